Background: an optimization exercise with open tools, aiming at small area, a short achievable clock period and few clock cycles per item. Do not read the settings as production practice.
Where RTL was checked, it was by simulation tests only, not by an equivalence proof against the original.
The runs stand in the order in which they began. Some may have run side by side, so a run need not build on the results above it, and the first need not be the original design.
The series may have gaps, and a smaller design here may also do less where the tests do not look.
Only the layout flow was run in runs 1, 11, 14, 15, 22 and 25; the RTL was not checked for function there.
Power is estimated from default activity; no workload was simulated.

<file path="flow/config.mk">
export PLATFORM = sky130hd
export DESIGN_NAME = ashlar_ctl
export DESIGN_NICKNAME = ashlar_ctl
export VERILOG_FILES = /design/flow/design.v
export SDC_FILE = /design/flow/constraint.sdc
export NUM_CORES = 4
export LEC_CHECK = 0
export CAP_MARGIN = 20
export CORE_MARGIN = 2
export CORE_UTILIZATION = 40
export SLEW_MARGIN = 20
</file>
<file path="flow/design.v">
module ashlar_encode (
    input  wire [127:0] data,
    output wire [31:0]  check
);
    function [7:0] xtime(input [7:0] x);
        xtime = {x[6:0], 1'b0} ^ (x[7] ? 8'h1D : 8'h00);
    endfunction
    function [7:0] mul_apow(input [7:0] x, input integer k);
        integer n;
        begin
            mul_apow = x;
            for (n = 0; n < k; n = n + 1)
                mul_apow = xtime(mul_apow);
        end
    endfunction
    function [7:0] gf_mul(input [7:0] a, input [7:0] b);
        integer n;
        reg [7:0] p, t;
        begin
            p = 8'h00;
            t = a;
            for (n = 0; n < 8; n = n + 1) begin
                if (b[n]) p = p ^ t;
                t = xtime(t);
            end
            gf_mul = p;
        end
    endfunction
    localparam [7:0] INV_ALPHA_PLUS_1 = 8'hF4;    
    genvar j;
    generate
        for (j = 0; j < 2; j = j + 1) begin : g_cw
            reg [7:0] a, b, s8, s9;
            integer i;
            always @(*) begin
                a = 8'h00;
                b = 8'h00;
                for (i = 0; i < 8; i = i + 1) begin
                    b = b ^ data[16*i + 8*j +: 8];
                    a = a ^ mul_apow(data[16*i + 8*j +: 8], 9 - i);
                end
                s8 = gf_mul(a ^ b, INV_ALPHA_PLUS_1);
                s9 = b ^ s8;
            end
            assign check[8*j +: 8]      = s8;
            assign check[16 + 8*j +: 8] = s9;
        end
    endgenerate
endmodule
module ashlar_syndrome (
    input  wire [159:0] word,
    output wire [31:0]  synd
);
    function [7:0] xtime(input [7:0] x);
        xtime = {x[6:0], 1'b0} ^ (x[7] ? 8'h1D : 8'h00);
    endfunction
    function [7:0] mul_apow(input [7:0] x, input integer k);
        integer n;
        begin
            mul_apow = x;
            for (n = 0; n < k; n = n + 1)
                mul_apow = xtime(mul_apow);
        end
    endfunction
    genvar j;
    generate
        for (j = 0; j < 2; j = j + 1) begin : g_cw
            reg [7:0] s0, s1;
            integer i;
            always @(*) begin
                s0 = 8'h00;
                s1 = 8'h00;
                for (i = 0; i < 10; i = i + 1) begin
                    s0 = s0 ^ word[16*i + 8*j +: 8];
                    s1 = s1 ^ mul_apow(word[16*i + 8*j +: 8], 9 - i);
                end
            end
            assign synd[16*j +: 8]     = s0;
            assign synd[16*j + 8 +: 8] = s1;
        end
    endgenerate
endmodule
module ashlar_delta (
    input  wire [7:0] s0,
    input  wire [7:0] s1,
    output wire [7:0] d8,
    output wire [7:0] d9
);
    function [7:0] xtime(input [7:0] x);
        xtime = {x[6:0], 1'b0} ^ (x[7] ? 8'h1D : 8'h00);
    endfunction
    function [7:0] gf_mul(input [7:0] a, input [7:0] b);
        integer n;
        reg [7:0] p, t;
        begin
            p = 8'h00;
            t = a;
            for (n = 0; n < 8; n = n + 1) begin
                if (b[n]) p = p ^ t;
                t = xtime(t);
            end
            gf_mul = p;
        end
    endfunction
    assign d8 = gf_mul(s0 ^ s1, 8'hF4);
    assign d9 = s0 ^ d8;
endmodule
module ashlar_locate (
    input  wire [7:0] s0,
    input  wire [7:0] s1,
    output reg  [9:0] hit
);
    function [7:0] xtime(input [7:0] x);
        xtime = {x[6:0], 1'b0} ^ (x[7] ? 8'h1D : 8'h00);
    endfunction
    reg [7:0] prod;
    integer k;
    always @(*) begin
        prod = s0;
        for (k = 0; k < 10; k = k + 1) begin
            hit[9 - k] = (s1 == prod);
            prod = xtime(prod);
        end
    end
endmodule
module ashlar_inc32 (
    input  wire [31:0] x,
    input  wire        en,
    output reg  [31:0] y,
    output wire        all_ones
);
    reg [32:0] pre;
    integer k;
    always @(*) begin
        pre[0] = 1'b1;
        for (k = 0; k < 32; k = k + 1)
            pre[k + 1] = pre[k] & x[k];
        for (k = 0; k < 32; k = k + 1)
            y[k] = x[k] ^ (en & pre[k]);
    end
    assign all_ones = pre[32];
endmodule
module ashlar_ctl (
    input  wire         clk,
    input  wire         rst,
    input  wire         in_valid,
    output wire         in_ready,
    input  wire [1:0]   in_op,         
    input  wire [159:0] in_word,
    input  wire [127:0] in_wdata,
    input  wire [15:0]  in_wmask,
    output wire         out_valid,
    output wire [1:0]   out_outcome,   
    output wire [3:0]   out_column,
    output wire [31:0]  out_synd,
    output wire [127:0] out_data,
    output wire [31:0]  out_check,
    input  wire         erase_en,
    input  wire         clr_counts,
    input  wire         clr_erase,
    output wire         erased,
    output wire [3:0]   erased_col,
    input  wire [3:0]   csr_sel,
    output reg  [31:0]  csr_rdata
);
    localparam [1:0] OP_ENCODE = 2'd1, OP_MERGE = 2'd2;
    localparam [1:0] OC_CLEAN = 2'd0, OC_CORRECTED = 2'd1, OC_UNCORR = 2'd2, OC_POISON = 2'd3;
    localparam [31:0] POISON_XOR = 32'h0303_0101;
    integer i;
    wire is_enc   = (in_op == OP_ENCODE);
    wire is_merge = (in_op == OP_MERGE);
    wire [31:0] synd_in;
    ashlar_syndrome u_synd (.word(in_word), .synd(synd_in));
    reg [15:0]  sel_in;    
    reg [127:0] merged;
    always @(*) begin
        for (i = 0; i < 16; i = i + 1) begin
            sel_in[i] = is_enc || (is_merge && in_wmask[i]);
            merged[8*i +: 8] = sel_in[i] ? in_wdata[8*i +: 8] : in_word[8*i +: 8];
        end
    end
    reg         v2;
    reg [31:0]  synd;
    reg [127:0] mdata;
    reg [15:0]  keep;      
    always @(posedge clk) begin
        if (rst)
            v2 <= 1'b0;
        else
            v2 <= in_valid && in_ready;
        synd  <= is_enc ? 32'd0 : synd_in;
        mdata <= merged;
        keep  <= ~sel_in;
    end
    wire [31:0] menc;
    ashlar_encode u_enc (.data(mdata), .check(menc));
    wire [7:0] s00 = synd[7:0],   s10 = synd[15:8];
    wire [7:0] s01 = synd[23:16], s11 = synd[31:24];
    wire [9:0] hit0, hit1;
    ashlar_locate u_loc0 (.s0(s00), .s1(s10), .hit(hit0));
    ashlar_locate u_loc1 (.s0(s01), .s1(s11), .hit(hit1));
    reg        mark;
    reg [3:0]  mark_col;
    reg [9:0] allow;
    always @(*) begin
        for (i = 0; i < 10; i = i + 1)
            allow[i] = !mark || (mark_col == i);
    end
    wire nz0 = (s00 != 8'h00);
    wire nz1 = (s01 != 8'h00);
    wire clean0 = !nz0 && (s10 == 8'h00);
    wire clean1 = !nz1 && (s11 == 8'h00);
    wire [9:0] p0 = hit0 & allow & {10{nz0}};      
    wire [9:0] p1 = hit1 & allow & {10{nz1}};
    wire is_poison  = (synd[15:0] == 16'h0102) && (synd[31:16] == 16'h0102);
    wire clean_both = clean0 && clean1;
    wire [9:0] coh = (p0 & p1) | (clean0 ? p1 : 10'd0) | (clean1 ? p0 : 10'd0);
    wire corrected = |coh;
    wire uncorr    = !is_poison && !clean_both && !corrected;
    wire bad       = is_poison || uncorr;
    reg [3:0] column;
    always @(*) begin
        column = 4'd0;
        for (i = 0; i < 10; i = i + 1)
            if (coh[i]) column = column | i[3:0];
    end
    reg [15:0]  fixb;      
    reg [127:0] result;
    always @(*) begin
        for (i = 0; i < 16; i = i + 1) begin
            fixb[i] = keep[i] & coh[i/2] & ((i % 2) ? p1[i/2] : p0[i/2]);
            result[8*i +: 8] = mdata[8*i +: 8] ^ (fixb[i] ? ((i % 2) ? s01 : s00) : 8'h00);
        end
    end
    wire [7:0] d80, d90, d81, d91;
    ashlar_delta u_dl0 (.s0(s00), .s1(s10), .d8(d80), .d9(d90));
    ashlar_delta u_dl1 (.s0(s01), .s1(s11), .d8(d81), .d9(d91));
    wire fixk0 = |(fixb & 16'h5555);
    wire fixk1 = |(fixb & 16'hAAAA);
    assign out_outcome = is_poison ? OC_POISON : clean_both ? OC_CLEAN
                        : corrected ? OC_CORRECTED : OC_UNCORR;
    assign out_check   = menc
                        ^ {fixk1 ? d91 : 8'h00, fixk0 ? d90 : 8'h00,
                           fixk1 ? d81 : 8'h00, fixk0 ? d80 : 8'h00}
                        ^ (bad ? POISON_XOR : 32'd0);
    assign out_valid   = v2;
    assign out_column  = column;
    assign out_synd    = synd;
    assign out_data    = result;
    reg  [31:0] ce_count, ue_count;
    reg  [31:0] col_ce [0:9];
    reg  [31:0] tq;        
    wire ce_inc = v2 && corrected;
    wire ue_inc = v2 && uncorr;
    wire [31:0] ce_nx, ue_nx, tq_nx;
    wire        ce_ones, ue_ones, tq_ones;
    ashlar_inc32 u_ce (.x(ce_count), .en(ce_inc), .y(ce_nx), .all_ones(ce_ones));
    ashlar_inc32 u_ue (.x(ue_count), .en(ue_inc), .y(ue_nx), .all_ones(ue_ones));
    ashlar_inc32 u_tq (.x(tq), .en(ce_inc && ce_count[1:0] != 2'd2), .y(tq_nx), .all_ones(tq_ones));
    wire [31:0] col_nx [0:9];
    wire [9:0]  col_ones;
    genvar g;
    generate
        for (g = 0; g < 10; g = g + 1) begin : g_col
            ashlar_inc32 u_col (.x(col_ce[g]), .en(ce_inc && coh[g] && !col_ones[g]),
                                .y(col_nx[g]), .all_ones(col_ones[g]));
        end
    endgenerate
    reg        nq;         
    reg        fv;         
    reg  [9:0] fa, fb;
    reg  [3:0] sidx;       
    wire ce_hi = &ce_count[31:3];
    wire slow  = erase_en && !mark && (!nq || ce_hi);
    wire scan  = slow && !fv && !v2;
    assign in_ready = !slow || (fv && !v2);
    reg  [9:0]  pick;      
    reg  [31:0] cnt;
    always @(*) begin
        for (i = 0; i < 10; i = i + 1)
            pick[i] = scan ? (sidx == i) : coh[i];
        cnt = 32'd0;
        for (i = 0; i < 10; i = i + 1)
            cnt = cnt | (pick[i] ? col_ce[i] : 32'd0);
    end
    wire c_gt  = (cnt > tq);
    wire c_eq  = (cnt == tq);
    wire c_ge64 = |cnt[31:6];
    wire c_ge63 = c_ge64 || (&cnt[5:0]);
    wire a_val = c_ge64 && (ce_ones || c_gt);
    wire b_val = c_ge63 && (ce_ones || c_gt || c_eq);
    reg  [9:0] qual;
    reg        mark_next;
    reg  [3:0] mark_col_next;
    always @(*) begin
        for (i = 0; i < 10; i = i + 1)
            qual[i] = fv ? (coh[i] ? fb[i] : fa[i]) : (coh[i] && b_val);
        mark_next     = mark;
        mark_col_next = mark_col;
        if (ce_inc && erase_en && !mark) begin
            for (i = 9; i >= 0; i = i - 1) begin
                if (qual[i]) begin
                    mark_next     = 1'b1;
                    mark_col_next = i[3:0];
                end
            end
        end
    end
    always @(posedge clk) begin
        if (rst || clr_counts) begin
            ce_count <= 32'd0;
            ue_count <= 32'd0;
            tq       <= 32'd0;
            for (i = 0; i < 10; i = i + 1)
                col_ce[i] <= 32'd0;
        end else begin
            ce_count <= ce_nx;
            ue_count <= ue_nx;
            tq       <= (ce_inc && ce_ones) ? 32'd0 : tq_nx;
            for (i = 0; i < 10; i = i + 1)
                col_ce[i] <= col_nx[i];
        end
        if (rst || clr_erase) begin
            mark     <= 1'b0;
            mark_col <= 4'd0;
        end else begin
            mark     <= mark_next;
            mark_col <= mark_col_next;
        end
        if (rst || clr_counts) begin
            nq   <= 1'b1;
            fv   <= 1'b0;
            sidx <= 4'd0;
        end else if (ce_inc) begin
            nq   <= nq && !b_val && !ce_ones;
            fv   <= 1'b0;
            sidx <= 4'd0;
        end else if (scan) begin
            fa[sidx] <= a_val;
            fb[sidx] <= b_val;
            if (sidx == 4'd9) begin
                fv   <= 1'b1;
                nq   <= !(|fa[8:0]) && !a_val;
                sidx <= 4'd0;
            end else begin
                sidx <= sidx + 4'd1;
            end
        end
    end
    assign erased     = mark;
    assign erased_col = mark_col;
    always @(*) begin
        case (csr_sel)
            4'd0:  csr_rdata = ce_count;
            4'd1:  csr_rdata = ue_count;
            4'd2:  csr_rdata = col_ce[0];
            4'd3:  csr_rdata = col_ce[1];
            4'd4:  csr_rdata = col_ce[2];
            4'd5:  csr_rdata = col_ce[3];
            4'd6:  csr_rdata = col_ce[4];
            4'd7:  csr_rdata = col_ce[5];
            4'd8:  csr_rdata = col_ce[6];
            4'd9:  csr_rdata = col_ce[7];
            4'd10: csr_rdata = col_ce[8];
            4'd11: csr_rdata = col_ce[9];
            4'd12: csr_rdata = {27'd0, mark_col, mark};
            default: csr_rdata = 32'd0;
        endcase
    end
endmodule
</file>
<file path="flow/constraint.sdc">
create_clock -name core_clock -period 14.0 [get_ports {clk}]
set_input_delay 2.8000 -clock core_clock [delete_from_list [all_inputs] [get_ports {clk}]]
set_output_delay 2.8000 -clock core_clock [all_outputs]
set_load 0.01 [all_outputs]
</file>
<file path="flow/run.sh">
#!/bin/bash
# synth_recipe.tcl (not shown) runs the flow's synth.tcl, then flattens the netlist and writes it again
# the make line also repeats each setting of config.mk as NAME=value (left out here)
make -C /OpenROAD-flow-scripts/flow DESIGN_CONFIG=/design/flow/config.mk WORK_HOME=/design/flow/orfs CLKGATE_MAP_FILE= SYNTH_SCRIPT=/design/flow/synth_recipe.tcl finish
</file>
==> results of run 1 <==
## worst paths after layout
check	cells past startpoint	startpoint	endpoint
setup / recovery	14	synd[18]	out_check[30]
hold reg to reg	2	tq[27]	tq[27]
hold / removal	2	tq[27]	tq[27]
setup reg to reg	29	ce_count[22]	mark_col[1]
## stage by stage
stage	worst slack (ns)	utilization, %
global route	3.75	48.9
CTS	4.30	48.9
detailed placement	3.65	46.5
finish	4.06	48.9
global placement	3.71	46.5
floorplan	6.28	-
## cell families (layout without fill, tap and decap cells)
kind of cell	after synthesis	in the layout	share of synthesized area, %
adder cells (fa/ha/maj)	50	50	1.36
multiplexers	24	24	0.538
other	0	14	0
flip-flops	624	624	27.6
AO/OA/AOI/OAI	824	824	13.9
buffers and inverters	463	932	4.15
XOR/XNOR	1435	1435	29.1
AND/OR/NAND/NOR	2276	2276	23.3
## synthesized netlist by cell type (50+ instances only)
library cell and count:
xnor2_1 990, nor3_1 86, nand4_1 96, and2_1 61
nand3_1 233, nor2_1 540, a22oi_1 57, a21oi_1 110
ha_1 50, clkbuf_1 243, or3_1 56, inv_1 108
a22o_1 111, o21ai_0 93, nand2_1 835, xor2_1 383
and3_1 121, dfxtp_1 604, a221oi_1 118
## cell type report
| class | instances | area share, % |
|---|---|---|
| clock buffer | 104 | 3.88 |
| antenna | 14 | 0.0627 |
| multi-input combinational | 4609 | 56.7 |
| timing repair buffer | 668 | 11.4 |
| clock inverter | 35 | 0.979 |
| inverter | 125 | 0.840 |
| sequential | 624 | 22.7 |
| tap | 1512 | 3.39 |
## sequential cells by signal, summed over array words and instances, names as in the netlist, 16 cells and up
signal / cells
mdata: 128
synd: 32
ce_count: 32
ue_count: 32
tq: 32
keep: 16
col_ce: 320
## critical path, cell delays in order, from the launching register on
cell             delay [ns]
dfxtp_1                0.75
buf_4                  0.40
xnor2_2                0.26
xnor3_1                0.23
or3b_1                 0.40
a2111oi_4              0.75
o21ai_0                0.46
a21boi_1               0.25
buf_4                  0.22
nor2_1                 0.78
or3_1                  0.46
nand3b_1               0.15
xor2_1                 0.17
xnor2_1                0.51
clkdlybuf4s50_1        0.66
## per-layer routing
layer,vias up,part of all wire (%),GRT usage [%]
met4,12,8.7,30.5
met5,-,0.035,0
met2,3019,44,67.8
met3,896,10,10.9
met1,22600,37,51.1
li1,20500,-,-
## cells in the final DEF, fill, tap and decap left out, types with 46 or more instances in the layout
master,netlist,final
nand2_1,835,835
a21oi_1,110,107
inv_1,108,108
xor2_1,383,383
or3_1,56,56
a221oi_1,118,118
dfxtp_1,604,597
ha_1,50,50
clkdlybuf4s50_1,0,552
clkbuf_16,0,77
and2_1,61,61
and3_1,121,121
nand3_1,233,233
nor3_1,86,80
nand4_1,96,96
nor2_1,540,532
a222oi_1,46,46
o21ai_0,93,93
a22oi_1,57,57
xnor2_1,990,990
a22o_1,111,111
buf_4,16,116
==> results.yml, run 1 <==
global_routing:
  antenna_found_initial: 23
  grt_usage_pct: 43.0
  overflow: 0
  grt_max_degree: 98
  grt_pass1_wl_um: 356000
  grt_pass1_vias: 44500
clocking:
  ctsResizeCount: 0
  postCtsSetupRepairBufs: 0
  path_clk_slew_ns: 0.06
  htree_levels: 3
  numCtsBuffers: 77
  clk_latency_ns: 0.69
  cts_buffer_depth: 3
  cts_tree: "built"
  cts-hold-fix-buffers: 0
  clock-sinks: 624
  clock-root-buffer: "clkbuf_16"
sta:
  fin_crit_sh_pct: 71.0
  hold_viol: 0
  fin_skew_ns: 0.0346
  rsz0062_at_grt: "false"
  worstMarginPinSlew_ns: 1.29
  setup_viol: 0
  holdWs_ns: 0.489
  fmax_mhz: 101
  finalMaxSlewViolations: 0
  min_period_ns: 9.94
  max_slew_margin_pct: 13.8
  final.setup.tns_ns: 0
worst_setup_path:
  worstPathArrival_ns: 7.14
  start_kind: "flop"
  worstSetupEndpointType: "output port"
  ff2ff_setup_slack_ns: 5.63
  critPathRequiredTime_ns: 11.20
  crit_path_max_fanout: 17
  crit_type: "reg2out"
yosys:
  synth.largest_area_cell: "dfxtp_1"
  yosysSeqAreaShare_pct: 27.6
  syn_area_per_cell_sq_um: 8.08
  synth_seq_cells: 624
  synth_cell_type_count: 110
  synth_cells: 5696
  synth_edf_count: 20
  syn_nets: 6062
  yosysWarnings: 8
  ys_top_cells_by_area: "dfxtp_1 26%, xnor2_1 19%, xor2_1 7.3%"
  dominantRegCellSynth: "dfxtp_1"
  synth_top_area_share_pct: 26.3
  async_flop_share_pct: 0
  syn_area_sq_mm: 0.0460
worst_hold_path:
  worstHoldPathType: "reg2reg"
layout:
  drive_gt1_share_pct: 6.13
  final-instance-count-excl-fill: 7691
  final_area_sq_mm: 0.0559
  final-seq-area_sq_mm: 0.0127
  fillers: 11200
  area_delta_synth_final_pct: 21.4
  multi_input_area_sq_mm: 0.0317
  nets: 6471
placement:
  dp_hpwl_um: 204000
  placedCellCount: 7537
  placed_area_sq_mm: 0.0531
  gp_congestion: 1.09
  io_buffers: 552
route:
  wirelength_um: 261000
  dr.pass1.iters: 7
  vias: 47000
  dr.first_iter.drc_count: 6319
  wl_per_cell_um: 34.0
  ant_nets: 0
  viasPerCell: 6.12
  drc: 0
floorplan:
  core_area_sq_mm: 0.114
  initial_utilization_pct: 40.3
  ioPinCount: 553
  rows: 124
  die_w_um: 343
  die_h_um: 343
  fp.dieArea_sq_mm: 0.118
flow_run:
  maxCapViolCount: 0
status:
  outcome: "finished clean"
Power of run 1 is not shown: the default activity estimate is doubtful for this run.
==> inputs of run 2 (changes only) <==
--- a/flow/design.v
+++ b/flow/design.v
@@ -129,16 +129,25 @@
     output reg  [31:0] y,
     output wire        all_ones
 );
-    reg [32:0] pre;
-    integer k;
+    reg [3:0] blk;         
+    reg [4:0] pre;         
+    reg       c;
+    integer b, k;
     always @(*) begin
+        for (b = 0; b < 4; b = b + 1)
+            blk[b] = &x[8*b +: 8];
         pre[0] = 1'b1;
-        for (k = 0; k < 32; k = k + 1)
-            pre[k + 1] = pre[k] & x[k];
-        for (k = 0; k < 32; k = k + 1)
-            y[k] = x[k] ^ (en & pre[k]);
+        for (b = 0; b < 4; b = b + 1)
+            pre[b + 1] = pre[b] & blk[b];
+        for (b = 0; b < 4; b = b + 1) begin
+            c = en & pre[b];
+            for (k = 0; k < 8; k = k + 1) begin
+                y[8*b + k] = x[8*b + k] ^ c;
+                c = c & x[8*b + k];
+            end
+        end
     end
-    assign all_ones = pre[32];
+    assign all_ones = pre[4];
 endmodule
 module ashlar_ctl (
     input  wire         clk,
@@ -257,21 +266,15 @@
     ashlar_inc32 u_ce (.x(ce_count), .en(ce_inc), .y(ce_nx), .all_ones(ce_ones));
     ashlar_inc32 u_ue (.x(ue_count), .en(ue_inc), .y(ue_nx), .all_ones(ue_ones));
     ashlar_inc32 u_tq (.x(tq), .en(ce_inc && ce_count[1:0] != 2'd2), .y(tq_nx), .all_ones(tq_ones));
-    wire [31:0] col_nx [0:9];
-    wire [9:0]  col_ones;
-    genvar g;
-    generate
-        for (g = 0; g < 10; g = g + 1) begin : g_col
-            ashlar_inc32 u_col (.x(col_ce[g]), .en(ce_inc && coh[g] && !col_ones[g]),
-                                .y(col_nx[g]), .all_ones(col_ones[g]));
-        end
-    endgenerate
     reg        nq;         
     reg        fv;         
     reg  [9:0] fa, fb;
     reg  [3:0] sidx;       
+    reg  een;
+    always @(posedge clk)
+        een <= erase_en;
     wire ce_hi = &ce_count[31:3];
-    wire slow  = erase_en && !mark && (!nq || ce_hi);
+    wire slow  = een && !mark && (!nq || ce_hi);
     wire scan  = slow && !fv && !v2;
     assign in_ready = !slow || (fv && !v2);
     reg  [9:0]  pick;      
@@ -283,6 +286,19 @@
         for (i = 0; i < 10; i = i + 1)
             cnt = cnt | (pick[i] ? col_ce[i] : 32'd0);
     end
+    reg  [31:0] cnt_inc;
+    reg  [32:0] cpre;
+    integer k;
+    always @(*) begin
+        cpre[0] = 1'b1;
+        for (k = 0; k < 32; k = k + 1)
+            cpre[k + 1] = cpre[k] & cnt[k];
+        for (k = 0; k < 32; k = k + 1)
+            cnt_inc[k] = cnt[k] ^ (cpre[k] & !cpre[32]);
+    end
+    wire        cclr  = rst || clr_counts;
+    wire [31:0] col_d = cnt_inc & {32{!cclr}};
+    wire [9:0]  col_ld = {10{cclr}} | ({10{ce_inc}} & coh);
     wire c_gt  = (cnt > tq);
     wire c_eq  = (cnt == tq);
     wire c_ge64 = |cnt[31:6];
@@ -297,7 +313,7 @@
             qual[i] = fv ? (coh[i] ? fb[i] : fa[i]) : (coh[i] && b_val);
         mark_next     = mark;
         mark_col_next = mark_col;
-        if (ce_inc && erase_en && !mark) begin
+        if (ce_inc && een && !mark) begin
             for (i = 9; i >= 0; i = i - 1) begin
                 if (qual[i]) begin
                     mark_next     = 1'b1;
@@ -311,15 +327,14 @@
             ce_count <= 32'd0;
             ue_count <= 32'd0;
             tq       <= 32'd0;
-            for (i = 0; i < 10; i = i + 1)
-                col_ce[i] <= 32'd0;
         end else begin
             ce_count <= ce_nx;
             ue_count <= ue_nx;
             tq       <= (ce_inc && ce_ones) ? 32'd0 : tq_nx;
-            for (i = 0; i < 10; i = i + 1)
-                col_ce[i] <= col_nx[i];
         end
+        for (i = 0; i < 10; i = i + 1)
+            if (col_ld[i])
+                col_ce[i] <= col_d;
         if (rst || clr_erase) begin
             mark     <= 1'b0;
             mark_col <= 4'd0;
--- a/flow/config.mk
+++ b/flow/config.mk
@@ -8,4 +8,5 @@
 export CAP_MARGIN = 20
 export CORE_MARGIN = 2
 export CORE_UTILIZATION = 40
+export SETUP_SLACK_MARGIN = 5
 export SLEW_MARGIN = 20
==> run 2 against run 1 <==
Compared with the run above:
- via count decreased by 20%
- area after synthesis decreased by 9.4%
- sequential share of layout area increased by 8.2 points
- fmax increased by 9.9%
- utilization increased by 0.81 points
- synthesized cell count decreased by 24%
- register-to-register slack got worse by 0.05 ns
- non-clock buffer count decreased by 14
- count of clock-buffer cells in the layout decreased by 10
- critical path type unchanged
- largest cell class unchanged
==> results.yml, run 2 <==
sta:
  fin_crit_sh_pct: 64.6
  fmax_mhz: 111
  final.setup.tns_ns: 0
  hold_viol: 0
  worstMarginPinSlew_ns: 1.23
  min_period_ns: 9.05
  rsz0062_at_grt: "true"
  holdWs_ns: 0.530
  setup_slack_ns: 4.95
  fin_skew_ns: 0.0454
  max_slew_margin_pct: 17.6
  setup_viol: 0
  finalMaxSlewViolations: 0
yosys:
  dominantRegCellSynth: "edfxtp_1"
  synth-simple-area-share_pct: 15.9
  async_flop_share_pct: 0
  yosysWarnings: 7
  synthMuxAreaShare_pct: 1.07
  synth_cells: 4325
  yosysSeqAreaShare_pct: 38.2
  synth_xor_area_share_pct: 25.7
  synthTopCellsByCount: "908 x xnor2_1, 699 x nand2_1, 340 x edfxtp_1, 285 x dfxtp_1, 204 x xor2_1"
  synth_compound_gate_area_share_pct: 12.4
  synth_fa_ha_area_share_pct: 3.66
  syn_area_sq_mm: 0.0417
  synth_seq_cells: 625
  syn_nets: 4763
  synth.largest_area_cell: "edfxtp_1"
  synth_top_area_share_pct: 24.5
  synth_comb_area_leader: "XOR/XNOR gates"
  synth_edf_count: 340
  synth_cell_type_count: 96
  post-synth-top-count-cell: "xnor2_1"
  syn_area_per_cell_sq_um: 9.64
  ys_top_cells_by_area: "edfxtp_1 24%, xnor2_1 19%, dfxtp_1 14%"
clocking:
  postCtsSetupRepairBufs: 0
  clk_latency_ns: 0.66
  cts_tree: "built"
  htree_levels: 3
  path_clk_slew_ns: 0.06
  clock-root-buffer: "clkbuf_16"
  clock-sinks: 625
  numCtsBuffers: 73
  cts_buffer_depth: 3
route:
  wirelength_um: 189000
  ant_nets: 0
  dr.pass1.iters: 13
  vias: 37700
  viasPerCell: 6.01
  wl_per_cell_um: 30.2
  drc: 0
  dr.first_iter.drc_count: 5525
layout:
  nets: 5261
  final-seq-area_sq_mm: 0.0159
  final_cell_mix: "907 x xnor2_1, 692 x nand2_1, 552 x clkdlybuf4s50_1"
  drive_gt1_share_pct: 6.59
  reg_top3: "col_ce x320, mdata x128"
  fillers: 9472
  layout_commonest_cell: "xnor2_1"
  final-instance-count-excl-fill: 6267
  area_delta_synth_final_pct: 23.5
  multi_input_area_sq_mm: 0.0248
  largest_reg_flops: 320
  regMostFlops: "col_ce"
worst_setup_path:
  worstSetupEndpointType: "output port"
  cp.depth: 17
  crit_path_max_incr_delay_ns: 0.62
  cp_common_cell: "a21oi_1"
  start_kind: "flop"
  worstPathArrival_ns: 6.25
  critPathRequiredTime_ns: 11.20
  crit_path_max_fanout: 30
  r2r_cells: 18
  critical_path.top_delay_family: "simple AND/OR/NAND/NOR gates"
  cp.buffers_inverters: 3
  critical_path.cell_chain: "buf_4 > xnor3_1 > xnor2_1 > or3_1 > a22oi_1 > nand2_1 > a21oi_1 > nor2_1 > and2_1 > nand2_1 > or3_1 > a21oi_1 > buf_4 > a21oi_1 > xor2_1 > xnor2_1 > clkdlybuf4s50_1"
  ff2ff_setup_slack_ns: 5.58
  crit_slowest_cell: "clkdlybuf4s50_1"
  crit_type: "reg2out"
placement:
  io_buffers: 552
  gp_congestion: 1.03
  dp_slack_ns: 5.27
  dp_hpwl_um: 140000
  placedCellCount: 6128
global_routing:
  grt_max_degree: 61
  grt_busiest_layer: "met2"
  overflow: 0
  use_met2_pct: 51.9
  grt_pass1_wl_um: 267000
  grt_pass1_vias: 36600
  antenna_found_initial: 6
  grt_usage_pct: 34.4
  grtUsageMet1_pct: 46.3
  grt_use_met3_pct: 9.01
floorplan:
  rows: 118
  ioPinCount: 553
  die_w_um: 327
  core_area_sq_mm: 0.103
  fp.dieArea_sq_mm: 0.107
  initial_utilization_pct: 40.3
  die_h_um: 327
worst_hold_path:
  worstHoldPathType: "reg2reg"
  hold_depth: 2
status:
  outcome: "finished clean"
flow_run:
  maxCapViolCount: 0
## run 2: changes by cell type after synthesis, moves of 136 or more
cell and delta:
nor2_1 -373, dfxtp_1 -319, xor2_1 -179, nand2_1 -136
edfxtp_1 +320, nand3_1 -142
## run 2: timing repair
item | in CTS | in global routing
resized for setup | 8 | 8
hold buffers | 0 | 0
pin swaps | 0 | 0
endpoints found under the setup margin | 24 | 69
## run 2: per-layer routing
metal  vias up  share of wire [%]
li1      16300                  -
met1     18200                 40
met2      2617                 43
met3       590                 12
met4         2                5.2
met5         -             0.0069
## run 2: final timing paths
check | from | endpoint
setup / recovery | synd[3] | out_check[25]
hold / removal | tq[31] | tq[31]
setup reg to reg | synd[18] | col_ce[4][16]
hold reg to reg | tq[31] | tq[31]
## run 2: worst min-delay path: stages, from the launching register on
cell and delay [ns]:
dfxtp_1 0.34, xnor2_1 0.08, nor2_1 0.07
## run 2: area by class of cell
cell class              instances  area share (%)
clock inverters                42           0.763
clock buffers                  94            3.91
well taps                    1380            3.35
diodes                          3          0.0146
inverters                      86           0.627
flip-flops and latches        625            30.9
repair buffers                654            12.2
multi-input cells            3383            48.2
## run 2: per-stage QoR
stage / instance area (sq um) / utilization [%]
after floorplan: 41700 / -
after global placement: 48900 / 47.3
after detailed placement: 48900 / 47.3
after CTS: 51400 / 49.7
after global routing: 51500 / 49.7
final: 51500 / 49.7
## run 2: cell families after synthesis
kind of cell	Yosys count
fa+ha+maj	122
buf+inv	317
simple gates	1407
flops	625
xor+xnor	1155
compound gates	655
mux	44
Testbench counts for the RTL of run 2, summed over its fixed seeds: cycles 24,008, items 24,000.
Power of run 2 is not shown: the default activity estimate is doubtful for this run.
==> inputs of run 3 (changes only) <==
==> flow/flow/run.sh (new file) <==
#!/bin/bash
set -e
export SETUP_SLACK_MARGIN=7.5
bash standard.sh > standard.log 2>&1
==> flow/standard.sh (new file) <==
#!/bin/bash
# synth_recipe.tcl (not shown) runs the flow's synth.tcl, then flattens the netlist and writes it again
# the make line also repeats each setting of config.mk as NAME=value (left out here)
make -C /OpenROAD-flow-scripts/flow DESIGN_CONFIG=/design/flow/config.mk WORK_HOME=/design/flow/orfs CLKGATE_MAP_FILE= SYNTH_SCRIPT=/design/flow/synth_recipe.tcl "${@:-finish}"
--- a/flow/config.mk
+++ b/flow/config.mk
@@ -8,5 +8,4 @@
 export CAP_MARGIN = 20
 export CORE_MARGIN = 2
 export CORE_UTILIZATION = 40
-export SETUP_SLACK_MARGIN = 5
 export SLEW_MARGIN = 20
removed: flow/run.sh
==> run 3 against run 2 <==
Compared with the run above:
- register-to-register slack better by 1.6 ns
- first-iteration DRC count up 13%
- final area up 20%
- routed wire length up 14%
- count of clock-buffer cells in the layout up 5
- critical path depth down 8
- worst setup slack better by 1.9 ns
- final cell count up 8.2%
- critical path type is now in2out
- highest routed layer unchanged
==> results.yml, run 3 <==
yosys:
  post-synth-top-count-cell: "xnor2_1"
  synth_cell_type_count: 96
  synth_edf_count: 340
  syn_area_per_cell_sq_um: 9.64
  syn_nets: 4763
  yosysSeqAreaShare_pct: 38.2
  dominantRegCellSynth: "edfxtp_1"
  async_flop_share_pct: 0
  syn_area_sq_mm: 0.0417
  synth_seq_cells: 625
  synth_cells: 4325
  synth_top_area_share_pct: 24.5
  ys_top_cells_by_area: "edfxtp_1 24%, xnor2_1 19%, dfxtp_1 14%"
  yosysWarnings: 7
  synthTopCellsByCount: "908 x xnor2_1, 699 x nand2_1, 340 x edfxtp_1, 285 x dfxtp_1, 204 x xor2_1"
  synth.largest_area_cell: "edfxtp_1"
clocking:
  cts_buffer_depth: 3
  clock-sinks: 625
  htree_levels: 3
  cts_tree: "built"
  clk_latency_ns: 0.68
  clock-root-buffer: "clkbuf_16"
  numCtsBuffers: 73
  cts-hold-fix-buffers: 0
  path_clk_slew_ns: 0.06
layout:
  nets: 5773
  multi_input_area_sq_mm: 0.0295
  final_cell_mix: "710 x xnor2_1, 614 x nand2_1, 392 x buf_4"
  layout_commonest_cell: "xnor2_1"
  final_area_sq_mm: 0.0620
  drive_gt1_share_pct: 30.0
  reg_top3: "col_ce x320, mdata x128"
  area_delta_synth_final_pct: 48.8
  regMostFlops: "col_ce"
  final_util_pct: 59.9
  fillers: 8333
  largest_reg_flops: 320
  final-seq-area_sq_mm: 0.0161
flow_run:
  maxCapViolCount: 0
sta:
  max_slew_margin_pct: 15.1
  worstMarginPinSlew_ns: 1.27
  fin_skew_ns: 0.0341
  fmax_mhz: 139
  rsz0062_at_grt: "true"
  min_period_ns: 7.20
  final.setup.tns_ns: 0
  fin_crit_sh_pct: 51.4
  finalMaxSlewViolations: 0
  setup_viol: 0
  hold_viol: 0
floorplan:
  ioPinCount: 553
  rows: 118
  fp.dieArea_sq_mm: 0.107
  core_area_sq_mm: 0.103
  die_h_um: 327
  die_w_um: 327
  initial_utilization_pct: 40.3
global_routing:
  antenna_found_initial: 11
  grt_max_degree: 49
  overflow: 0
  grt_usage_pct: 37.4
  grt_pass1_vias: 39600
  grt_pass1_wl_um: 289000
route:
  dr.first_iter.drc_count: 6223
  dr.pass1.iters: 8
  vias: 41800
  wl_per_cell_um: 31.9
  viasPerCell: 6.17
  wirelength_um: 216000
  drc: 0
  ant_nets: 0
placement:
  dp_hpwl_um: 138000
  io_buffers: 552
  gp_congestion: 0.980
  placed_area_sq_mm: 0.0493
status:
  outcome: "finished clean"
worst_setup_path:
  worstPathArrival_ns: 4.40
  crit_type: "in2out"
  worstSetupEndpointType: "output port"
  start_kind: "primary input"
  critPathRequiredTime_ns: 11.20
  crit_path_max_fanout: 8
worst_hold_path:
  worstHoldPathType: "reg2reg"
run 3: metal layers:
| layer | track usage [%] | routed length [um] | part of all wire [%] | vias up |
|---|---|---|---|---|
| met2 | 56.4 | 92500 | 43 | 3357 |
| li1 | - | - | - | 17400 |
| met3 | 11.6 | 29200 | 13 | 966 |
| met4 | 18.5 | 14900 | 6.9 | 10 |
| met1 | 48.5 | 79800 | 37 | 20100 |
| met5 | 0 | 172 | 0.079 | - |
run 3: path summary, 6_finish.rpt:
check,startpoint,end,slack [ns],cells past startpoint
worst min register to register,tq[31],tq[31],0.54,2
worst max register to register,synd[17],mark_col[1],7.17,27
worst min-delay path,tq[31],tq[31],0.54,2
worst max-delay path,csr_sel[2],csr_rdata[14],6.80,9
run 3: kinds of logic (layout without fill, tap and decap cells):
logic type / after synthesis / in the layout / synth area share (%)
xor gates and xnor gates: 1155 / 1155 / 25.7
muxes: 44 / 44 / 1.07
and+or+nand+nor: 1407 / 1411 / 15.9
AOI/OAI and AO/OA: 655 / 656 / 12.4
adders and majority gates: 122 / 122 / 3.66
DFF: 625 / 625 / 38.2
other: 0 / 7 / 0
buffers and inverters: 317 / 1382 / 3.11
run 3: timing repair:
item,4_1_cts,5_1_grt
gates cloned,36,14
resized for setup,1348,558
pin swaps,188,264
setup endpoints to repair,591,477
setup buffers,268,199
run 3: layout make-up:
class / count / share of cell area [%]
clock inverter: 36 / 0.579
tap: 1380 / 2.78
timing repair buffer: 1161 / 19.3
clock buffer: 99 / 3.30
inverter: 86 / 0.527
antenna: 7 / 0.0282
multi-input combinational: 3388 / 47.6
sequential: 625 / 25.9
run 3: worst max-delay path, stage by stage:
cell and delay (ns):
buf_12 0.10, nand2b_4 0.19, nor2_4 0.09, buf_6 0.14, buf_16 0.16, a22o_1 0.25
a221oi_2 0.23, nand3_2 0.24, buf_6 0.19
run 3: per-stage QoR:
stage	hold slack, ns	setup slack, ns	std cells
finish	0.538	6.80	6782
global route	0.570	6.71	6781
CTS	0.531	6.79	6562
detailed placement	0.502	5.24	6123
global placement	0.509	5.28	6123
floorplan	0.483	7.33	4325
Power of run 3 is left out: the tool's default activity adds up to more than one toggle a clock period on the data nets, which glitch-free logic cannot reach.
==> inputs of run 4 (changes only) <==
==> flow/flow/run.sh (replaced) <==
#!/bin/bash
set -e
export SETUP_SLACK_MARGIN=7
bash standard.sh > standard.log 2>&1
==> run 4 against run 3 <==
Compared with the run above:
- count of clock-buffer cells in the layout up 4
- fmax down 1.0%
- area after synthesis unchanged
- critical endpoint is now csr_rdata[15]
- register-to-register slack got worse by 0.15 ns
==> results.yml, run 4 <==
status:
  outcome: "finished clean"
yosys:
  ys_top_cells_by_area: "edfxtp_1 24%, xnor2_1 19%, dfxtp_1 14%"
  syn_area_sq_mm: 0.0417
  synth_edf_count: 340
  synth_top_area_share_pct: 24.5
  synth_seq_cells: 625
  syn_nets: 4763
  yosysSeqAreaShare_pct: 38.2
  syn_area_per_cell_sq_um: 9.64
  synth_cell_type_count: 96
  yosysWarnings: 7
  dominantRegCellSynth: "edfxtp_1"
  async_flop_share_pct: 0
  synthTopCellsByCount: "908 x xnor2_1, 699 x nand2_1, 340 x edfxtp_1, 285 x dfxtp_1, 204 x xor2_1"
  synth.largest_area_cell: "edfxtp_1"
  post-synth-top-count-cell: "xnor2_1"
  synth_cells: 4325
layout:
  final-instance-count-excl-fill: 6622
  layout_commonest_cell: "xnor2_1"
  area_delta_synth_final_pct: 40.8
  largest_reg_flops: 320
  nets: 5606
  drive_gt1_share_pct: 22.3
  fillers: 8879
  regMostFlops: "col_ce"
  reg_top3: "col_ce x320, mdata x128"
  final_cell_mix: "780 x xnor2_1, 671 x nand2_1, 425 x clkdlybuf4s50_1"
route:
  wl_per_cell_um: 31.2
  viasPerCell: 6.11
  dr.pass1.iters: 10
  ant_nets: 0
  wirelength_um: 206000
  drc: 0
  vias: 40500
  dr.first_iter.drc_count: 6033
worst_setup_path:
  start_kind: "primary input"
  critPathRequiredTime_ns: 11.20
  crit_type: "in2out"
  crit_path_max_fanout: 4
  reg2reg_from: "synd[19]"
  startpoint: "csr_sel[3]"
  worstSetupEndpointType: "output port"
  worstPathArrival_ns: 4.47
placement:
  placedCellCount: 6129
  dp_hpwl_um: 140000
  io_buffers: 552
  gp_congestion: 1.00
floorplan:
  die_h_um: 327
  initial_utilization_pct: 40.3
  die_w_um: 327
  core_area_sq_mm: 0.103
  ioPinCount: 553
  rows: 118
  fp.dieArea_sq_mm: 0.107
clocking:
  clk_latency_ns: 0.68
  clock-sinks: 625
  clock-root-buffer: "clkbuf_16"
  cts-hold-fix-buffers: 0
  htree_levels: 3
  numCtsBuffers: 75
  path_clk_slew_ns: 0.06
  cts_buffer_depth: 3
  cts_tree: "built"
sta:
  finalMaxSlewViolations: 0
  fin_skew_ns: 0.0547
  worstMarginPinSlew_ns: 1.15
  holdWs_ns: 0.556
  max_slew_margin_pct: 23.3
  rsz0062_at_grt: "true"
  fin_crit_sh_pct: 51.9
  final.setup.tns_ns: 0
  hold_viol: 0
  setup_viol: 0
  fmax_mhz: 138
  min_period_ns: 7.27
worst_hold_path:
  worstHoldPathType: "reg2reg"
  hold_start: "tq[15]"
global_routing:
  grt_usage_pct: 36.7
  overflow: 0
  grt_max_degree: 59
  antenna_found_initial: 15
  grt_pass1_vias: 38500
  grt_pass1_wl_um: 284000
flow_run:
  maxCapViolCount: 0
==> run 4: cell counts after synthesis <==
Identical to the previous run, type by type.
==> run 4: area by class of cell <==
type / count / area [sq um] / share of cell area [%]
multi-input cells: 3384 / 27800 / 47.3
repair buffers: 996 / 10200 / 17.4
diodes: 11 / 27.5 / 0.0469
clock buffers: 103 / 2160 / 3.67
inverters: 86 / 323 / 0.550
well taps: 1380 / 1730 / 2.94
clock inverters: 37 / 439 / 0.748
flip-flops and latches: 625 / 16100 / 27.3
==> run 4: cells by family (layout without fill, tap and decap cells) <==
logic type      after synthesis  after routing  share of synthesized area (%)
flops                       625            625                           38.2
buf+inv                     317           1222                           3.11
simple gates               1407           1408                           15.9
fa+ha+maj                   122            122                           3.66
mux                          44             44                           1.07
xor+xnor                   1155           1155                           25.7
other cells                   0             11                              0
compound gates              655            655                           12.4
==> run 4: through the flow <==
| step | worst slack (ns) | util [%] | cell area (sq um) |
|---|---|---|---|
| 6_report | 6.73 | 56.7 | 58700 |
| 5_1_grt | 6.65 | 56.7 | 58700 |
| 4_1_cts | 6.81 | 54.3 | 56200 |
| 3_5_place_dp | 5.06 | 47.3 | 49000 |
| 3_3_place_gp | 5.11 | 47.3 | 49000 |
| 2_1_floorplan | 6.99 | - | 41700 |
==> run 4: repair_timing <==
item | in CTS | in global routing
endpoints found under the setup margin | 545 | 211
setup buffers | 196 | 118
resized for setup | 859 | 287
hold endpoints to repair | 0 | 0
pin swaps | 134 | 162
cloned | 20 | 8
==> run 4: final timing paths <==
check | endpoint | slack [ns] | depth (start not counted)
hold reg to reg | tq[15] | 0.56 | 2
hold / removal | tq[15] | 0.56 | 2
setup / recovery | csr_rdata[15] | 6.73 | 11
setup reg to reg | mark_col[0] | 7.02 | 30
==> run 4: critical path: stages <==
cell	delay, ns
buf_12	0.09
nand2b_4	0.14
buf_6	0.14
buf_6	0.11
nor2_4	0.05
buf_6	0.13
buf_16	0.14
a22o_1	0.19
a221oi_2	0.22
nand3_2	0.25
buf_6	0.20
==> run 4: per-layer routing <==
metal | up-vias | track usage, % | part of all wire, %
met5 | - | 0 | 0.035
met4 | 10 | 18.1 | 6.1
met3 | 788 | 11.2 | 13
met2 | 3269 | 54.6 | 42
met1 | 19400 | 48.3 | 38
li1 | 17000 | - | -
Power of run 4 is left out for the same reason.
==> inputs of run 5 (changes only) <==
==> flow/flow/run.sh (replaced) <==
#!/bin/bash
set -e
export SETUP_SLACK_MARGIN=6
bash standard.sh > standard.log 2>&1
==> run 5 against run 4 <==
Compared with the run above:
- still clean
- worst hold slack got worse by 0.026 ns
- utilization fell by 5.9 points
- area after synthesis did not move
- critical path depth rose by 6
- first-iteration DRC count fell by 13%
- flip-flop and latch count did not move
- sequential share of layout area rose by 3.0 points
- clock skew fell by 0.0078 ns
- final area fell by 10%
- largest cell class unchanged
==> results.yml, run 5 <==
global_routing:
  grt_max_degree: 61
  antenna_found_initial: 10
  grt_pass1_vias: 36800
  overflow: 0
  grt_pass1_wl_um: 268000
  grt_usage_pct: 34.6
layout:
  largest_reg_flops: 320
  area_delta_synth_final_pct: 26.2
  reg_top3: "col_ce x320, mdata x128"
  regMostFlops: "col_ce"
  final_cell_mix: "865 x xnor2_1, 686 x nand2_1, 548 x clkdlybuf4s50_1"
  nets: 5288
  layout_commonest_cell: "xnor2_1"
  drive_gt1_share_pct: 9.51
placement:
  gp_congestion: 1.03
  io_buffers: 552
  dp_hpwl_um: 140000
  dp_slack_ns: 5.27
worst_setup_path:
  crit_type: "reg2out"
  worstPathArrival_ns: 5.13
  critPathRequiredTime_ns: 11.20
  start_kind: "flop"
  worstSetupEndpointType: "output port"
  crit_path_max_fanout: 30
clocking:
  clk_latency_ns: 0.67
  path_clk_slew_ns: 0.06
  clock-root-buffer: "clkbuf_16"
  numCtsBuffers: 73
  clock-sinks: 625
  htree_levels: 3
  cts_buffer_depth: 3
  cts_tree: "built"
yosys:
  post-synth-top-count-cell: "xnor2_1"
  yosysSeqAreaShare_pct: 38.2
  async_flop_share_pct: 0
  synth_edf_count: 340
  synth.largest_area_cell: "edfxtp_1"
  synth_cells: 4325
  ys_top_cells_by_area: "edfxtp_1 24%, xnor2_1 19%, dfxtp_1 14%"
  syn_area_sq_mm: 0.0417
  dominantRegCellSynth: "edfxtp_1"
  syn_nets: 4763
  syn_area_per_cell_sq_um: 9.64
  yosysWarnings: 7
  synthTopCellsByCount: "908 x xnor2_1, 699 x nand2_1, 340 x edfxtp_1, 285 x dfxtp_1, 204 x xor2_1"
  synth_cell_type_count: 96
  synth_seq_cells: 625
  synth_top_area_share_pct: 24.5
floorplan:
  fp.dieArea_sq_mm: 0.107
  rows: 118
  die_w_um: 327
  core_area_sq_mm: 0.103
  ioPinCount: 553
  initial_utilization_pct: 40.3
  die_h_um: 327
sta:
  min_period_ns: 7.93
  fmax_mhz: 126
  finalMaxSlewViolations: 0
  max_slew_margin_pct: 21.5
  rsz0062_at_grt: "true"
  setup_viol: 0
  fin_skew_ns: 0.0469
  final.setup.tns_ns: 0
  setup_slack_ns: 6.07
  worstMarginPinSlew_ns: 1.17
  hold_viol: 0
  fin_crit_sh_pct: 56.6
flow_run:
  maxCapViolCount: 0
route:
  ant_nets: 0
  dr.first_iter.drc_count: 5255
  viasPerCell: 6.05
  vias: 38100
  wl_per_cell_um: 30.3
  wirelength_um: 191000
  dr.pass1.iters: 9
  drc: 0
status:
  outcome: "finished clean"
worst_hold_path:
  worstHoldPathType: "reg2reg"
-- run 5: layout make-up --
cell class,count,area (sq um)
diodes,4,10.0
clock buffers,94,2010
clock inverters,42,393
fillers,9396,50900
inverters,86,323
multi-input cells,3384,25600
flip-flops and latches,625,16000
well taps,1380,1730
repair buffers,680,6620
-- run 5: through the flow --
step	utilization, %	instances	cell area, sq um	hold slack (ns)
2_1_floorplan	-	4325	41700	0.483
3_3_place_gp	47.3	6128	48900	0.507
3_5_place_dp	47.3	6128	48900	0.520
4_1_cts	50.2	6271	52000	0.534
5_1_grt	50.8	6294	52600	0.572
6_report	50.8	6295	52600	0.530
-- run 5: critical path: stages, from the launching register on --
cell,delay [ns]
dfxtp_1,0.35
buf_12,0.24
xnor3_2,0.53
xnor2_1,0.16
or3_1,0.37
a22oi_2,0.41
nand2_4,0.19
a21oi_4,0.29
nor2_4,0.10
and2_1,0.17
nand2_1,0.08
or3_1,0.16
a21oi_2,0.05
buf_6,0.17
a21oi_1,0.17
xor2_1,0.24
xnor2_2,0.18
clkdlybuf4s50_1,0.59
-- run 5: final timing paths --
kind                                    from             to  slack (ns)  cells after the start
worst max-delay path                 synd[3]  out_check[25]        6.07                     17
worst min-delay path                  tq[31]         tq[31]        0.53                      2
worst max register to register  ce_count[19]    mark_col[0]        6.11                     29
worst min register to register        tq[31]         tq[31]        0.53                      2
-- run 5: metal layers --
layer / part of all wire [%] / vias to the layer above / global-route usage (%)
met5: 0.028 / - / 0
met4: 5.3 / 10 / 15.3
met3: 12 / 618 / 9.56
met2: 43 / 2701 / 52.0
met1: 40 / 18400 / 46.2
li1: - / 16400 / -
-- run 5: cell families (layout without fill, tap and decap cells) --
logic type	after synthesis	count (layout)	synth area share (%)
flops	625	625	38.2
simple gates	1407	1408	15.9
fa+ha+maj	122	122	3.66
other cells	0	4	0
mux	44	44	1.07
compound gates	655	655	12.4
buf+inv	317	902	3.11
xor+xnor	1155	1155	25.7
-- run 5: repair_timing --
item,in CTS,in global routing
setup buffers,7,19
hold buffers,0,0
gates resized for setup,127,94
hold endpoints to repair,0,0
pin swaps,6,13
endpoints found under the setup margin,365,92
gates cloned,0,1
Power of run 5 is not shown: the default activity estimate is doubtful for this run.
==> inputs of run 6 (changes only) <==
--- a/flow/design.v
+++ b/flow/design.v
@@ -188,26 +188,33 @@
             merged[8*i +: 8] = sel_in[i] ? in_wdata[8*i +: 8] : in_word[8*i +: 8];
         end
     end
+    wire [9:0] hit0_in, hit1_in;
+    ashlar_locate u_loc0 (.s0(synd_in[7:0]),   .s1(synd_in[15:8]),  .hit(hit0_in));
+    ashlar_locate u_loc1 (.s0(synd_in[23:16]), .s1(synd_in[31:24]), .hit(hit1_in));
     reg         v2;
     reg [31:0]  synd;
     reg [127:0] mdata;
     reg [15:0]  keep;      
+    reg [9:0]   pz0, pz1;
+    reg         cz0, cz1, poison;
     always @(posedge clk) begin
         if (rst)
             v2 <= 1'b0;
         else
             v2 <= in_valid && in_ready;
-        synd  <= is_enc ? 32'd0 : synd_in;
-        mdata <= merged;
-        keep  <= ~sel_in;
+        synd   <= is_enc ? 32'd0 : synd_in;
+        mdata  <= merged;
+        keep   <= ~sel_in;
+        pz0    <= (is_enc || synd_in[7:0] == 8'h00)   ? 10'd0 : hit0_in;
+        pz1    <= (is_enc || synd_in[23:16] == 8'h00) ? 10'd0 : hit1_in;
+        cz0    <= is_enc || synd_in[15:0] == 16'h0000;
+        cz1    <= is_enc || synd_in[31:16] == 16'h0000;
+        poison <= !is_enc && synd_in == 32'h0102_0102;
     end
     wire [31:0] menc;
     ashlar_encode u_enc (.data(mdata), .check(menc));
     wire [7:0] s00 = synd[7:0],   s10 = synd[15:8];
     wire [7:0] s01 = synd[23:16], s11 = synd[31:24];
-    wire [9:0] hit0, hit1;
-    ashlar_locate u_loc0 (.s0(s00), .s1(s10), .hit(hit0));
-    ashlar_locate u_loc1 (.s0(s01), .s1(s11), .hit(hit1));
     reg        mark;
     reg [3:0]  mark_col;
     reg [9:0] allow;
@@ -215,13 +222,11 @@
         for (i = 0; i < 10; i = i + 1)
             allow[i] = !mark || (mark_col == i);
     end
-    wire nz0 = (s00 != 8'h00);
-    wire nz1 = (s01 != 8'h00);
-    wire clean0 = !nz0 && (s10 == 8'h00);
-    wire clean1 = !nz1 && (s11 == 8'h00);
-    wire [9:0] p0 = hit0 & allow & {10{nz0}};      
-    wire [9:0] p1 = hit1 & allow & {10{nz1}};
-    wire is_poison  = (synd[15:0] == 16'h0102) && (synd[31:16] == 16'h0102);
+    wire clean0 = cz0;
+    wire clean1 = cz1;
+    wire [9:0] p0 = pz0 & allow;      
+    wire [9:0] p1 = pz1 & allow;
+    wire is_poison  = poison;
     wire clean_both = clean0 && clean1;
     wire [9:0] coh = (p0 & p1) | (clean0 ? p1 : 10'd0) | (clean1 ? p0 : 10'd0);
     wire corrected = |coh;
==> run 6 against run 5 <==
Compared with the run above:
- still clean on timing, DRC and antenna
- utilization down 0.29 points
- final area decreased by 5.7%
- via count fell by 11%
- routed wire length down 13%
- count of clock-buffer cells in the layout is 6 higher
- first-iteration DRC count shrank 22%
- area after synthesis down 5.2%
- die area shrank 5.1%
- worst hold slack lost 0.0098 ns
- synthesized cell count is 7.4% lower
- global-route usage decreased by 3.0 points
- fmax is essentially flat
- largest cell class unchanged
==> results.yml, run 6 <==
status:
  outcome: "finished clean"
route:
  wl_met1_um: 64200
  ant_nets: 0
  viasPerCell: 5.75
  wl_per_cell_um: 28.0
  dr.first_iter.drc_count: 4085
  met3_length_um: 17300
  drc: 0
  dr.pass1.iters: 8
  routed-wl-met2_um: 75600
  vias: 34000
  wirelength_um: 166000
  top_layer: "met5"
yosys:
  synth.largest_area_cell: "edfxtp_1"
  dominantRegCellSynth: "edfxtp_1"
  synth_fa_ha_area_share_pct: 3.86
  yosysWarnings: 7
  synth_compound_gate_area_share_pct: 10.8
  synth_top_area_share_pct: 25.8
  synth_xor_area_share_pct: 24.8
  async_flop_share_pct: 0
  ys_top_cells_by_area: "edfxtp_1 26%, xnor2_1 19%, dfxtp_1 16%"
  post-synth-top-count-cell: "xnor2_1"
  syn_area_sq_mm: 0.0395
  synth_cells: 4007
  synthMuxAreaShare_pct: 0.427
  synth_edf_count: 340
  syn_nets: 4445
  synth_comb_area_leader: "XOR/XNOR gates"
  synth_seq_cells: 648
  syn_area_per_cell_sq_um: 9.87
  synth-simple-area-share_pct: 15.8
  synthTopCellsByCount: "865 x xnor2_1, 648 x nand2_1, 340 x edfxtp_1, 308 x dfxtp_1, 226 x xor2_1"
  synth_cell_type_count: 84
  yosysSeqAreaShare_pct: 41.4
floorplan:
  fp.dieArea_sq_mm: 0.101
  initial_utilization_pct: 40.3
  core_area_sq_mm: 0.0981
  die_w_um: 318
  ioPinCount: 553
  rows: 115
  die_h_um: 318
clocking:
  clock-sinks: 648
  clk_latency_ns: 0.65
  clock-root-buffer: "clkbuf_16"
  numCtsBuffers: 74
  cts-hold-fix-buffers: 0
  htree_levels: 3
  path_clk_slew_ns: 0.06
  cts_buffer_depth: 3
  cts_tree: "built"
worst_setup_path:
  start_kind: "primary input"
  crit_path_max_fanout: 31
  crit_path_max_incr_delay_ns: 0.60
  critPathRequiredTime_ns: 11.20
  cp.buffers_inverters: 3
  crit_type: "in2out"
  worstPathArrival_ns: 5.12
  critical_path.cell_chain: "clkdlybuf4s18_2 > nand2b_1 > nor2_2 > buf_4 > a22o_1 > a221oi_1 > nand3_1 > clkdlybuf4s50_1"
  critical_path.top_delay_family: "buffers and inverters"
  worstSetupEndpointType: "output port"
  crit_slowest_cell: "clkdlybuf4s50_1"
sta:
  fin_crit_sh_pct: 56.6
  worstMarginPinSlew_ns: 1.08
  final.setup.tns_ns: 0
  rsz0062_at_grt: "true"
  fin_skew_ns: 0.0318
  hold_viol: 0
  setup_viol: 0
  max_slew_margin_pct: 27.4
  finalMaxSlewViolations: 0
  min_period_ns: 7.92
  fmax_mhz: 126
layout:
  largest_reg_flops: 320
  drive_gt1_share_pct: 7.55
  layout_commonest_cell: "xnor2_1"
  final_cell_mix: "855 x xnor2_1, 638 x nand2_1, 545 x clkdlybuf4s50_1"
  reg_top3: "col_ce x320, mdata x128"
  area_delta_synth_final_pct: 25.5
  fillers: 9152
  regMostFlops: "col_ce"
  nets: 4997
placement:
  gp_congestion: 0.976
  io_buffers: 552
  dp_hpwl_um: 121000
global_routing:
  overflow: 0
  grt_pass1_wl_um: 234000
  grt_max_degree: 74
  antenna_found_initial: 13
  grt_usage_pct: 31.6
  grt_pass1_vias: 33400
flow_run:
  maxCapViolCount: 0
worst_hold_path:
  worstHoldPathType: "reg2reg"
run 6: cell types whose count changed after synthesis, sizes merged, moves of 25 or more:
cell | before | now
a221oi | 121 | 89
a22oi | 72 | 27
clkbuf | 160 | 135
mux2i | 39 | 9
nand2 | 699 | 648
nor2 | 168 | 124
o21ai | 69 | 138
xnor2 | 913 | 869
run 6: routing by layer:
layer,up-vias,global-route usage (%)
li1,15100,-
met1,16300,40.4
met2,2131,51.3
met3,461,6.79
met4,8,13.8
met5,-,0
run 6: logic make-up (layout without fill, tap and decap cells):
family,count (synthesis),in the layout
xor gates and xnor gates,1103,1103
DFF,648,648
muxes,16,16
AOI/OAI and AO/OA,565,565
other,0,7
and+or+nand+nor,1278,1278
adders and majority gates,122,122
buffers and inverters,275,888
run 6: path summary, 6_finish.rpt:
| kind | startpoint | endpoint | slack (ns) | depth (start not counted) |
|---|---|---|---|---|
| worst max-delay path | csr_sel[1] | csr_rdata[6] | 6.08 | 8 |
| worst min-delay path | tq[31] | tq[31] | 0.52 | 2 |
| worst max register to register | ce_count[18] | mark_col[3] | 6.58 | 24 |
| worst min register to register | tq[31] | tq[31] | 0.52 | 2 |
run 6: layout make-up:
type	instances	area [sq um]	share of cell area, %
clock inverter	37	430	0.868
antenna	7	17.5	0.0353
tap	1287	1610	3.25
multi-input combinational	3084	22300	45.0
sequential	648	16400	33.0
clock buffer	100	2140	4.32
timing repair buffer	658	6360	12.8
inverter	93	349	0.704
run 6: stage by stage:
step                hold slack (ns)  utilization [%]  worst slack [ns]  std cells  cell area (sq um)
floorplan                     0.483                -              6.85       4007              39500
global placement              0.502             47.6              5.01       5759              46700
detailed placement            0.508             47.6              4.99       5761              46700
CTS                           0.524             50.4              6.00       5900              49400
global route                  0.536             50.5              5.96       5911              49600
finish                        0.520             50.5              6.08       5914              49600
run 6: timing repair:
action,CTS,global route
setup buffers,2,6
setup endpoints to repair,42,19
gates resized for setup,33,22
pin swaps,4,7
run 6: worst min-delay path, stage by stage, from the launching register on:
cell and delay, ns:
dfxtp_1 0.34, xnor2_1 0.08, nor2_1 0.07
Testbench counts for the RTL of run 6, summed over its fixed seeds: cycles 24,008, items 24,000.
Power of run 6 is left out: the tool's default activity adds up to more than one toggle a clock period on the data nets, which glitch-free logic cannot reach.
==> inputs of run 7 (changes only) <==
==> flow/flow/run.sh (replaced) <==
#!/bin/bash
set -e
export SETUP_SLACK_MARGIN=7
bash standard.sh > standard.log 2>&1
==> run 7 against run 6 <==
Compared with the run above:
- final cell count increased by 2.6%
- global-route usage increased by 1.3 points
- via count increased by 4.0%
- flip-flop and latch count unchanged
- critical endpoint is now csr_rdata[2]
- still clean
==> results.yml, run 7 <==
yosys:
  post-synth-top-count-cell: "xnor2_1"
  ys_top_cells_by_area: "edfxtp_1 26%, xnor2_1 19%, dfxtp_1 16%"
  syn_area_per_cell_sq_um: 9.87
  yosysWarnings: 7
  yosysSeqAreaShare_pct: 41.4
  synth_cell_type_count: 84
  synth_top_area_share_pct: 25.8
  synthTopCellsByCount: "865 x xnor2_1, 648 x nand2_1, 340 x edfxtp_1, 308 x dfxtp_1, 226 x xor2_1"
  syn_area_sq_mm: 0.0395
  synth_cells: 4007
  synth_edf_count: 340
  async_flop_share_pct: 0
  syn_nets: 4445
  synth.largest_area_cell: "edfxtp_1"
  dominantRegCellSynth: "edfxtp_1"
  synth_seq_cells: 648
layout:
  final_area_sq_mm: 0.0531
  drive_gt1_share_pct: 16.1
  area_delta_synth_final_pct: 34.3
  reg_top3: "col_ce x320, mdata x128"
  largest_reg_flops: 320
  nets: 5155
  regMostFlops: "col_ce"
  layout_commonest_cell: "xnor2_1"
  final_cell_mix: "798 x xnor2_1, 636 x nand2_1, 488 x clkdlybuf4s50_1"
placement:
  gp_congestion: 0.951
  dp_hpwl_um: 123000
  io_buffers: 552
  placed_area_sq_mm: 0.0468
worst_setup_path:
  worstPathArrival_ns: 4.46
  crit_path_max_fanout: 16
  crit_path_max_incr_delay_ns: 0.34
  worstSetupEndpointType: "output port"
  r2r_cells: 24
  crit_type: "in2out"
  critPathRequiredTime_ns: 11.20
  start_kind: "primary input"
  crit_slowest_cell: "nor4_4"
  critical_path.cell_chain: "buf_12 > buf_4 > nor4_4 > clkbuf_16 > a22oi_1 > and3_1 > nand4_1 > buf_2"
global_routing:
  antenna_found_initial: 10
  overflow: 0
  grt_usage_pct: 32.8
  grt_max_degree: 74
  grt_pass1_vias: 34200
  grt_pass1_wl_um: 242000
clocking:
  htree_levels: 3
  clock-root-buffer: "clkbuf_16"
  clock-sinks: 648
  cts_buffer_depth: 3
  path_clk_slew_ns: 0.06
  cts_tree: "built"
  numCtsBuffers: 75
  clk_latency_ns: 0.68
route:
  ant_nets: 0
  viasPerCell: 5.83
  dr.pass1.iters: 9
  vias: 35400
  wl_per_cell_um: 28.7
  drc: 0
  dr.first_iter.drc_count: 4501
  wirelength_um: 174000
sta:
  finalMaxSlewViolations: 0
  fin_crit_sh_pct: 51.8
  setup_viol: 0
  fmax_mhz: 138
  hold_viol: 0
  fin_skew_ns: 0.0512
  min_period_ns: 7.26
  max_slew_margin_pct: 25.7
  final.setup.tns_ns: 0
  worstMarginPinSlew_ns: 1.11
  rsz0062_at_grt: "true"
floorplan:
  rows: 115
  ioPinCount: 553
  initial_utilization_pct: 40.3
  core_area_sq_mm: 0.0981
  die_w_um: 318
  die_h_um: 318
  fp.dieArea_sq_mm: 0.101
worst_hold_path:
  hold_depth: 2
  worstHoldPathType: "reg2reg"
status:
  outcome: "finished clean"
flow_run:
  maxCapViolCount: 0
-- run 7: per-stage QoR --
step	worst slack [ns]	hold slack [ns]	instances	utilization, %
final	6.74	0.537	6067	54.1
after global routing	6.64	0.572	6067	54.1
after CTS	6.73	0.544	5980	52.4
after detailed placement	4.81	0.526	5764	47.7
after global placement	4.88	0.501	5764	47.6
after floorplan	7.03	0.483	4007	-
-- run 7: cell type report --
| type | count | area [sq um] |
|---|---|---|
| fillers | 8715 | 45100 |
| repair buffers | 815 | 8180 |
| flip-flops and latches | 648 | 16400 |
| multi-input cells | 3084 | 23900 |
| diodes | 3 | 7.51 |
| clock inverters | 38 | 487 |
| well taps | 1287 | 1610 |
| inverters | 93 | 349 |
| clock buffers | 99 | 2060 |
-- run 7: worst paths after layout --
check               startpoint      endpoint  slack (ns)
hold / removal          tq[31]        tq[31]        0.54
hold reg to reg         tq[31]        tq[31]        0.54
setup / recovery    csr_sel[3]  csr_rdata[2]        6.74
setup reg to reg  ce_count[15]   mark_col[3]        7.19
-- run 7: critical path, delay by kind of cell --
family                 cells  cell delay (ns)
AND/OR/NAND/NOR            3             0.82
AO/OA/AOI/OAI              1             0.09
buffers and inverters      4             0.74
-- run 7: layer usage --
metal / global-route usage, % / vias to the layer above / wire length [um]
li1: - / 15400 / -
met4: 16.5 / 6 / 9430
met5: 0 / - / 40
met1: 41.3 / 17100 / 67000
met3: 8.01 / 518 / 18800
met2: 52.5 / 2292 / 79200
-- run 7: what timing repair did --
action,CTS,global route
gates cloned,9,4
hold endpoints to repair,0,0
hold buffers,0,0
pin swaps,87,111
gates resized for setup,474,186
setup buffers,70,80
setup endpoints to repair,81,158
-- run 7: cells by family (layout without fill, tap and decap cells) --
| logic type | count (synthesis) | in the layout | share of synthesized area [%] |
|---|---|---|---|
| and+or+nand+nor | 1278 | 1278 | 15.8 |
| xor gates and xnor gates | 1103 | 1103 | 24.8 |
| DFF | 648 | 648 | 41.4 |
| AOI/OAI and AO/OA | 565 | 565 | 10.8 |
| buffers and inverters | 275 | 1045 | 2.92 |
| adders and majority gates | 122 | 122 | 3.86 |
| muxes | 16 | 16 | 0.427 |
| other | 0 | 3 | 0 |
Power of run 7 is left out for the same reason.
==> inputs of run 8 (changes only) <==
==> flow/flow/run.sh (replaced) <==
#!/bin/bash
set -e
export SETUP_SLACK_MARGIN=6.5
export BUFFER_PORTS_ARGS="-buffer_cell sky130_fd_sc_hd__buf_1"
bash standard.sh > standard.log 2>&1
==> run 8 against run 7 <==
Compared with the run above:
- die area is the same
- final cell count shrank 2.4%
- highest routed layer unchanged
- first-iteration DRC count shrank 3.3%
- sequential share of layout area grew 4.5 points
- final area shrank 13%
- routed wire length shrank 6.9%
- count of clock-buffer cells in the layout shrank 3
- still clean on timing, DRC and antenna
==> results.yml, run 8 <==
clocking:
  clock-sinks: 648
  clk_latency_ns: 0.67
  numCtsBuffers: 76
  path_clk_slew_ns: 0.05
  cts_buffer_depth: 3
  cts_tree: "built"
  clock-root-buffer: "clkbuf_16"
  htree_levels: 3
worst_setup_path:
  critPathRequiredTime_ns: 11.20
  crit_type: "in2out"
  reg2reg_from: "ce_count[22]"
  startpoint: "csr_sel[0]"
  crit_path_max_fanout: 32
  start_kind: "primary input"
  worstPathArrival_ns: 4.71
  worstSetupEndpointType: "output port"
route:
  vias: 34400
  viasPerCell: 5.81
  wirelength_um: 162000
  dr.first_iter.drc_count: 4354
  wl_per_cell_um: 27.4
  drc: 0
  dr.pass1.iters: 13
  ant_nets: 0
sta:
  setup_viol: 0
  min_period_ns: 7.51
  max_slew_margin_pct: 19.5
  fmax_mhz: 133
  rsz0062_at_grt: "true"
  final.setup.tns_ns: 0
  fin_skew_ns: 0.0480
  worstMarginPinSlew_ns: 1.21
  finalMaxSlewViolations: 0
  hold_viol: 0
  fin_crit_sh_pct: 53.6
worst_hold_path:
  hold_start: "tq[31]"
  worstHoldPathType: "reg2reg"
floorplan:
  rows: 115
  core_area_sq_mm: 0.0981
  initial_utilization_pct: 40.3
  fp.dieArea_sq_mm: 0.101
  die_w_um: 318
  die_h_um: 318
  ioPinCount: 553
global_routing:
  antenna_found_initial: 8
  grt_usage_pct: 30.9
  grt_max_degree: 43
  grt_pass1_vias: 33600
  overflow: 0
  grt_pass1_wl_um: 230000
yosys:
  yosysSeqAreaShare_pct: 41.4
  syn_nets: 4445
  yosysWarnings: 7
  synth_cells: 4007
  synth_top_area_share_pct: 25.8
  async_flop_share_pct: 0
  syn_area_sq_mm: 0.0395
  ys_top_cells_by_area: "edfxtp_1 26%, xnor2_1 19%, dfxtp_1 16%"
  post-synth-top-count-cell: "xnor2_1"
  dominantRegCellSynth: "edfxtp_1"
  synth_cell_type_count: 84
  synth_seq_cells: 648
  synthTopCellsByCount: "865 x xnor2_1, 648 x nand2_1, 340 x edfxtp_1, 308 x dfxtp_1, 226 x xor2_1"
  synth.largest_area_cell: "edfxtp_1"
  synth_edf_count: 340
  syn_area_per_cell_sq_um: 9.87
layout:
  final-seq-area_sq_mm: 0.0164
  nets: 5005
  drive_gt1_share_pct: 7.95
  reg_top3: "col_ce x320, mdata x128"
  final_cell_mix: "849 x xnor2_1, 637 x nand2_1, 545 x buf_1"
  layout_commonest_cell: "xnor2_1"
  fillers: 9515
  multi_input_area_sq_mm: 0.0224
  largest_reg_flops: 320
  regMostFlops: "col_ce"
  area_delta_synth_final_pct: 16.8
flow_run:
  maxCapViolCount: 0
placement:
  io_buffers: 552
  dp_hpwl_um: 118000
  gp_congestion: 0.988
status:
  outcome: "finished clean"
run 8: cell count changes in the layout (fill, tap and decap cells not counted), moves of 37 or more:
cell	before	now
buf_1	0	545
clkdlybuf4s50_1	488	0
buf_4	185	103
a221oi_1	17	89
a221oi_2	66	0
xnor2_1	798	849
buf_6	46	7
xnor2_2	54	17
run 8: metrics by stage:
step | hold slack (ns) | std cells | area [sq um] | util (%) | setup WS (ns)
after floorplan | 0.483 | 4007 | 39500 | - | 6.85
after global placement | 0.501 | 5763 | 43300 | 44.1 | 5.51
after detailed placement | 0.507 | 5763 | 43300 | 44.1 | 5.47
after CTS | 0.524 | 5907 | 45900 | 46.8 | 6.45
after global routing | 0.585 | 5919 | 46200 | 47.1 | 6.48
final | 0.517 | 5920 | 46200 | 47.1 | 6.49
run 8: path summary, 6_finish.rpt:
path                                      end  cells past startpoint  slack [ns]
worst max-delay path             csr_rdata[0]                      8        6.49
worst min-delay path                   tq[31]                      2        0.52
worst max register to register  col_ce[1][10]                     13        6.67
worst min register to register         tq[31]                      2        0.52
run 8: what timing repair did:
action	4_1_cts	5_1_grt
resized for setup	28	39
pin swaps	8	13
hold buffers	0	0
setup buffers	4	7
setup endpoints to repair	46	34
run 8: layout make-up:
class,instances,area share [%]
diodes,4,0.0217
clock buffers,96,4.37
clock inverters,44,1.00
inverters,93,0.756
multi-input cells,3084,48.5
flip-flops and latches,648,35.5
well taps,1287,3.49
repair buffers,664,6.43
run 8: metal layers:
| layer | vias to the layer above | global-route usage [%] | part of all wire, % |
|---|---|---|---|
| met1 | 16500 | 39.5 | 39 |
| met3 | 509 | 7.47 | 11 |
| met5 | - | 0 | 0.035 |
| li1 | 15200 | - | - |
| met4 | 8 | 14.8 | 5.6 |
| met2 | 2169 | 48.9 | 45 |
run 8: worst max-delay path: stages:
cell      delay [ns]
clkbuf_4        0.22
nand2b_1        0.22
nor2_2          0.06
buf_6           0.25
a222oi_1        0.34
and3_1          0.21
nand4_1         0.33
buf_1           0.25
run 8: kinds of logic after synthesis:
family                   after synthesis  share of synthesized area, %
AO/OA/AOI/OAI                        565                          10.8
flip-flops                           648                          41.4
buffers and inverters                275                          2.92
adder cells (fa/ha/maj)              122                          3.86
multiplexers                          16                         0.427
XOR/XNOR                            1103                          24.8
AND/OR/NAND/NOR                     1278                          15.8
Power of run 8 is left out for the same reason.
==> inputs of run 9 (changes only) <==
==> flow/flow/run.sh (replaced) <==
#!/bin/bash
set -e
export SETUP_SLACK_MARGIN=7
export BUFFER_PORTS_ARGS="-buffer_cell sky130_fd_sc_hd__buf_1"
bash standard.sh > standard.log 2>&1
==> run 9 against run 8 <==
Compared with the run above:
- clock skew fell by 0.00061 ns
- fmax rose by 1.6%
- via count rose by 2.7%
- critical path type is now reg2out
==> results.yml, run 9 <==
yosys:
  yosysSeqAreaShare_pct: 41.4
  synth_top_area_share_pct: 25.8
  synth.largest_area_cell: "edfxtp_1"
  async_flop_share_pct: 0
  syn_nets: 4445
  syn_area_sq_mm: 0.0395
  yosysWarnings: 7
  post-synth-top-count-cell: "xnor2_1"
  syn_area_per_cell_sq_um: 9.87
  synthTopCellsByCount: "865 x xnor2_1, 648 x nand2_1, 340 x edfxtp_1, 308 x dfxtp_1, 226 x xor2_1"
  synth_cells: 4007
  synth_cell_type_count: 84
  ys_top_cells_by_area: "edfxtp_1 26%, xnor2_1 19%, dfxtp_1 16%"
  synth_seq_cells: 648
  dominantRegCellSynth: "edfxtp_1"
  synth_edf_count: 340
sta:
  rsz0062_at_grt: "true"
  max_slew_margin_pct: 32.8
  final.setup.tns_ns: 0
  min_period_ns: 7.39
  fin_skew_ns: 0.0474
  hold_viol: 0
  fin_crit_sh_pct: 52.8
  finalMaxSlewViolations: 0
  fmax_mhz: 135
  setup_slack_ns: 6.61
  worstMarginPinSlew_ns: 1.00
  setup_viol: 0
clocking:
  cts_buffer_depth: 3
  path_clk_slew_ns: 0.06
  clk_latency_ns: 0.69
  cts-hold-fix-buffers: 0
  clock-sinks: 648
  clock-root-buffer: "clkbuf_16"
  htree_levels: 3
  numCtsBuffers: 75
  cts_tree: "built"
route:
  wl_per_cell_um: 28.1
  dr.first_iter.drc_count: 4637
  drc: 0
  dr.pass1.iters: 11
  viasPerCell: 5.85
  wirelength_um: 170000
  vias: 35300
  ant_nets: 0
floorplan:
  fp.dieArea_sq_mm: 0.101
  initial_utilization_pct: 40.3
  ioPinCount: 553
  rows: 115
  die_w_um: 318
  core_area_sq_mm: 0.0981
  die_h_um: 318
layout:
  final_util_pct: 50.3
  drive_gt1_share_pct: 14.8
  reg_top3: "col_ce x320, mdata x128"
  regMostFlops: "col_ce"
  largest_reg_flops: 320
  final_cell_mix: "818 x xnor2_1, 637 x nand2_1, 505 x buf_1"
  area_delta_synth_final_pct: 24.8
  layout_commonest_cell: "xnor2_1"
  nets: 5125
worst_setup_path:
  crit_path_max_fanout: 3
  cp_common_cell: "xnor2_4"
  critPathRequiredTime_ns: 11.20
  r2r_cells: 24
  critical_path.cell_chain: "xnor2_2 > xnor3_2 > xnor2_4 > xnor2_2 > xor2_2 > xor2_1 > xnor2_1 > xor2_1 > xnor3_2 > xnor2_4 > xor2_4 > buf_12 > xnor2_4 > xor2_2 > buf_2"
  start_kind: "flop"
  crit_type: "reg2out"
  timing.rr.end: "mark_col[3]"
  crit_slowest_cell: "xnor3_2"
  ff2ff_setup_slack_ns: 7.16
  worstPathArrival_ns: 4.59
  worstSetupEndpointType: "output port"
  crit_path_max_incr_delay_ns: 0.51
  cp.buffers_inverters: 2
  reg2reg_from: "ce_count[15]"
  critical_path.top_delay_family: "XOR/XNOR gates"
placement:
  io_buffers: 552
  gp_congestion: 0.995
  dp_slack_ns: 5.35
  dp_hpwl_um: 120000
worst_hold_path:
  hold_end: "tq[31]"
  hold_start: "tq[31]"
  worstHoldPathType: "reg2reg"
  hold_depth: 2
global_routing:
  grt_pass1_wl_um: 236000
  grt_max_degree: 44
  antenna_found_initial: 11
  grt_pass1_vias: 34100
  overflow: 0
  grt_usage_pct: 31.8
flow_run:
  maxCapViolCount: 0
status:
  outcome: "finished clean"
run 9: cell counts after synthesis:
Identical to the previous run, type by type.
run 9: cell families (layout without fill, tap and decap cells):
logic type / Yosys count / in the layout / synth area share (%)
AO/OA/AOI/OAI: 565 / 565 / 10.8
XOR/XNOR: 1103 / 1103 / 24.8
adder cells (fa/ha/maj): 122 / 122 / 3.86
buffers and inverters: 275 / 1017 / 2.92
flip-flops: 648 / 648 / 41.4
multiplexers: 16 / 16 / 0.427
other: 0 / 4 / 0
AND/OR/NAND/NOR: 1278 / 1278 / 15.8
run 9: worst reg2reg max path, cell delays in order (launching register included):
cell	delay (ns)
dfxtp_1	0.46
nand4_1	0.27
or4_1	0.67
o21a_2	0.34
nor3_2	0.19
buf_4	0.28
or2_1	0.68
buf_4	0.36
a222oi_1	0.12
and3_1	0.32
inv_1	0.20
ha_1	0.27
a21o_1	0.18
a21o_1	0.18
a21o_1	0.18
a21o_1	0.17
a21o_1	0.17
a21o_1	0.17
a21oi_1	0.17
o31ai_2	0.13
nor3_4	0.27
nor2_2	0.15
a311o_1	0.41
and3_1	0.16
a32o_1	0.20
run 9: per-stage QoR:
step / cell area, sq um / std cells / hold slack, ns
after floorplan: 39600 / 4007 / 0.483
after global placement: 43300 / 5758 / 0.505
after detailed placement: 43300 / 5758 / 0.506
after CTS: 48000 / 5974 / 0.524
after global routing: 49300 / 6039 / 0.573
final: 49300 / 6040 / 0.516
run 9: layout make-up:
class | count | area [sq um]
antenna | 4 | 10.0
clock buffer | 96 | 2110
clock inverter | 43 | 586
fill | 8966 | 48800
inverter | 93 | 349
multi-input combinational | 3084 | 23600
sequential | 648 | 16400
tap | 1287 | 1610
timing repair buffer | 785 | 4660
run 9: worst max-delay path by stage:
stage               endpoint  depth (start not counted)  slack, ns        from
2_1_floorplan  csr_rdata[16]                          7       7.03  csr_sel[2]
3_3_place_gp    csr_rdata[0]                          8       5.41  csr_sel[3]
3_5_place_dp    csr_rdata[2]                          8       5.35  csr_sel[0]
4_1_cts        out_check[12]                         15       6.79  mdata[111]
5_1_grt        out_check[12]                         15       6.47   mdata[27]
6_report       out_check[12]                         15       6.61   mdata[27]
run 9: what timing repair did:
action,CTS,global route
endpoints found under the setup margin,126,157
setup buffers,72,57
cloned,5,5
hold endpoints to repair,0,0
gates resized for setup,267,147
pin swaps,79,78
run 9: layer usage:
layer	vias to the layer above	GRT usage, %	routed length, um
met5	-	0	23
met1	16800	40.6	64700
met2	2509	50.9	76600
met3	587	6.80	18800
li1	15400	-	-
met4	4	15.7	9870
Power of run 9 is left out for the same reason.
==> inputs of run 10 (changes only) <==
==> flow/flow/run.sh (replaced) <==
#!/bin/bash
set -e
export SETUP_SLACK_MARGIN=6.5
export BUFFER_PORTS_ARGS="-buffer_cell sky130_fd_sc_hd__buf_1"
bash standard.sh > standard.log 2>&1
--- a/flow/config.mk
+++ b/flow/config.mk
@@ -7,5 +7,6 @@
 export LEC_CHECK = 0
 export CAP_MARGIN = 20
 export CORE_MARGIN = 2
-export CORE_UTILIZATION = 40
+export CORE_UTILIZATION = 55
+export CTS_BUF_LIST = sky130_fd_sc_hd__clkbuf_8
 export SLEW_MARGIN = 20
==> run 10 against run 9 <==
Compared with the run above:
- die area fell by 27%
- first-iteration DRC count increased by 4.7%
- worst setup slack worse by 0.069 ns
- synthesized cell count stayed put
- final area is 7.0% lower
- critical path depth is 7 lower
- utilization increased by 14 points
- sequential share of layout area up 2.5 points
- critical endpoint is now csr_rdata[0]
- fmax fell by 0.92%
- routed wire length is 5.6% lower
- still clean on timing, DRC and antenna
- worst hold slack better by 0.015 ns
- flip-flop and latch count unchanged
==> results.yml, run 10 <==
sta:
  final.setup.tns_ns: 0
  rsz0062_at_grt: "true"
  worstMarginPinSlew_ns: 1.10
  max_slew_margin_pct: 26.4
  fin_crit_sh_pct: 53.3
  fmax_mhz: 134
  finalMaxSlewViolations: 0
  setup_viol: 0
  min_period_ns: 7.46
  hold_viol: 0
  fin_skew_ns: 0.0870
floorplan:
  rows: 98
  die_w_um: 272
  ioPinCount: 553
  initial_utilization_pct: 55.4
  core_area_sq_mm: 0.0714
  fp.dieArea_sq_mm: 0.0740
  die_h_um: 272
clocking:
  clock-sinks: 648
  clk_latency_ns: 0.79
  cts-hold-fix-buffers: 0
  clock-root-buffer: "clkbuf_8"
  htree_levels: 3
  numCtsBuffers: 112
  cts_buffer_depth: 3
  cts_tree: "built"
  path_clk_slew_ns: 0.06
yosys:
  synth_seq_cells: 648
  synthMuxAreaShare_pct: 0.427
  syn_nets: 4445
  synth_cell_type_count: 84
  dominantRegCellSynth: "edfxtp_1"
  syn_area_per_cell_sq_um: 9.87
  synth_fa_ha_area_share_pct: 3.86
  synth_comb_area_leader: "XOR/XNOR gates"
  synth-simple-area-share_pct: 15.8
  async_flop_share_pct: 0
  yosysSeqAreaShare_pct: 41.4
  post-synth-top-count-cell: "xnor2_1"
  synthTopCellsByCount: "865 x xnor2_1, 648 x nand2_1, 340 x edfxtp_1, 308 x dfxtp_1, 226 x xor2_1"
  synth_compound_gate_area_share_pct: 10.8
  synth_edf_count: 340
  synth.largest_area_cell: "edfxtp_1"
  synth_cells: 4007
  synth_xor_area_share_pct: 24.8
  yosysWarnings: 7
  syn_area_sq_mm: 0.0395
  ys_top_cells_by_area: "edfxtp_1 26%, xnor2_1 19%, dfxtp_1 16%"
  synth_top_area_share_pct: 25.8
worst_hold_path:
  hold_start: "tq[31]"
  hold_depth: 2
  hold_end: "tq[31]"
  worstHoldPathType: "reg2reg"
global_routing:
  grt_pass1_wl_um: 228000
  overflow: 0
  grt_usage_pct: 42.1
  antenna_found_initial: 4
  grt_pass1_vias: 33500
  grt_max_degree: 55
layout:
  nets: 5034
  largest_reg_flops: 320
  fillers: 6187
  final_cell_mix: "847 x xnor2_1, 638 x nand2_1, 547 x buf_1"
  layout_commonest_cell: "xnor2_1"
  area_delta_synth_final_pct: 16.0
  final-instance-count-excl-fill: 5647
  drive_gt1_share_pct: 8.99
  regMostFlops: "col_ce"
  reg_top3: "col_ce x320, mdata x128"
placement:
  gp_congestion: 1.03
  placedCellCount: 5422
  io_buffers: 552
  dp_hpwl_um: 114000
worst_setup_path:
  r2r_cells: 20
  worstPathArrival_ns: 4.66
  ff2ff_setup_slack_ns: 6.75
  timing.rr.end: "nq"
  crit_path_max_fanout: 32
  start_kind: "primary input"
  worstSetupEndpointType: "output port"
  crit_type: "in2out"
  reg2reg_from: "ce_count[21]"
  critPathRequiredTime_ns: 11.20
route:
  ant_nets: 0
  dr.pass1.iters: 9
  vias: 35000
  wl_per_cell_um: 28.4
  viasPerCell: 6.19
  wirelength_um: 160000
  dr.first_iter.drc_count: 4854
  drc: 0
status:
  outcome: "finished clean"
flow_run:
  maxCapViolCount: 0
## run 10: cell counts after synthesis
Identical to the previous run, type by type.
## run 10: worst max path at each step
| stage | startpoint | endpoint | slack (ns) | cells after the start |
|---|---|---|---|---|
| 2_1_floorplan | csr_sel[1] | csr_rdata[7] | 6.85 | 7 |
| 3_5_place_dp | csr_sel[3] | csr_rdata[2] | 6.08 | 8 |
| 6_report | csr_sel[3] | csr_rdata[0] | 6.54 | 8 |
| 5_1_grt | mdata[13] | out_check[10] | 6.47 | 14 |
| 4_1_cts | mdata[78] | out_check[26] | 6.51 | 14 |
| 3_3_place_gp | csr_sel[3] | csr_rdata[2] | 6.11 | 8 |
## run 10: kinds of logic after synthesis
group / after synthesis
multiplexers: 16
AND/OR/NAND/NOR: 1278
adder cells (fa/ha/maj): 122
XOR/XNOR: 1103
AO/OA/AOI/OAI: 565
buffers and inverters: 275
flip-flops: 648
## run 10: through the flow
step | area, sq um | hold slack [ns] | worst slack [ns] | util (%)
6_report | 45900 | 0.531 | 6.54 | 64.3
5_1_grt | 45900 | 0.567 | 6.47 | 64.2
4_1_cts | 45600 | 0.537 | 6.51 | 63.9
3_5_place_dp | 42800 | 0.518 | 6.08 | 60.0
3_3_place_gp | 42800 | 0.502 | 6.11 | 60.0
2_1_floorplan | 39500 | 0.483 | 6.85 | -
## run 10: final cells by class
cell class                 instances  area (sq um)  share of cell area, %
multi-input combinational       3084         22400                   48.9
sequential                       648         16400                   35.7
timing repair buffer             657          2890                   6.31
clock buffer                     133          1830                   3.99
tap                              950          1190                   2.59
clock inverter                    80           786                   1.71
inverter                          93           349                  0.761
antenna                            2          5.00                 0.0109
## run 10: metal layers
metal / track usage [%] / vias up / share of wire, % / wire length, um
li1: - / 15200 / - / -
met1: 54.4 / 16700 / 37 / 59700
met2: 66.4 / 2514 / 45 / 72000
met3: 9.17 / 580 / 12 / 18700
met4: 22.0 / 4 / 6.3 / 10100
met5: 0 / - / 0.0093 / 15
## run 10: what timing repair did
item | 4_1_cts | 5_1_grt
pin swaps | 8 | 8
setup buffers | 5 | 5
gates resized for setup | 26 | 35
endpoints found under the setup margin | 43 | 63
## run 10: critical path: stages
cell and delay [ns]:
buf_4 0.18, nand2b_2 0.26, nor3_2 0.12, buf_4 0.55, a22oi_1 0.15, and3_1 0.22
nand4_1 0.18, buf_1 0.19
Power of run 10 is left out for the same reason.
==> inputs of run 11 (changes only) <==
--- a/flow/design.v
+++ b/flow/design.v
@@ -188,6 +188,8 @@
             merged[8*i +: 8] = sel_in[i] ? in_wdata[8*i +: 8] : in_word[8*i +: 8];
         end
     end
+    wire [31:0] enc_in;
+    ashlar_encode u_enc (.data(merged), .check(enc_in));
     wire [9:0] hit0_in, hit1_in;
     ashlar_locate u_loc0 (.s0(synd_in[7:0]),   .s1(synd_in[15:8]),  .hit(hit0_in));
     ashlar_locate u_loc1 (.s0(synd_in[23:16]), .s1(synd_in[31:24]), .hit(hit1_in));
@@ -195,6 +197,7 @@
     reg [31:0]  synd;
     reg [127:0] mdata;
     reg [15:0]  keep;      
+    reg [31:0]  menc;      
     reg [9:0]   pz0, pz1;
     reg         cz0, cz1, poison;
     always @(posedge clk) begin
@@ -205,14 +208,13 @@
         synd   <= is_enc ? 32'd0 : synd_in;
         mdata  <= merged;
         keep   <= ~sel_in;
+        menc   <= enc_in;
         pz0    <= (is_enc || synd_in[7:0] == 8'h00)   ? 10'd0 : hit0_in;
         pz1    <= (is_enc || synd_in[23:16] == 8'h00) ? 10'd0 : hit1_in;
         cz0    <= is_enc || synd_in[15:0] == 16'h0000;
         cz1    <= is_enc || synd_in[31:16] == 16'h0000;
         poison <= !is_enc && synd_in == 32'h0102_0102;
     end
-    wire [31:0] menc;
-    ashlar_encode u_enc (.data(mdata), .check(menc));
     wire [7:0] s00 = synd[7:0],   s10 = synd[15:8];
     wire [7:0] s01 = synd[23:16], s11 = synd[31:24];
     reg        mark;
@@ -282,11 +284,11 @@
     wire slow  = een && !mark && (!nq || ce_hi);
     wire scan  = slow && !fv && !v2;
     assign in_ready = !slow || (fv && !v2);
-    reg  [9:0]  pick;      
+    reg  [9:0]  pick;
     reg  [31:0] cnt;
     always @(*) begin
         for (i = 0; i < 10; i = i + 1)
-            pick[i] = scan ? (sidx == i) : coh[i];
+            pick[i] = scan ? (sidx == i) : (pz0[i] | pz1[i]);
         cnt = 32'd0;
         for (i = 0; i < 10; i = i + 1)
             cnt = cnt | (pick[i] ? col_ce[i] : 32'd0);
==> run 11 against run 10 <==
Compared with the run above:
- non-clock buffer count up 4
- critical endpoint is now csr_rdata[15]
- global-route usage down 0.99 points
- register-to-register slack worse by 0.10 ns
- fmax about the same
- largest cell class unchanged
- worst hold slack better by 0.0042 ns
- clock skew down 0.016 ns
- utilization down 0.15 points
- via count down 1.4%
- highest routed layer unchanged
- still clean
- synthesized cell count down 1.4%
- critical path depth unchanged
==> results.yml, run 11 <==
status:
  outcome: "finished clean"
layout:
  drive_gt1_share_pct: 8.72
  area_delta_synth_final_pct: 14.9
  nets: 4969
  reg_top3: "col_ce x320, mdata x128"
  layout_commonest_cell: "xnor2_1"
  final_cell_mix: "821 x xnor2_1, 548 x buf_1, 340 x dfxtp_1, 340 x edfxtp_1, 268 x nand2_1"
  largest_reg_flops: 320
  regMostFlops: "col_ce"
route:
  viasPerCell: 6.16
  drc: 0
  routed-wl-met2_um: 72400
  wl_met1_um: 60600
  wirelength_um: 161000
  dr.pass1.iters: 9
  ant_nets: 0
  wl_per_cell_um: 28.8
  vias: 34500
  dr.first_iter.drc_count: 4087
  met3_length_um: 17100
  top_layer: "met5"
flow_run:
  maxCapViolCount: 0
worst_setup_path:
  r2r_cells: 24
  crit_type: "in2out"
  critPathRequiredTime_ns: 11.20
  worstPathArrival_ns: 4.65
  worstSetupEndpointType: "output port"
  crit_path_max_fanout: 27
  start_kind: "primary input"
yosys:
  yosysSeqAreaShare_pct: 41.7
  async_flop_share_pct: 0
  syn_nets: 4389
  post-synth-top-count-cell: "xnor2_1"
  syn_area_per_cell_sq_um: 10.3
  dominantRegCellSynth: "edfxtp_1"
  synth_cells: 3951
  yosysWarnings: 7
  synth_seq_cells: 680
  syn_area_sq_mm: 0.0408
  synth_edf_count: 340
  synthTopCellsByCount: "822 x xnor2_1, 340 x dfxtp_1, 340 x edfxtp_1, 278 x nand2_1, 230 x inv_1"
  ys_top_cells_by_area: "edfxtp_1 25%, xnor2_1 18%, dfxtp_1 17%"
  synth_top_area_share_pct: 25.0
  synth.largest_area_cell: "edfxtp_1"
  synth_cell_type_count: 81
placement:
  io_buffers: 552
  gp_congestion: 1.01
  dp_hpwl_um: 116000
sta:
  worstMarginPinSlew_ns: 1.19
  fin_crit_sh_pct: 53.2
  finalMaxSlewViolations: 0
  fmax_mhz: 134
  fin_skew_ns: 0.0708
  rsz0062_at_grt: "true"
  setup_viol: 0
  max_slew_margin_pct: 20.5
  final.setup.tns_ns: 0
  min_period_ns: 7.45
  hold_viol: 0
worst_hold_path:
  worstHoldPathType: "reg2reg"
  hold_depth: 2
floorplan:
  rows: 99
  core_area_sq_mm: 0.0732
  die_w_um: 276
  die_h_um: 276
  initial_utilization_pct: 55.8
  ioPinCount: 553
  fp.dieArea_sq_mm: 0.0764
clocking:
  path_clk_slew_ns: 0.06
  numCtsBuffers: 116
  clk_latency_ns: 0.78
  cts_tree: "built"
  clock-sinks: 680
  cts_buffer_depth: 3
  cts-hold-fix-buffers: 0
  clock-root-buffer: "clkbuf_8"
  postCtsSetupRepairBufs: 0
  htree_levels: 3
global_routing:
  grt_usage_pct: 41.1
  grt_max_degree: 70
  overflow: 0
  grt_pass1_wl_um: 231000
  antenna_found_initial: 3
  grt_pass1_vias: 33800
-- run 11: cell types whose count changed after synthesis, sizes merged, moves of 23 or more --
| cell | before | now |
|---|---|---|
| mux2i | 9 | 125 |
| xnor2 | 869 | 829 |
| xnor3 | 6 | 29 |
| a222oi | 43 | 12 |
| inv | 77 | 230 |
| nand3 | 71 | 134 |
| nand2 | 648 | 278 |
| o21ai | 138 | 60 |
| a22o | 118 | 153 |
| dfxtp | 308 | 340 |
-- run 11: worst max-delay path: stages --
cell	delay, ns
buf_2	0.25
nand2_1	0.17
nor2_2	0.35
buf_8	0.35
a22o_1	0.21
a221oi_1	0.05
nand3_1	0.24
buf_1	0.19
-- run 11: area by class of cell --
type,instances,area (sq um)
multi-input cells,2842,22300
fillers,6141,26300
well taps,959,1200
flip-flops and latches,680,17000
clock buffers,139,1910
inverters,230,863
clock inverters,80,653
diodes,3,7.51
repair buffers,661,2950
-- run 11: metrics by stage --
stage | hold slack, ns | utilization [%] | cells | cell area, sq um | setup slack [ns]
3_3_place_gp | 0.502 | 60.4 | 5372 | 44200 | 5.85
2_1_floorplan | 0.483 | - | 3951 | 40800 | 6.85
6_report | 0.535 | 64.1 | 5594 | 46900 | 6.55
3_5_place_dp | 0.524 | 60.4 | 5372 | 44200 | 5.81
5_1_grt | 0.568 | 64.1 | 5593 | 46900 | 6.49
4_1_cts | 0.538 | 64.0 | 5591 | 46800 | 6.50
-- run 11: layer usage --
metal  GRT usage, %  vias up
li1               -    15000
met1           52.2    16400
met2           64.9     2389
met3           8.66      636
met4           23.9        2
met5              0        -
-- run 11: worst paths after layout --
path / from / to / slack [ns]
worst max register to register: ce_count[16] / mark_col[2] / 6.65
worst max-delay path: csr_sel[1] / csr_rdata[15] / 6.55
worst min register to register: tq[31] / tq[31] / 0.53
worst min-delay path: tq[31] / tq[31] / 0.53
-- run 11: logic make-up (layout without fill, tap and decap cells) --
group,Yosys count,count (layout),share of synthesized area (%)
multiplexers,145,145,3.76
other,0,3,0
buffers and inverters,429,1110,4.22
AND/OR/NAND/NOR,929,929,11.3
AO/OA/AOI/OAI,564,564,10.7
adder cells (fa/ha/maj),122,122,3.74
flip-flops,680,680,41.7
XOR/XNOR,1082,1082,24.6
-- run 11: what timing repair did --
item                       CTS  global route
gates resized for setup     14            24
setup endpoints to repair   32            56
pin swaps                    0             2
gates cloned                 0             0
Power of run 11 is not shown: the default activity estimate is doubtful for this run.
==> inputs of run 12 (changes only) <==
--- a/flow/design.v
+++ b/flow/design.v
@@ -188,8 +188,6 @@
             merged[8*i +: 8] = sel_in[i] ? in_wdata[8*i +: 8] : in_word[8*i +: 8];
         end
     end
-    wire [31:0] enc_in;
-    ashlar_encode u_enc (.data(merged), .check(enc_in));
     wire [9:0] hit0_in, hit1_in;
     ashlar_locate u_loc0 (.s0(synd_in[7:0]),   .s1(synd_in[15:8]),  .hit(hit0_in));
     ashlar_locate u_loc1 (.s0(synd_in[23:16]), .s1(synd_in[31:24]), .hit(hit1_in));
@@ -197,7 +195,6 @@
     reg [31:0]  synd;
     reg [127:0] mdata;
     reg [15:0]  keep;      
-    reg [31:0]  menc;      
     reg [9:0]   pz0, pz1;
     reg         cz0, cz1, poison;
     always @(posedge clk) begin
@@ -208,13 +205,14 @@
         synd   <= is_enc ? 32'd0 : synd_in;
         mdata  <= merged;
         keep   <= ~sel_in;
-        menc   <= enc_in;
         pz0    <= (is_enc || synd_in[7:0] == 8'h00)   ? 10'd0 : hit0_in;
         pz1    <= (is_enc || synd_in[23:16] == 8'h00) ? 10'd0 : hit1_in;
         cz0    <= is_enc || synd_in[15:0] == 16'h0000;
         cz1    <= is_enc || synd_in[31:16] == 16'h0000;
         poison <= !is_enc && synd_in == 32'h0102_0102;
     end
+    wire [31:0] menc;
+    ashlar_encode u_enc (.data(mdata), .check(menc));
     wire [7:0] s00 = synd[7:0],   s10 = synd[15:8];
     wire [7:0] s01 = synd[23:16], s11 = synd[31:24];
     reg        mark;
@@ -284,11 +282,11 @@
     wire slow  = een && !mark && (!nq || ce_hi);
     wire scan  = slow && !fv && !v2;
     assign in_ready = !slow || (fv && !v2);
-    reg  [9:0]  pick;
+    reg  [9:0]  pick;      
     reg  [31:0] cnt;
     always @(*) begin
         for (i = 0; i < 10; i = i + 1)
-            pick[i] = scan ? (sidx == i) : (pz0[i] | pz1[i]);
+            pick[i] = scan ? (sidx == i) : coh[i];
         cnt = 32'd0;
         for (i = 0; i < 10; i = i + 1)
             cnt = cnt | (pick[i] ? col_ce[i] : 32'd0);
--- a/flow/config.mk
+++ b/flow/config.mk
@@ -7,6 +7,6 @@
 export LEC_CHECK = 0
 export CAP_MARGIN = 20
 export CORE_MARGIN = 2
-export CORE_UTILIZATION = 55
+export CORE_UTILIZATION = 80
 export CTS_BUF_LIST = sky130_fd_sc_hd__clkbuf_8
 export SLEW_MARGIN = 20
==> run 12 against run 11 <==
Compared with the run above:
- the flow now stops in 5_1_grt
- synthesized cell count increased by 1.4%
- area after synthesis is 3.2% lower
==> results.yml, run 12 <==
status:
  lastStage: "5_1_grt"
  first-error: "[ERROR GRT-0232] Routing congestion too high. Check the congestion heatmap in the GUI."
  outcome: "stopped before the end"
clocking:
  cts_buffer_depth: 3
  htree_levels: 3
  cts-hold-fix-buffers: 0
  numCtsBuffers: 102
  clock-sinks: 648
  clock-root-buffer: "clkbuf_8"
yosys:
  post-synth-top-count-cell: "xnor2_1"
  async_flop_share_pct: 0
  synth_cell_type_count: 84
  dominantRegCellSynth: "edfxtp_1"
  syn_area_sq_mm: 0.0395
  synth_seq_cells: 648
  synth_top_area_share_pct: 25.8
  syn_area_per_cell_sq_um: 9.87
  synth_cells: 4007
  ys_top_cells_by_area: "edfxtp_1 26%, xnor2_1 19%, dfxtp_1 16%"
  synth_edf_count: 340
  yosysWarnings: 7
  syn_nets: 4445
  synth.largest_area_cell: "edfxtp_1"
  yosysSeqAreaShare_pct: 41.4
  synthTopCellsByCount: "865 x xnor2_1, 648 x nand2_1, 340 x edfxtp_1, 308 x dfxtp_1, 226 x xor2_1"
placement:
  dp_hpwl_um: 110000
  gp_congestion: 1.19
  io_buffers: 552
  placedCellCount: 5125
global_routing:
  overflow: 650
  grt_usage_pct: 91.4
  grt_max_degree: 74
floorplan:
  rows: 81
  die_h_um: 226
  ioPinCount: 553
  die_w_um: 226
  initial_utilization_pct: 80.9
[run 12: changes by cell type after synthesis, sizes merged, moves of 31 or more]
cell,previous run,this run
mux2i,125,9
dfxtp,340,308
nand2,278,648
a222oi,12,43
a22o,153,118
inv,230,77
nand3,134,71
xnor2,829,869
o21ai,60,138
[run 12: cell families after synthesis]
logic type | share of synthesized area [%]
compound gates | 10.8
xor+xnor | 24.8
fa+ha+maj | 3.86
buf+inv | 2.92
flops | 41.4
mux | 0.427
simple gates | 15.8
[run 12: repair_timing]
item / in CTS
gates cloned: 0
resized for setup: 31
setup endpoints to repair: 46
pin swaps: 7
setup buffers: 6
[run 12: how the worst max path moves through the flow]
stage / start / endpoint / slack [ns] / depth (start not counted)
after floorplan: csr_sel[1] / csr_rdata[7] / 6.85 / 7
after global placement: csr_sel[3] / csr_rdata[21] / 6.19 / 8
after detailed placement: csr_sel[3] / csr_rdata[21] / 6.09 / 8
after CTS: csr_sel[0] / csr_rdata[15] / 6.48 / 8
[run 12: metrics by stage]
stage          worst slack [ns]  hold slack, ns  util, %  area (sq um)
2_1_floorplan              6.85           0.483        -         39500
3_3_place_gp               6.19           0.503     86.6         42300
3_5_place_dp               6.09           0.539     86.7         42400
4_1_cts                    6.48           0.546     91.7         44800
[run 12: layer usage]
metal  track usage, %  overflow
met5             65.5         5
met4             96.1       234
met3             84.6        43
met2              101       335
met1             88.0        33
Testbench counts for the RTL of run 12, summed over its fixed seeds: cycles 24,008, items 24,000.
==> inputs of run 13 (changes only) <==
==> flow/config.mk (replaced) <==
export PLATFORM = sky130hd
export DESIGN_NAME = ashlar_ctl
export DESIGN_NICKNAME = ashlar_ctl
export VERILOG_FILES = /design/flow/design.v
export SDC_FILE = /design/flow/constraint.sdc
export NUM_CORES = 4
export LEC_CHECK = 0
export CAP_MARGIN = 5
export CORE_MARGIN = 2
export CORE_UTILIZATION = 55
export CTS_BUF_LIST = sky130_fd_sc_hd__clkbuf_8
export SLEW_MARGIN = 5
==> run 13 against run 12 <==
Compared with the run above:
- area after synthesis is the same
- the run now finishes clean
- synthesized cell count stayed put
==> results.yml, run 13 <==
layout:
  area_delta_synth_final_pct: 15.3
  regMostFlops: "col_ce"
  drive_gt1_share_pct: 8.69
  layout_commonest_cell: "xnor2_1"
  nets: 5037
  largest_reg_flops: 320
  reg_top3: "col_ce x320, mdata x128"
  final_cell_mix: "849 x xnor2_1, 638 x nand2_1, 546 x buf_1"
clocking:
  htree_levels: 3
  cts_tree: "built"
  cts_buffer_depth: 3
  path_clk_slew_ns: 0.06
  numCtsBuffers: 111
  clock-root-buffer: "clkbuf_8"
  clock-sinks: 648
  clk_latency_ns: 0.76
worst_setup_path:
  worstPathArrival_ns: 4.88
  cp.depth: 14
  critical_path.top_delay_family: "XOR/XNOR gates"
  crit_slowest_cell: "xnor2_1"
  worstSetupEndpointType: "output port"
  cp.buffers_inverters: 1
  critPathRequiredTime_ns: 11.20
  critical_path.cell_chain: "xor2_2 > xnor3_1 > xnor2_2 > xnor2_1 > xnor2_1 > xor2_1 > xnor2_2 > xor2_1 > xnor3_2 > xnor2_4 > xor2_4 > xnor2_2 > xnor2_1 > buf_1"
  crit_path_max_fanout: 5
  crit_path_max_incr_delay_ns: 0.54
  ff2ff_setup_slack_ns: 6.76
  start_kind: "flop"
  r2r_cells: 19
  crit_type: "reg2out"
global_routing:
  antenna_found_initial: 2
  grt_pass1_wl_um: 228000
  grt_usage_pct: 42.2
  overflow: 0
  grt_max_degree: 55
  grt_pass1_vias: 33800
floorplan:
  ioPinCount: 553
  initial_utilization_pct: 55.4
  core_area_sq_mm: 0.0714
  rows: 98
  die_w_um: 272
  fp.dieArea_sq_mm: 0.0740
  die_h_um: 272
yosys:
  syn_area_per_cell_sq_um: 9.87
  synthTopCellsByCount: "865 x xnor2_1, 648 x nand2_1, 340 x edfxtp_1, 308 x dfxtp_1, 226 x xor2_1"
  synth_edf_count: 340
  dominantRegCellSynth: "edfxtp_1"
  synth_seq_cells: 648
  ys_top_cells_by_area: "edfxtp_1 26%, xnor2_1 19%, dfxtp_1 16%"
  yosysWarnings: 7
  post-synth-top-count-cell: "xnor2_1"
  synth.largest_area_cell: "edfxtp_1"
  synth_cells: 4007
  yosysSeqAreaShare_pct: 41.4
  syn_nets: 4445
  synth_top_area_share_pct: 25.8
  async_flop_share_pct: 0
  synth_cell_type_count: 84
  syn_area_sq_mm: 0.0395
sta:
  fin_skew_ns: 0.0678
  final.setup.tns_ns: 0
  worstMarginPinSlew_ns: 1.28
  hold_viol: 0
  min_period_ns: 7.68
  holdWs_ns: 0.532
  max_slew_margin_pct: 14.2
  fin_crit_sh_pct: 54.9
  rsz0062_at_grt: "true"
  fmax_mhz: 130
  finalMaxSlewViolations: 0
  setup_viol: 0
route:
  dr.first_iter.drc_count: 4812
  wirelength_um: 161000
  wl_per_cell_um: 28.5
  vias: 35000
  dr.pass1.iters: 9
  drc: 0
  viasPerCell: 6.20
  ant_nets: 0
worst_hold_path:
  hold_depth: 2
  worstHoldPathType: "reg2reg"
status:
  outcome: "finished clean"
placement:
  io_buffers: 552
  dp_hpwl_um: 114000
  gp_congestion: 1.03
flow_run:
  maxCapViolCount: 0
-- run 13: cell counts after synthesis --
No cell type changed its count.
-- run 13: cells by family after synthesis --
family / count (synthesis) / synth area share [%]
buf+inv: 275 / 2.92
xor+xnor: 1103 / 24.8
mux: 16 / 0.427
simple gates: 1278 / 15.8
fa+ha+maj: 122 / 3.86
compound gates: 565 / 10.8
flops: 648 / 41.4
-- run 13: metrics by stage --
step / instance area [sq um] / util [%] / cells / setup slack [ns]
6_report: 45600 / 63.9 / 5647 / 6.32
5_1_grt: 45600 / 63.9 / 5646 / 6.12
4_1_cts: 45300 / 63.5 / 5639 / 6.50
3_5_place_dp: 42800 / 60.0 / 5422 / 6.09
3_3_place_gp: 42800 / 60.0 / 5422 / 6.11
2_1_floorplan: 39500 / - / 4007 / 6.85
-- run 13: path summary, 6_finish.rpt --
path | from | endpoint
max | mdata[13] | out_check[28]
min reg2reg | tq[31] | tq[31]
min | tq[31] | tq[31]
max reg2reg | ce_count[21] | nq
-- run 13: worst reg2reg max path: stages (launching register included) --
cell,delay (ns)
dfxtp_1,0.54
nand4_1,0.23
or4_4,0.64
o21ai_4,0.48
a21boi_2,0.11
buf_4,0.25
or2_1,0.49
buf_4,0.32
a22o_1,0.21
nor4_2,0.73
inv_1,0.30
ha_1,0.39
a21o_1,0.11
a21oi_1,0.06
o31ai_1,0.77
o21ai_0,0.17
a22oi_1,0.82
nor3_1,0.13
a21oi_1,0.15
o221ai_1,0.11
-- run 13: layer usage --
layer  global-route usage [%]  up-vias  part of all wire, %
met5                        0        -               0.0075
met4                     21.4        2                  6.3
met3                     9.82      608                   11
met2                     66.7     2501                   45
met1                     54.3    16700                   38
li1                         -    15200                    -
-- run 13: layout make-up --
cell class                      count  area (sq um)
Inverter                           93           349
Antenna cell                        1          2.50
Tap cell                          950          1190
Sequential cell                   648         16400
Timing Repair Buffer              661          2920
Multi-Input combinational cell   3084         22400
Fill cell                        6211         25800
Clock inverter                     81           589
Clock buffer                      129          1780
-- run 13: repair_timing --
action,CTS,global route
endpoints found under the hold margin,0,0
gates resized for setup,21,39
setup buffers,7,7
hold buffers,0,0
pin swaps,8,10
setup endpoints to repair,41,64
Power of run 13 is not shown: default switching activity piles up to over one toggle a cycle in this logic, so the estimate is an artifact.
==> inputs of run 14 (changes only) <==
--- a/flow/design.v
+++ b/flow/design.v
@@ -275,11 +275,8 @@
     reg        fv;         
     reg  [9:0] fa, fb;
     reg  [3:0] sidx;       
-    reg  een;
-    always @(posedge clk)
-        een <= erase_en;
     wire ce_hi = &ce_count[31:3];
-    wire slow  = een && !mark && (!nq || ce_hi);
+    wire slow  = !mark && (!nq || ce_hi);
     wire scan  = slow && !fv && !v2;
     assign in_ready = !slow || (fv && !v2);
     reg  [9:0]  pick;      
@@ -318,7 +315,7 @@
             qual[i] = fv ? (coh[i] ? fb[i] : fa[i]) : (coh[i] && b_val);
         mark_next     = mark;
         mark_col_next = mark_col;
-        if (ce_inc && een && !mark) begin
+        if (ce_inc && erase_en && !mark) begin
             for (i = 9; i >= 0; i = i - 1) begin
                 if (qual[i]) begin
                     mark_next     = 1'b1;
--- a/flow/config.mk
+++ b/flow/config.mk
@@ -5,8 +5,8 @@
 export SDC_FILE = /design/flow/constraint.sdc
 export NUM_CORES = 4
 export LEC_CHECK = 0
-export CAP_MARGIN = 5
+export CAP_MARGIN = 20
 export CORE_MARGIN = 2
 export CORE_UTILIZATION = 55
 export CTS_BUF_LIST = sky130_fd_sc_hd__clkbuf_8
-export SLEW_MARGIN = 5
+export SLEW_MARGIN = 20
==> run 14 against run 13 <==
Compared with the run above:
- critical endpoint is now csr_rdata[13]
- via count is 6.4% higher
- highest routed layer unchanged
- register-to-register slack better by 0.05 ns
- routed wire length is 5.2% higher
- fmax is 2.5% higher
- utilization is 0.57 points lower
- critical path type is now in2out
- still clean
- synthesized cell count is 5.6% higher
==> results.yml, run 14 <==
layout:
  final_cell_mix: "887 x xnor2_1, 682 x nand2_1, 548 x buf_1"
  drive_gt1_share_pct: 8.08
  area_delta_synth_final_pct: 14.5
  nets: 5234
  final-instance-count-excl-fill: 5863
  largest_reg_flops: 320
  reg_top3: "col_ce x320, mdata x128"
  layout_commonest_cell: "xnor2_1"
  regMostFlops: "col_ce"
clocking:
  clock-sinks: 647
  cts_buffer_depth: 3
  clock-root-buffer: "clkbuf_8"
  htree_levels: 3
  cts_tree: "built"
  clk_latency_ns: 0.78
  numCtsBuffers: 111
  path_clk_slew_ns: 0.06
sta:
  fmax_mhz: 133
  fin_crit_sh_pct: 53.5
  worstMarginPinSlew_ns: 1.11
  fin_skew_ns: 0.0677
  max_slew_margin_pct: 25.5
  setup_viol: 0
  min_period_ns: 7.50
  finalMaxSlewViolations: 0
  holdWs_ns: 0.524
  hold_viol: 0
  rsz0062_at_grt: "true"
  final.setup.tns_ns: 0
worst_setup_path:
  ff2ff_setup_slack_ns: 6.81
  r2r_cells: 15
  worstPathArrival_ns: 4.70
  reg2reg_from: "mark_col[1]"
  crit_path_max_fanout: 32
  critPathRequiredTime_ns: 11.20
  crit_slowest_cell: "a22o_1"
  critical_path.cell_chain: "buf_2 > nand2b_2 > nor3_2 > buf_4 > a22o_1 > a221oi_1 > nand3_1 > buf_1"
  start_kind: "primary input"
  worstSetupEndpointType: "output port"
  timing.rr.end: "col_ce[4][21]"
  crit_path_max_incr_delay_ns: 0.33
  crit_type: "in2out"
yosys:
  synth_cells: 4232
  synth_top_area_share_pct: 24.9
  ys_top_cells_by_area: "edfxtp_1 25%, xnor2_1 19%, dfxtp_1 15%"
  syn_nets: 4670
  async_flop_share_pct: 0
  synth_seq_cells: 647
  syn_area_per_cell_sq_um: 9.67
  yosysSeqAreaShare_pct: 40.0
  synthTopCellsByCount: "896 x xnor2_1, 692 x nand2_1, 340 x edfxtp_1, 307 x dfxtp_1, 207 x xor2_1"
  dominantRegCellSynth: "edfxtp_1"
  synth.largest_area_cell: "edfxtp_1"
  yosysWarnings: 7
  syn_area_sq_mm: 0.0409
  post-synth-top-count-cell: "xnor2_1"
  synth_cell_type_count: 95
  synth_edf_count: 340
global_routing:
  grt_pass1_wl_um: 240000
  grt_usage_pct: 42.5
  grt_max_degree: 64
  overflow: 0
  antenna_found_initial: 7
  grt_pass1_vias: 35700
floorplan:
  die_h_um: 277
  initial_utilization_pct: 55.3
  die_w_um: 277
  core_area_sq_mm: 0.0741
  ioPinCount: 553
  fp.dieArea_sq_mm: 0.0766
  rows: 100
route:
  drc: 0
  viasPerCell: 6.35
  dr.pass1.iters: 10
  wl_per_cell_um: 28.9
  wirelength_um: 169000
  vias: 37200
  dr.first_iter.drc_count: 5104
  ant_nets: 0
worst_hold_path:
  hold_start: "tq[31]"
  hold_depth: 2
  worstHoldPathType: "reg2reg"
  hold_end: "tq[31]"
placement:
  dp_hpwl_um: 122000
  io_buffers: 552
  gp_congestion: 1.05
  placedCellCount: 5649
status:
  outcome: "finished clean"
flow_run:
  maxCapViolCount: 0
run 14: kinds of logic after synthesis:
| logic type | count (synthesis) | synth area share [%] |
|---|---|---|
| buf+inv | 304 | 3.05 |
| simple gates | 1351 | 15.6 |
| fa+ha+maj | 122 | 3.73 |
| xor+xnor | 1112 | 24.0 |
| flops | 647 | 40.0 |
| mux | 25 | 0.645 |
| compound gates | 671 | 13.0 |
run 14: worst max-delay path by stage:
stage          startpoint             to  slack (ns)  cells past startpoint
5_1_grt         mdata[85]   out_check[0]        6.44                     13
3_3_place_gp   csr_sel[1]  csr_rdata[22]        6.23                      8
3_5_place_dp   csr_sel[1]  csr_rdata[22]        6.20                      8
4_1_cts         mdata[51]  out_check[22]        6.53                     13
6_report       csr_sel[3]  csr_rdata[13]        6.50                      8
2_1_floorplan  csr_sel[2]  csr_rdata[15]        6.84                      7
run 14: per-layer routing:
metal	GRT usage, %	vias up	wire length [um]
li1	-	16100	-
met1	54.6	17700	63400
met2	65.8	2700	75100
met3	9.80	648	19500
met4	24.6	2	11300
met5	0	-	11
run 14: area by class of cell:
type,count,area [sq um]
sequential,647,16400
clock inverter,76,586
antenna,6,15.0
clock buffer,129,1780
inverter,100,375
tap,969,1210
timing repair buffer,655,2870
multi-input combinational,3281,23700
fill,6537,27200
run 14: timing repair:
action,in CTS,in global routing
setup buffers,2,0
resized for setup,13,20
pin swaps,1,5
endpoints found under the setup margin,46,26
hold buffers,0,0
run 14: critical path, delay by kind of cell:
kind	cells	cell delay [ns]
buf+inv	3	0.70
simple gates	3	0.56
compound gates	2	0.57
run 14: per-stage QoR:
stage	utilization [%]	cell area (sq um)	worst slack, ns
2_1_floorplan	-	40900	6.84
3_3_place_gp	59.8	44300	6.23
3_5_place_dp	59.8	44300	6.20
4_1_cts	63.1	46700	6.53
5_1_grt	63.3	46900	6.44
6_report	63.3	46900	6.50
Power of run 14 is not shown: the default activity estimate is doubtful for this run.
==> inputs of run 15 (changes only) <==
--- a/flow/config.mk
+++ b/flow/config.mk
@@ -8,5 +8,7 @@
 export CAP_MARGIN = 20
 export CORE_MARGIN = 2
 export CORE_UTILIZATION = 55
-export CTS_BUF_LIST = sky130_fd_sc_hd__clkbuf_8
+export CTS_BUF_LIST = sky130_fd_sc_hd__clkbuf_16
+export CTS_CLUSTER_DIAMETER = 100
+export CTS_CLUSTER_SIZE = 30
 export SLEW_MARGIN = 20
==> run 15 against run 14 <==
Compared with the run above:
- global-route usage fell by 0.26 points
- via count fell by 1.1%
- area after synthesis did not move
- first-iteration DRC count rose by 5.6%
- worst setup slack got worse by 0.019 ns
- final cell count fell by 2.5%
- synthesized cell count did not move
- clock skew fell by 0.018 ns
- non-clock buffer count fell by 2
- critical path type unchanged
- critical endpoint unchanged
==> results.yml, run 15 <==
layout:
  multi_input_area_sq_mm: 0.0236
  area_delta_synth_final_pct: 11.7
  regMostFlops: "col_ce"
  largest_reg_flops: 320
  final_cell_mix: "893 x xnor2_1, 682 x nand2_1, 548 x buf_1"
  reg_top3: "col_ce x320, mdata x128"
  layout_commonest_cell: "xnor2_1"
  drive_gt1_share_pct: 5.77
  fillers: 6615
  final-instance-count-excl-fill: 5718
  nets: 5157
  final-seq-area_sq_mm: 0.0164
clocking:
  clock-sinks: 647
  clk_latency_ns: 0.63
  clock-root-buffer: "clkbuf_16"
  cts_tree: "built"
  cts_buffer_depth: 3
  numCtsBuffers: 36
  postCtsSetupRepairBufs: 0
  htree_levels: 2
  path_clk_slew_ns: 0.11
global_routing:
  grt_max_degree: 64
  antenna_found_initial: 5
  overflow: 0
  use_met2_pct: 65.3
  grt_use_met3_pct: 9.37
  grt_pass1_vias: 35100
  grt_pass1_wl_um: 239000
  grtUsageMet1_pct: 54.5
  grt_usage_pct: 42.2
  grt_busiest_layer: "met2"
yosys:
  yosysSeqAreaShare_pct: 40.0
  dominantRegCellSynth: "edfxtp_1"
  syn_area_sq_mm: 0.0409
  synth_cells: 4232
  synthTopCellsByCount: "896 x xnor2_1, 692 x nand2_1, 340 x edfxtp_1, 307 x dfxtp_1, 207 x xor2_1"
  synth_seq_cells: 647
  synth_cell_type_count: 95
  syn_nets: 4670
  ys_top_cells_by_area: "edfxtp_1 25%, xnor2_1 19%, dfxtp_1 15%"
  post-synth-top-count-cell: "xnor2_1"
  synth_edf_count: 340
  synth.largest_area_cell: "edfxtp_1"
  async_flop_share_pct: 0
  yosysWarnings: 7
  syn_area_per_cell_sq_um: 9.67
  synth_top_area_share_pct: 24.9
worst_setup_path:
  ff2ff_setup_slack_ns: 6.79
  crit_type: "in2out"
  crit_path_max_incr_delay_ns: 0.33
  cp-endpoint: "csr_rdata[13]"
  timing.rr.end: "col_ce[8][21]"
  critPathRequiredTime_ns: 11.20
  worstPathArrival_ns: 4.71
  start_kind: "primary input"
  reg2reg_from: "mark_col[3]"
  critical_path.cell_chain: "buf_2 > nand2b_2 > nor3_2 > buf_4 > a22o_1 > a221oi_1 > nand3_1 > buf_1"
  worstSetupEndpointType: "output port"
  r2r_cells: 14
  crit_slowest_cell: "a22o_1"
  startpoint: "csr_sel[3]"
  crit_path_max_fanout: 32
sta:
  worstMarginPinSlew_ns: 1.16
  final.setup.tns_ns: 0
  fin_skew_ns: 0.0498
  setup_slack_ns: 6.49
  max_slew_margin_pct: 21.9
  finalMaxSlewViolations: 0
  rsz0062_at_grt: "true"
  fin_crit_sh_pct: 53.7
  fmax_mhz: 133
  min_period_ns: 7.51
  hold_viol: 0
  setup_viol: 0
floorplan:
  die_h_um: 277
  fp.dieArea_sq_mm: 0.0766
  rows: 100
  ioPinCount: 553
  die_w_um: 277
  core_area_sq_mm: 0.0741
  initial_utilization_pct: 55.3
route:
  drc: 0
  viasPerCell: 6.44
  wl_per_cell_um: 29.4
  ant_nets: 0
  vias: 36800
  dr.pass1.iters: 9
  wirelength_um: 168000
  dr.first_iter.drc_count: 5392
status:
  outcome: "finished clean"
worst_hold_path:
  worstHoldPathType: "reg2reg"
placement:
  io_buffers: 552
  gp_congestion: 1.05
  placedCellCount: 5649
  dp_slack_ns: 6.20
  dp_hpwl_um: 122000
flow_run:
  maxCapViolCount: 0
run 15: cell count changes in the layout (fill, tap and decap cells not counted), sizes merged:
cell	previous run	this run
bufinv	7	0
clkbuf	130	39
clkinvlp	7	0
inv	116	97
diode	6	4
buf	654	652
clkinv	46	29
run 15: kinds of logic after synthesis:
kind of cell / Yosys count / synth area share (%)
AOI/OAI and AO/OA: 671 / 13.0
and+or+nand+nor: 1351 / 15.6
DFF: 647 / 40.0
muxes: 25 / 0.645
buffers and inverters: 304 / 3.05
adders and majority gates: 122 / 3.73
xor gates and xnor gates: 1112 / 24.0
run 15: layout make-up:
class / count / area share [%]
well taps: 969 / 2.65
flip-flops and latches: 647 / 35.8
diodes: 4 / 0.0219
inverters: 100 / 0.821
clock buffers: 38 / 2.08
multi-input cells: 3281 / 51.6
clock inverters: 26 / 0.772
repair buffers: 653 / 6.23
run 15: repair_timing:
action | CTS | global route
pin swaps | 0 | 1
hold buffers | 0 | 0
endpoints found under the setup margin | 32 | 25
resized for setup | 8 | 13
run 15: layer usage:
metal | vias to the layer above | wire length, um | share of wire [%]
met5 | - | 43 | 0.026
met1 | 17600 | 62800 | 37
li1 | 15900 | - | -
met2 | 2626 | 73600 | 44
met4 | 4 | 11800 | 7.0
met3 | 650 | 19800 | 12
run 15: through the flow:
step | area [sq um] | utilization, % | hold slack, ns
3_5_place_dp | 44300 | 59.8 | 0.509
3_3_place_gp | 44300 | 59.8 | 0.501
6_report | 45700 | 61.7 | 0.536
4_1_cts | 45600 | 61.6 | 0.537
2_1_floorplan | 40900 | - | 0.483
5_1_grt | 45700 | 61.7 | 0.562
run 15: critical path, delay by kind of cell:
| kind | cells | cell delay [ns] |
|---|---|---|
| buffers and inverters | 3 | 0.71 |
| AOI/OAI and AO/OA | 2 | 0.57 |
| and+or+nand+nor | 3 | 0.57 |
run 15: worst min-delay path by stage:
stage | start | end | slack, ns | depth (start not counted)
6_report | tq[31] | tq[31] | 0.54 | 2
5_1_grt | tq[31] | tq[31] | 0.56 | 2
4_1_cts | tq[31] | tq[31] | 0.54 | 2
3_5_place_dp | tq[31] | tq[31] | 0.51 | 2
3_3_place_gp | tq[31] | tq[31] | 0.50 | 2
2_1_floorplan | tq[31] | tq[31] | 0.48 | 2
Power of run 15 is not shown: the default activity estimate is doubtful for this run.
==> inputs of run 16 (changes only) <==
--- a/flow/design.v
+++ b/flow/design.v
@@ -275,8 +275,11 @@
     reg        fv;         
     reg  [9:0] fa, fb;
     reg  [3:0] sidx;       
+    reg  een;
+    always @(posedge clk)
+        een <= erase_en;
     wire ce_hi = &ce_count[31:3];
-    wire slow  = !mark && (!nq || ce_hi);
+    wire slow  = een && !mark && (!nq || ce_hi);
     wire scan  = slow && !fv && !v2;
     assign in_ready = !slow || (fv && !v2);
     reg  [9:0]  pick;      
@@ -315,7 +318,7 @@
             qual[i] = fv ? (coh[i] ? fb[i] : fa[i]) : (coh[i] && b_val);
         mark_next     = mark;
         mark_col_next = mark_col;
-        if (ce_inc && erase_en && !mark) begin
+        if (ce_inc && een && !mark) begin
             for (i = 9; i >= 0; i = i - 1) begin
                 if (qual[i]) begin
                     mark_next     = 1'b1;
==> run 16 against run 15 <==
Compared with the run above:
- clock skew fell by 0.015 ns
- final cell count is 4.0% lower
- non-clock buffer count up 2
- worst hold slack gained 0.0058 ns
- critical path depth is the same
- worst setup slack about the same
- critical path type unchanged
- final area fell by 3.4%
==> results.yml, run 16 <==
status:
  outcome: "finished clean"
layout:
  layout_commonest_cell: "xnor2_1"
  fillers: 6314
  reg_top3: "col_ce x320, mdata x128"
  regMostFlops: "col_ce"
  largest_reg_flops: 320
  final-instance-count-excl-fill: 5490
  final_area_sq_mm: 0.0442
  final_cell_mix: "855 x xnor2_1, 638 x nand2_1, 548 x buf_1"
  area_delta_synth_final_pct: 11.7
  drive_gt1_share_pct: 6.30
  nets: 4951
route:
  vias: 34200
  viasPerCell: 6.23
  wirelength_um: 158000
  ant_nets: 0
  drc: 0
  dr.first_iter.drc_count: 5125
  dr.pass1.iters: 10
  wl_per_cell_um: 28.9
worst_setup_path:
  reg2reg_from: "ce_count[21]"
  cp.depth: 8
  r2r_cells: 20
  startpoint: "csr_sel[3]"
  crit_type: "in2out"
  worstPathArrival_ns: 4.71
  timing.rr.end: "mark_col[0]"
  worstSetupEndpointType: "output port"
  crit_path_max_fanout: 31
  start_kind: "primary input"
  crit_path_max_incr_delay_ns: 0.53
  cp_common_cell: "buf_4"
  crit_slowest_cell: "buf_4"
  critPathRequiredTime_ns: 11.20
  critical_path.top_delay_family: "buffers and inverters"
  ff2ff_setup_slack_ns: 6.79
  critical_path.cell_chain: "buf_4 > nand2b_2 > nor2_4 > buf_4 > a222oi_1 > o21a_1 > nand4_1 > buf_1"
  cp.buffers_inverters: 3
clocking:
  clock-root-buffer: "clkbuf_16"
  clk_latency_ns: 0.69
  numCtsBuffers: 31
  cts-hold-fix-buffers: 0
  path_clk_slew_ns: 0.11
  cts_tree: "built"
  cts_buffer_depth: 3
  clock-sinks: 648
  htree_levels: 1
sta:
  fin_skew_ns: 0.0350
  setup_viol: 0
  fin_crit_sh_pct: 53.7
  min_period_ns: 7.51
  rsz0062_at_grt: "false"
  worstMarginPinSlew_ns: 1.09
  finalMaxSlewViolations: 0
  final.setup.tns_ns: 0
  fmax_mhz: 133
  hold_viol: 0
  max_slew_margin_pct: 26.6
  holdWs_ns: 0.542
global_routing:
  grt_max_degree: 55
  antenna_found_initial: 3
  overflow: 0
  grt_pass1_vias: 32600
  grt_pass1_wl_um: 225000
  grt_usage_pct: 41.4
yosys:
  synth_comb_area_leader: "XOR/XNOR gates"
  post-synth-top-count-cell: "xnor2_1"
  syn_nets: 4445
  synth-simple-area-share_pct: 15.8
  synth_cells: 4007
  synthTopCellsByCount: "865 x xnor2_1, 648 x nand2_1, 340 x edfxtp_1, 308 x dfxtp_1, 226 x xor2_1"
  synth.largest_area_cell: "edfxtp_1"
  synth_xor_area_share_pct: 24.8
  async_flop_share_pct: 0
  dominantRegCellSynth: "edfxtp_1"
  ys_top_cells_by_area: "edfxtp_1 26%, xnor2_1 19%, dfxtp_1 16%"
  syn_area_sq_mm: 0.0395
  yosysSeqAreaShare_pct: 41.4
  synth_edf_count: 340
  synth_fa_ha_area_share_pct: 3.86
  synth_top_area_share_pct: 25.8
  synth_compound_gate_area_share_pct: 10.8
  yosysWarnings: 7
  synth_cell_type_count: 84
  syn_area_per_cell_sq_um: 9.87
  synthMuxAreaShare_pct: 0.427
  synth_seq_cells: 648
floorplan:
  initial_utilization_pct: 55.4
  die_h_um: 272
  core_area_sq_mm: 0.0714
  fp.dieArea_sq_mm: 0.0740
  rows: 98
  die_w_um: 272
  ioPinCount: 553
worst_hold_path:
  hold_end: "tq[31]"
  hold_start: "tq[31]"
  hold_depth: 2
  worstHoldPathType: "reg2reg"
placement:
  placed_area_sq_mm: 0.0428
  placedCellCount: 5422
  dp_hpwl_um: 114000
  gp_congestion: 1.03
  io_buffers: 552
flow_run:
  maxCapViolCount: 0
run 16: changes by cell type in the layout (fill, tap and decap cells not counted), sizes merged, moves of 12 or more:
cell / before / now
a22o: 133 / 118
xor2: 209 / 228
a22oi: 93 / 27
a221oi: 138 / 89
o21ai: 53 / 138
nor2: 152 / 124
a21oi: 61 / 47
xnor2: 900 / 869
nand2: 692 / 648
a221o: 14 / 0
a211oi: 22 / 10
run 16: tightest hold or removal path, cell delays in order (launching register included):
cell and delay, ns:
dfxtp_1 0.36, xnor2_1 0.08, nor2_1 0.07
run 16: worst max path at each step:
stage | end | slack [ns]
final | csr_rdata[1] | 6.49
after global routing | out_check[12] | 6.46
after CTS | out_check[12] | 6.50
after detailed placement | csr_rdata[2] | 6.08
after global placement | csr_rdata[2] | 6.11
after floorplan | csr_rdata[7] | 6.85
run 16: layout make-up:
cell class              instances  area, sq um  share of cell area, %
multi-input cells            3084        22300                   50.5
flip-flops and latches        648        16400                   37.1
repair buffers                655         2870                   6.49
well taps                     950         1190                   2.69
clock buffers                  31          776                   1.76
inverters                      93          349                  0.790
clock inverters                27          277                  0.626
diodes                          2         5.00                 0.0113
run 16: stage by stage:
step / setup WS [ns] / utilization, %
3_3_place_gp: 6.11 / 60.0
4_1_cts: 6.50 / 61.6
6_report: 6.49 / 61.9
5_1_grt: 6.46 / 61.9
2_1_floorplan: 6.85 / -
3_5_place_dp: 6.08 / 60.0
run 16: cell families after synthesis:
family,count (synthesis)
and+or+nand+nor,1278
xor gates and xnor gates,1103
DFF,648
AOI/OAI and AO/OA,565
buffers and inverters,275
adders and majority gates,122
muxes,16
run 16: repair_timing:
| action | in CTS | in global routing |
|---|---|---|
| endpoints found under the setup margin | 39 | 63 |
| pin swaps | 6 | 5 |
| setup buffers | 3 | 5 |
| resized for setup | 17 | 29 |
run 16: per-layer routing:
metal | share of wire (%) | routed length [um] | global-route usage (%)
met5 | 0.0051 | 8 | 0
met4 | 5.9 | 9350 | 19.5
met1 | 38 | 60100 | 54.4
met2 | 45 | 71500 | 66.2
met3 | 11 | 17500 | 7.75
Testbench counts for the RTL of run 16, summed over its fixed seeds: cycles 24,008, items 24,000.
Power of run 16 is left out: the tool's default activity adds up to more than one toggle a clock period on the data nets, which glitch-free logic cannot reach.
==> inputs of run 17 (changes only) <==
--- a/flow/config.mk
+++ b/flow/config.mk
@@ -9,6 +9,6 @@
 export CORE_MARGIN = 2
 export CORE_UTILIZATION = 55
 export CTS_BUF_LIST = sky130_fd_sc_hd__clkbuf_16
-export CTS_CLUSTER_DIAMETER = 100
-export CTS_CLUSTER_SIZE = 30
+export CTS_CLUSTER_DIAMETER = 80
+export CTS_CLUSTER_SIZE = 20
 export SLEW_MARGIN = 20
==> run 17 against run 16 <==
Compared with the run above:
- sequential share of layout area fell by 0.28 points
- register-to-register slack improved by 0.02 ns
- global-route usage rose by 0.19 points
- largest cell class unchanged
- still clean
==> results.yml, run 17 <==
sta:
  rsz0062_at_grt: "false"
  fmax_mhz: 133
  max_slew_margin_pct: 25.4
  hold_viol: 0
  holdWs_ns: 0.536
  final.setup.tns_ns: 0
  worstMarginPinSlew_ns: 1.11
  min_period_ns: 7.51
  finalMaxSlewViolations: 0
  fin_crit_sh_pct: 53.7
  setup_viol: 0
  fin_skew_ns: 0.0313
route:
  viasPerCell: 6.25
  dr.first_iter.drc_count: 4828
  wirelength_um: 158000
  dr.pass1.iters: 9
  drc: 0
  wl_per_cell_um: 28.8
  ant_nets: 0
  vias: 34400
flow_run:
  maxCapViolCount: 0
layout:
  final_cell_mix: "856 x xnor2_1, 638 x nand2_1, 548 x buf_1"
  reg_top3: "col_ce x320, mdata x128"
  nets: 4960
  drive_gt1_share_pct: 6.32
  multi_input_area_sq_mm: 0.0223
  layout_commonest_cell: "xnor2_1"
  area_delta_synth_final_pct: 12.5
  largest_reg_flops: 320
  regMostFlops: "col_ce"
  final-seq-area_sq_mm: 0.0164
  final_area_sq_mm: 0.0445
  fillers: 6298
worst_setup_path:
  crit_path_max_fanout: 31
  critPathRequiredTime_ns: 11.20
  cp_common_cell: "buf_4"
  critical_path.cell_chain: "buf_4 > nand2b_2 > nor2_4 > buf_4 > a222oi_1 > o21a_1 > nand4_1 > buf_1"
  crit_path_max_incr_delay_ns: 0.43
  start_kind: "primary input"
  worstSetupEndpointType: "output port"
  crit_slowest_cell: "a222oi_1"
  crit_type: "in2out"
  worstPathArrival_ns: 4.71
  critical_path.top_delay_family: "buffers and inverters"
  ff2ff_setup_slack_ns: 6.81
  cp.buffers_inverters: 3
yosys:
  synth_edf_count: 340
  synth_comb_area_leader: "XOR/XNOR gates"
  yosysSeqAreaShare_pct: 41.4
  syn_area_per_cell_sq_um: 9.87
  yosysWarnings: 7
  async_flop_share_pct: 0
  synth_cells: 4007
  synth_xor_area_share_pct: 24.8
  synth_seq_cells: 648
  synthMuxAreaShare_pct: 0.427
  dominantRegCellSynth: "edfxtp_1"
  synth_top_area_share_pct: 25.8
  synth_compound_gate_area_share_pct: 10.8
  ys_top_cells_by_area: "edfxtp_1 26%, xnor2_1 19%, dfxtp_1 16%"
  synthTopCellsByCount: "865 x xnor2_1, 648 x nand2_1, 340 x edfxtp_1, 308 x dfxtp_1, 226 x xor2_1"
  syn_area_sq_mm: 0.0395
  synth_fa_ha_area_share_pct: 3.86
  synth.largest_area_cell: "edfxtp_1"
  post-synth-top-count-cell: "xnor2_1"
  synth-simple-area-share_pct: 15.8
  syn_nets: 4445
  synth_cell_type_count: 84
floorplan:
  rows: 98
  initial_utilization_pct: 55.4
  fp.dieArea_sq_mm: 0.0740
  die_h_um: 272
  ioPinCount: 553
  core_area_sq_mm: 0.0714
  die_w_um: 272
worst_hold_path:
  worstHoldPathType: "reg2reg"
placement:
  io_buffers: 552
  dp_hpwl_um: 114000
  gp_congestion: 1.03
  placed_area_sq_mm: 0.0428
global_routing:
  overflow: 0
  antenna_found_initial: 4
  grt_pass1_vias: 32700
  grt_pass1_wl_um: 225000
  grt_usage_pct: 41.6
  grt_max_degree: 55
clocking:
  clock-root-buffer: "clkbuf_16"
  htree_levels: 2
  cts_tree: "built"
  numCtsBuffers: 43
  clock-sinks: 648
  cts_buffer_depth: 3
  path_clk_slew_ns: 0.08
  clk_latency_ns: 0.63
status:
  outcome: "finished clean"
[run 17: cell counts after synthesis]
No cell type changed its count.
[run 17: what timing repair did]
action,4_1_cts,5_1_grt
hold buffers,0,0
endpoints found under the setup margin,38,53
pin swaps,3,4
setup buffers,2,3
gates resized for setup,20,21
[run 17: cell type report]
class / instances / share of cell area [%]
Antenna cell: 1 / 0.00563
Clock buffer: 46 / 2.59
Clock inverter: 31 / 0.588
Inverter: 93 / 0.785
Multi-Input combinational cell: 3084 / 50.1
Sequential cell: 648 / 36.8
Tap cell: 950 / 2.67
Timing Repair Buffer: 652 / 6.40
[run 17: logic make-up (layout without fill, tap and decap cells)]
logic type	after synthesis	in the layout
simple gates	1278	1278
xor+xnor	1103	1103
other cells	0	1
buf+inv	275	822
compound gates	565	565
flops	648	648
mux	16	16
fa+ha+maj	122	122
[run 17: stage by stage]
stage / util (%) / cells / worst slack (ns)
floorplan: - / 4007 / 6.85
global placement: 60.0 / 5422 / 6.11
detailed placement: 60.0 / 5422 / 6.08
CTS: 62.1 / 5501 / 6.53
global route: 62.3 / 5504 / 6.51
finish: 62.3 / 5505 / 6.49
[run 17: tightest hold or removal path, stage by stage, from the launching register on]
cell and delay, ns:
dfxtp_1 0.35, xnor2_1 0.08, nor2_1 0.07
[run 17: worst paths after layout]
path	start	end	depth (start not counted)
worst max register to register	ce_count[15]	nq	20
worst min-delay path	tq[31]	tq[31]	2
worst min register to register	tq[31]	tq[31]	2
worst max-delay path	csr_sel[3]	csr_rdata[1]	8
[run 17: metal layers]
layer / share of wire [%] / track usage (%) / vias up
met1: 38 / 54.3 / 16400
met5: 0.034 / 0 / -
met2: 45 / 66.5 / 2468
met4: 5.8 / 19.8 / 4
met3: 11 / 8.22 / 538
li1: - / - / 15000
Power of run 17 is left out for the same reason.
==> inputs of run 18 (changes only) <==
--- a/flow/config.mk
+++ b/flow/config.mk
@@ -11,4 +11,5 @@
 export CTS_BUF_LIST = sky130_fd_sc_hd__clkbuf_16
 export CTS_CLUSTER_DIAMETER = 80
 export CTS_CLUSTER_SIZE = 20
+export GPL_TIMING_DRIVEN = 0
 export SLEW_MARGIN = 20
==> run 18 against run 17 <==
Compared with the run above:
- worst setup slack lost 0.032 ns
- first-iteration DRC count rose by 4.8%
- area after synthesis unchanged
- die area is the same
- critical path depth is 1 higher
- largest cell class unchanged
- still clean
- critical endpoint is now csr_rdata[13]
- synthesized cell count unchanged
- final cell count is 2.0% higher
- routed wire length is 7.1% higher
- register-to-register slack lost 0.30 ns
- count of clock-buffer cells in the layout is the same
- sequential share of layout area shrank 0.61 points
==> results.yml, run 18 <==
status:
  outcome: "finished clean"
worst_setup_path:
  crit_type: "in2out"
  worstPathArrival_ns: 4.74
  crit_path_max_fanout: 10
  worstSetupEndpointType: "output port"
  critical_path.top_delay_family: "buffers and inverters"
  critical_path.cell_chain: "buf_2 > buf_8 > nand2b_4 > nor2_2 > clkbuf_8 > a22o_2 > a221oi_4 > nand3_2 > buf_1"
  start_kind: "primary input"
  crit_path_max_incr_delay_ns: 0.39
  cp.buffers_inverters: 4
  crit_slowest_cell: "a221oi_4"
  critPathRequiredTime_ns: 11.20
placement:
  dp_hpwl_um: 126000
  gp_congestion: 1.05
  placedCellCount: 5516
  io_buffers: 548
yosys:
  ys_top_cells_by_area: "edfxtp_1 26%, xnor2_1 19%, dfxtp_1 16%"
  dominantRegCellSynth: "edfxtp_1"
  post-synth-top-count-cell: "xnor2_1"
  synth_edf_count: 340
  synth.largest_area_cell: "edfxtp_1"
  synthTopCellsByCount: "865 x xnor2_1, 648 x nand2_1, 340 x edfxtp_1, 308 x dfxtp_1, 226 x xor2_1"
  synth_seq_cells: 648
  synth_fa_ha_area_share_pct: 3.86
  synth_cell_type_count: 84
  syn_area_sq_mm: 0.0395
  synth_cells: 4007
  synth_top_area_share_pct: 25.8
  synth_compound_gate_area_share_pct: 10.8
  synth_comb_area_leader: "XOR/XNOR gates"
  yosysWarnings: 7
  syn_nets: 4445
  async_flop_share_pct: 0
  syn_area_per_cell_sq_um: 9.87
  yosysSeqAreaShare_pct: 41.4
  synthMuxAreaShare_pct: 0.427
  synth_xor_area_share_pct: 24.8
  synth-simple-area-share_pct: 15.8
sta:
  worstMarginPinSlew_ns: 1.23
  fin_crit_sh_pct: 53.9
  fmax_mhz: 133
  rsz0062_at_grt: "true"
  fin_skew_ns: 0.0475
  max_slew_margin_pct: 18.1
  hold_viol: 0
  min_period_ns: 7.54
  final.setup.tns_ns: 0
  setup_viol: 0
  finalMaxSlewViolations: 0
flow_run:
  maxCapViolCount: 0
floorplan:
  initial_utilization_pct: 55.4
  die_h_um: 272
  core_area_sq_mm: 0.0714
  rows: 98
  fp.dieArea_sq_mm: 0.0740
  ioPinCount: 553
  die_w_um: 272
layout:
  final-instance-count-excl-fill: 5613
  area_delta_synth_final_pct: 14.4
  drive_gt1_share_pct: 6.68
  regMostFlops: "col_ce"
  layout_commonest_cell: "xnor2_1"
  reg_top3: "col_ce x320, mdata x128"
  largest_reg_flops: 320
  nets: 5064
  final_cell_mix: "853 x xnor2_1, 638 x nand2_1, 556 x buf_1"
  fillers: 6296
clocking:
  path_clk_slew_ns: 0.08
  numCtsBuffers: 43
  clk_latency_ns: 0.64
  htree_levels: 2
  cts-hold-fix-buffers: 0
  cts_tree: "built"
  cts_buffer_depth: 3
  clock-sinks: 648
  clock-root-buffer: "clkbuf_16"
global_routing:
  grt_max_degree: 33
  grt_pass1_vias: 33500
  grt_usage_pct: 44.3
  antenna_found_initial: 7
  grt_pass1_wl_um: 235000
  overflow: 0
route:
  vias: 35500
  dr.first_iter.drc_count: 5060
  drc: 0
  viasPerCell: 6.32
  wl_per_cell_um: 30.2
  wirelength_um: 170000
  dr.pass1.iters: 9
  ant_nets: 0
worst_hold_path:
  worstHoldPathType: "reg2reg"
## run 18: area by class of cell
class	count	area [sq um]	area share (%)
antenna	4	10.0	0.0221
buffer	182	1120	2.49
clock buffer	46	1150	2.54
clock inverter	32	219	0.484
inverter	93	349	0.772
multi-input combinational	3084	22500	49.8
sequential	648	16400	36.2
tap	950	1190	2.63
timing repair buffer	574	2290	5.06
## run 18: final timing paths
kind / slack (ns) / start / cells past startpoint / endpoint
setup / recovery: 6.46 / csr_sel[2] / 9 / csr_rdata[13]
hold / removal: 0.54 / tq[31] / 2 / tq[31]
setup reg to reg: 6.51 / ce_count[21] / 24 / mark_col[3]
hold reg to reg: 0.54 / tq[31] / 2 / tq[31]
## run 18: worst min-delay path, cell delays in order (launching register included)
cell and delay (ns):
dfxtp_1 0.35, xnor2_1 0.08, nor2_1 0.08
## run 18: cells by family (layout without fill, tap and decap cells)
logic type	Yosys count	after routing
AO/OA/AOI/OAI	565	565
XOR/XNOR	1103	1103
adder cells (fa/ha/maj)	122	122
buffers and inverters	275	927
flip-flops	648	648
multiplexers	16	16
other	0	4
AND/OR/NAND/NOR	1278	1278
## run 18: metrics by stage
step	hold WS [ns]	util, %	setup slack (ns)	area [sq um]
2_1_floorplan	0.483	-	6.85	39500
3_3_place_gp	0.501	59.9	3.98	42800
3_5_place_dp	0.516	60.3	4.60	43000
4_1_cts	0.540	63.1	6.48	45000
5_1_grt	0.580	63.4	6.48	45200
6_report	0.538	63.4	6.46	45200
## run 18: what timing repair did
action,4_1_cts,5_1_grt
setup endpoints to repair,59,51
resized for setup,137,55
setup buffers,12,1
pin swaps,11,13
endpoints found under the hold margin,0,0
## run 18: per-layer routing
| layer | vias to the layer above | global-route usage, % | routed length, um | share of wire, % |
|---|---|---|---|---|
| met4 | 8 | 26.9 | 13100 | 7.8 |
| met5 | - | 0 | 51 | 0.030 |
| met3 | 708 | 11.1 | 20800 | 12 |
| met1 | 16900 | 55.1 | 61100 | 36 |
| met2 | 2681 | 69.5 | 74500 | 44 |
| li1 | 15200 | - | - | - |
Power of run 18 is left out for the same reason.
==> inputs of run 19 (changes only) <==
==> flow/flow/run.sh (replaced) <==
#!/bin/bash
set -e
export SETUP_SLACK_MARGIN=6.25
export BUFFER_PORTS_ARGS="-buffer_cell sky130_fd_sc_hd__buf_1"
bash standard.sh > standard.log 2>&1
--- a/flow/config.mk
+++ b/flow/config.mk
@@ -11,5 +11,4 @@
 export CTS_BUF_LIST = sky130_fd_sc_hd__clkbuf_16
 export CTS_CLUSTER_DIAMETER = 80
 export CTS_CLUSTER_SIZE = 20
-export GPL_TIMING_DRIVEN = 0
 export SLEW_MARGIN = 20
==> run 19 against run 18 <==
Compared with the run above:
- routed wire length is 6.6% lower
- clock skew fell by 0.015 ns
- critical path type unchanged
- fmax fell by 1.3%
- die area unchanged
==> results.yml, run 19 <==
sta:
  min_period_ns: 7.64
  finalMaxSlewViolations: 0
  max_slew_margin_pct: 20.5
  fmax_mhz: 131
  worstMarginPinSlew_ns: 1.19
  setup_viol: 0
  final.setup.tns_ns: 0
  fin_skew_ns: 0.0321
  hold_viol: 0
  fin_crit_sh_pct: 54.6
  rsz0062_at_grt: "false"
worst_setup_path:
  critPathRequiredTime_ns: 11.20
  r2r_cells: 24
  crit_path_max_fanout: 32
  timing.rr.end: "mark_col[3]"
  start_kind: "primary input"
  reg2reg_from: "ce_count[21]"
  crit_type: "in2out"
  ff2ff_setup_slack_ns: 6.68
  worstSetupEndpointType: "output port"
  worstPathArrival_ns: 4.84
layout:
  regMostFlops: "col_ce"
  nets: 4957
  area_delta_synth_final_pct: 12.2
  multi_input_area_sq_mm: 0.0222
  final_cell_mix: "859 x xnor2_1, 638 x nand2_1, 548 x buf_1"
  fillers: 6320
  final-seq-area_sq_mm: 0.0164
  largest_reg_flops: 320
  layout_commonest_cell: "xnor2_1"
  diodes: 0
  reg_top3: "col_ce x320, mdata x128"
  drive_gt1_share_pct: 5.89
worst_hold_path:
  hold_depth: 2
  hold_end: "tq[31]"
  hold_start: "tq[31]"
  worstHoldPathType: "reg2reg"
route:
  drc: 0
  dr.first_iter.drc_count: 5053
  ant_nets: 0
  dr.pass1.iters: 8
  wl_per_cell_um: 28.8
  wirelength_um: 158000
  viasPerCell: 6.24
  vias: 34300
yosys:
  synth_xor_area_share_pct: 24.8
  syn_area_per_cell_sq_um: 9.87
  syn_area_sq_mm: 0.0395
  synth_comb_area_leader: "XOR/XNOR gates"
  synth-simple-area-share_pct: 15.8
  synth_cells: 4007
  ys_top_cells_by_area: "edfxtp_1 26%, xnor2_1 19%, dfxtp_1 16%"
  syn_nets: 4445
  synthMuxAreaShare_pct: 0.427
  synth_fa_ha_area_share_pct: 3.86
  synth_cell_type_count: 84
  synthTopCellsByCount: "865 x xnor2_1, 648 x nand2_1, 340 x edfxtp_1, 308 x dfxtp_1, 226 x xor2_1"
  yosysSeqAreaShare_pct: 41.4
  synth_top_area_share_pct: 25.8
  dominantRegCellSynth: "edfxtp_1"
  synth_seq_cells: 648
  yosysWarnings: 7
  post-synth-top-count-cell: "xnor2_1"
  synth.largest_area_cell: "edfxtp_1"
  synth_compound_gate_area_share_pct: 10.8
  synth_edf_count: 340
  async_flop_share_pct: 0
floorplan:
  ioPinCount: 553
  fp.dieArea_sq_mm: 0.0740
  die_w_um: 272
  rows: 98
  core_area_sq_mm: 0.0714
  initial_utilization_pct: 55.4
  die_h_um: 272
placement:
  gp_congestion: 1.03
  dp_hpwl_um: 114000
  io_buffers: 552
global_routing:
  overflow: 0
  antenna_found_initial: 4
  grt_max_degree: 55
  grt_pass1_vias: 32700
  grt_usage_pct: 41.6
  grt_pass1_wl_um: 225000
status:
  outcome: "finished clean"
clocking:
  cts_buffer_depth: 3
  clock-sinks: 648
  numCtsBuffers: 43
  cts_tree: "built"
  cts-hold-fix-buffers: 0
  htree_levels: 2
  clock-root-buffer: "clkbuf_16"
  clk_latency_ns: 0.64
  path_clk_slew_ns: 0.09
flow_run:
  maxCapViolCount: 0
run 19: cell type report:
class                   instances  share of cell area [%]
inverters                      93                   0.787
repair buffers                649                    6.32
multi-input cells            3084                    50.1
clock inverters                31                   0.590
flip-flops and latches        648                    36.9
well taps                     950                    2.68
clock buffers                  46                    2.60
run 19: worst max-delay path by stage:
stage	endpoint	slack [ns]	start
floorplan	csr_rdata[7]	6.85	csr_sel[1]
global placement	csr_rdata[2]	6.11	csr_sel[3]
detailed placement	csr_rdata[2]	6.08	csr_sel[3]
CTS	out_check[26]	6.30	mdata[15]
global route	out_check[12]	6.25	mdata[95]
finish	csr_rdata[0]	6.36	csr_sel[3]
run 19: what timing repair did:
item                                    CTS  global route
endpoints found under the setup margin   33             8
setup buffers                             0             2
pin swaps                                 2             2
resized for setup                         9             7
run 19: metrics by stage:
step / hold slack [ns] / instances / area [sq um] / setup WS, ns / utilization [%]
floorplan: 0.483 / 4007 / 39500 / 6.85 / -
global placement: 0.502 / 5422 / 42800 / 6.11 / 60.0
detailed placement: 0.518 / 5422 / 42800 / 6.08 / 60.0
CTS: 0.542 / 5499 / 44300 / 6.30 / 62.1
global route: 0.573 / 5501 / 44400 / 6.25 / 62.2
finish: 0.537 / 5501 / 44400 / 6.36 / 62.2
run 19: logic make-up after synthesis:
| kind of cell | Yosys count |
|---|---|
| XOR/XNOR | 1103 |
| AO/OA/AOI/OAI | 565 |
| adder cells (fa/ha/maj) | 122 |
| buffers and inverters | 275 |
| multiplexers | 16 |
| AND/OR/NAND/NOR | 1278 |
| flip-flops | 648 |
run 19: critical path, stage by stage:
cell and delay (ns):
buf_2 0.28, nand2b_1 0.28, nor3_2 0.17, buf_4 0.55, a22oi_1 0.12, and3_1 0.22, nand4_1 0.20, buf_1 0.19
run 19: per-layer routing:
layer	vias to the layer above	wire length (um)	global-route usage [%]
met4	6	9460	20.3
met5	-	61	0
li1	15000	-	-
met3	542	17700	8.30
met2	2440	71200	66.1
met1	16300	59900	54.4
Power of run 19 is left out for the same reason.
==> inputs of run 20 (changes only) <==
==> flow/flow/run.sh (replaced) <==
#!/bin/bash
set -e
export SETUP_SLACK_MARGIN=7
export BUFFER_PORTS_ARGS="-buffer_cell sky130_fd_sc_hd__buf_1"
bash standard.sh > standard.log 2>&1
==> run 20 against run 19 <==
Compared with the run above:
- still clean on timing, DRC and antenna
- clock skew hardly changed
- area after synthesis unchanged
- die area unchanged
- worst setup slack better by 0.47 ns
- non-clock buffer count is 103 higher
- register-to-register slack gained 0.53 ns
- via count rose by 2.8%
- routed wire length up 3.3%
- sequential share of layout area down 1.9 points
- first-iteration DRC count rose by 3.4%
- fmax up 6.5%
- critical endpoint is now csr_rdata[4]
- largest cell class unchanged
==> results.yml, run 20 <==
status:
  outcome: "finished clean"
yosys:
  synth_edf_count: 340
  ys_top_cells_by_area: "edfxtp_1 26%, xnor2_1 19%, dfxtp_1 16%"
  post-synth-top-count-cell: "xnor2_1"
  syn_area_sq_mm: 0.0395
  syn_nets: 4445
  async_flop_share_pct: 0
  synth_seq_cells: 648
  synthTopCellsByCount: "865 x xnor2_1, 648 x nand2_1, 340 x edfxtp_1, 308 x dfxtp_1, 226 x xor2_1"
  yosysSeqAreaShare_pct: 41.4
  dominantRegCellSynth: "edfxtp_1"
  synth_cells: 4007
  synth_cell_type_count: 84
  synth_top_area_share_pct: 25.8
  synth.largest_area_cell: "edfxtp_1"
  yosysWarnings: 7
  syn_area_per_cell_sq_um: 9.87
sta:
  worstMarginPinSlew_ns: 1.10
  min_period_ns: 7.18
  fmax_mhz: 139
  fin_crit_sh_pct: 51.3
  fin_skew_ns: 0.0323
  final.setup.tns_ns: 0
  setup_slack_ns: 6.82
  finalMaxSlewViolations: 0
  setup_viol: 0
  hold_viol: 0
  max_slew_margin_pct: 26.2
  rsz0062_at_grt: "true"
global_routing:
  grt_pass1_vias: 33700
  grt_usage_pct: 42.3
  grt_pass1_wl_um: 229000
  overflow: 0
  grt_max_degree: 74
  antenna_found_initial: 9
route:
  dr.first_iter.drc_count: 5225
  wl_met1_um: 61500
  met3_length_um: 18500
  wirelength_um: 164000
  wl_per_cell_um: 29.1
  top_layer: "met5"
  routed-wl-met2_um: 72800
  drc: 0
  viasPerCell: 6.28
  vias: 35300
  ant_nets: 0
  dr.pass1.iters: 9
worst_hold_path:
  worstHoldPathType: "reg2reg"
  hold_start: "tq[31]"
floorplan:
  ioPinCount: 553
  core_area_sq_mm: 0.0714
  rows: 98
  initial_utilization_pct: 55.4
  die_h_um: 272
  fp.dieArea_sq_mm: 0.0740
  die_w_um: 272
worst_setup_path:
  r2r_cells: 22
  crit_path_max_fanout: 5
  worstPathArrival_ns: 4.38
  start_kind: "primary input"
  worstSetupEndpointType: "output port"
  crit_slowest_cell: "a222oi_1"
  cp-endpoint: "csr_rdata[4]"
  critPathRequiredTime_ns: 11.20
  crit_type: "in2out"
  crit_path_max_incr_delay_ns: 0.32
  ff2ff_setup_slack_ns: 7.21
  reg2reg_from: "ce_count[7]"
  timing.rr.end: "nq"
  cp_common_cell: "buf_12"
  startpoint: "csr_sel[0]"
  critical_path.cell_chain: "buf_12 > nand2b_4 > buf_12 > nor3_4 > buf_6 > buf_12 > a222oi_1 > nand4_1 > buf_2"
clocking:
  path_clk_slew_ns: 0.08
  clock-sinks: 648
  clock-root-buffer: "clkbuf_16"
  cts_buffer_depth: 3
  cts_tree: "built"
  htree_levels: 2
  numCtsBuffers: 44
  clk_latency_ns: 0.62
placement:
  dp_slack_ns: 5.65
  gp_congestion: 0.992
  io_buffers: 552
  dp_hpwl_um: 118000
layout:
  regMostFlops: "col_ce"
  layout_commonest_cell: "xnor2_1"
  nets: 5065
  area_delta_synth_final_pct: 18.6
  reg_top3: "col_ce x320, mdata x128"
  final_cell_mix: "833 x xnor2_1, 636 x nand2_1, 513 x buf_1"
  largest_reg_flops: 320
  drive_gt1_share_pct: 11.9
flow_run:
  maxCapViolCount: 0
[run 20: worst min path at each step]
stage          endpoint  slack [ns]  depth (start not counted)
2_1_floorplan    tq[31]        0.48                          2
3_3_place_gp     tq[31]        0.51                          2
3_5_place_dp     tq[31]        0.50                          2
4_1_cts          tq[31]        0.53                          2
5_1_grt          tq[31]        0.55                          2
6_report         tq[31]        0.53                          2
[run 20: kinds of logic after synthesis]
kind of cell / Yosys count / synth area share [%]
fa+ha+maj: 122 / 3.86
buf+inv: 275 / 2.92
xor+xnor: 1103 / 24.8
compound gates: 565 / 10.8
simple gates: 1278 / 15.8
mux: 16 / 0.427
flops: 648 / 41.4
[run 20: final cells by class]
class	count	area [sq um]
flip-flops and latches	648	16400
repair buffers	752	4250
diodes	5	12.5
well taps	950	1190
clock inverters	36	302
multi-input cells	3088	23200
clock buffers	46	1150
fillers	5907	24500
inverters	93	349
[run 20: per-layer routing]
| metal | vias up | global-route usage, % |
|---|---|---|
| li1 | 15200 | - |
| met1 | 16800 | 55.1 |
| met2 | 2524 | 66.0 |
| met3 | 692 | 9.67 |
| met4 | 4 | 21.8 |
| met5 | - | 0 |
[run 20: through the flow]
step / hold WS [ns] / cells / area [sq um] / utilization [%]
after CTS: 0.527 / 5579 / 45800 / 64.2
final: 0.528 / 5618 / 46900 / 65.7
after global routing: 0.549 / 5617 / 46900 / 65.7
after global placement: 0.505 / 5425 / 42900 / 60.1
after detailed placement: 0.504 / 5425 / 42900 / 60.1
after floorplan: 0.483 / 4007 / 39600 / -
[run 20: critical path: cells and delay by family]
family | cells | cell delay [ns]
buf+inv | 5 | 0.76
simple gates | 3 | 0.48
compound gates | 1 | 0.32
[run 20: what timing repair did]
action | CTS | global route
setup buffers | 62 | 28
hold buffers | 0 | 0
endpoints found under the setup margin | 59 | 162
gates cloned | 10 | 4
gates resized for setup | 160 | 146
pin swaps | 51 | 48
Power of run 20 is left out for the same reason.
==> inputs of run 21 (changes only) <==
==> flow/flow/run.sh (replaced) <==
#!/bin/bash
set -e
export SETUP_SLACK_MARGIN=6.75
export BUFFER_PORTS_ARGS="-buffer_cell sky130_fd_sc_hd__buf_1"
bash standard.sh > standard.log 2>&1
==> run 21 against run 20 <==
Compared with the run above:
- critical path depth is 1 lower
- utilization is 2.9 points lower
- synthesized cell count stayed put
- routed wire length is 3.0% lower
- non-clock buffer count is 92 lower
- global-route usage is 0.66 points lower
- largest cell class unchanged
==> results.yml, run 21 <==
status:
  outcome: "finished clean"
route:
  dr.pass1.iters: 9
  wl_per_cell_um: 28.8
  dr.first_iter.drc_count: 4877
  ant_nets: 0
  drc: 0
  wirelength_um: 159000
  viasPerCell: 6.23
  vias: 34300
layout:
  largest_reg_flops: 320
  regMostFlops: "col_ce"
  reg_top3: "col_ce x320, mdata x128"
  drive_gt1_share_pct: 7.21
  final_cell_mix: "847 x xnor2_1, 637 x nand2_1, 541 x buf_1"
  final-instance-count-excl-fill: 5512
  nets: 4968
  layout_commonest_cell: "xnor2_1"
  area_delta_synth_final_pct: 13.4
  diodes: 0
  fillers: 6267
clocking:
  clock-sinks: 648
  clk_latency_ns: 0.64
  clock-root-buffer: "clkbuf_16"
  cts_tree: "built"
  cts_buffer_depth: 3
  cts-hold-fix-buffers: 0
  htree_levels: 2
  numCtsBuffers: 43
  path_clk_slew_ns: 0.09
yosys:
  synth.largest_area_cell: "edfxtp_1"
  syn_area_sq_mm: 0.0395
  ys_top_cells_by_area: "edfxtp_1 26%, xnor2_1 19%, dfxtp_1 16%"
  dominantRegCellSynth: "edfxtp_1"
  synth_seq_cells: 648
  post-synth-top-count-cell: "xnor2_1"
  async_flop_share_pct: 0
  synth_cell_type_count: 84
  yosysWarnings: 7
  synthTopCellsByCount: "865 x xnor2_1, 648 x nand2_1, 340 x edfxtp_1, 308 x dfxtp_1, 226 x xor2_1"
  synth_edf_count: 340
  synth_cells: 4007
  syn_nets: 4445
  synth_top_area_share_pct: 25.8
  yosysSeqAreaShare_pct: 41.4
  syn_area_per_cell_sq_um: 9.87
floorplan:
  ioPinCount: 553
  initial_utilization_pct: 55.4
  die_w_um: 272
  core_area_sq_mm: 0.0714
  die_h_um: 272
  rows: 98
  fp.dieArea_sq_mm: 0.0740
worst_setup_path:
  crit_path_max_incr_delay_ns: 0.34
  worstPathArrival_ns: 4.46
  critical_path.top_delay_family: "buffers and inverters"
  crit_slowest_cell: "a222oi_1"
  start_kind: "primary input"
  crit_type: "in2out"
  critical_path.cell_chain: "buf_6 > nand2b_4 > nor2_4 > buf_8 > a222oi_1 > o21a_1 > nand4_1 > buf_2"
  startpoint: "csr_sel[3]"
  critPathRequiredTime_ns: 11.20
  worstSetupEndpointType: "output port"
  reg2reg_from: "ce_count[21]"
  cp.buffers_inverters: 3
  crit_path_max_fanout: 31
global_routing:
  grt_pass1_wl_um: 226000
  grt_usage_pct: 41.7
  antenna_found_initial: 4
  grt_pass1_vias: 32800
  overflow: 0
  grt_max_degree: 55
sta:
  max_slew_margin_pct: 24.3
  worstMarginPinSlew_ns: 1.13
  fin_crit_sh_pct: 51.8
  fmax_mhz: 138
  setup_viol: 0
  finalMaxSlewViolations: 0
  min_period_ns: 7.26
  setup_slack_ns: 6.74
  final.setup.tns_ns: 0
  fin_skew_ns: 0.0363
  hold_viol: 0
  rsz0062_at_grt: "true"
placement:
  io_buffers: 552
  dp_slack_ns: 6.08
  gp_congestion: 1.03
  placedCellCount: 5422
  dp_hpwl_um: 114000
worst_hold_path:
  hold_start: "tq[31]"
  worstHoldPathType: "reg2reg"
flow_run:
  maxCapViolCount: 0
[run 21: cell counts after synthesis]
No cell type changed its count.
[run 21: worst register-to-register path, delay by kind of cell, from the launching register on]
| family | cells | cell delay [ns] |
|---|---|---|
| flip-flops | 1 | 0.52 |
| adder cells (fa/ha/maj) | 1 | 0.33 |
| AO/OA/AOI/OAI | 13 | 2.61 |
| buffers and inverters | 3 | 0.80 |
| AND/OR/NAND/NOR | 7 | 2.64 |
[run 21: logic make-up after synthesis]
family / synth area share [%]
xor gates and xnor gates: 24.8
muxes: 0.427
buffers and inverters: 2.92
and+or+nand+nor: 15.8
adders and majority gates: 3.86
DFF: 41.4
AOI/OAI and AO/OA: 10.8
[run 21: layout make-up]
type	instances	area (sq um)	area share (%)
repair buffers	660	2990	6.68
clock inverters	31	262	0.584
inverters	93	349	0.779
well taps	950	1190	2.65
flip-flops and latches	648	16400	36.6
clock buffers	46	1150	2.57
multi-input cells	3084	22500	50.2
[run 21: through the flow]
stage,instance area (sq um),hold WS (ns),util (%)
finish,44800,0.536,62.8
global route,44800,0.573,62.8
CTS,44500,0.542,62.4
detailed placement,42800,0.518,60.0
global placement,42800,0.502,60.0
floorplan,39500,0.483,-
[run 21: timing repair]
item | in CTS | in global routing
setup endpoints to repair | 53 | 68
hold endpoints to repair | 0 | 0
pin swaps | 10 | 10
setup buffers | 9 | 4
gates resized for setup | 56 | 46
[run 21: worst paths after layout]
path	to	slack, ns	cells past startpoint
max	csr_rdata[1]	6.74	8
max reg2reg	mark_col[3]	6.97	24
min	tq[31]	0.54	2
min reg2reg	tq[31]	0.54	2
[run 21: per-layer routing]
metal  vias up  track usage (%)  share of wire, %
li1      15000                -                 -
met1     16300             54.3                38
met2      2420             66.3                45
met3       548             8.45                11
met4         6             20.3               5.9
met5         -                0             0.038
Power of run 21 is left out for the same reason.
==> inputs of run 22 (changes only) <==
--- a/flow/design.v
+++ b/flow/design.v
@@ -282,11 +282,11 @@
     wire slow  = een && !mark && (!nq || ce_hi);
     wire scan  = slow && !fv && !v2;
     assign in_ready = !slow || (fv && !v2);
-    reg  [9:0]  pick;      
+    reg  [9:0]  pick;
     reg  [31:0] cnt;
     always @(*) begin
         for (i = 0; i < 10; i = i + 1)
-            pick[i] = scan ? (sidx == i) : coh[i];
+            pick[i] = scan ? (sidx == i) : (pz0[i] | pz1[i]);
         cnt = 32'd0;
         for (i = 0; i < 10; i = i + 1)
             cnt = cnt | (pick[i] ? col_ce[i] : 32'd0);
==> run 22 against run 21 <==
Compared with the run above:
- sequential share of layout area shrank 1.4 points
- worst setup slack lost 0.0089 ns
- critical path depth is the same
- routed wire length grew 7.4%
- utilization shrank 0.065 points
- non-clock buffer count grew 20
- die area grew 4.4%
- synthesized cell count grew 7.9%
- count of clock-buffer cells in the layout shrank 2
- flip-flop and latch count is the same
- first-iteration DRC count grew 31%
- critical path type unchanged
==> results.yml, run 22 <==
status:
  outcome: "finished clean"
layout:
  layout_commonest_cell: "xnor2_1"
  nets: 5272
  regMostFlops: "col_ce"
  area_delta_synth_final_pct: 12.9
  final_area_sq_mm: 0.0466
  final_util_pct: 62.7
  final_cell_mix: "864 x xnor2_1, 716 x nand2_1, 546 x buf_1"
  fillers: 6554
  drive_gt1_share_pct: 6.64
  reg_top3: "col_ce x320, mdata x128"
  largest_reg_flops: 320
worst_setup_path:
  crit_slowest_cell: "buf_6"
  crit_path_max_incr_delay_ns: 0.38
  timing.rr.end: "fb[5]"
  start_kind: "primary input"
  ff2ff_setup_slack_ns: 6.96
  crit_path_max_fanout: 25
  critical_path.top_delay_family: "buffers and inverters"
  cp.depth: 8
  cp.buffers_inverters: 3
  crit_type: "in2out"
  reg2reg_from: "ce_count[29]"
  cp_common_cell: "buf_6"
  worstSetupEndpointType: "output port"
  critical_path.cell_chain: "buf_6 > nand2b_4 > nor3_4 > buf_6 > a22o_1 > a221oi_1 > nand3_1 > buf_1"
  critPathRequiredTime_ns: 11.20
  worstPathArrival_ns: 4.47
  r2r_cells: 20
global_routing:
  grt_pass1_vias: 35800
  overflow: 0
  grt_usage_pct: 42.4
  grt_max_degree: 79
  grt_pass1_wl_um: 242000
  antenna_found_initial: 5
clocking:
  clk_latency_ns: 0.62
  clock-sinks: 648
  cts_tree: "built"
  cts-hold-fix-buffers: 0
  cts_buffer_depth: 3
  htree_levels: 2
  clock-root-buffer: "clkbuf_16"
  path_clk_slew_ns: 0.09
  numCtsBuffers: 42
sta:
  finalMaxSlewViolations: 0
  max_slew_margin_pct: 22.0
  setup_viol: 0
  fin_skew_ns: 0.0362
  fin_crit_sh_pct: 51.9
  fmax_mhz: 138
  worstMarginPinSlew_ns: 1.17
  rsz0062_at_grt: "false"
  final.setup.tns_ns: 0
  min_period_ns: 7.27
  hold_viol: 0
  setup_slack_ns: 6.73
route:
  dr.first_iter.drc_count: 6411
  wl_per_cell_um: 29.2
  wirelength_um: 170000
  met3_length_um: 23000
  top_layer: "met5"
  ant_nets: 0
  routed-wl-met2_um: 72900
  wl_met1_um: 65300
  drc: 0
  viasPerCell: 6.42
  vias: 37500
  dr.pass1.iters: 10
yosys:
  syn_area_sq_mm: 0.0413
  syn_nets: 4760
  yosysSeqAreaShare_pct: 39.7
  ys_top_cells_by_area: "edfxtp_1 25%, xnor2_1 19%, dfxtp_1 15%"
  synth_seq_cells: 648
  synthTopCellsByCount: "884 x xnor2_1, 728 x nand2_1, 340 x edfxtp_1, 308 x dfxtp_1, 225 x xor2_1"
  synth.largest_area_cell: "edfxtp_1"
  post-synth-top-count-cell: "xnor2_1"
  synth_cell_type_count: 90
  synth_top_area_share_pct: 24.7
  yosysWarnings: 7
  synth_edf_count: 340
  async_flop_share_pct: 0
  dominantRegCellSynth: "edfxtp_1"
  synth_cells: 4322
  syn_area_per_cell_sq_um: 9.55
worst_hold_path:
  hold_depth: 2
  hold_start: "tq[31]"
  hold_end: "tq[31]"
  worstHoldPathType: "reg2reg"
floorplan:
  initial_utilization_pct: 55.6
  die_h_um: 278
  core_area_sq_mm: 0.0743
  rows: 100
  fp.dieArea_sq_mm: 0.0773
  ioPinCount: 553
  die_w_um: 278
placement:
  gp_congestion: 1.04
  placed_area_sq_mm: 0.0447
  io_buffers: 552
  dp_hpwl_um: 124000
  dp_slack_ns: 5.78
flow_run:
  maxCapViolCount: 0
run 22: worst min-delay path, delay by kind of cell (launching register included):
kind	cells	cell delay, ns
simple gates	1	0.07
flops	1	0.36
xor+xnor	1	0.08
run 22: repair_timing:
| action | 4_1_cts | 5_1_grt |
|---|---|---|
| pin swaps | 11 | 7 |
| gates resized for setup | 52 | 48 |
| endpoints found under the setup margin | 44 | 61 |
| setup buffers | 9 | 5 |
run 22: how the worst max path moves through the flow:
| stage | slack, ns | from | to |
|---|---|---|---|
| after floorplan | 6.83 | csr_sel[2] | csr_rdata[2] |
| after global placement | 5.84 | csr_sel[2] | csr_rdata[10] |
| after detailed placement | 5.78 | csr_sel[2] | csr_rdata[10] |
| after CTS | 6.73 | csr_sel[2] | csr_rdata[10] |
| after global routing | 6.73 | csr_sel[2] | csr_rdata[13] |
| final | 6.73 | csr_sel[2] | csr_rdata[10] |
run 22: area by class of cell:
class | count | area (sq um) | share of cell area [%]
diodes | 3 | 7.51 | 0.0161
clock buffers | 44 | 1100 | 2.36
clock inverters | 32 | 188 | 0.403
inverters | 91 | 342 | 0.733
multi-input cells | 3371 | 24200 | 51.9
flip-flops and latches | 648 | 16400 | 35.1
well taps | 969 | 1210 | 2.60
repair buffers | 680 | 3170 | 6.80
run 22: kinds of logic after synthesis:
kind of cell	count (synthesis)	share of synthesized area, %
AO/OA/AOI/OAI	696	13.3
multiplexers	23	0.582
XOR/XNOR	1113	23.7
buffers and inverters	303	2.90
adder cells (fa/ha/maj)	122	3.70
AND/OR/NAND/NOR	1417	16.1
flip-flops	648	39.7
run 22: stage by stage:
step	cells	hold slack [ns]
2_1_floorplan	4322	0.483
3_3_place_gp	5744	0.504
6_report	5838	0.539
4_1_cts	5830	0.541
3_5_place_dp	5745	0.521
5_1_grt	5836	0.573
run 22: routing by layer:
metal	vias up	track usage, %
li1	16300	-
met1	17800	56.6
met2	2830	63.7
met3	593	12.3
met4	4	19.2
met5	-	0
Power of run 22 is not shown: the default activity estimate is doubtful for this run.
==> inputs of run 23 (changes only) <==
--- a/flow/design.v
+++ b/flow/design.v
@@ -282,11 +282,11 @@
     wire slow  = een && !mark && (!nq || ce_hi);
     wire scan  = slow && !fv && !v2;
     assign in_ready = !slow || (fv && !v2);
-    reg  [9:0]  pick;
+    reg  [9:0]  pick;      
     reg  [31:0] cnt;
     always @(*) begin
         for (i = 0; i < 10; i = i + 1)
-            pick[i] = scan ? (sidx == i) : (pz0[i] | pz1[i]);
+            pick[i] = scan ? (sidx == i) : coh[i];
         cnt = 32'd0;
         for (i = 0; i < 10; i = i + 1)
             cnt = cnt | (pick[i] ? col_ce[i] : 32'd0);
--- a/flow/config.mk
+++ b/flow/config.mk
@@ -7,7 +7,7 @@
 export LEC_CHECK = 0
 export CAP_MARGIN = 20
 export CORE_MARGIN = 2
-export CORE_UTILIZATION = 55
+export CORE_UTILIZATION = 60
 export CTS_BUF_LIST = sky130_fd_sc_hd__clkbuf_16
 export CTS_CLUSTER_DIAMETER = 80
 export CTS_CLUSTER_SIZE = 20
==> run 23 against run 22 <==
Compared with the run above:
- still clean on timing, DRC and antenna
- flip-flop and latch count unchanged
- final area decreased by 4.1%
- critical path depth unchanged
- first-iteration DRC count decreased by 16%
- largest cell class unchanged
==> results.yml, run 23 <==
clocking:
  cts-hold-fix-buffers: 0
  clock-sinks: 648
  path_clk_slew_ns: 0.08
  cts_buffer_depth: 3
  htree_levels: 2
  clk_latency_ns: 0.63
  clock-root-buffer: "clkbuf_16"
  numCtsBuffers: 43
  cts_tree: "built"
floorplan:
  initial_utilization_pct: 60.3
  die_w_um: 261
  core_area_sq_mm: 0.0655
  fp.dieArea_sq_mm: 0.0680
  ioPinCount: 553
  die_h_um: 261
  rows: 94
layout:
  layout_commonest_cell: "xnor2_1"
  regMostFlops: "col_ce"
  fillers: 5331
  final_util_pct: 68.3
  reg_top3: "col_ce x320, mdata x128"
  diodes: 0
  drive_gt1_share_pct: 7.44
  largest_reg_flops: 320
  area_delta_synth_final_pct: 13.1
  nets: 4975
  final_cell_mix: "846 x xnor2_1, 637 x nand2_1, 539 x buf_1"
global_routing:
  grt_max_degree: 55
  grt_pass1_vias: 33300
  grt_pass1_wl_um: 222000
  grt_usage_pct: 44.8
  antenna_found_initial: 5
  overflow: 0
sta:
  holdWs_ns: 0.539
  min_period_ns: 7.27
  finalMaxSlewViolations: 0
  rsz0062_at_grt: "true"
  fin_crit_sh_pct: 51.9
  max_slew_margin_pct: 21.6
  fmax_mhz: 138
  worstMarginPinSlew_ns: 1.18
  setup_viol: 0
  final.setup.tns_ns: 0
  fin_skew_ns: 0.0348
  hold_viol: 0
yosys:
  yosysWarnings: 7
  async_flop_share_pct: 0
  dominantRegCellSynth: "edfxtp_1"
  synth_seq_cells: 648
  synthTopCellsByCount: "865 x xnor2_1, 648 x nand2_1, 340 x edfxtp_1, 308 x dfxtp_1, 226 x xor2_1"
  syn_area_sq_mm: 0.0395
  post-synth-top-count-cell: "xnor2_1"
  syn_nets: 4445
  ys_top_cells_by_area: "edfxtp_1 26%, xnor2_1 19%, dfxtp_1 16%"
  synth_cell_type_count: 84
  synth_top_area_share_pct: 25.8
  synth_edf_count: 340
  yosysSeqAreaShare_pct: 41.4
  syn_area_per_cell_sq_um: 9.87
  synth_cells: 4007
  synth.largest_area_cell: "edfxtp_1"
placement:
  dp_hpwl_um: 114000
  gp_congestion: 1.04
  io_buffers: 552
route:
  wl_per_cell_um: 28.8
  viasPerCell: 6.41
  drc: 0
  vias: 34800
  dr.first_iter.drc_count: 5372
  wirelength_um: 157000
  dr.pass1.iters: 8
  ant_nets: 0
worst_setup_path:
  critPathRequiredTime_ns: 11.20
  crit_type: "in2out"
  worstSetupEndpointType: "output port"
  start_kind: "primary input"
  crit_path_max_incr_delay_ns: 0.28
  cp.depth: 8
  critical_path.cell_chain: "buf_4 > nand2b_4 > nor3_2 > buf_6 > a22o_1 > a221oi_1 > nand3_1 > buf_1"
  crit_path_max_fanout: 30
  worstPathArrival_ns: 4.47
  r2r_cells: 24
  crit_slowest_cell: "a22o_1"
  cp.buffers_inverters: 3
  critical_path.top_delay_family: "buffers and inverters"
status:
  outcome: "finished clean"
worst_hold_path:
  hold_depth: 2
  worstHoldPathType: "reg2reg"
flow_run:
  maxCapViolCount: 0
run 23: changes by cell type after synthesis, moves of 19 or more:
cell      delta
clkbuf_1    -40
a221oi_1    -30
a22oi_1    -115
nand2_1     -80
o21ai_0     +82
xnor2_1     -19
a221o_1     -20
nor2_1      -52
nand3_1     -19
run 23: per-stage QoR:
| step | setup slack, ns | area (sq um) | instances |
|---|---|---|---|
| final | 6.73 | 44700 | 5435 |
| after CTS | 6.74 | 44400 | 5426 |
| after floorplan | 6.85 | 39500 | 4007 |
| after global placement | 6.29 | 42700 | 5335 |
| after global routing | 6.66 | 44700 | 5435 |
| after detailed placement | 6.29 | 42700 | 5335 |
run 23: logic make-up (layout without fill, tap and decap cells):
family / after synthesis / in the layout / share of synthesized area (%)
fa+ha+maj: 122 / 122 / 3.86
simple gates: 1278 / 1278 / 15.8
buf+inv: 275 / 839 / 2.92
compound gates: 565 / 565 / 10.8
flops: 648 / 648 / 41.4
mux: 16 / 16 / 0.427
xor+xnor: 1103 / 1103 / 24.8
run 23: layer usage:
layer	part of all wire [%]	vias to the layer above	GRT usage, %
met5	0.029	-	0
met4	6.6	8	24.1
met3	13	661	11.3
met2	45	2679	70.0
met1	36	16400	57.1
li1	-	15000	-
run 23: final timing paths:
check | to | start | slack, ns
max | csr_rdata[24] | csr_sel[1] | 6.73
min | tq[31] | tq[31] | 0.54
max reg2reg | mark_col[3] | ce_count[30] | 6.93
min reg2reg | tq[31] | tq[31] | 0.54
run 23: repair_timing:
action                                 CTS  global route
pin swaps                               17            19
setup endpoints to repair               51           141
setup buffers                           12             9
endpoints found under the hold margin    0             0
resized for setup                       61            61
run 23: area by class of cell:
class                   count  area, sq um  share of cell area (%)
clock buffers              45         1130                    2.52
clock inverters            34          231                   0.518
well taps                 864         1080                    2.42
repair buffers            667         3070                    6.86
flip-flops and latches    648        16400                    36.7
inverters                  93          349                   0.781
multi-input cells        3084        22500                    50.2
run 23: worst min-delay path, cell delays in order, from the launching register on:
cell and delay [ns]:
dfxtp_1 0.35, xnor2_1 0.08, nor2_1 0.07
Testbench counts for the RTL of run 23, summed over its fixed seeds: cycles 24,008, items 24,000.
Power of run 23 is not shown: default switching activity piles up to over one toggle a cycle in this logic, so the estimate is an artifact.
==> inputs of run 24 (changes only) <==
--- a/flow/design.v
+++ b/flow/design.v
@@ -251,16 +251,35 @@
     ashlar_delta u_dl1 (.s0(s01), .s1(s11), .d8(d81), .d9(d91));
     wire fixk0 = |(fixb & 16'h5555);
     wire fixk1 = |(fixb & 16'hAAAA);
-    assign out_outcome = is_poison ? OC_POISON : clean_both ? OC_CLEAN
+    wire [1:0]  outcome = is_poison ? OC_POISON : clean_both ? OC_CLEAN
                         : corrected ? OC_CORRECTED : OC_UNCORR;
-    assign out_check   = menc
+    wire [31:0] check   = menc
                         ^ {fixk1 ? d91 : 8'h00, fixk0 ? d90 : 8'h00,
                            fixk1 ? d81 : 8'h00, fixk0 ? d80 : 8'h00}
                         ^ (bad ? POISON_XOR : 32'd0);
-    assign out_valid   = v2;
-    assign out_column  = column;
-    assign out_synd    = synd;
-    assign out_data    = result;
+    reg         v3;
+    reg [1:0]   outcome3;
+    reg [3:0]   column3;
+    reg [31:0]  synd3;
+    reg [127:0] data3;
+    reg [31:0]  check3;
+    always @(posedge clk) begin
+        if (rst)
+            v3 <= 1'b0;
+        else
+            v3 <= v2;
+        outcome3 <= outcome;
+        column3  <= column;
+        synd3    <= synd;
+        data3    <= result;
+        check3   <= check;
+    end
+    assign out_valid   = v3;
+    assign out_outcome = outcome3;
+    assign out_column  = column3;
+    assign out_synd    = synd3;
+    assign out_data    = data3;
+    assign out_check   = check3;
     reg  [31:0] ce_count, ue_count;
     reg  [31:0] col_ce [0:9];
     reg  [31:0] tq;        
@@ -275,11 +294,8 @@
     reg        fv;         
     reg  [9:0] fa, fb;
     reg  [3:0] sidx;       
-    reg  een;
-    always @(posedge clk)
-        een <= erase_en;
     wire ce_hi = &ce_count[31:3];
-    wire slow  = een && !mark && (!nq || ce_hi);
+    wire slow  = !mark && (!nq || ce_hi);
     wire scan  = slow && !fv && !v2;
     assign in_ready = !slow || (fv && !v2);
     reg  [9:0]  pick;      
@@ -318,7 +334,7 @@
             qual[i] = fv ? (coh[i] ? fb[i] : fa[i]) : (coh[i] && b_val);
         mark_next     = mark;
         mark_col_next = mark_col;
-        if (ce_inc && een && !mark) begin
+        if (ce_inc && erase_en && !mark) begin
             for (i = 9; i >= 0; i = i - 1) begin
                 if (qual[i]) begin
                     mark_next     = 1'b1;
--- a/flow/config.mk
+++ b/flow/config.mk
@@ -7,7 +7,7 @@
 export LEC_CHECK = 0
 export CAP_MARGIN = 20
 export CORE_MARGIN = 2
-export CORE_UTILIZATION = 60
+export CORE_UTILIZATION = 55
 export CTS_BUF_LIST = sky130_fd_sc_hd__clkbuf_16
 export CTS_CLUSTER_DIAMETER = 80
 export CTS_CLUSTER_SIZE = 20
==> run 24 against run 23 <==
Compared with the run above:
- flip-flop and latch count increased by 198
- largest cell class unchanged
- critical endpoint is now csr_rdata[30]
- count of clock-buffer cells in the layout is 9 higher
- sequential share of layout area increased by 3.8 points
- final area grew 12%
- highest routed layer unchanged
- via count up 8.0%
- critical path depth stayed put
- global-route usage fell by 4.5 points
- utilization shrank 5.9 points
- fmax increased by 0.72%
- non-clock buffer count up 9
- critical path type unchanged
==> results.yml, run 24 <==
status:
  outcome: "finished clean"
placement:
  dp_slack_ns: 5.74
  placed_area_sq_mm: 0.0484
  io_buffers: 552
  placedCellCount: 5931
  dp_hpwl_um: 129000
  gp_congestion: 1.02
yosys:
  async_flop_share_pct: 0
  ys_top_cells_by_area: "edfxtp_1 23%, dfxtp_1 23%, xnor2_1 18%"
  synth_cell_type_count: 91
  synth_edf_count: 340
  yosysWarnings: 7
  syn_area_sq_mm: 0.0447
  synth.largest_area_cell: "edfxtp_1"
  syn_area_per_cell_sq_um: 10.1
  syn_nets: 4851
  synth_top_area_share_pct: 22.8
  yosysSeqAreaShare_pct: 45.5
  synthTopCellsByCount: "910 x xnor2_1, 696 x nand2_1, 506 x dfxtp_1, 340 x edfxtp_1, 202 x xor2_1"
  synth_cells: 4413
  synth_seq_cells: 846
  post-synth-top-count-cell: "xnor2_1"
  dominantRegCellSynth: "dfxtp_1"
flow_run:
  maxCapViolCount: 0
pwr:
  switching_share_pct: 44.6
  pwr-share-comb_pct: 64.6
  pwr-share-seq_pct: 24.2
  intPower_mw: 7.92
  p_clk_share_pct: 11.2
  switching_power_mw: 6.37
  worst_ir_drop_vdd_mv: 0.462
  p_per_area_mw_per_mm2: 284
  leakagePower_nw: 19.2
sta:
  worstMarginPinSlew_ns: 1.19
  fmax_mhz: 139
  setup_viol: 0
  fin_skew_ns: 0.0294
  max_slew_margin_pct: 20.4
  rsz0062_at_grt: "true"
  min_period_ns: 7.22
  fin_crit_sh_pct: 51.5
  finalMaxSlewViolations: 0
  hold_viol: 0
  final.setup.tns_ns: 0
  setup_slack_ns: 6.78
global_routing:
  grt_busiest_layer: "met1"
  grt_pass1_vias: 35700
  overflow: 0
  grt_usage_pct: 40.3
  use_met2_pct: 56.6
  grt_use_met3_pct: 14.6
  grt_pass1_wl_um: 245000
  grt_max_degree: 75
  antenna_found_initial: 9
  grtUsageMet1_pct: 57.1
route:
  wirelength_um: 174000
  dr.first_iter.drc_count: 5360
  vias: 37600
  drc: 0
  wl_per_cell_um: 28.9
  dr.pass1.iters: 7
  ant_nets: 0
  viasPerCell: 6.24
clocking:
  htree_levels: 2
  path_clk_slew_ns: 0.08
  cts_buffer_depth: 3
  clock-root-buffer: "clkbuf_16"
  clock-sinks: 846
  cts-hold-fix-buffers: 0
  clk_latency_ns: 0.65
  numCtsBuffers: 52
  cts_tree: "built"
layout:
  drive_gt1_share_pct: 6.16
  largest_reg_flops: 320
  final-instance-count-excl-fill: 6028
  fillers: 6842
  final_cell_mix: "903 x xnor2_1, 685 x nand2_1, 547 x buf_1"
  final_util_pct: 62.4
  reg_top3: "col_ce x320, data3 x128, mdata x128"
  area_delta_synth_final_pct: 12.4
  regMostFlops: "col_ce"
  nets: 5372
  layout_commonest_cell: "xnor2_1"
  final_area_sq_mm: 0.0503
worst_setup_path:
  crit_type: "in2out"
  critPathRequiredTime_ns: 11.20
  start_kind: "primary input"
  worstSetupEndpointType: "output port"
  worstPathArrival_ns: 4.42
  crit_path_max_incr_delay_ns: 0.27
  crit_slowest_cell: "nand3_1"
  critical_path.top_delay_family: "buffers and inverters"
  crit_path_max_fanout: 13
  critical_path.cell_chain: "buf_6 > nand2b_4 > nor2_4 > buf_4 > a22o_1 > a221oi_1 > nand3_1 > buf_2"
  cp.buffers_inverters: 3
worst_hold_path:
  worstHoldPathType: "reg2reg"
floorplan:
  rows: 104
  initial_utilization_pct: 55.6
  core_area_sq_mm: 0.0805
  fp.dieArea_sq_mm: 0.0837
  ioPinCount: 553
  die_w_um: 289
  die_h_um: 289
==> run 24: cell types whose count changed after synthesis, sizes merged, moves of 10 or more <==
| cell | delta |
|---|---|
| nand2 | +50 |
| dfxtp | +198 |
| and4 | -12 |
| clkbuf | +30 |
| a221o | +18 |
| a22oi | +75 |
| nor2 | +30 |
| nand3 | +19 |
| xnor2 | +41 |
| nor3 | -10 |
| o21ai | -68 |
| xor2 | -26 |
==> run 24: worst paths after layout <==
kind,from,endpoint,slack [ns],cells past startpoint
worst max-delay path,csr_sel[3],csr_rdata[30],6.78,8
worst min-delay path,synd[8],synd3[8],0.37,0
worst max register to register,ce_count[8],mark_col[1],6.90,24
worst min register to register,synd[8],synd3[8],0.37,0
==> run 24: power by group through the flow <==
stage / clock (mW) / sequential, mW / combinational (mW)
after global placement: 0 / 3.49 / 9.04
after floorplan: 0 / 3.35 / 7.34
after CTS: 1.61 / 3.44 / 9.20
final: 1.60 / 3.46 / 9.24
after detailed placement: 0 / 3.49 / 9.16
after global routing: 1.69 / 3.47 / 9.98
==> run 24: cells by family after synthesis <==
| family | share of synthesized area [%] |
|---|---|
| mux | 0.445 |
| simple gates | 14.6 |
| xor+xnor | 21.9 |
| buf+inv | 2.67 |
| fa+ha+maj | 3.41 |
| compound gates | 11.5 |
| flops | 45.5 |
==> run 24: repair_timing <==
| action | 4_1_cts | 5_1_grt |
|---|---|---|
| endpoints found under the hold margin | 0 | 0 |
| setup endpoints to repair | 32 | 91 |
| pin swaps | 10 | 4 |
| resized for setup | 27 | 19 |
| setup buffers | 9 | 0 |
==> run 24: stage by stage <==
| stage | hold WS [ns] | total power, mW |
|---|---|---|
| 2_1_floorplan | 0.329 | 10.7 |
| 3_3_place_gp | 0.354 | 12.5 |
| 3_5_place_dp | 0.358 | 12.6 |
| 4_1_cts | 0.368 | 14.3 |
| 5_1_grt | 0.373 | 15.1 |
| 6_report | 0.370 | 14.3 |
==> run 24: layer usage <==
layer	up-vias	part of all wire (%)	wire, um
met5	-	0.045	79
met4	4	4.1	7100
met3	445	15	25500
met2	2743	41	71500
met1	18000	40	70300
li1	16500	-	-
==> run 24: final cells by class <==
type                            count  area [sq um]  share of cell area, %
Timing Repair Buffer              676          3060                   6.09
Clock inverter                     32           234                  0.465
Sequential cell                   846         20300                   40.5
Antenna cell                        2          5.00                0.00995
Clock buffer                       54          1350                   2.69
Tap cell                         1060          1330                   2.64
Multi-Input combinational cell   3270         23600                   47.0
Inverter                           88           330                  0.657
Testbench counts for the RTL of run 24, summed over its fixed seeds: cycles 24,016, items 24,000.
==> inputs of run 25 (changes only) <==
--- a/flow/design.v
+++ b/flow/design.v
@@ -188,15 +188,10 @@
             merged[8*i +: 8] = sel_in[i] ? in_wdata[8*i +: 8] : in_word[8*i +: 8];
         end
     end
-    wire [9:0] hit0_in, hit1_in;
-    ashlar_locate u_loc0 (.s0(synd_in[7:0]),   .s1(synd_in[15:8]),  .hit(hit0_in));
-    ashlar_locate u_loc1 (.s0(synd_in[23:16]), .s1(synd_in[31:24]), .hit(hit1_in));
     reg         v2;
     reg [31:0]  synd;
     reg [127:0] mdata;
     reg [15:0]  keep;      
-    reg [9:0]   pz0, pz1;
-    reg         cz0, cz1, poison;
     always @(posedge clk) begin
         if (rst)
             v2 <= 1'b0;
@@ -205,11 +200,6 @@
         synd   <= is_enc ? 32'd0 : synd_in;
         mdata  <= merged;
         keep   <= ~sel_in;
-        pz0    <= (is_enc || synd_in[7:0] == 8'h00)   ? 10'd0 : hit0_in;
-        pz1    <= (is_enc || synd_in[23:16] == 8'h00) ? 10'd0 : hit1_in;
-        cz0    <= is_enc || synd_in[15:0] == 16'h0000;
-        cz1    <= is_enc || synd_in[31:16] == 16'h0000;
-        poison <= !is_enc && synd_in == 32'h0102_0102;
     end
     wire [31:0] menc;
     ashlar_encode u_enc (.data(mdata), .check(menc));
@@ -222,11 +212,16 @@
         for (i = 0; i < 10; i = i + 1)
             allow[i] = !mark || (mark_col == i);
     end
-    wire clean0 = cz0;
-    wire clean1 = cz1;
-    wire [9:0] p0 = pz0 & allow;      
-    wire [9:0] p1 = pz1 & allow;
-    wire is_poison  = poison;
+    wire [9:0] hit0, hit1;
+    ashlar_locate u_loc0 (.s0(s00), .s1(s10), .hit(hit0));
+    ashlar_locate u_loc1 (.s0(s01), .s1(s11), .hit(hit1));
+    wire nz0 = (s00 != 8'h00);
+    wire nz1 = (s01 != 8'h00);
+    wire clean0 = !nz0 && (s10 == 8'h00);
+    wire clean1 = !nz1 && (s11 == 8'h00);
+    wire [9:0] p0 = hit0 & allow & {10{nz0}};      
+    wire [9:0] p1 = hit1 & allow & {10{nz1}};
+    wire is_poison  = (synd == 32'h0102_0102);
     wire clean_both = clean0 && clean1;
     wire [9:0] coh = (p0 & p1) | (clean0 ? p1 : 10'd0) | (clean1 ? p0 : 10'd0);
     wire corrected = |coh;
==> run 25 against run 24 <==
Compared with the run above:
- largest cell class unchanged
- flip-flop and latch count shrank 23
- utilization shrank 0.064 points
- final area grew 1.3%
- combinational power shrank 2.9%
- final cell count grew 0.76%
- largest power group unchanged
==> results.yml, run 25 <==
status:
  outcome: "finished clean"
layout:
  layout_commonest_cell: "xnor2_1"
  nets: 5407
  final_util_pct: 62.4
  final-seq-area_sq_mm: 0.0199
  drive_gt1_share_pct: 7.20
  largest_reg_flops: 320
  reg_top3: "col_ce x320, data3 x128, mdata x128"
  regMostFlops: "col_ce"
  final_cell_mix: "846 x xnor2_1, 673 x nand2_1, 543 x buf_1"
  fillers: 6970
  multi_input_area_sq_mm: 0.0247
  area_delta_synth_final_pct: 12.7
pwr:
  worst_ir_drop_vdd_mv: 0.990
  p_per_area_mw_per_mm2: 273
  leakagePower_nw: 19.6
  power_mw: 13.9
worst_setup_path:
  worstSetupEndpointType: "flop"
  crit_path_max_fanout: 20
  crit_type: "reg2reg"
  crit_slowest_cell: "or4b_1"
  crit_path_max_incr_delay_ns: 0.57
  cp_common_cell: "buf_4"
  cp.buffers_inverters: 4
  critical_path.cell_chain: "nand4_1 > nor4_4 > buf_4 > a41oi_1 > nor2_2 > buf_6 > a221oi_2 > buf_4 > or2_1 > buf_4 > a221o_1 > a2111o_1 > or2_1 > ha_1 > nand4_1 > nor4_2 > nand3_2 > a41o_1 > a41oi_4 > o2111ai_2 > or4b_1 > o21ai_1"
  critPathRequiredTime_ns: 14.56
  worstPathArrival_ns: 7.83
  critical_path.top_delay_family: "simple AND/OR/NAND/NOR gates"
  start_kind: "flop"
sta:
  min_period_ns: 7.27
  fin_crit_sh_pct: 51.9
  setup_slack_ns: 6.73
  hold_viol: 0
  final.setup.tns_ns: 0
  fin_skew_ns: 0.0467
  rsz0062_at_grt: "true"
  max_slew_margin_pct: 17.4
  worstMarginPinSlew_ns: 1.23
  finalMaxSlewViolations: 0
  setup_viol: 0
  fmax_mhz: 138
clocking:
  cts_buffer_depth: 3
  clock-root-buffer: "clkbuf_16"
  cts_tree: "built"
  clk_latency_ns: 0.66
  clock-sinks: 823
  htree_levels: 2
  path_clk_slew_ns: 0.09
  cts-hold-fix-buffers: 0
  numCtsBuffers: 51
yosys:
  synth_seq_cells: 823
  synth_top_area_share_pct: 22.6
  synth_cells: 4483
  syn_nets: 4921
  post-synth-top-count-cell: "xnor2_1"
  dominantRegCellSynth: "dfxtp_1"
  syn_area_sq_mm: 0.0452
  synthTopCellsByCount: "847 x xnor2_1, 683 x nand2_1, 483 x dfxtp_1, 340 x edfxtp_1, 226 x xor2_1"
  synth_cell_type_count: 97
  yosysSeqAreaShare_pct: 44.0
  syn_area_per_cell_sq_um: 10.1
  async_flop_share_pct: 0
  synth.largest_area_cell: "edfxtp_1"
  ys_top_cells_by_area: "edfxtp_1 23%, dfxtp_1 21%, xnor2_1 16%"
  synth_edf_count: 340
  yosysWarnings: 7
floorplan:
  initial_utilization_pct: 55.3
  ioPinCount: 553
  rows: 105
  die_h_um: 291
  core_area_sq_mm: 0.0817
  fp.dieArea_sq_mm: 0.0845
  die_w_um: 291
route:
  dr.first_iter.drc_count: 5949
  vias: 39300
  wirelength_um: 188000
  wl_per_cell_um: 31.0
  drc: 0
  viasPerCell: 6.48
  ant_nets: 0
  dr.pass1.iters: 7
global_routing:
  grt_pass1_wl_um: 265000
  grt_max_degree: 70
  grt_pass1_vias: 37400
  overflow: 0
  antenna_found_initial: 7
  grt_usage_pct: 43.1
placement:
  dp_slack_ns: 5.44
  io_buffers: 552
  dp_hpwl_um: 139000
  gp_congestion: 1.02
flow_run:
  maxCapViolCount: 0
worst_hold_path:
  worstHoldPathType: "reg2reg"
-- run 25: changes by cell type in the layout (fill, tap and decap cells not counted), moves of 12 or more --
cell,delta
a222oi_1,-24
xor2_1,+22
xnor3_1,+24
o2111ai_1,+15
a221oi_2,+20
nor4_1,+12
dfxtp_1,-33
a22o_1,-20
a22oi_1,-33
buf_4,-25
xnor2_1,-57
nand2_1,-12
-- run 25: path summary, 6_finish.rpt --
| path | start | end | slack (ns) | depth (start not counted) |
|---|---|---|---|---|
| worst min-delay path | synd[16] | synd3[16] | 0.38 | 0 |
| worst max register to register | ce_count[29] | mark_col[1] | 6.73 | 22 |
| worst min register to register | synd[16] | synd3[16] | 0.38 | 0 |
| worst max-delay path | ce_count[29] | mark_col[1] | 6.73 | 22 |
-- run 25: report_power, final --
group / switching (mW) / internal [mW] / total (mW)
logic: 4.88 / 4.09 / 8.97
registers: 0.360 / 2.98 / 3.34
clock network: 0.865 / 0.745 / 1.61
total: 6.11 / 7.82 / 13.9
-- run 25: repair_timing --
item | 4_1_cts | 5_1_grt
setup endpoints to repair | 270 | 339
setup buffers | 3 | 8
pin swaps | 8 | 15
gates resized for setup | 74 | 87
cloned | 0 | 0
-- run 25: worst reg2reg max path, stage by stage, from the launching register on --
cell       delay [ns]
dfxtp_1          0.55
nand4_1          0.41
nor4_4           0.32
buf_4            0.19
a41oi_1          0.22
nor2_2           0.22
buf_6            0.30
a221oi_2         0.06
buf_4            0.26
or2_1            0.39
buf_4            0.28
a221o_1          0.40
a2111o_1         0.52
or2_1            0.32
ha_1             0.32
nand4_1          0.13
nor4_2           0.41
nand3_2          0.22
a41o_1           0.33
a41oi_4          0.38
o2111ai_2        0.23
or4b_1           0.57
o21ai_1          0.13
-- run 25: kinds of logic after synthesis --
group / count (synthesis) / synth area share [%]
XOR/XNOR: 1111 / 22.6
AND/OR/NAND/NOR: 1399 / 14.8
buffers and inverters: 323 / 2.99
multiplexers: 27 / 0.609
flip-flops: 823 / 44.0
AO/OA/AOI/OAI: 678 / 11.6
adder cells (fa/ha/maj): 122 / 3.38
-- run 25: stage by stage --
| stage | instance area, sq um | instances | hold slack [ns] |
|---|---|---|---|
| after floorplan | 45200 | 4483 | 0.326 |
| after global routing | 50900 | 6071 | 0.394 |
| final | 51000 | 6074 | 0.378 |
| after CTS | 50500 | 6061 | 0.380 |
| after global placement | 48500 | 5974 | 0.367 |
| after detailed placement | 48500 | 5974 | 0.378 |
-- run 25: area by class of cell --
type | instances | share of cell area (%)
Sequential cell | 823 | 39.0
Multi-Input combinational cell | 3337 | 48.4
Clock buffer | 54 | 2.65
Timing Repair Buffer | 663 | 6.04
Tap cell | 1070 | 2.63
Clock inverter | 30 | 0.489
Antenna cell | 4 | 0.0196
Inverter | 93 | 0.685
-- run 25: routing by layer --
metal / up-vias / share of wire (%) / global-route usage, %
li1: 16700 / - / -
met1: 18800 / 40 / 60.3
met2: 3222 / 41 / 61.1
met3: 629 / 14 / 13.3
met4: 6 / 5.4 / 19.0
met5: - / 0.14 / 1.53
==> inputs of run 26 (changes only) <==
--- a/flow/design.v
+++ b/flow/design.v
@@ -188,10 +188,15 @@
             merged[8*i +: 8] = sel_in[i] ? in_wdata[8*i +: 8] : in_word[8*i +: 8];
         end
     end
+    wire [9:0] hit0_in, hit1_in;
+    ashlar_locate u_loc0 (.s0(synd_in[7:0]),   .s1(synd_in[15:8]),  .hit(hit0_in));
+    ashlar_locate u_loc1 (.s0(synd_in[23:16]), .s1(synd_in[31:24]), .hit(hit1_in));
     reg         v2;
     reg [31:0]  synd;
     reg [127:0] mdata;
     reg [15:0]  keep;      
+    reg [9:0]   pz0, pz1;
+    reg         cz0, cz1, poison;
     always @(posedge clk) begin
         if (rst)
             v2 <= 1'b0;
@@ -200,6 +205,11 @@
         synd   <= is_enc ? 32'd0 : synd_in;
         mdata  <= merged;
         keep   <= ~sel_in;
+        pz0    <= (is_enc || synd_in[7:0] == 8'h00)   ? 10'd0 : hit0_in;
+        pz1    <= (is_enc || synd_in[23:16] == 8'h00) ? 10'd0 : hit1_in;
+        cz0    <= is_enc || synd_in[15:0] == 16'h0000;
+        cz1    <= is_enc || synd_in[31:16] == 16'h0000;
+        poison <= !is_enc && synd_in == 32'h0102_0102;
     end
     wire [31:0] menc;
     ashlar_encode u_enc (.data(mdata), .check(menc));
@@ -212,16 +222,11 @@
         for (i = 0; i < 10; i = i + 1)
             allow[i] = !mark || (mark_col == i);
     end
-    wire [9:0] hit0, hit1;
-    ashlar_locate u_loc0 (.s0(s00), .s1(s10), .hit(hit0));
-    ashlar_locate u_loc1 (.s0(s01), .s1(s11), .hit(hit1));
-    wire nz0 = (s00 != 8'h00);
-    wire nz1 = (s01 != 8'h00);
-    wire clean0 = !nz0 && (s10 == 8'h00);
-    wire clean1 = !nz1 && (s11 == 8'h00);
-    wire [9:0] p0 = hit0 & allow & {10{nz0}};      
-    wire [9:0] p1 = hit1 & allow & {10{nz1}};
-    wire is_poison  = (synd == 32'h0102_0102);
+    wire clean0 = cz0;
+    wire clean1 = cz1;
+    wire [9:0] p0 = pz0 & allow;      
+    wire [9:0] p1 = pz1 & allow;
+    wire is_poison  = poison;
     wire clean_both = clean0 && clean1;
     wire [9:0] coh = (p0 & p1) | (clean0 ? p1 : 10'd0) | (clean1 ? p0 : 10'd0);
     wire corrected = |coh;
==> flow/flow/run.sh (replaced) <==
#!/bin/bash
set -e
export SETUP_SLACK_MARGIN=7.25
export BUFFER_PORTS_ARGS="-buffer_cell sky130_fd_sc_hd__buf_1"
bash standard.sh > standard.log 2>&1
==> run 26 against run 25 <==
Compared with the run above:
- register-to-register slack better by 0.48 ns
- final cell count stayed put
- worst hold slack worse by 0.0089 ns
- count of clock-buffer cells in the layout stayed put
- sequential power is 4% higher
- fmax is 2.2% higher
- via count is 1.9% lower
- total power is 3.2% higher
- critical path depth is 12 lower
- worst setup slack better by 0.15 ns
- die area is 1.0% lower
- routed wire length is 4.8% lower
- critical path type is now in2out
- critical endpoint is now csr_rdata[30]
- highest routed layer unchanged
==> results.yml, run 26 <==
status:
  outcome: "finished clean"
placement:
  io_buffers: 552
  gp_congestion: 1.04
  dp_slack_ns: 5.67
  dp_hpwl_um: 128000
  placedCellCount: 5924
pwr:
  p_per_area_mw_per_mm2: 277
  intPower_mw: 7.94
  pwr-share-seq_pct: 24.1
  p_clk_share_pct: 11.2
  worst_ir_drop_vdd_mv: 0.477
  switching_share_pct: 44.8
  pwr-share-comb_pct: 64.7
  leakagePower_nw: 20.0
  switching_power_mw: 6.43
route:
  viasPerCell: 6.35
  vias: 38600
  dr.first_iter.drc_count: 5555
  wl_per_cell_um: 29.5
  drc: 0
  wirelength_um: 179000
  dr.pass1.iters: 9
  ant_nets: 0
worst_setup_path:
  worstPathArrival_ns: 4.32
  startpoint: "csr_sel[1]"
  critPathRequiredTime_ns: 11.20
  critical_path.cell_chain: "buf_12 > nand2b_4 > buf_6 > nor2_4 > buf_12 > buf_12 > a22o_1 > a221oi_2 > nand3_2 > buf_6"
  crit_slowest_cell: "a221oi_2"
  cp_common_cell: "buf_12"
  cp.buffers_inverters: 5
  reg2reg_from: "mark_col[0]"
  critical_path.top_delay_family: "buffers and inverters"
  worstSetupEndpointType: "output port"
  start_kind: "primary input"
  crit_type: "in2out"
  crit_path_max_fanout: 8
  crit_path_max_incr_delay_ns: 0.22
yosys:
  syn_area_sq_mm: 0.0447
  syn_nets: 4851
  async_flop_share_pct: 0
  dominantRegCellSynth: "dfxtp_1"
  yosysSeqAreaShare_pct: 45.5
  synth_seq_cells: 846
  yosysWarnings: 7
  post-synth-top-count-cell: "xnor2_1"
  syn_area_per_cell_sq_um: 10.1
  synth.largest_area_cell: "edfxtp_1"
  synth_cells: 4413
  synth_cell_type_count: 91
  synthTopCellsByCount: "910 x xnor2_1, 696 x nand2_1, 506 x dfxtp_1, 340 x edfxtp_1, 202 x xor2_1"
  synth_edf_count: 340
  synth_top_area_share_pct: 22.8
  ys_top_cells_by_area: "edfxtp_1 23%, dfxtp_1 23%, xnor2_1 18%"
flow_run:
  maxCapViolCount: 0
floorplan:
  initial_utilization_pct: 55.6
  die_w_um: 289
  fp.dieArea_sq_mm: 0.0837
  core_area_sq_mm: 0.0805
  die_h_um: 289
  rows: 104
  ioPinCount: 553
clocking:
  htree_levels: 2
  path_clk_slew_ns: 0.08
  cts_buffer_depth: 3
  clock-root-buffer: "clkbuf_16"
  clk_latency_ns: 0.67
  numCtsBuffers: 52
  clock-sinks: 846
  cts_tree: "built"
global_routing:
  overflow: 0
  grt_pass1_wl_um: 250000
  grt_max_degree: 62
  grt_pass1_vias: 36000
  grt_usage_pct: 41.1
  antenna_found_initial: 12
sta:
  min_period_ns: 7.12
  hold_viol: 0
  finalMaxSlewViolations: 0
  worstMarginPinSlew_ns: 1.21
  setup_viol: 0
  fin_skew_ns: 0.0471
  max_slew_margin_pct: 19.5
  fmax_mhz: 141
  fin_crit_sh_pct: 50.8
  setup_slack_ns: 6.88
  final.setup.tns_ns: 0
  rsz0062_at_grt: "true"
layout:
  area_delta_synth_final_pct: 15.8
  final-instance-count-excl-fill: 6074
  layout_commonest_cell: "xnor2_1"
  largest_reg_flops: 320
  fillers: 6662
  nets: 5417
  drive_gt1_share_pct: 9.32
  final_util_pct: 64.3
  reg_top3: "col_ce x320, data3 x128, mdata x128"
  final_cell_mix: "905 x xnor2_1, 685 x nand2_1, 516 x buf_1"
  regMostFlops: "col_ce"
worst_hold_path:
  worstHoldPathType: "reg2reg"
  hold_start: "synd[28]"
run 26: area by class of cell:
cell class | instances | area (sq um) | area share [%]
multi-input combinational | 3270 | 24200 | 46.6
sequential | 846 | 20300 | 39.3
timing repair buffer | 721 | 4080 | 7.88
clock buffer | 54 | 1350 | 2.61
tap | 1060 | 1330 | 2.56
inverter | 88 | 330 | 0.638
clock inverter | 32 | 223 | 0.430
antenna | 3 | 7.51 | 0.0145
run 26: logic make-up (layout without fill, tap and decap cells):
kind of cell | Yosys count | after routing | share of synthesized area [%]
AND/OR/NAND/NOR | 1371 | 1371 | 14.6
XOR/XNOR | 1115 | 1115 | 21.9
flip-flops | 846 | 846 | 45.5
AO/OA/AOI/OAI | 643 | 643 | 11.5
buffers and inverters | 297 | 895 | 2.67
adder cells (fa/ha/maj) | 122 | 122 | 3.41
multiplexers | 19 | 19 | 0.445
other | 0 | 3 | 0
run 26: path summary, 6_finish.rpt:
check	cells past startpoint	end	slack, ns
hold / removal	0	synd3[28]	0.37
setup / recovery	10	csr_rdata[30]	6.88
setup reg to reg	16	col_ce[6][1]	7.21
hold reg to reg	0	synd3[28]	0.37
run 26: metal layers:
| metal | vias to the layer above | track usage, % | share of wire (%) |
|---|---|---|---|
| li1 | 16600 | - | - |
| met1 | 18300 | 58.1 | 39 |
| met2 | 3054 | 58.6 | 41 |
| met3 | 570 | 12.9 | 15 |
| met4 | 4 | 15.8 | 4.9 |
| met5 | - | 0 | 0.012 |
run 26: metrics by stage:
stage               hold WS [ns]  cell area, sq um  power [mW]
floorplan                  0.329             44800        10.7
global placement           0.354             48300        12.6
detailed placement         0.360             48300        12.7
CTS                        0.371             51500        14.3
global route               0.379             51800        15.2
finish                     0.369             51800        14.4
run 26: timing repair:
action,CTS,global route
pin swaps,55,38
hold buffers,0,0
hold endpoints to repair,0,0
cloned,10,3
setup endpoints to repair,260,168
setup buffers,36,11
gates resized for setup,212,32
run 26: power groups by stage:
stage / Sequential, mW / Clock [mW] / Combinational (mW)
finish: 3.47 / 1.60 / 9.30
global route: 3.48 / 1.69 / 10.0
detailed placement: 3.49 / 0 / 9.19
global placement: 3.50 / 0 / 9.07
CTS: 3.45 / 1.61 / 9.26
floorplan: 3.35 / 0 / 7.34
Testbench counts for the RTL of run 26, summed over its fixed seeds: cycles 24,016, items 24,000.
==> inputs of run 27 (changes only) <==
--- a/flow/design.v
+++ b/flow/design.v
@@ -197,19 +197,28 @@
     reg [15:0]  keep;      
     reg [9:0]   pz0, pz1;
     reg         cz0, cz1, poison;
+    reg         cd;        
+    wire        hold1 = v2 && !cd && !in_valid;
     always @(posedge clk) begin
-        if (rst)
+        if (rst) begin
             v2 <= 1'b0;
-        else
+            cd <= 1'b0;
+        end else if (hold1) begin
+            cd <= 1'b1;
+        end else begin
             v2 <= in_valid && in_ready;
-        synd   <= is_enc ? 32'd0 : synd_in;
-        mdata  <= merged;
-        keep   <= ~sel_in;
-        pz0    <= (is_enc || synd_in[7:0] == 8'h00)   ? 10'd0 : hit0_in;
-        pz1    <= (is_enc || synd_in[23:16] == 8'h00) ? 10'd0 : hit1_in;
-        cz0    <= is_enc || synd_in[15:0] == 16'h0000;
-        cz1    <= is_enc || synd_in[31:16] == 16'h0000;
-        poison <= !is_enc && synd_in == 32'h0102_0102;
+            cd <= 1'b0;
+        end
+        if (!hold1) begin
+            synd   <= is_enc ? 32'd0 : synd_in;
+            mdata  <= merged;
+            keep   <= ~sel_in;
+            pz0    <= (is_enc || synd_in[7:0] == 8'h00)   ? 10'd0 : hit0_in;
+            pz1    <= (is_enc || synd_in[23:16] == 8'h00) ? 10'd0 : hit1_in;
+            cz0    <= is_enc || synd_in[15:0] == 16'h0000;
+            cz1    <= is_enc || synd_in[31:16] == 16'h0000;
+            poison <= !is_enc && synd_in == 32'h0102_0102;
+        end
     end
     wire [31:0] menc;
     ashlar_encode u_enc (.data(mdata), .check(menc));
@@ -217,10 +226,18 @@
     wire [7:0] s01 = synd[23:16], s11 = synd[31:24];
     reg        mark;
     reg [3:0]  mark_col;
+    reg        mark_p;     
+    reg [3:0]  mark_col_p;
+    wire       mark_u     = cd ? mark_p : mark;
+    wire [3:0] mark_col_u = cd ? mark_col_p : mark_col;
+    always @(posedge clk) begin
+        mark_p     <= mark_u;
+        mark_col_p <= mark_col_u;
+    end
     reg [9:0] allow;
     always @(*) begin
         for (i = 0; i < 10; i = i + 1)
-            allow[i] = !mark || (mark_col == i);
+            allow[i] = !mark_u || (mark_col_u == i);
     end
     wire clean0 = cz0;
     wire clean1 = cz1;
@@ -251,40 +268,21 @@
     ashlar_delta u_dl1 (.s0(s01), .s1(s11), .d8(d81), .d9(d91));
     wire fixk0 = |(fixb & 16'h5555);
     wire fixk1 = |(fixb & 16'hAAAA);
-    wire [1:0]  outcome = is_poison ? OC_POISON : clean_both ? OC_CLEAN
+    assign out_outcome = is_poison ? OC_POISON : clean_both ? OC_CLEAN
                         : corrected ? OC_CORRECTED : OC_UNCORR;
-    wire [31:0] check   = menc
+    assign out_check   = menc
                         ^ {fixk1 ? d91 : 8'h00, fixk0 ? d90 : 8'h00,
                            fixk1 ? d81 : 8'h00, fixk0 ? d80 : 8'h00}
                         ^ (bad ? POISON_XOR : 32'd0);
-    reg         v3;
-    reg [1:0]   outcome3;
-    reg [3:0]   column3;
-    reg [31:0]  synd3;
-    reg [127:0] data3;
-    reg [31:0]  check3;
-    always @(posedge clk) begin
-        if (rst)
-            v3 <= 1'b0;
-        else
-            v3 <= v2;
-        outcome3 <= outcome;
-        column3  <= column;
-        synd3    <= synd;
-        data3    <= result;
-        check3   <= check;
-    end
-    assign out_valid   = v3;
-    assign out_outcome = outcome3;
-    assign out_column  = column3;
-    assign out_synd    = synd3;
-    assign out_data    = data3;
-    assign out_check   = check3;
+    assign out_valid   = v2 && (cd || in_valid);
+    assign out_column  = column;
+    assign out_synd    = synd;
+    assign out_data    = result;
     reg  [31:0] ce_count, ue_count;
     reg  [31:0] col_ce [0:9];
     reg  [31:0] tq;        
-    wire ce_inc = v2 && corrected;
-    wire ue_inc = v2 && uncorr;
+    wire ce_inc = v2 && !cd && corrected;
+    wire ue_inc = v2 && !cd && uncorr;
     wire [31:0] ce_nx, ue_nx, tq_nx;
     wire        ce_ones, ue_ones, tq_ones;
     ashlar_inc32 u_ce (.x(ce_count), .en(ce_inc), .y(ce_nx), .all_ones(ce_ones));
@@ -294,8 +292,11 @@
     reg        fv;         
     reg  [9:0] fa, fb;
     reg  [3:0] sidx;       
+    reg  een;
+    always @(posedge clk)
+        een <= erase_en;
     wire ce_hi = &ce_count[31:3];
-    wire slow  = !mark && (!nq || ce_hi);
+    wire slow  = een && !mark && (!nq || ce_hi);
     wire scan  = slow && !fv && !v2;
     assign in_ready = !slow || (fv && !v2);
     reg  [9:0]  pick;      
@@ -334,7 +335,7 @@
             qual[i] = fv ? (coh[i] ? fb[i] : fa[i]) : (coh[i] && b_val);
         mark_next     = mark;
         mark_col_next = mark_col;
-        if (ce_inc && erase_en && !mark) begin
+        if (ce_inc && een && !mark) begin
             for (i = 9; i >= 0; i = i - 1) begin
                 if (qual[i]) begin
                     mark_next     = 1'b1;
==> flow/flow/run.sh (replaced) <==
#!/bin/bash
set -e
export SETUP_SLACK_MARGIN=6.75
export BUFFER_PORTS_ARGS="-buffer_cell sky130_fd_sc_hd__buf_1"
bash standard.sh > standard.log 2>&1
==> run 27 against run 26 <==
Compared with the run above:
- still clean on timing, DRC and antenna
- clock skew rose by 0.0081 ns
- fmax shrank 2.4%
- routed wire length fell by 8.2%
- utilization is 1.4 points lower
- count of clock-buffer cells in the layout decreased by 9
- flip-flop and latch count decreased by 192
- global-route usage fell by 0.63 points
- worst hold slack gained 0.14 ns
- final cell count down 5.8%
- sequential share of layout area is 0.64 points lower
- first-iteration DRC count fell by 15%
- die area shrank 5.4%
- critical path type unchanged
==> results.yml, run 27 <==
status:
  outcome: "finished clean"
route:
  drc: 0
  viasPerCell: 6.23
  wirelength_um: 164000
  vias: 35700
  wl_per_cell_um: 28.7
  dr.pass1.iters: 9
  ant_nets: 0
  dr.first_iter.drc_count: 4705
layout:
  layout_commonest_cell: "xnor2_1"
  reg_top3: "col_ce x320, mdata x128"
  largest_reg_flops: 320
  area_delta_synth_final_pct: 13.3
  regMostFlops: "col_ce"
  final_util_pct: 62.9
  final_cell_mix: "891 x xnor2_1, 644 x nand2_1, 545 x buf_1"
  fillers: 6633
  drive_gt1_share_pct: 7.60
  nets: 5085
sta:
  max_slew_margin_pct: 21.8
  finalMaxSlewViolations: 0
  rsz0062_at_grt: "true"
  fmax_mhz: 137
  fin_crit_sh_pct: 52.1
  min_period_ns: 7.29
  setup_slack_ns: 6.71
  hold_viol: 0
  fin_skew_ns: 0.0552
  final.setup.tns_ns: 0
  setup_viol: 0
  worstMarginPinSlew_ns: 1.16
yosys:
  yosysWarnings: 7
  synth_fa_ha_area_share_pct: 3.61
  synth_edf_count: 539
  syn_area_sq_mm: 0.0423
  synthTopCellsByCount: "910 x xnor2_1, 650 x nand2_1, 539 x edfxtp_1, 216 x xor2_1, 167 x a22o_1"
  synth_xor_area_share_pct: 23.3
  synth_seq_cells: 654
  post-synth-top-count-cell: "xnor2_1"
  synth_top_area_share_pct: 38.3
  synth_cell_type_count: 93
  ys_top_cells_by_area: "edfxtp_1 38%, xnor2_1 19%, nand2_1 5.8%"
  async_flop_share_pct: 0
  syn_area_per_cell_sq_um: 10.3
  synthMuxAreaShare_pct: 0.524
  synth_cells: 4114
  synth.largest_area_cell: "edfxtp_1"
  dominantRegCellSynth: "edfxtp_1"
  synth-simple-area-share_pct: 14.5
  syn_nets: 4552
  yosysSeqAreaShare_pct: 43.7
  synth_compound_gate_area_share_pct: 11.3
  synth_comb_area_leader: "XOR/XNOR gates"
clocking:
  cts_tree: "built"
  numCtsBuffers: 45
  htree_levels: 2
  cts-hold-fix-buffers: 0
  clk_latency_ns: 0.65
  clock-sinks: 654
  cts_buffer_depth: 3
  clock-root-buffer: "clkbuf_16"
  path_clk_slew_ns: 0.08
worst_setup_path:
  worstPathArrival_ns: 4.49
  worstSetupEndpointType: "output port"
  critical_path.cell_chain: "buf_6 > nand2b_4 > nor2_4 > buf_6 > a222oi_1 > a21boi_2 > nand4_1 > buf_2"
  crit_slowest_cell: "a222oi_1"
  cp_common_cell: "buf_6"
  critPathRequiredTime_ns: 11.20
  crit_path_max_incr_delay_ns: 0.30
  crit_path_max_fanout: 20
  ff2ff_setup_slack_ns: 6.86
  start_kind: "primary input"
  cp.buffers_inverters: 3
  crit_type: "in2out"
  critical_path.top_delay_family: "buffers and inverters"
global_routing:
  grt_usage_pct: 40.5
  grt_pass1_wl_um: 232000
  grt_pass1_vias: 34100
  antenna_found_initial: 9
  overflow: 0
  grt_max_degree: 165
floorplan:
  initial_utilization_pct: 55.6
  die_h_um: 281
  ioPinCount: 553
  fp.dieArea_sq_mm: 0.0791
  die_w_um: 281
  rows: 101
  core_area_sq_mm: 0.0761
placement:
  dp_hpwl_um: 119000
  dp_slack_ns: 5.39
  io_buffers: 552
  gp_congestion: 1.02
flow_run:
  maxCapViolCount: 0
worst_hold_path:
  worstHoldPathType: "reg2reg"
run 27: cell types whose count changed after synthesis, moves of 18 or more:
cell / previous run / this run
a22o_1: 127 / 167
nand3_1: 90 / 69
a222oi_1: 41 / 8
clkbuf_1: 165 / 139
and3_1: 50 / 26
a22oi_1: 102 / 45
edfxtp_1: 340 / 539
nor2_1: 153 / 135
o21ai_0: 67 / 153
nand2_1: 696 / 650
dfxtp_1: 506 / 115
run 27: final timing paths:
| path | from | cells past startpoint | to |
|---|---|---|---|
| min reg2reg | nq | 2 | nq |
| max reg2reg | ce_count[16] | 16 | col_ce[1][10] |
| min | nq | 2 | nq |
| max | csr_sel[1] | 8 | csr_rdata[2] |
run 27: layer usage:
| metal | GRT usage, % | wire length (um) | up-vias |
|---|---|---|---|
| li1 | - | - | 15600 |
| met1 | 52.9 | 62500 | 17100 |
| met2 | 63.1 | 73800 | 2358 |
| met3 | 8.86 | 17900 | 556 |
| met4 | 21.3 | 10300 | 0 |
| met5 | 0 | 0 | - |
run 27: final cells by class:
| cell class | count | area, sq um | share of cell area [%] |
|---|---|---|---|
| Sequential cell | 654 | 18500 | 38.6 |
| Timing Repair Buffer | 674 | 3120 | 6.52 |
| Inverter | 99 | 372 | 0.776 |
| Tap cell | 1030 | 1290 | 2.69 |
| Multi-Input combinational cell | 3173 | 23100 | 48.3 |
| Antenna cell | 8 | 20.0 | 0.0418 |
| Clock inverter | 38 | 315 | 0.658 |
| Clock buffer | 45 | 1130 | 2.35 |
run 27: kinds of logic after synthesis:
| logic type | count (synthesis) |
|---|---|
| flops | 654 |
| compound gates | 639 |
| xor+xnor | 1126 |
| simple gates | 1265 |
| fa+ha+maj | 122 |
| mux | 21 |
| buf+inv | 287 |
run 27: tightest hold or removal path, cell delays in order (launching register included):
cell	delay [ns]
dfxtp_1	0.33
nand2_1	0.06
o211ai_1	0.07
run 27: metrics by stage:
step	cells	hold WS, ns	instance area (sq um)
after floorplan	4114	0.457	42300
after global placement	5608	0.494	45800
after detailed placement	5609	0.500	45800
after CTS	5704	0.512	47500
after global routing	5720	0.522	47900
final	5721	0.508	47900
run 27: what timing repair did:
| item | 4_1_cts | 5_1_grt |
|---|---|---|
| gates cloned | 0 | 1 |
| resized for setup | 56 | 49 |
| setup buffers | 12 | 8 |
| pin swaps | 13 | 7 |
| endpoints found under the setup margin | 78 | 85 |
Testbench counts for the RTL of run 27, summed over its fixed seeds: cycles 24,016, items 24,000.
Power of run 27 is left out: the tool's default activity adds up to more than one toggle a clock period on the data nets, which glitch-free logic cannot reach.
==> inputs of run 28 (changes only) <==
==> flow/flow/run.sh (replaced) <==
#!/bin/bash
set -e
export SETUP_SLACK_MARGIN=6.5
export BUFFER_PORTS_ARGS="-buffer_cell sky130_fd_sc_hd__buf_1"
bash standard.sh > standard.log 2>&1
==> run 28 against run 27 <==
Compared with the run above:
- worst hold slack improved by 0.0025 ns
- via count rose by 0.42%
- final cell count fell by 0.16%
- sequential share of layout area rose by 0.29 points
- synthesized cell count did not move
- worst setup slack got worse by 0.26 ns
- final area fell by 0.77%
- count of clock-buffer cells in the layout did not move
- critical path type unchanged
- largest cell class unchanged
- highest routed layer unchanged
==> results.yml, run 28 <==
status:
  outcome: "finished clean"
layout:
  regMostFlops: "col_ce"
  reg_top3: "col_ce x320, mdata x128"
  final_cell_mix: "901 x xnor2_1, 645 x nand2_1, 547 x buf_1"
  drive_gt1_share_pct: 6.72
  largest_reg_flops: 320
  layout_commonest_cell: "xnor2_1"
  area_delta_synth_final_pct: 12.4
  fillers: 6675
  nets: 5076
  final_area_sq_mm: 0.0475
global_routing:
  overflow: 0
  grt_pass1_wl_um: 231000
  antenna_found_initial: 9
  grt_pass1_vias: 34000
  grt_usage_pct: 40.5
  grt_max_degree: 165
route:
  drc: 0
  wirelength_um: 164000
  dr.first_iter.drc_count: 4460
  ant_nets: 0
  viasPerCell: 6.27
  wl_per_cell_um: 28.7
  vias: 35800
  dr.pass1.iters: 8
placement:
  io_buffers: 552
  gp_congestion: 1.02
  dp_hpwl_um: 119000
  placed_area_sq_mm: 0.0458
floorplan:
  initial_utilization_pct: 55.6
  fp.dieArea_sq_mm: 0.0791
  rows: 101
  die_h_um: 281
  die_w_um: 281
  ioPinCount: 553
  core_area_sq_mm: 0.0761
yosys:
  synthTopCellsByCount: "910 x xnor2_1, 650 x nand2_1, 539 x edfxtp_1, 216 x xor2_1, 167 x a22o_1"
  ys_top_cells_by_area: "edfxtp_1 38%, xnor2_1 19%, nand2_1 5.8%"
  synth_top_area_share_pct: 38.3
  synth_edf_count: 539
  synth.largest_area_cell: "edfxtp_1"
  syn_area_per_cell_sq_um: 10.3
  post-synth-top-count-cell: "xnor2_1"
  dominantRegCellSynth: "edfxtp_1"
  synth_cells: 4114
  synth_seq_cells: 654
  yosysWarnings: 7
  syn_nets: 4552
  yosysSeqAreaShare_pct: 43.7
  synth_cell_type_count: 93
  async_flop_share_pct: 0
  syn_area_sq_mm: 0.0423
worst_setup_path:
  critPathRequiredTime_ns: 11.20
  worstPathArrival_ns: 4.75
  crit_path_max_fanout: 20
  worstSetupEndpointType: "output port"
  crit_slowest_cell: "a222oi_1"
  crit_path_max_incr_delay_ns: 0.36
  crit_type: "in2out"
  critical_path.cell_chain: "buf_4 > nand2b_4 > nor2_4 > buf_4 > a222oi_1 > a21boi_1 > nand4_1 > buf_2"
  start_kind: "primary input"
  cp_common_cell: "buf_4"
clocking:
  cts_tree: "built"
  clock-root-buffer: "clkbuf_16"
  clock-sinks: 654
  cts-hold-fix-buffers: 0
  clk_latency_ns: 0.65
  htree_levels: 2
  numCtsBuffers: 45
  path_clk_slew_ns: 0.08
  cts_buffer_depth: 3
sta:
  hold_viol: 0
  fin_skew_ns: 0.0511
  final.setup.tns_ns: 0
  min_period_ns: 7.55
  fmax_mhz: 133
  worstMarginPinSlew_ns: 1.19
  fin_crit_sh_pct: 53.9
  setup_viol: 0
  max_slew_margin_pct: 19.9
  rsz0062_at_grt: "false"
  finalMaxSlewViolations: 0
worst_hold_path:
  worstHoldPathType: "reg2reg"
flow_run:
  maxCapViolCount: 0
-- run 28: cell counts after synthesis --
No cell type changed its count.
-- run 28: cells by family (layout without fill, tap and decap cells) --
group	after synthesis	after routing	synth area share (%)
and+or+nand+nor	1265	1265	14.5
xor gates and xnor gates	1126	1126	23.3
DFF	654	654	43.7
AOI/OAI and AO/OA	639	639	11.3
buffers and inverters	287	847	2.93
adders and majority gates	122	122	3.61
muxes	21	21	0.524
other	0	8	0
-- run 28: final timing paths --
kind	depth (start not counted)	slack (ns)	startpoint	endpoint
worst max register to register	15	6.55	ce_count[16]	col_ce[3][11]
worst min-delay path	2	0.51	nq	nq
worst max-delay path	8	6.45	csr_sel[2]	csr_rdata[2]
worst min register to register	2	0.51	nq	nq
-- run 28: timing repair --
action	CTS	global route
pin swaps	10	2
resized for setup	24	21
endpoints found under the setup margin	45	11
setup buffers	9	3
-- run 28: metrics by stage --
step / cells / setup slack (ns) / hold slack, ns / util [%]
final: 5712 / 6.45 / 0.510 / 62.5
after CTS: 5701 / 6.54 / 0.512 / 62.3
after detailed placement: 5609 / 5.39 / 0.500 / 60.2
after floorplan: 4114 / 6.81 / 0.457 / -
after global placement: 5608 / 5.41 / 0.494 / 60.2
after global routing: 5711 / 6.49 / 0.522 / 62.5
-- run 28: critical path: cells and delay by family --
kind	cells	cell delay (ns)
buf+inv	3	0.70
simple gates	3	0.60
compound gates	2	0.60
-- run 28: cell type report --
class / count / area (sq um) / area share, %
multi-input cells: 3173 / 22900 / 48.3
clock inverters: 38 / 315 / 0.664
flip-flops and latches: 654 / 18500 / 38.9
diodes: 8 / 20.0 / 0.0421
well taps: 1030 / 1290 / 2.71
clock buffers: 45 / 1130 / 2.37
inverters: 99 / 372 / 0.782
repair buffers: 665 / 2960 / 6.23
-- run 28: routing by layer --
metal / wire, um / vias to the layer above / global-route usage, %
li1: - / 15600 / -
met1: 61800 / 17200 / 53.1
met2: 74300 / 2444 / 63.2
met3: 18100 / 540 / 8.58
met4: 9840 / 0 / 20.8
met5: 0 / - / 0
Power of run 28 is left out for the same reason.
==> inputs of run 29 (changes only) <==
==> flow/flow/run.sh (replaced) <==
#!/bin/bash
set -e
export SETUP_SLACK_MARGIN=7
export BUFFER_PORTS_ARGS="-buffer_cell sky130_fd_sc_hd__buf_1"
bash standard.sh > standard.log 2>&1
==> run 29 against run 28 <==
Compared with the run above:
- worst hold slack worse by 0.013 ns
- flip-flop and latch count stayed put
- fmax is 5.4% higher
- count of clock-buffer cells in the layout is 1 lower
- worst setup slack better by 0.39 ns
- critical path depth is 1 higher
- clock skew is 0.0034 ns higher
- final cell count is 1.5% higher
- register-to-register slack better by 0.53 ns
- largest cell class unchanged
- highest routed layer is now met5
==> results.yml, run 29 <==
route:
  dr.first_iter.drc_count: 4856
  viasPerCell: 6.29
  wirelength_um: 171000
  wl_per_cell_um: 29.6
  met3_length_um: 20200
  top_layer: "met5"
  routed-wl-met2_um: 77100
  dr.pass1.iters: 8
  ant_nets: 0
  vias: 36500
  drc: 0
  wl_met1_um: 63400
sta:
  worstMarginPinSlew_ns: 1.22
  min_period_ns: 7.16
  fmax_mhz: 140
  setup_viol: 0
  finalMaxSlewViolations: 0
  max_slew_margin_pct: 18.3
  rsz0062_at_grt: "true"
  hold_viol: 0
  final.setup.tns_ns: 0
  fin_crit_sh_pct: 51.1
  fin_skew_ns: 0.0545
yosys:
  yosysWarnings: 7
  synth.largest_area_cell: "edfxtp_1"
  syn_area_sq_mm: 0.0423
  syn_area_per_cell_sq_um: 10.3
  async_flop_share_pct: 0
  synth_edf_count: 539
  ys_top_cells_by_area: "edfxtp_1 38%, xnor2_1 19%, nand2_1 5.8%"
  synth_cell_type_count: 93
  syn_nets: 4552
  synthTopCellsByCount: "910 x xnor2_1, 650 x nand2_1, 539 x edfxtp_1, 216 x xor2_1, 167 x a22o_1"
  post-synth-top-count-cell: "xnor2_1"
  synth_top_area_share_pct: 38.3
  synth_cells: 4114
  synth_seq_cells: 654
  yosysSeqAreaShare_pct: 43.7
  dominantRegCellSynth: "edfxtp_1"
clocking:
  path_clk_slew_ns: 0.08
  clk_latency_ns: 0.66
  numCtsBuffers: 44
  cts_tree: "built"
  clock-root-buffer: "clkbuf_16"
  cts-hold-fix-buffers: 0
  clock-sinks: 654
  cts_buffer_depth: 3
  htree_levels: 2
layout:
  reg_top3: "col_ce x320, mdata x128"
  final-seq-area_sq_mm: 0.0185
  fillers: 6355
  regMostFlops: "col_ce"
  nets: 5165
  final_cell_mix: "855 x xnor2_1, 644 x nand2_1, 539 x edfxtp_1"
  largest_reg_flops: 320
  layout_commonest_cell: "xnor2_1"
  drive_gt1_share_pct: 12.1
  area_delta_synth_final_pct: 17.8
  multi_input_area_sq_mm: 0.0239
floorplan:
  rows: 101
  die_w_um: 281
  fp.dieArea_sq_mm: 0.0791
  die_h_um: 281
  ioPinCount: 553
  initial_utilization_pct: 55.6
  core_area_sq_mm: 0.0761
placement:
  dp_hpwl_um: 118000
  io_buffers: 552
  gp_congestion: 1.00
global_routing:
  grt_pass1_vias: 34400
  grt_max_degree: 80
  overflow: 0
  grt_usage_pct: 41.7
  grt_pass1_wl_um: 237000
  antenna_found_initial: 9
worst_setup_path:
  worstPathArrival_ns: 4.36
  start_kind: "primary input"
  crit_path_max_fanout: 15
  critPathRequiredTime_ns: 11.20
  worstSetupEndpointType: "output port"
  r2r_cells: 23
  crit_type: "in2out"
flow_run:
  maxCapViolCount: 0
status:
  outcome: "finished clean"
worst_hold_path:
  worstHoldPathType: "reg2reg"
  hold_depth: 2
run 29: layout make-up:
| class | instances | area share [%] |
|---|---|---|
| Multi-Input combinational cell | 3173 | 47.9 |
| Sequential cell | 654 | 37.1 |
| Timing Repair Buffer | 755 | 8.65 |
| Tap cell | 1030 | 2.59 |
| Clock buffer | 44 | 2.21 |
| Inverter | 99 | 0.746 |
| Clock inverter | 38 | 0.693 |
| Antenna cell | 6 | 0.0301 |
run 29: repair_timing:
action | CTS | global route
cloned | 8 | 3
setup buffers | 40 | 56
hold endpoints to repair | 0 | 0
pin swaps | 31 | 54
setup endpoints to repair | 217 | 105
gates resized for setup | 172 | 135
run 29: worst max-delay path, stage by stage:
cell and delay (ns):
buf_12 0.08, nand2b_4 0.15, buf_4 0.13, nor2_4 0.04, buf_12 0.17, a222oi_1 0.32
a21boi_2 0.21, nand4_1 0.22, buf_2 0.23
run 29: cell families (layout without fill, tap and decap cells):
group / after synthesis / in the layout / synth area share (%)
simple gates: 1265 / 1265 / 14.5
xor+xnor: 1126 / 1126 / 23.3
flops: 654 / 654 / 43.7
compound gates: 639 / 639 / 11.3
buf+inv: 287 / 936 / 2.93
fa+ha+maj: 122 / 122 / 3.61
mux: 21 / 21 / 0.524
other cells: 0 / 6 / 0
run 29: worst paths after layout:
check	start	end	slack (ns)
worst min-delay path	nq	nq	0.50
worst min register to register	nq	nq	0.50
worst max-delay path	csr_sel[2]	csr_rdata[2]	6.84
worst max register to register	ce_count[14]	mark_col[0]	7.08
run 29: per-stage QoR:
stage               util [%]  worst slack [ns]  cells  hold slack [ns]  instance area [sq um]
floorplan                  -              7.00   4114            0.457                  42300
global placement        60.1              5.24   5604            0.493                  45700
detailed placement      60.2              5.15   5604            0.491                  45800
CTS                     63.8              6.88   5734            0.504                  48500
global route            65.5              6.85   5798            0.522                  49800
finish                  65.5              6.84   5799            0.498                  49800
run 29: routing by layer:
metal	GRT usage (%)	up-vias
met4	22.4	6
li1	-	15800
met5	0	-
met1	53.8	17500
met2	64.8	2565
met3	10.2	609
Power of run 29 is left out for the same reason.

-- static timing again, ports no longer ideal --
The flow's constraints put no driver on any port. The routed layouts listed below were extracted and timed again, unchanged, in two steps. Step 1 sets driving cells, clkbuf_16 on the clock port and buf_2 on the other inputs (assumed; they add their load-dependent delay and slew). Step 2 moves the port delays by t, midway between the first and last clock arrival at a register: inputs arrive t later, outputs are due t later. That takes back most of the time a late clock gives input paths. a / b / c = no drivers / after step 1 / after step 2; a / b = the first two.
run	t (ns)	slack for setup (ns)	worst setup path at the end	worst register clock-pin slew, ns
run 1	0.764	4.060 / 3.972 / 3.375	input to register	0.07 / 0.07
run 2	0.711	4.953 / 4.883 / 4.996	input to output	0.07 / 0.07
run 3	0.738	6.803 / 6.721 / 6.721	input to output	0.07 / 0.07
run 4	0.721	6.728 / 6.664 / 6.664	input to output	0.07 / 0.07
run 5	0.712	6.071 / 6.004 / 6.050	input to output	0.07 / 0.07
run 6	0.690	6.078 / 5.950 / 5.950	input to output	0.07 / 0.07
run 7	0.709	6.743 / 6.561 / 6.561	input to output	0.07 / 0.07
run 8	0.697	6.489 / 6.355 / 6.355	input to output	0.07 / 0.07
run 9	0.725	6.611 / 6.554 / 6.573	input to output	0.07 / 0.07
run 10	0.803	6.542 / 6.493 / 6.512	input to output	0.07 / 0.07
run 11	0.812	6.546 / 6.516 / 6.038	input to register	0.07 / 0.07
run 13	0.790	6.316 / 6.253 / 6.552	input to output	0.07 / 0.07
run 14	0.809	6.505 / 6.477 / 6.477	input to output	0.07 / 0.07
run 15	0.674	6.486 / 6.458 / 6.458	input to output	0.12 / 0.12
run 16	0.726	6.485 / 6.460 / 6.460	input to output	0.12 / 0.12
run 17	0.673	6.488 / 6.454 / 6.454	input to output	0.09 / 0.09
run 18	0.684	6.455 / 6.423 / 6.195	input to register	0.10 / 0.10
run 19	0.675	6.356 / 6.329 / 6.329	input to output	0.09 / 0.09
run 20	0.663	6.823 / 6.717 / 6.717	input to output	0.09 / 0.09
run 21	0.674	6.741 / 6.694 / 6.700	input to output	0.09 / 0.09
run 22	0.661	6.733 / 6.687 / 6.687	input to output	0.09 / 0.09
run 23	0.679	6.732 / 6.701 / 6.701	input to output	0.09 / 0.09
run 24	0.710	6.784 / 6.734 / 6.734	input to output	0.10 / 0.10
run 25	0.713	6.731 / 6.696 / 6.696	input to output	0.10 / 0.10
run 26	0.699	6.884 / 6.801 / 6.801	input to output	0.09 / 0.09
run 27	0.696	6.712 / 6.650 / 6.650	input to output	0.10 / 0.10
run 28	0.694	6.455 / 6.419 / 6.419	input to output	0.09 / 0.09
run 29	0.701	6.842 / 6.774 / 6.774	input to output	0.09 / 0.09
After both steps setup and hold are still met in every run listed. The setup slack of run 1, which loses most, moves by -0.088 ns with the drivers and by -0.685 ns with both steps.
